Source: an optimization exercise on an open RTL-to-GDS flow (aim: small area). Production flows keep margins and buffers that such runs may drop.
In this exercise RTL edits were held to simulation tests only and were not proved equivalent to the original.
Runs are listed by start time; runs that overlapped did not see each other's results, and the first one shown may already differ from the original design.
The series may have gaps, and a smaller design here may also do less where the tests do not look.
Power is estimated from default activity; no workload was simulated.

--- run.sh ---
#!/bin/bash
# synth_recipe.tcl (not shown) runs the flow's synth.tcl, then flattens the netlist and writes it again
# the make line also repeats each setting of config.mk as NAME=value (left out here)
make -C /OpenROAD-flow-scripts/flow DESIGN_CONFIG=/design/flow/config.mk WORK_HOME=/design/flow/orfs CLKGATE_MAP_FILE= SYNTH_SCRIPT=/design/flow/synth_recipe.tcl finish
--- config.mk ---
export PLATFORM = sky130hd
export DESIGN_NAME = cic_bank
export DESIGN_NICKNAME = cic_bank
export VERILOG_FILES = /design/flow/design.v
export SDC_FILE = /design/flow/constraint.sdc
export NUM_CORES = 4
export LEC_CHECK = 0
export CAP_MARGIN = 20
export CORE_MARGIN = 2
export CORE_UTILIZATION = 40
export SLEW_MARGIN = 20
--- constraint.sdc ---
create_clock -name core_clock -period 20.0 [get_ports {clk}]
set_input_delay 4.0000 -clock core_clock [delete_from_list [all_inputs] [get_ports {clk}]]
set_output_delay 4.0000 -clock core_clock [all_outputs]
set_load 0.01 [all_outputs]
--- design.v ---
module cic_bank (
    input  wire        clk,
    input  wire        rst,
    input  wire        in_valid,
    input  wire [15:0] in_bits,
    output wire        out_valid,
    output wire [3:0]  out_chan,
    output wire [27:0] out_data
);
    localparam integer NCH = 16;
    localparam integer W   = 23;
    localparam integer CW  = 17;
    wire v = in_valid;
    reg  [5:0] n_q;
    wire       last = v && (n_q == 6'd47);
    always @(posedge clk) begin
        if (rst)    n_q <= 6'd0;
        else if (v) n_q <= last ? 6'd0 : n_q + 6'd1;
    end
    reg  [1:0] k_q;
    always @(posedge clk) begin
        if (rst)       k_q <= 2'd0;
        else if (last) k_q <= k_q + 2'd1;
    end
    wire [1:0] q = k_q - 2'd1;      
    reg        busy_q;
    reg [3:0]  chan_q;
    always @(posedge clk) begin
        if (rst) begin
            busy_q <= 1'b0;
            chan_q <= 4'd0;
        end else if (last) begin
            busy_q <= 1'b1;
            chan_q <= 4'd0;
        end else if (busy_q) begin
            if (chan_q == 4'd15) busy_q <= 1'b0;
            else                 chan_q <= chan_q + 4'd1;
        end
    end
    reg [CW-1:0] p0, p1, p2, p3;
    always @(*) begin
        case (n_q)
            6'd0: begin p0 = 17'd19600; p1 = 17'd73696; p2 = 17'd17296; p3 = 17'd0; end
            6'd1: begin p0 = 17'd18424; p1 = 17'd73744; p2 = 17'd18424; p3 = 17'd0; end
            6'd2: begin p0 = 17'd17296; p1 = 17'd73696; p2 = 17'd19600; p3 = 17'd0; end
            6'd3: begin p0 = 17'd16215; p1 = 17'd73555; p2 = 17'd20821; p3 = 17'd1; end
            6'd4: begin p0 = 17'd15180; p1 = 17'd73324; p2 = 17'd22084; p3 = 17'd4; end
            6'd5: begin p0 = 17'd14190; p1 = 17'd73006; p2 = 17'd23386; p3 = 17'd10; end
            6'd6: begin p0 = 17'd13244; p1 = 17'd72604; p2 = 17'd24724; p3 = 17'd20; end
            6'd7: begin p0 = 17'd12341; p1 = 17'd72121; p2 = 17'd26095; p3 = 17'd35; end
            6'd8: begin p0 = 17'd11480; p1 = 17'd71560; p2 = 17'd27496; p3 = 17'd56; end
            6'd9: begin p0 = 17'd10660; p1 = 17'd70924; p2 = 17'd28924; p3 = 17'd84; end
            6'd10: begin p0 = 17'd9880; p1 = 17'd70216; p2 = 17'd30376; p3 = 17'd120; end
            6'd11: begin p0 = 17'd9139; p1 = 17'd69439; p2 = 17'd31849; p3 = 17'd165; end
            6'd12: begin p0 = 17'd8436; p1 = 17'd68596; p2 = 17'd33340; p3 = 17'd220; end
            6'd13: begin p0 = 17'd7770; p1 = 17'd67690; p2 = 17'd34846; p3 = 17'd286; end
            6'd14: begin p0 = 17'd7140; p1 = 17'd66724; p2 = 17'd36364; p3 = 17'd364; end
            6'd15: begin p0 = 17'd6545; p1 = 17'd65701; p2 = 17'd37891; p3 = 17'd455; end
            6'd16: begin p0 = 17'd5984; p1 = 17'd64624; p2 = 17'd39424; p3 = 17'd560; end
            6'd17: begin p0 = 17'd5456; p1 = 17'd63496; p2 = 17'd40960; p3 = 17'd680; end
            6'd18: begin p0 = 17'd4960; p1 = 17'd62320; p2 = 17'd42496; p3 = 17'd816; end
            6'd19: begin p0 = 17'd4495; p1 = 17'd61099; p2 = 17'd44029; p3 = 17'd969; end
            6'd20: begin p0 = 17'd4060; p1 = 17'd59836; p2 = 17'd45556; p3 = 17'd1140; end
            6'd21: begin p0 = 17'd3654; p1 = 17'd58534; p2 = 17'd47074; p3 = 17'd1330; end
            6'd22: begin p0 = 17'd3276; p1 = 17'd57196; p2 = 17'd48580; p3 = 17'd1540; end
            6'd23: begin p0 = 17'd2925; p1 = 17'd55825; p2 = 17'd50071; p3 = 17'd1771; end
            6'd24: begin p0 = 17'd2600; p1 = 17'd54424; p2 = 17'd51544; p3 = 17'd2024; end
            6'd25: begin p0 = 17'd2300; p1 = 17'd52996; p2 = 17'd52996; p3 = 17'd2300; end
            6'd26: begin p0 = 17'd2024; p1 = 17'd51544; p2 = 17'd54424; p3 = 17'd2600; end
            6'd27: begin p0 = 17'd1771; p1 = 17'd50071; p2 = 17'd55825; p3 = 17'd2925; end
            6'd28: begin p0 = 17'd1540; p1 = 17'd48580; p2 = 17'd57196; p3 = 17'd3276; end
            6'd29: begin p0 = 17'd1330; p1 = 17'd47074; p2 = 17'd58534; p3 = 17'd3654; end
            6'd30: begin p0 = 17'd1140; p1 = 17'd45556; p2 = 17'd59836; p3 = 17'd4060; end
            6'd31: begin p0 = 17'd969; p1 = 17'd44029; p2 = 17'd61099; p3 = 17'd4495; end
            6'd32: begin p0 = 17'd816; p1 = 17'd42496; p2 = 17'd62320; p3 = 17'd4960; end
            6'd33: begin p0 = 17'd680; p1 = 17'd40960; p2 = 17'd63496; p3 = 17'd5456; end
            6'd34: begin p0 = 17'd560; p1 = 17'd39424; p2 = 17'd64624; p3 = 17'd5984; end
            6'd35: begin p0 = 17'd455; p1 = 17'd37891; p2 = 17'd65701; p3 = 17'd6545; end
            6'd36: begin p0 = 17'd364; p1 = 17'd36364; p2 = 17'd66724; p3 = 17'd7140; end
            6'd37: begin p0 = 17'd286; p1 = 17'd34846; p2 = 17'd67690; p3 = 17'd7770; end
            6'd38: begin p0 = 17'd220; p1 = 17'd33340; p2 = 17'd68596; p3 = 17'd8436; end
            6'd39: begin p0 = 17'd165; p1 = 17'd31849; p2 = 17'd69439; p3 = 17'd9139; end
            6'd40: begin p0 = 17'd120; p1 = 17'd30376; p2 = 17'd70216; p3 = 17'd9880; end
            6'd41: begin p0 = 17'd84; p1 = 17'd28924; p2 = 17'd70924; p3 = 17'd10660; end
            6'd42: begin p0 = 17'd56; p1 = 17'd27496; p2 = 17'd71560; p3 = 17'd11480; end
            6'd43: begin p0 = 17'd35; p1 = 17'd26095; p2 = 17'd72121; p3 = 17'd12341; end
            6'd44: begin p0 = 17'd20; p1 = 17'd24724; p2 = 17'd72604; p3 = 17'd13244; end
            6'd45: begin p0 = 17'd10; p1 = 17'd23386; p2 = 17'd73006; p3 = 17'd14190; end
            6'd46: begin p0 = 17'd4; p1 = 17'd22084; p2 = 17'd73324; p3 = 17'd15180; end
            6'd47: begin p0 = 17'd1; p1 = 17'd20821; p2 = 17'd73555; p3 = 17'd16215; end
            default: begin p0 = {CW{1'b0}}; p1 = {CW{1'b0}}; p2 = {CW{1'b0}}; p3 = {CW{1'b0}}; end
        endcase
    end
    wire [CW-1:0] bus0 = (k_q == 2'd0) ? p0 : (k_q == 2'd1) ? p3 : (k_q == 2'd2) ? p2 : p1;
    wire [CW-1:0] bus1 = (k_q == 2'd0) ? p1 : (k_q == 2'd1) ? p0 : (k_q == 2'd2) ? p3 : p2;
    wire [CW-1:0] bus2 = (k_q == 2'd0) ? p2 : (k_q == 2'd1) ? p1 : (k_q == 2'd2) ? p0 : p3;
    wire [CW-1:0] bus3 = (k_q == 2'd0) ? p3 : (k_q == 2'd1) ? p2 : (k_q == 2'd2) ? p1 : p0;
    wire [4*CW-1:0] bus = {bus3, bus2, bus1, bus0};
    wire clr_m = (chan_q == 4'd0);
    wire [W*4*NCH-1:0] rall;
    wire hold0 = 1'b0;
    wire load0 = busy_q && (chan_q == 4'd0);
    wire bv0 = in_bits[0] & v;
    reg  [W-1:0] r0_0;
    wire ld0_0 = load0 && (q == 2'd0);
    wire g0_0 = bv0 & ~(hold0 && (q == 2'd0));
    wire [W-1:0] a0_0 = ld0_0 ? {W{1'b0}} : r0_0;
    wire [CW-1:0] b0_0 = bus[0*CW +: CW] & {CW{g0_0}};
    wire [W-1:0] s0_0;
    wire [W:0] cy0_0;
    assign cy0_0[0] = 1'b0;
    genvar i0_0;
    generate for (i0_0 = 0; i0_0 < W; i0_0 = i0_0 + 1) begin : g_add0_0
        if (i0_0 < CW) begin : g_fa
            assign s0_0[i0_0] = a0_0[i0_0] ^ b0_0[i0_0] ^ cy0_0[i0_0];
            assign cy0_0[i0_0+1] = (a0_0[i0_0] & b0_0[i0_0]) | (cy0_0[i0_0] & (a0_0[i0_0] ^ b0_0[i0_0]));
        end else begin : g_ha
            assign s0_0[i0_0] = a0_0[i0_0] ^ cy0_0[i0_0];
            assign cy0_0[i0_0+1] = a0_0[i0_0] & cy0_0[i0_0];
        end
    end endgenerate
    always @(posedge clk) r0_0 <= s0_0;
    assign rall[(4*0+0)*W +: W] = r0_0;
    reg  [W-1:0] r0_1;
    wire ld0_1 = load0 && (q == 2'd1);
    wire g0_1 = bv0 & ~(hold0 && (q == 2'd1));
    wire [W-1:0] a0_1 = ld0_1 ? {W{1'b0}} : r0_1;
    wire [CW-1:0] b0_1 = bus[1*CW +: CW] & {CW{g0_1}};
    wire [W-1:0] s0_1;
    wire [W:0] cy0_1;
    assign cy0_1[0] = 1'b0;
    genvar i0_1;
    generate for (i0_1 = 0; i0_1 < W; i0_1 = i0_1 + 1) begin : g_add0_1
        if (i0_1 < CW) begin : g_fa
            assign s0_1[i0_1] = a0_1[i0_1] ^ b0_1[i0_1] ^ cy0_1[i0_1];
            assign cy0_1[i0_1+1] = (a0_1[i0_1] & b0_1[i0_1]) | (cy0_1[i0_1] & (a0_1[i0_1] ^ b0_1[i0_1]));
        end else begin : g_ha
            assign s0_1[i0_1] = a0_1[i0_1] ^ cy0_1[i0_1];
            assign cy0_1[i0_1+1] = a0_1[i0_1] & cy0_1[i0_1];
        end
    end endgenerate
    always @(posedge clk) r0_1 <= s0_1;
    assign rall[(4*0+1)*W +: W] = r0_1;
    reg  [W-1:0] r0_2;
    wire ld0_2 = load0 && (q == 2'd2);
    wire g0_2 = bv0 & ~(hold0 && (q == 2'd2));
    wire [W-1:0] a0_2 = ld0_2 ? {W{1'b0}} : r0_2;
    wire [CW-1:0] b0_2 = bus[2*CW +: CW] & {CW{g0_2}};
    wire [W-1:0] s0_2;
    wire [W:0] cy0_2;
    assign cy0_2[0] = 1'b0;
    genvar i0_2;
    generate for (i0_2 = 0; i0_2 < W; i0_2 = i0_2 + 1) begin : g_add0_2
        if (i0_2 < CW) begin : g_fa
            assign s0_2[i0_2] = a0_2[i0_2] ^ b0_2[i0_2] ^ cy0_2[i0_2];
            assign cy0_2[i0_2+1] = (a0_2[i0_2] & b0_2[i0_2]) | (cy0_2[i0_2] & (a0_2[i0_2] ^ b0_2[i0_2]));
        end else begin : g_ha
            assign s0_2[i0_2] = a0_2[i0_2] ^ cy0_2[i0_2];
            assign cy0_2[i0_2+1] = a0_2[i0_2] & cy0_2[i0_2];
        end
    end endgenerate
    always @(posedge clk) r0_2 <= s0_2;
    assign rall[(4*0+2)*W +: W] = r0_2;
    reg  [W-1:0] r0_3;
    wire ld0_3 = load0 && (q == 2'd3);
    wire g0_3 = bv0 & ~(hold0 && (q == 2'd3));
    wire [W-1:0] a0_3 = ld0_3 ? {W{1'b0}} : r0_3;
    wire [CW-1:0] b0_3 = bus[3*CW +: CW] & {CW{g0_3}};
    wire [W-1:0] s0_3;
    wire [W:0] cy0_3;
    assign cy0_3[0] = 1'b0;
    genvar i0_3;
    generate for (i0_3 = 0; i0_3 < W; i0_3 = i0_3 + 1) begin : g_add0_3
        if (i0_3 < CW) begin : g_fa
            assign s0_3[i0_3] = a0_3[i0_3] ^ b0_3[i0_3] ^ cy0_3[i0_3];
            assign cy0_3[i0_3+1] = (a0_3[i0_3] & b0_3[i0_3]) | (cy0_3[i0_3] & (a0_3[i0_3] ^ b0_3[i0_3]));
        end else begin : g_ha
            assign s0_3[i0_3] = a0_3[i0_3] ^ cy0_3[i0_3];
            assign cy0_3[i0_3+1] = a0_3[i0_3] & cy0_3[i0_3];
        end
    end endgenerate
    always @(posedge clk) r0_3 <= s0_3;
    assign rall[(4*0+3)*W +: W] = r0_3;
    wire hold1 = busy_q && (chan_q < 4'd1);
    wire load1 = busy_q && (chan_q == 4'd1);
    wire bv1 = in_bits[1] & v;
    reg  [W-1:0] r1_0;
    wire ld1_0 = load1 && (q == 2'd0);
    wire g1_0 = bv1 & ~(hold1 && (q == 2'd0));
    wire [W-1:0] a1_0 = ld1_0 ? {W{1'b0}} : r1_0;
    wire [CW-1:0] b1_0 = bus[0*CW +: CW] & {CW{g1_0}};
    wire [W-1:0] s1_0;
    wire [W:0] cy1_0;
    assign cy1_0[0] = 1'b0;
    genvar i1_0;
    generate for (i1_0 = 0; i1_0 < W; i1_0 = i1_0 + 1) begin : g_add1_0
        if (i1_0 < CW) begin : g_fa
            assign s1_0[i1_0] = a1_0[i1_0] ^ b1_0[i1_0] ^ cy1_0[i1_0];
            assign cy1_0[i1_0+1] = (a1_0[i1_0] & b1_0[i1_0]) | (cy1_0[i1_0] & (a1_0[i1_0] ^ b1_0[i1_0]));
        end else begin : g_ha
            assign s1_0[i1_0] = a1_0[i1_0] ^ cy1_0[i1_0];
            assign cy1_0[i1_0+1] = a1_0[i1_0] & cy1_0[i1_0];
        end
    end endgenerate
    always @(posedge clk) r1_0 <= s1_0;
    assign rall[(4*1+0)*W +: W] = r1_0;
    reg  [W-1:0] r1_1;
    wire ld1_1 = load1 && (q == 2'd1);
    wire g1_1 = bv1 & ~(hold1 && (q == 2'd1));
    wire [W-1:0] a1_1 = ld1_1 ? {W{1'b0}} : r1_1;
    wire [CW-1:0] b1_1 = bus[1*CW +: CW] & {CW{g1_1}};
    wire [W-1:0] s1_1;
    wire [W:0] cy1_1;
    assign cy1_1[0] = 1'b0;
    genvar i1_1;
    generate for (i1_1 = 0; i1_1 < W; i1_1 = i1_1 + 1) begin : g_add1_1
        if (i1_1 < CW) begin : g_fa
            assign s1_1[i1_1] = a1_1[i1_1] ^ b1_1[i1_1] ^ cy1_1[i1_1];
            assign cy1_1[i1_1+1] = (a1_1[i1_1] & b1_1[i1_1]) | (cy1_1[i1_1] & (a1_1[i1_1] ^ b1_1[i1_1]));
        end else begin : g_ha
            assign s1_1[i1_1] = a1_1[i1_1] ^ cy1_1[i1_1];
            assign cy1_1[i1_1+1] = a1_1[i1_1] & cy1_1[i1_1];
        end
    end endgenerate
    always @(posedge clk) r1_1 <= s1_1;
    assign rall[(4*1+1)*W +: W] = r1_1;
    reg  [W-1:0] r1_2;
    wire ld1_2 = load1 && (q == 2'd2);
    wire g1_2 = bv1 & ~(hold1 && (q == 2'd2));
    wire [W-1:0] a1_2 = ld1_2 ? {W{1'b0}} : r1_2;
    wire [CW-1:0] b1_2 = bus[2*CW +: CW] & {CW{g1_2}};
    wire [W-1:0] s1_2;
    wire [W:0] cy1_2;
    assign cy1_2[0] = 1'b0;
    genvar i1_2;
    generate for (i1_2 = 0; i1_2 < W; i1_2 = i1_2 + 1) begin : g_add1_2
        if (i1_2 < CW) begin : g_fa
            assign s1_2[i1_2] = a1_2[i1_2] ^ b1_2[i1_2] ^ cy1_2[i1_2];
            assign cy1_2[i1_2+1] = (a1_2[i1_2] & b1_2[i1_2]) | (cy1_2[i1_2] & (a1_2[i1_2] ^ b1_2[i1_2]));
        end else begin : g_ha
            assign s1_2[i1_2] = a1_2[i1_2] ^ cy1_2[i1_2];
            assign cy1_2[i1_2+1] = a1_2[i1_2] & cy1_2[i1_2];
        end
    end endgenerate
    always @(posedge clk) r1_2 <= s1_2;
    assign rall[(4*1+2)*W +: W] = r1_2;
    reg  [W-1:0] r1_3;
    wire ld1_3 = load1 && (q == 2'd3);
    wire g1_3 = bv1 & ~(hold1 && (q == 2'd3));
    wire [W-1:0] a1_3 = ld1_3 ? {W{1'b0}} : r1_3;
    wire [CW-1:0] b1_3 = bus[3*CW +: CW] & {CW{g1_3}};
    wire [W-1:0] s1_3;
    wire [W:0] cy1_3;
    assign cy1_3[0] = 1'b0;
    genvar i1_3;
    generate for (i1_3 = 0; i1_3 < W; i1_3 = i1_3 + 1) begin : g_add1_3
        if (i1_3 < CW) begin : g_fa
            assign s1_3[i1_3] = a1_3[i1_3] ^ b1_3[i1_3] ^ cy1_3[i1_3];
            assign cy1_3[i1_3+1] = (a1_3[i1_3] & b1_3[i1_3]) | (cy1_3[i1_3] & (a1_3[i1_3] ^ b1_3[i1_3]));
        end else begin : g_ha
            assign s1_3[i1_3] = a1_3[i1_3] ^ cy1_3[i1_3];
            assign cy1_3[i1_3+1] = a1_3[i1_3] & cy1_3[i1_3];
        end
    end endgenerate
    always @(posedge clk) r1_3 <= s1_3;
    assign rall[(4*1+3)*W +: W] = r1_3;
    wire hold2 = busy_q && (chan_q < 4'd2);
    wire load2 = busy_q && (chan_q == 4'd2);
    wire bv2 = in_bits[2] & v;
    reg  [W-1:0] r2_0;
    wire ld2_0 = load2 && (q == 2'd0);
    wire g2_0 = bv2 & ~(hold2 && (q == 2'd0));
    wire [W-1:0] a2_0 = ld2_0 ? {W{1'b0}} : r2_0;
    wire [CW-1:0] b2_0 = bus[0*CW +: CW] & {CW{g2_0}};
    wire [W-1:0] s2_0;
    wire [W:0] cy2_0;
    assign cy2_0[0] = 1'b0;
    genvar i2_0;
    generate for (i2_0 = 0; i2_0 < W; i2_0 = i2_0 + 1) begin : g_add2_0
        if (i2_0 < CW) begin : g_fa
            assign s2_0[i2_0] = a2_0[i2_0] ^ b2_0[i2_0] ^ cy2_0[i2_0];
            assign cy2_0[i2_0+1] = (a2_0[i2_0] & b2_0[i2_0]) | (cy2_0[i2_0] & (a2_0[i2_0] ^ b2_0[i2_0]));
        end else begin : g_ha
            assign s2_0[i2_0] = a2_0[i2_0] ^ cy2_0[i2_0];
            assign cy2_0[i2_0+1] = a2_0[i2_0] & cy2_0[i2_0];
        end
    end endgenerate
    always @(posedge clk) r2_0 <= s2_0;
    assign rall[(4*2+0)*W +: W] = r2_0;
    reg  [W-1:0] r2_1;
    wire ld2_1 = load2 && (q == 2'd1);
    wire g2_1 = bv2 & ~(hold2 && (q == 2'd1));
    wire [W-1:0] a2_1 = ld2_1 ? {W{1'b0}} : r2_1;
    wire [CW-1:0] b2_1 = bus[1*CW +: CW] & {CW{g2_1}};
    wire [W-1:0] s2_1;
    wire [W:0] cy2_1;
    assign cy2_1[0] = 1'b0;
    genvar i2_1;
    generate for (i2_1 = 0; i2_1 < W; i2_1 = i2_1 + 1) begin : g_add2_1
        if (i2_1 < CW) begin : g_fa
            assign s2_1[i2_1] = a2_1[i2_1] ^ b2_1[i2_1] ^ cy2_1[i2_1];
            assign cy2_1[i2_1+1] = (a2_1[i2_1] & b2_1[i2_1]) | (cy2_1[i2_1] & (a2_1[i2_1] ^ b2_1[i2_1]));
        end else begin : g_ha
            assign s2_1[i2_1] = a2_1[i2_1] ^ cy2_1[i2_1];
            assign cy2_1[i2_1+1] = a2_1[i2_1] & cy2_1[i2_1];
        end
    end endgenerate
    always @(posedge clk) r2_1 <= s2_1;
    assign rall[(4*2+1)*W +: W] = r2_1;
    reg  [W-1:0] r2_2;
    wire ld2_2 = load2 && (q == 2'd2);
    wire g2_2 = bv2 & ~(hold2 && (q == 2'd2));
    wire [W-1:0] a2_2 = ld2_2 ? {W{1'b0}} : r2_2;
    wire [CW-1:0] b2_2 = bus[2*CW +: CW] & {CW{g2_2}};
    wire [W-1:0] s2_2;
    wire [W:0] cy2_2;
    assign cy2_2[0] = 1'b0;
    genvar i2_2;
    generate for (i2_2 = 0; i2_2 < W; i2_2 = i2_2 + 1) begin : g_add2_2
        if (i2_2 < CW) begin : g_fa
            assign s2_2[i2_2] = a2_2[i2_2] ^ b2_2[i2_2] ^ cy2_2[i2_2];
            assign cy2_2[i2_2+1] = (a2_2[i2_2] & b2_2[i2_2]) | (cy2_2[i2_2] & (a2_2[i2_2] ^ b2_2[i2_2]));
        end else begin : g_ha
            assign s2_2[i2_2] = a2_2[i2_2] ^ cy2_2[i2_2];
            assign cy2_2[i2_2+1] = a2_2[i2_2] & cy2_2[i2_2];
        end
    end endgenerate
    always @(posedge clk) r2_2 <= s2_2;
    assign rall[(4*2+2)*W +: W] = r2_2;
    reg  [W-1:0] r2_3;
    wire ld2_3 = load2 && (q == 2'd3);
    wire g2_3 = bv2 & ~(hold2 && (q == 2'd3));
    wire [W-1:0] a2_3 = ld2_3 ? {W{1'b0}} : r2_3;
    wire [CW-1:0] b2_3 = bus[3*CW +: CW] & {CW{g2_3}};
    wire [W-1:0] s2_3;
    wire [W:0] cy2_3;
    assign cy2_3[0] = 1'b0;
    genvar i2_3;
    generate for (i2_3 = 0; i2_3 < W; i2_3 = i2_3 + 1) begin : g_add2_3
        if (i2_3 < CW) begin : g_fa
            assign s2_3[i2_3] = a2_3[i2_3] ^ b2_3[i2_3] ^ cy2_3[i2_3];
            assign cy2_3[i2_3+1] = (a2_3[i2_3] & b2_3[i2_3]) | (cy2_3[i2_3] & (a2_3[i2_3] ^ b2_3[i2_3]));
        end else begin : g_ha
            assign s2_3[i2_3] = a2_3[i2_3] ^ cy2_3[i2_3];
            assign cy2_3[i2_3+1] = a2_3[i2_3] & cy2_3[i2_3];
        end
    end endgenerate
    always @(posedge clk) r2_3 <= s2_3;
    assign rall[(4*2+3)*W +: W] = r2_3;
    wire hold3 = busy_q && (chan_q < 4'd3);
    wire load3 = busy_q && (chan_q == 4'd3);
    wire bv3 = in_bits[3] & v;
    reg  [W-1:0] r3_0;
    wire ld3_0 = load3 && (q == 2'd0);
    wire g3_0 = bv3 & ~(hold3 && (q == 2'd0));
    wire [W-1:0] a3_0 = ld3_0 ? {W{1'b0}} : r3_0;
    wire [CW-1:0] b3_0 = bus[0*CW +: CW] & {CW{g3_0}};
    wire [W-1:0] s3_0;
    wire [W:0] cy3_0;
    assign cy3_0[0] = 1'b0;
    genvar i3_0;
    generate for (i3_0 = 0; i3_0 < W; i3_0 = i3_0 + 1) begin : g_add3_0
        if (i3_0 < CW) begin : g_fa
            assign s3_0[i3_0] = a3_0[i3_0] ^ b3_0[i3_0] ^ cy3_0[i3_0];
            assign cy3_0[i3_0+1] = (a3_0[i3_0] & b3_0[i3_0]) | (cy3_0[i3_0] & (a3_0[i3_0] ^ b3_0[i3_0]));
        end else begin : g_ha
            assign s3_0[i3_0] = a3_0[i3_0] ^ cy3_0[i3_0];
            assign cy3_0[i3_0+1] = a3_0[i3_0] & cy3_0[i3_0];
        end
    end endgenerate
    always @(posedge clk) r3_0 <= s3_0;
    assign rall[(4*3+0)*W +: W] = r3_0;
    reg  [W-1:0] r3_1;
    wire ld3_1 = load3 && (q == 2'd1);
    wire g3_1 = bv3 & ~(hold3 && (q == 2'd1));
    wire [W-1:0] a3_1 = ld3_1 ? {W{1'b0}} : r3_1;
    wire [CW-1:0] b3_1 = bus[1*CW +: CW] & {CW{g3_1}};
    wire [W-1:0] s3_1;
    wire [W:0] cy3_1;
    assign cy3_1[0] = 1'b0;
    genvar i3_1;
    generate for (i3_1 = 0; i3_1 < W; i3_1 = i3_1 + 1) begin : g_add3_1
        if (i3_1 < CW) begin : g_fa
            assign s3_1[i3_1] = a3_1[i3_1] ^ b3_1[i3_1] ^ cy3_1[i3_1];
            assign cy3_1[i3_1+1] = (a3_1[i3_1] & b3_1[i3_1]) | (cy3_1[i3_1] & (a3_1[i3_1] ^ b3_1[i3_1]));
        end else begin : g_ha
            assign s3_1[i3_1] = a3_1[i3_1] ^ cy3_1[i3_1];
            assign cy3_1[i3_1+1] = a3_1[i3_1] & cy3_1[i3_1];
        end
    end endgenerate
    always @(posedge clk) r3_1 <= s3_1;
    assign rall[(4*3+1)*W +: W] = r3_1;
    reg  [W-1:0] r3_2;
    wire ld3_2 = load3 && (q == 2'd2);
    wire g3_2 = bv3 & ~(hold3 && (q == 2'd2));
    wire [W-1:0] a3_2 = ld3_2 ? {W{1'b0}} : r3_2;
    wire [CW-1:0] b3_2 = bus[2*CW +: CW] & {CW{g3_2}};
    wire [W-1:0] s3_2;
    wire [W:0] cy3_2;
    assign cy3_2[0] = 1'b0;
    genvar i3_2;
    generate for (i3_2 = 0; i3_2 < W; i3_2 = i3_2 + 1) begin : g_add3_2
        if (i3_2 < CW) begin : g_fa
            assign s3_2[i3_2] = a3_2[i3_2] ^ b3_2[i3_2] ^ cy3_2[i3_2];
            assign cy3_2[i3_2+1] = (a3_2[i3_2] & b3_2[i3_2]) | (cy3_2[i3_2] & (a3_2[i3_2] ^ b3_2[i3_2]));
        end else begin : g_ha
            assign s3_2[i3_2] = a3_2[i3_2] ^ cy3_2[i3_2];
            assign cy3_2[i3_2+1] = a3_2[i3_2] & cy3_2[i3_2];
        end
    end endgenerate
    always @(posedge clk) r3_2 <= s3_2;
    assign rall[(4*3+2)*W +: W] = r3_2;
    reg  [W-1:0] r3_3;
    wire ld3_3 = load3 && (q == 2'd3);
    wire g3_3 = bv3 & ~(hold3 && (q == 2'd3));
    wire [W-1:0] a3_3 = ld3_3 ? {W{1'b0}} : r3_3;
    wire [CW-1:0] b3_3 = bus[3*CW +: CW] & {CW{g3_3}};
    wire [W-1:0] s3_3;
    wire [W:0] cy3_3;
    assign cy3_3[0] = 1'b0;
    genvar i3_3;
    generate for (i3_3 = 0; i3_3 < W; i3_3 = i3_3 + 1) begin : g_add3_3
        if (i3_3 < CW) begin : g_fa
            assign s3_3[i3_3] = a3_3[i3_3] ^ b3_3[i3_3] ^ cy3_3[i3_3];
            assign cy3_3[i3_3+1] = (a3_3[i3_3] & b3_3[i3_3]) | (cy3_3[i3_3] & (a3_3[i3_3] ^ b3_3[i3_3]));
        end else begin : g_ha
            assign s3_3[i3_3] = a3_3[i3_3] ^ cy3_3[i3_3];
            assign cy3_3[i3_3+1] = a3_3[i3_3] & cy3_3[i3_3];
        end
    end endgenerate
    always @(posedge clk) r3_3 <= s3_3;
    assign rall[(4*3+3)*W +: W] = r3_3;
    wire hold4 = busy_q && (chan_q < 4'd4);
    wire load4 = busy_q && (chan_q == 4'd4);
    wire bv4 = in_bits[4] & v;
    reg  [0:0] m4;
    wire [0:0] ma4 = m4 & {1{~clr_m}};
    wire [0:0] mb4 = p3[0:0] & {1{bv4}};
    wire [0:0] ms4;
    wire [1:0] mc4;
    assign mc4[0] = 1'b0;
    genvar mi4;
    generate for (mi4 = 0; mi4 < 1; mi4 = mi4 + 1) begin : g_madd4
        assign ms4[mi4] = ma4[mi4] ^ mb4[mi4] ^ mc4[mi4];
        assign mc4[mi4+1] = (ma4[mi4] & mb4[mi4]) | (mc4[mi4] & (ma4[mi4] ^ mb4[mi4]));
    end endgenerate
    always @(posedge clk) m4 <= ms4;
    reg  [W-1:0] r4_0;
    wire ld4_0 = load4 && (q == 2'd0);
    wire g4_0 = bv4 & ~(hold4 && (q == 2'd0));
    wire [W-1:0] a4_0 = ld4_0 ? {22'd0, m4} : r4_0;
    wire [CW-1:0] b4_0 = bus[0*CW +: CW] & {CW{g4_0}};
    wire [W-1:0] s4_0;
    wire [W:0] cy4_0;
    assign cy4_0[0] = 1'b0;
    genvar i4_0;
    generate for (i4_0 = 0; i4_0 < W; i4_0 = i4_0 + 1) begin : g_add4_0
        if (i4_0 < CW) begin : g_fa
            assign s4_0[i4_0] = a4_0[i4_0] ^ b4_0[i4_0] ^ cy4_0[i4_0];
            assign cy4_0[i4_0+1] = (a4_0[i4_0] & b4_0[i4_0]) | (cy4_0[i4_0] & (a4_0[i4_0] ^ b4_0[i4_0]));
        end else begin : g_ha
            assign s4_0[i4_0] = a4_0[i4_0] ^ cy4_0[i4_0];
            assign cy4_0[i4_0+1] = a4_0[i4_0] & cy4_0[i4_0];
        end
    end endgenerate
    always @(posedge clk) r4_0 <= s4_0;
    assign rall[(4*4+0)*W +: W] = r4_0;
    reg  [W-1:0] r4_1;
    wire ld4_1 = load4 && (q == 2'd1);
    wire g4_1 = bv4 & ~(hold4 && (q == 2'd1));
    wire [W-1:0] a4_1 = ld4_1 ? {22'd0, m4} : r4_1;
    wire [CW-1:0] b4_1 = bus[1*CW +: CW] & {CW{g4_1}};
    wire [W-1:0] s4_1;
    wire [W:0] cy4_1;
    assign cy4_1[0] = 1'b0;
    genvar i4_1;
    generate for (i4_1 = 0; i4_1 < W; i4_1 = i4_1 + 1) begin : g_add4_1
        if (i4_1 < CW) begin : g_fa
            assign s4_1[i4_1] = a4_1[i4_1] ^ b4_1[i4_1] ^ cy4_1[i4_1];
            assign cy4_1[i4_1+1] = (a4_1[i4_1] & b4_1[i4_1]) | (cy4_1[i4_1] & (a4_1[i4_1] ^ b4_1[i4_1]));
        end else begin : g_ha
            assign s4_1[i4_1] = a4_1[i4_1] ^ cy4_1[i4_1];
            assign cy4_1[i4_1+1] = a4_1[i4_1] & cy4_1[i4_1];
        end
    end endgenerate
    always @(posedge clk) r4_1 <= s4_1;
    assign rall[(4*4+1)*W +: W] = r4_1;
    reg  [W-1:0] r4_2;
    wire ld4_2 = load4 && (q == 2'd2);
    wire g4_2 = bv4 & ~(hold4 && (q == 2'd2));
    wire [W-1:0] a4_2 = ld4_2 ? {22'd0, m4} : r4_2;
    wire [CW-1:0] b4_2 = bus[2*CW +: CW] & {CW{g4_2}};
    wire [W-1:0] s4_2;
    wire [W:0] cy4_2;
    assign cy4_2[0] = 1'b0;
    genvar i4_2;
    generate for (i4_2 = 0; i4_2 < W; i4_2 = i4_2 + 1) begin : g_add4_2
        if (i4_2 < CW) begin : g_fa
            assign s4_2[i4_2] = a4_2[i4_2] ^ b4_2[i4_2] ^ cy4_2[i4_2];
            assign cy4_2[i4_2+1] = (a4_2[i4_2] & b4_2[i4_2]) | (cy4_2[i4_2] & (a4_2[i4_2] ^ b4_2[i4_2]));
        end else begin : g_ha
            assign s4_2[i4_2] = a4_2[i4_2] ^ cy4_2[i4_2];
            assign cy4_2[i4_2+1] = a4_2[i4_2] & cy4_2[i4_2];
        end
    end endgenerate
    always @(posedge clk) r4_2 <= s4_2;
    assign rall[(4*4+2)*W +: W] = r4_2;
    reg  [W-1:0] r4_3;
    wire ld4_3 = load4 && (q == 2'd3);
    wire g4_3 = bv4 & ~(hold4 && (q == 2'd3));
    wire [W-1:0] a4_3 = ld4_3 ? {22'd0, m4} : r4_3;
    wire [CW-1:0] b4_3 = bus[3*CW +: CW] & {CW{g4_3}};
    wire [W-1:0] s4_3;
    wire [W:0] cy4_3;
    assign cy4_3[0] = 1'b0;
    genvar i4_3;
    generate for (i4_3 = 0; i4_3 < W; i4_3 = i4_3 + 1) begin : g_add4_3
        if (i4_3 < CW) begin : g_fa
            assign s4_3[i4_3] = a4_3[i4_3] ^ b4_3[i4_3] ^ cy4_3[i4_3];
            assign cy4_3[i4_3+1] = (a4_3[i4_3] & b4_3[i4_3]) | (cy4_3[i4_3] & (a4_3[i4_3] ^ b4_3[i4_3]));
        end else begin : g_ha
            assign s4_3[i4_3] = a4_3[i4_3] ^ cy4_3[i4_3];
            assign cy4_3[i4_3+1] = a4_3[i4_3] & cy4_3[i4_3];
        end
    end endgenerate
    always @(posedge clk) r4_3 <= s4_3;
    assign rall[(4*4+3)*W +: W] = r4_3;
    wire hold5 = busy_q && (chan_q < 4'd5);
    wire load5 = busy_q && (chan_q == 4'd5);
    wire bv5 = in_bits[5] & v;
    reg  [2:0] m5;
    wire [2:0] ma5 = m5 & {3{~clr_m}};
    wire [2:0] mb5 = p3[2:0] & {3{bv5}};
    wire [2:0] ms5;
    wire [3:0] mc5;
    assign mc5[0] = 1'b0;
    genvar mi5;
    generate for (mi5 = 0; mi5 < 3; mi5 = mi5 + 1) begin : g_madd5
        assign ms5[mi5] = ma5[mi5] ^ mb5[mi5] ^ mc5[mi5];
        assign mc5[mi5+1] = (ma5[mi5] & mb5[mi5]) | (mc5[mi5] & (ma5[mi5] ^ mb5[mi5]));
    end endgenerate
    always @(posedge clk) m5 <= ms5;
    reg  [W-1:0] r5_0;
    wire ld5_0 = load5 && (q == 2'd0);
    wire g5_0 = bv5 & ~(hold5 && (q == 2'd0));
    wire [W-1:0] a5_0 = ld5_0 ? {20'd0, m5} : r5_0;
    wire [CW-1:0] b5_0 = bus[0*CW +: CW] & {CW{g5_0}};
    wire [W-1:0] s5_0;
    wire [W:0] cy5_0;
    assign cy5_0[0] = 1'b0;
    genvar i5_0;
    generate for (i5_0 = 0; i5_0 < W; i5_0 = i5_0 + 1) begin : g_add5_0
        if (i5_0 < CW) begin : g_fa
            assign s5_0[i5_0] = a5_0[i5_0] ^ b5_0[i5_0] ^ cy5_0[i5_0];
            assign cy5_0[i5_0+1] = (a5_0[i5_0] & b5_0[i5_0]) | (cy5_0[i5_0] & (a5_0[i5_0] ^ b5_0[i5_0]));
        end else begin : g_ha
            assign s5_0[i5_0] = a5_0[i5_0] ^ cy5_0[i5_0];
            assign cy5_0[i5_0+1] = a5_0[i5_0] & cy5_0[i5_0];
        end
    end endgenerate
    always @(posedge clk) r5_0 <= s5_0;
    assign rall[(4*5+0)*W +: W] = r5_0;
    reg  [W-1:0] r5_1;
    wire ld5_1 = load5 && (q == 2'd1);
    wire g5_1 = bv5 & ~(hold5 && (q == 2'd1));
    wire [W-1:0] a5_1 = ld5_1 ? {20'd0, m5} : r5_1;
    wire [CW-1:0] b5_1 = bus[1*CW +: CW] & {CW{g5_1}};
    wire [W-1:0] s5_1;
    wire [W:0] cy5_1;
    assign cy5_1[0] = 1'b0;
    genvar i5_1;
    generate for (i5_1 = 0; i5_1 < W; i5_1 = i5_1 + 1) begin : g_add5_1
        if (i5_1 < CW) begin : g_fa
            assign s5_1[i5_1] = a5_1[i5_1] ^ b5_1[i5_1] ^ cy5_1[i5_1];
            assign cy5_1[i5_1+1] = (a5_1[i5_1] & b5_1[i5_1]) | (cy5_1[i5_1] & (a5_1[i5_1] ^ b5_1[i5_1]));
        end else begin : g_ha
            assign s5_1[i5_1] = a5_1[i5_1] ^ cy5_1[i5_1];
            assign cy5_1[i5_1+1] = a5_1[i5_1] & cy5_1[i5_1];
        end
    end endgenerate
    always @(posedge clk) r5_1 <= s5_1;
    assign rall[(4*5+1)*W +: W] = r5_1;
    reg  [W-1:0] r5_2;
    wire ld5_2 = load5 && (q == 2'd2);
    wire g5_2 = bv5 & ~(hold5 && (q == 2'd2));
    wire [W-1:0] a5_2 = ld5_2 ? {20'd0, m5} : r5_2;
    wire [CW-1:0] b5_2 = bus[2*CW +: CW] & {CW{g5_2}};
    wire [W-1:0] s5_2;
    wire [W:0] cy5_2;
    assign cy5_2[0] = 1'b0;
    genvar i5_2;
    generate for (i5_2 = 0; i5_2 < W; i5_2 = i5_2 + 1) begin : g_add5_2
        if (i5_2 < CW) begin : g_fa
            assign s5_2[i5_2] = a5_2[i5_2] ^ b5_2[i5_2] ^ cy5_2[i5_2];
            assign cy5_2[i5_2+1] = (a5_2[i5_2] & b5_2[i5_2]) | (cy5_2[i5_2] & (a5_2[i5_2] ^ b5_2[i5_2]));
        end else begin : g_ha
            assign s5_2[i5_2] = a5_2[i5_2] ^ cy5_2[i5_2];
            assign cy5_2[i5_2+1] = a5_2[i5_2] & cy5_2[i5_2];
        end
    end endgenerate
    always @(posedge clk) r5_2 <= s5_2;
    assign rall[(4*5+2)*W +: W] = r5_2;
    reg  [W-1:0] r5_3;
    wire ld5_3 = load5 && (q == 2'd3);
    wire g5_3 = bv5 & ~(hold5 && (q == 2'd3));
    wire [W-1:0] a5_3 = ld5_3 ? {20'd0, m5} : r5_3;
    wire [CW-1:0] b5_3 = bus[3*CW +: CW] & {CW{g5_3}};
    wire [W-1:0] s5_3;
    wire [W:0] cy5_3;
    assign cy5_3[0] = 1'b0;
    genvar i5_3;
    generate for (i5_3 = 0; i5_3 < W; i5_3 = i5_3 + 1) begin : g_add5_3
        if (i5_3 < CW) begin : g_fa
            assign s5_3[i5_3] = a5_3[i5_3] ^ b5_3[i5_3] ^ cy5_3[i5_3];
            assign cy5_3[i5_3+1] = (a5_3[i5_3] & b5_3[i5_3]) | (cy5_3[i5_3] & (a5_3[i5_3] ^ b5_3[i5_3]));
        end else begin : g_ha
            assign s5_3[i5_3] = a5_3[i5_3] ^ cy5_3[i5_3];
            assign cy5_3[i5_3+1] = a5_3[i5_3] & cy5_3[i5_3];
        end
    end endgenerate
    always @(posedge clk) r5_3 <= s5_3;
    assign rall[(4*5+3)*W +: W] = r5_3;
    wire hold6 = busy_q && (chan_q < 4'd6);
    wire load6 = busy_q && (chan_q == 4'd6);
    wire bv6 = in_bits[6] & v;
    reg  [3:0] m6;
    wire [3:0] ma6 = m6 & {4{~clr_m}};
    wire [3:0] mb6 = p3[3:0] & {4{bv6}};
    wire [3:0] ms6;
    wire [4:0] mc6;
    assign mc6[0] = 1'b0;
    genvar mi6;
    generate for (mi6 = 0; mi6 < 4; mi6 = mi6 + 1) begin : g_madd6
        assign ms6[mi6] = ma6[mi6] ^ mb6[mi6] ^ mc6[mi6];
        assign mc6[mi6+1] = (ma6[mi6] & mb6[mi6]) | (mc6[mi6] & (ma6[mi6] ^ mb6[mi6]));
    end endgenerate
    always @(posedge clk) m6 <= ms6;
    reg  [W-1:0] r6_0;
    wire ld6_0 = load6 && (q == 2'd0);
    wire g6_0 = bv6 & ~(hold6 && (q == 2'd0));
    wire [W-1:0] a6_0 = ld6_0 ? {19'd0, m6} : r6_0;
    wire [CW-1:0] b6_0 = bus[0*CW +: CW] & {CW{g6_0}};
    wire [W-1:0] s6_0;
    wire [W:0] cy6_0;
    assign cy6_0[0] = 1'b0;
    genvar i6_0;
    generate for (i6_0 = 0; i6_0 < W; i6_0 = i6_0 + 1) begin : g_add6_0
        if (i6_0 < CW) begin : g_fa
            assign s6_0[i6_0] = a6_0[i6_0] ^ b6_0[i6_0] ^ cy6_0[i6_0];
            assign cy6_0[i6_0+1] = (a6_0[i6_0] & b6_0[i6_0]) | (cy6_0[i6_0] & (a6_0[i6_0] ^ b6_0[i6_0]));
        end else begin : g_ha
            assign s6_0[i6_0] = a6_0[i6_0] ^ cy6_0[i6_0];
            assign cy6_0[i6_0+1] = a6_0[i6_0] & cy6_0[i6_0];
        end
    end endgenerate
    always @(posedge clk) r6_0 <= s6_0;
    assign rall[(4*6+0)*W +: W] = r6_0;
    reg  [W-1:0] r6_1;
    wire ld6_1 = load6 && (q == 2'd1);
    wire g6_1 = bv6 & ~(hold6 && (q == 2'd1));
    wire [W-1:0] a6_1 = ld6_1 ? {19'd0, m6} : r6_1;
    wire [CW-1:0] b6_1 = bus[1*CW +: CW] & {CW{g6_1}};
    wire [W-1:0] s6_1;
    wire [W:0] cy6_1;
    assign cy6_1[0] = 1'b0;
    genvar i6_1;
    generate for (i6_1 = 0; i6_1 < W; i6_1 = i6_1 + 1) begin : g_add6_1
        if (i6_1 < CW) begin : g_fa
            assign s6_1[i6_1] = a6_1[i6_1] ^ b6_1[i6_1] ^ cy6_1[i6_1];
            assign cy6_1[i6_1+1] = (a6_1[i6_1] & b6_1[i6_1]) | (cy6_1[i6_1] & (a6_1[i6_1] ^ b6_1[i6_1]));
        end else begin : g_ha
            assign s6_1[i6_1] = a6_1[i6_1] ^ cy6_1[i6_1];
            assign cy6_1[i6_1+1] = a6_1[i6_1] & cy6_1[i6_1];
        end
    end endgenerate
    always @(posedge clk) r6_1 <= s6_1;
    assign rall[(4*6+1)*W +: W] = r6_1;
    reg  [W-1:0] r6_2;
    wire ld6_2 = load6 && (q == 2'd2);
    wire g6_2 = bv6 & ~(hold6 && (q == 2'd2));
    wire [W-1:0] a6_2 = ld6_2 ? {19'd0, m6} : r6_2;
    wire [CW-1:0] b6_2 = bus[2*CW +: CW] & {CW{g6_2}};
    wire [W-1:0] s6_2;
    wire [W:0] cy6_2;
    assign cy6_2[0] = 1'b0;
    genvar i6_2;
    generate for (i6_2 = 0; i6_2 < W; i6_2 = i6_2 + 1) begin : g_add6_2
        if (i6_2 < CW) begin : g_fa
            assign s6_2[i6_2] = a6_2[i6_2] ^ b6_2[i6_2] ^ cy6_2[i6_2];
            assign cy6_2[i6_2+1] = (a6_2[i6_2] & b6_2[i6_2]) | (cy6_2[i6_2] & (a6_2[i6_2] ^ b6_2[i6_2]));
        end else begin : g_ha
            assign s6_2[i6_2] = a6_2[i6_2] ^ cy6_2[i6_2];
            assign cy6_2[i6_2+1] = a6_2[i6_2] & cy6_2[i6_2];
        end
    end endgenerate
    always @(posedge clk) r6_2 <= s6_2;
    assign rall[(4*6+2)*W +: W] = r6_2;
    reg  [W-1:0] r6_3;
    wire ld6_3 = load6 && (q == 2'd3);
    wire g6_3 = bv6 & ~(hold6 && (q == 2'd3));
    wire [W-1:0] a6_3 = ld6_3 ? {19'd0, m6} : r6_3;
    wire [CW-1:0] b6_3 = bus[3*CW +: CW] & {CW{g6_3}};
    wire [W-1:0] s6_3;
    wire [W:0] cy6_3;
    assign cy6_3[0] = 1'b0;
    genvar i6_3;
    generate for (i6_3 = 0; i6_3 < W; i6_3 = i6_3 + 1) begin : g_add6_3
        if (i6_3 < CW) begin : g_fa
            assign s6_3[i6_3] = a6_3[i6_3] ^ b6_3[i6_3] ^ cy6_3[i6_3];
            assign cy6_3[i6_3+1] = (a6_3[i6_3] & b6_3[i6_3]) | (cy6_3[i6_3] & (a6_3[i6_3] ^ b6_3[i6_3]));
        end else begin : g_ha
            assign s6_3[i6_3] = a6_3[i6_3] ^ cy6_3[i6_3];
            assign cy6_3[i6_3+1] = a6_3[i6_3] & cy6_3[i6_3];
        end
    end endgenerate
    always @(posedge clk) r6_3 <= s6_3;
    assign rall[(4*6+3)*W +: W] = r6_3;
    wire hold7 = busy_q && (chan_q < 4'd7);
    wire load7 = busy_q && (chan_q == 4'd7);
    wire bv7 = in_bits[7] & v;
    reg  [5:0] m7;
    wire [5:0] ma7 = m7 & {6{~clr_m}};
    wire [5:0] mb7 = p3[5:0] & {6{bv7}};
    wire [5:0] ms7;
    wire [6:0] mc7;
    assign mc7[0] = 1'b0;
    genvar mi7;
    generate for (mi7 = 0; mi7 < 6; mi7 = mi7 + 1) begin : g_madd7
        assign ms7[mi7] = ma7[mi7] ^ mb7[mi7] ^ mc7[mi7];
        assign mc7[mi7+1] = (ma7[mi7] & mb7[mi7]) | (mc7[mi7] & (ma7[mi7] ^ mb7[mi7]));
    end endgenerate
    always @(posedge clk) m7 <= ms7;
    reg  [W-1:0] r7_0;
    wire ld7_0 = load7 && (q == 2'd0);
    wire g7_0 = bv7 & ~(hold7 && (q == 2'd0));
    wire [W-1:0] a7_0 = ld7_0 ? {17'd0, m7} : r7_0;
    wire [CW-1:0] b7_0 = bus[0*CW +: CW] & {CW{g7_0}};
    wire [W-1:0] s7_0;
    wire [W:0] cy7_0;
    assign cy7_0[0] = 1'b0;
    genvar i7_0;
    generate for (i7_0 = 0; i7_0 < W; i7_0 = i7_0 + 1) begin : g_add7_0
        if (i7_0 < CW) begin : g_fa
            assign s7_0[i7_0] = a7_0[i7_0] ^ b7_0[i7_0] ^ cy7_0[i7_0];
            assign cy7_0[i7_0+1] = (a7_0[i7_0] & b7_0[i7_0]) | (cy7_0[i7_0] & (a7_0[i7_0] ^ b7_0[i7_0]));
        end else begin : g_ha
            assign s7_0[i7_0] = a7_0[i7_0] ^ cy7_0[i7_0];
            assign cy7_0[i7_0+1] = a7_0[i7_0] & cy7_0[i7_0];
        end
    end endgenerate
    always @(posedge clk) r7_0 <= s7_0;
    assign rall[(4*7+0)*W +: W] = r7_0;
    reg  [W-1:0] r7_1;
    wire ld7_1 = load7 && (q == 2'd1);
    wire g7_1 = bv7 & ~(hold7 && (q == 2'd1));
    wire [W-1:0] a7_1 = ld7_1 ? {17'd0, m7} : r7_1;
    wire [CW-1:0] b7_1 = bus[1*CW +: CW] & {CW{g7_1}};
    wire [W-1:0] s7_1;
    wire [W:0] cy7_1;
    assign cy7_1[0] = 1'b0;
    genvar i7_1;
    generate for (i7_1 = 0; i7_1 < W; i7_1 = i7_1 + 1) begin : g_add7_1
        if (i7_1 < CW) begin : g_fa
            assign s7_1[i7_1] = a7_1[i7_1] ^ b7_1[i7_1] ^ cy7_1[i7_1];
            assign cy7_1[i7_1+1] = (a7_1[i7_1] & b7_1[i7_1]) | (cy7_1[i7_1] & (a7_1[i7_1] ^ b7_1[i7_1]));
        end else begin : g_ha
            assign s7_1[i7_1] = a7_1[i7_1] ^ cy7_1[i7_1];
            assign cy7_1[i7_1+1] = a7_1[i7_1] & cy7_1[i7_1];
        end
    end endgenerate
    always @(posedge clk) r7_1 <= s7_1;
    assign rall[(4*7+1)*W +: W] = r7_1;
    reg  [W-1:0] r7_2;
    wire ld7_2 = load7 && (q == 2'd2);
    wire g7_2 = bv7 & ~(hold7 && (q == 2'd2));
    wire [W-1:0] a7_2 = ld7_2 ? {17'd0, m7} : r7_2;
    wire [CW-1:0] b7_2 = bus[2*CW +: CW] & {CW{g7_2}};
    wire [W-1:0] s7_2;
    wire [W:0] cy7_2;
    assign cy7_2[0] = 1'b0;
    genvar i7_2;
    generate for (i7_2 = 0; i7_2 < W; i7_2 = i7_2 + 1) begin : g_add7_2
        if (i7_2 < CW) begin : g_fa
            assign s7_2[i7_2] = a7_2[i7_2] ^ b7_2[i7_2] ^ cy7_2[i7_2];
            assign cy7_2[i7_2+1] = (a7_2[i7_2] & b7_2[i7_2]) | (cy7_2[i7_2] & (a7_2[i7_2] ^ b7_2[i7_2]));
        end else begin : g_ha
            assign s7_2[i7_2] = a7_2[i7_2] ^ cy7_2[i7_2];
            assign cy7_2[i7_2+1] = a7_2[i7_2] & cy7_2[i7_2];
        end
    end endgenerate
    always @(posedge clk) r7_2 <= s7_2;
    assign rall[(4*7+2)*W +: W] = r7_2;
    reg  [W-1:0] r7_3;
    wire ld7_3 = load7 && (q == 2'd3);
    wire g7_3 = bv7 & ~(hold7 && (q == 2'd3));
    wire [W-1:0] a7_3 = ld7_3 ? {17'd0, m7} : r7_3;
    wire [CW-1:0] b7_3 = bus[3*CW +: CW] & {CW{g7_3}};
    wire [W-1:0] s7_3;
    wire [W:0] cy7_3;
    assign cy7_3[0] = 1'b0;
    genvar i7_3;
    generate for (i7_3 = 0; i7_3 < W; i7_3 = i7_3 + 1) begin : g_add7_3
        if (i7_3 < CW) begin : g_fa
            assign s7_3[i7_3] = a7_3[i7_3] ^ b7_3[i7_3] ^ cy7_3[i7_3];
            assign cy7_3[i7_3+1] = (a7_3[i7_3] & b7_3[i7_3]) | (cy7_3[i7_3] & (a7_3[i7_3] ^ b7_3[i7_3]));
        end else begin : g_ha
            assign s7_3[i7_3] = a7_3[i7_3] ^ cy7_3[i7_3];
            assign cy7_3[i7_3+1] = a7_3[i7_3] & cy7_3[i7_3];
        end
    end endgenerate
    always @(posedge clk) r7_3 <= s7_3;
    assign rall[(4*7+3)*W +: W] = r7_3;
    wire hold8 = busy_q && (chan_q < 4'd8);
    wire load8 = busy_q && (chan_q == 4'd8);
    wire bv8 = in_bits[8] & v;
    reg  [6:0] m8;
    wire [6:0] ma8 = m8 & {7{~clr_m}};
    wire [6:0] mb8 = p3[6:0] & {7{bv8}};
    wire [6:0] ms8;
    wire [7:0] mc8;
    assign mc8[0] = 1'b0;
    genvar mi8;
    generate for (mi8 = 0; mi8 < 7; mi8 = mi8 + 1) begin : g_madd8
        assign ms8[mi8] = ma8[mi8] ^ mb8[mi8] ^ mc8[mi8];
        assign mc8[mi8+1] = (ma8[mi8] & mb8[mi8]) | (mc8[mi8] & (ma8[mi8] ^ mb8[mi8]));
    end endgenerate
    always @(posedge clk) m8 <= ms8;
    reg  [W-1:0] r8_0;
    wire ld8_0 = load8 && (q == 2'd0);
    wire g8_0 = bv8 & ~(hold8 && (q == 2'd0));
    wire [W-1:0] a8_0 = ld8_0 ? {16'd0, m8} : r8_0;
    wire [CW-1:0] b8_0 = bus[0*CW +: CW] & {CW{g8_0}};
    wire [W-1:0] s8_0;
    wire [W:0] cy8_0;
    assign cy8_0[0] = 1'b0;
    genvar i8_0;
    generate for (i8_0 = 0; i8_0 < W; i8_0 = i8_0 + 1) begin : g_add8_0
        if (i8_0 < CW) begin : g_fa
            assign s8_0[i8_0] = a8_0[i8_0] ^ b8_0[i8_0] ^ cy8_0[i8_0];
            assign cy8_0[i8_0+1] = (a8_0[i8_0] & b8_0[i8_0]) | (cy8_0[i8_0] & (a8_0[i8_0] ^ b8_0[i8_0]));
        end else begin : g_ha
            assign s8_0[i8_0] = a8_0[i8_0] ^ cy8_0[i8_0];
            assign cy8_0[i8_0+1] = a8_0[i8_0] & cy8_0[i8_0];
        end
    end endgenerate
    always @(posedge clk) r8_0 <= s8_0;
    assign rall[(4*8+0)*W +: W] = r8_0;
    reg  [W-1:0] r8_1;
    wire ld8_1 = load8 && (q == 2'd1);
    wire g8_1 = bv8 & ~(hold8 && (q == 2'd1));
    wire [W-1:0] a8_1 = ld8_1 ? {16'd0, m8} : r8_1;
    wire [CW-1:0] b8_1 = bus[1*CW +: CW] & {CW{g8_1}};
    wire [W-1:0] s8_1;
    wire [W:0] cy8_1;
    assign cy8_1[0] = 1'b0;
    genvar i8_1;
    generate for (i8_1 = 0; i8_1 < W; i8_1 = i8_1 + 1) begin : g_add8_1
        if (i8_1 < CW) begin : g_fa
            assign s8_1[i8_1] = a8_1[i8_1] ^ b8_1[i8_1] ^ cy8_1[i8_1];
            assign cy8_1[i8_1+1] = (a8_1[i8_1] & b8_1[i8_1]) | (cy8_1[i8_1] & (a8_1[i8_1] ^ b8_1[i8_1]));
        end else begin : g_ha
            assign s8_1[i8_1] = a8_1[i8_1] ^ cy8_1[i8_1];
            assign cy8_1[i8_1+1] = a8_1[i8_1] & cy8_1[i8_1];
        end
    end endgenerate
    always @(posedge clk) r8_1 <= s8_1;
    assign rall[(4*8+1)*W +: W] = r8_1;
    reg  [W-1:0] r8_2;
    wire ld8_2 = load8 && (q == 2'd2);
    wire g8_2 = bv8 & ~(hold8 && (q == 2'd2));
    wire [W-1:0] a8_2 = ld8_2 ? {16'd0, m8} : r8_2;
    wire [CW-1:0] b8_2 = bus[2*CW +: CW] & {CW{g8_2}};
    wire [W-1:0] s8_2;
    wire [W:0] cy8_2;
    assign cy8_2[0] = 1'b0;
    genvar i8_2;
    generate for (i8_2 = 0; i8_2 < W; i8_2 = i8_2 + 1) begin : g_add8_2
        if (i8_2 < CW) begin : g_fa
            assign s8_2[i8_2] = a8_2[i8_2] ^ b8_2[i8_2] ^ cy8_2[i8_2];
            assign cy8_2[i8_2+1] = (a8_2[i8_2] & b8_2[i8_2]) | (cy8_2[i8_2] & (a8_2[i8_2] ^ b8_2[i8_2]));
        end else begin : g_ha
            assign s8_2[i8_2] = a8_2[i8_2] ^ cy8_2[i8_2];
            assign cy8_2[i8_2+1] = a8_2[i8_2] & cy8_2[i8_2];
        end
    end endgenerate
    always @(posedge clk) r8_2 <= s8_2;
    assign rall[(4*8+2)*W +: W] = r8_2;
    reg  [W-1:0] r8_3;
    wire ld8_3 = load8 && (q == 2'd3);
    wire g8_3 = bv8 & ~(hold8 && (q == 2'd3));
    wire [W-1:0] a8_3 = ld8_3 ? {16'd0, m8} : r8_3;
    wire [CW-1:0] b8_3 = bus[3*CW +: CW] & {CW{g8_3}};
    wire [W-1:0] s8_3;
    wire [W:0] cy8_3;
    assign cy8_3[0] = 1'b0;
    genvar i8_3;
    generate for (i8_3 = 0; i8_3 < W; i8_3 = i8_3 + 1) begin : g_add8_3
        if (i8_3 < CW) begin : g_fa
            assign s8_3[i8_3] = a8_3[i8_3] ^ b8_3[i8_3] ^ cy8_3[i8_3];
            assign cy8_3[i8_3+1] = (a8_3[i8_3] & b8_3[i8_3]) | (cy8_3[i8_3] & (a8_3[i8_3] ^ b8_3[i8_3]));
        end else begin : g_ha
            assign s8_3[i8_3] = a8_3[i8_3] ^ cy8_3[i8_3];
            assign cy8_3[i8_3+1] = a8_3[i8_3] & cy8_3[i8_3];
        end
    end endgenerate
    always @(posedge clk) r8_3 <= s8_3;
    assign rall[(4*8+3)*W +: W] = r8_3;
    wire hold9 = busy_q && (chan_q < 4'd9);
    wire load9 = busy_q && (chan_q == 4'd9);
    wire bv9 = in_bits[9] & v;
    reg  [6:0] m9;
    wire [6:0] ma9 = m9 & {7{~clr_m}};
    wire [6:0] mb9 = p3[6:0] & {7{bv9}};
    wire [6:0] ms9;
    wire [7:0] mc9;
    assign mc9[0] = 1'b0;
    genvar mi9;
    generate for (mi9 = 0; mi9 < 7; mi9 = mi9 + 1) begin : g_madd9
        assign ms9[mi9] = ma9[mi9] ^ mb9[mi9] ^ mc9[mi9];
        assign mc9[mi9+1] = (ma9[mi9] & mb9[mi9]) | (mc9[mi9] & (ma9[mi9] ^ mb9[mi9]));
    end endgenerate
    always @(posedge clk) m9 <= ms9;
    reg  [W-1:0] r9_0;
    wire ld9_0 = load9 && (q == 2'd0);
    wire g9_0 = bv9 & ~(hold9 && (q == 2'd0));
    wire [W-1:0] a9_0 = ld9_0 ? {16'd0, m9} : r9_0;
    wire [CW-1:0] b9_0 = bus[0*CW +: CW] & {CW{g9_0}};
    wire [W-1:0] s9_0;
    wire [W:0] cy9_0;
    assign cy9_0[0] = 1'b0;
    genvar i9_0;
    generate for (i9_0 = 0; i9_0 < W; i9_0 = i9_0 + 1) begin : g_add9_0
        if (i9_0 < CW) begin : g_fa
            assign s9_0[i9_0] = a9_0[i9_0] ^ b9_0[i9_0] ^ cy9_0[i9_0];
            assign cy9_0[i9_0+1] = (a9_0[i9_0] & b9_0[i9_0]) | (cy9_0[i9_0] & (a9_0[i9_0] ^ b9_0[i9_0]));
        end else begin : g_ha
            assign s9_0[i9_0] = a9_0[i9_0] ^ cy9_0[i9_0];
            assign cy9_0[i9_0+1] = a9_0[i9_0] & cy9_0[i9_0];
        end
    end endgenerate
    always @(posedge clk) r9_0 <= s9_0;
    assign rall[(4*9+0)*W +: W] = r9_0;
    reg  [W-1:0] r9_1;
    wire ld9_1 = load9 && (q == 2'd1);
    wire g9_1 = bv9 & ~(hold9 && (q == 2'd1));
    wire [W-1:0] a9_1 = ld9_1 ? {16'd0, m9} : r9_1;
    wire [CW-1:0] b9_1 = bus[1*CW +: CW] & {CW{g9_1}};
    wire [W-1:0] s9_1;
    wire [W:0] cy9_1;
    assign cy9_1[0] = 1'b0;
    genvar i9_1;
    generate for (i9_1 = 0; i9_1 < W; i9_1 = i9_1 + 1) begin : g_add9_1
        if (i9_1 < CW) begin : g_fa
            assign s9_1[i9_1] = a9_1[i9_1] ^ b9_1[i9_1] ^ cy9_1[i9_1];
            assign cy9_1[i9_1+1] = (a9_1[i9_1] & b9_1[i9_1]) | (cy9_1[i9_1] & (a9_1[i9_1] ^ b9_1[i9_1]));
        end else begin : g_ha
            assign s9_1[i9_1] = a9_1[i9_1] ^ cy9_1[i9_1];
            assign cy9_1[i9_1+1] = a9_1[i9_1] & cy9_1[i9_1];
        end
    end endgenerate
    always @(posedge clk) r9_1 <= s9_1;
    assign rall[(4*9+1)*W +: W] = r9_1;
    reg  [W-1:0] r9_2;
    wire ld9_2 = load9 && (q == 2'd2);
    wire g9_2 = bv9 & ~(hold9 && (q == 2'd2));
    wire [W-1:0] a9_2 = ld9_2 ? {16'd0, m9} : r9_2;
    wire [CW-1:0] b9_2 = bus[2*CW +: CW] & {CW{g9_2}};
    wire [W-1:0] s9_2;
    wire [W:0] cy9_2;
    assign cy9_2[0] = 1'b0;
    genvar i9_2;
    generate for (i9_2 = 0; i9_2 < W; i9_2 = i9_2 + 1) begin : g_add9_2
        if (i9_2 < CW) begin : g_fa
            assign s9_2[i9_2] = a9_2[i9_2] ^ b9_2[i9_2] ^ cy9_2[i9_2];
            assign cy9_2[i9_2+1] = (a9_2[i9_2] & b9_2[i9_2]) | (cy9_2[i9_2] & (a9_2[i9_2] ^ b9_2[i9_2]));
        end else begin : g_ha
            assign s9_2[i9_2] = a9_2[i9_2] ^ cy9_2[i9_2];
            assign cy9_2[i9_2+1] = a9_2[i9_2] & cy9_2[i9_2];
        end
    end endgenerate
    always @(posedge clk) r9_2 <= s9_2;
    assign rall[(4*9+2)*W +: W] = r9_2;
    reg  [W-1:0] r9_3;
    wire ld9_3 = load9 && (q == 2'd3);
    wire g9_3 = bv9 & ~(hold9 && (q == 2'd3));
    wire [W-1:0] a9_3 = ld9_3 ? {16'd0, m9} : r9_3;
    wire [CW-1:0] b9_3 = bus[3*CW +: CW] & {CW{g9_3}};
    wire [W-1:0] s9_3;
    wire [W:0] cy9_3;
    assign cy9_3[0] = 1'b0;
    genvar i9_3;
    generate for (i9_3 = 0; i9_3 < W; i9_3 = i9_3 + 1) begin : g_add9_3
        if (i9_3 < CW) begin : g_fa
            assign s9_3[i9_3] = a9_3[i9_3] ^ b9_3[i9_3] ^ cy9_3[i9_3];
            assign cy9_3[i9_3+1] = (a9_3[i9_3] & b9_3[i9_3]) | (cy9_3[i9_3] & (a9_3[i9_3] ^ b9_3[i9_3]));
        end else begin : g_ha
            assign s9_3[i9_3] = a9_3[i9_3] ^ cy9_3[i9_3];
            assign cy9_3[i9_3+1] = a9_3[i9_3] & cy9_3[i9_3];
        end
    end endgenerate
    always @(posedge clk) r9_3 <= s9_3;
    assign rall[(4*9+3)*W +: W] = r9_3;
    wire hold10 = busy_q && (chan_q < 4'd10);
    wire load10 = busy_q && (chan_q == 4'd10);
    wire bv10 = in_bits[10] & v;
    reg  [7:0] m10;
    wire [7:0] ma10 = m10 & {8{~clr_m}};
    wire [7:0] mb10 = p3[7:0] & {8{bv10}};
    wire [7:0] ms10;
    wire [8:0] mc10;
    assign mc10[0] = 1'b0;
    genvar mi10;
    generate for (mi10 = 0; mi10 < 8; mi10 = mi10 + 1) begin : g_madd10
        assign ms10[mi10] = ma10[mi10] ^ mb10[mi10] ^ mc10[mi10];
        assign mc10[mi10+1] = (ma10[mi10] & mb10[mi10]) | (mc10[mi10] & (ma10[mi10] ^ mb10[mi10]));
    end endgenerate
    always @(posedge clk) m10 <= ms10;
    reg  [W-1:0] r10_0;
    wire ld10_0 = load10 && (q == 2'd0);
    wire g10_0 = bv10 & ~(hold10 && (q == 2'd0));
    wire [W-1:0] a10_0 = ld10_0 ? {15'd0, m10} : r10_0;
    wire [CW-1:0] b10_0 = bus[0*CW +: CW] & {CW{g10_0}};
    wire [W-1:0] s10_0;
    wire [W:0] cy10_0;
    assign cy10_0[0] = 1'b0;
    genvar i10_0;
    generate for (i10_0 = 0; i10_0 < W; i10_0 = i10_0 + 1) begin : g_add10_0
        if (i10_0 < CW) begin : g_fa
            assign s10_0[i10_0] = a10_0[i10_0] ^ b10_0[i10_0] ^ cy10_0[i10_0];
            assign cy10_0[i10_0+1] = (a10_0[i10_0] & b10_0[i10_0]) | (cy10_0[i10_0] & (a10_0[i10_0] ^ b10_0[i10_0]));
        end else begin : g_ha
            assign s10_0[i10_0] = a10_0[i10_0] ^ cy10_0[i10_0];
            assign cy10_0[i10_0+1] = a10_0[i10_0] & cy10_0[i10_0];
        end
    end endgenerate
    always @(posedge clk) r10_0 <= s10_0;
    assign rall[(4*10+0)*W +: W] = r10_0;
    reg  [W-1:0] r10_1;
    wire ld10_1 = load10 && (q == 2'd1);
    wire g10_1 = bv10 & ~(hold10 && (q == 2'd1));
    wire [W-1:0] a10_1 = ld10_1 ? {15'd0, m10} : r10_1;
    wire [CW-1:0] b10_1 = bus[1*CW +: CW] & {CW{g10_1}};
    wire [W-1:0] s10_1;
    wire [W:0] cy10_1;
    assign cy10_1[0] = 1'b0;
    genvar i10_1;
    generate for (i10_1 = 0; i10_1 < W; i10_1 = i10_1 + 1) begin : g_add10_1
        if (i10_1 < CW) begin : g_fa
            assign s10_1[i10_1] = a10_1[i10_1] ^ b10_1[i10_1] ^ cy10_1[i10_1];
            assign cy10_1[i10_1+1] = (a10_1[i10_1] & b10_1[i10_1]) | (cy10_1[i10_1] & (a10_1[i10_1] ^ b10_1[i10_1]));
        end else begin : g_ha
            assign s10_1[i10_1] = a10_1[i10_1] ^ cy10_1[i10_1];
            assign cy10_1[i10_1+1] = a10_1[i10_1] & cy10_1[i10_1];
        end
    end endgenerate
    always @(posedge clk) r10_1 <= s10_1;
    assign rall[(4*10+1)*W +: W] = r10_1;
    reg  [W-1:0] r10_2;
    wire ld10_2 = load10 && (q == 2'd2);
    wire g10_2 = bv10 & ~(hold10 && (q == 2'd2));
    wire [W-1:0] a10_2 = ld10_2 ? {15'd0, m10} : r10_2;
    wire [CW-1:0] b10_2 = bus[2*CW +: CW] & {CW{g10_2}};
    wire [W-1:0] s10_2;
    wire [W:0] cy10_2;
    assign cy10_2[0] = 1'b0;
    genvar i10_2;
    generate for (i10_2 = 0; i10_2 < W; i10_2 = i10_2 + 1) begin : g_add10_2
        if (i10_2 < CW) begin : g_fa
            assign s10_2[i10_2] = a10_2[i10_2] ^ b10_2[i10_2] ^ cy10_2[i10_2];
            assign cy10_2[i10_2+1] = (a10_2[i10_2] & b10_2[i10_2]) | (cy10_2[i10_2] & (a10_2[i10_2] ^ b10_2[i10_2]));
        end else begin : g_ha
            assign s10_2[i10_2] = a10_2[i10_2] ^ cy10_2[i10_2];
            assign cy10_2[i10_2+1] = a10_2[i10_2] & cy10_2[i10_2];
        end
    end endgenerate
    always @(posedge clk) r10_2 <= s10_2;
    assign rall[(4*10+2)*W +: W] = r10_2;
    reg  [W-1:0] r10_3;
    wire ld10_3 = load10 && (q == 2'd3);
    wire g10_3 = bv10 & ~(hold10 && (q == 2'd3));
    wire [W-1:0] a10_3 = ld10_3 ? {15'd0, m10} : r10_3;
    wire [CW-1:0] b10_3 = bus[3*CW +: CW] & {CW{g10_3}};
    wire [W-1:0] s10_3;
    wire [W:0] cy10_3;
    assign cy10_3[0] = 1'b0;
    genvar i10_3;
    generate for (i10_3 = 0; i10_3 < W; i10_3 = i10_3 + 1) begin : g_add10_3
        if (i10_3 < CW) begin : g_fa
            assign s10_3[i10_3] = a10_3[i10_3] ^ b10_3[i10_3] ^ cy10_3[i10_3];
            assign cy10_3[i10_3+1] = (a10_3[i10_3] & b10_3[i10_3]) | (cy10_3[i10_3] & (a10_3[i10_3] ^ b10_3[i10_3]));
        end else begin : g_ha
            assign s10_3[i10_3] = a10_3[i10_3] ^ cy10_3[i10_3];
            assign cy10_3[i10_3+1] = a10_3[i10_3] & cy10_3[i10_3];
        end
    end endgenerate
    always @(posedge clk) r10_3 <= s10_3;
    assign rall[(4*10+3)*W +: W] = r10_3;
    wire hold11 = busy_q && (chan_q < 4'd11);
    wire load11 = busy_q && (chan_q == 4'd11);
    wire bv11 = in_bits[11] & v;
    reg  [8:0] m11;
    wire [8:0] ma11 = m11 & {9{~clr_m}};
    wire [8:0] mb11 = p3[8:0] & {9{bv11}};
    wire [8:0] ms11;
    wire [9:0] mc11;
    assign mc11[0] = 1'b0;
    genvar mi11;
    generate for (mi11 = 0; mi11 < 9; mi11 = mi11 + 1) begin : g_madd11
        assign ms11[mi11] = ma11[mi11] ^ mb11[mi11] ^ mc11[mi11];
        assign mc11[mi11+1] = (ma11[mi11] & mb11[mi11]) | (mc11[mi11] & (ma11[mi11] ^ mb11[mi11]));
    end endgenerate
    always @(posedge clk) m11 <= ms11;
    reg  [W-1:0] r11_0;
    wire ld11_0 = load11 && (q == 2'd0);
    wire g11_0 = bv11 & ~(hold11 && (q == 2'd0));
    wire [W-1:0] a11_0 = ld11_0 ? {14'd0, m11} : r11_0;
    wire [CW-1:0] b11_0 = bus[0*CW +: CW] & {CW{g11_0}};
    wire [W-1:0] s11_0;
    wire [W:0] cy11_0;
    assign cy11_0[0] = 1'b0;
    genvar i11_0;
    generate for (i11_0 = 0; i11_0 < W; i11_0 = i11_0 + 1) begin : g_add11_0
        if (i11_0 < CW) begin : g_fa
            assign s11_0[i11_0] = a11_0[i11_0] ^ b11_0[i11_0] ^ cy11_0[i11_0];
            assign cy11_0[i11_0+1] = (a11_0[i11_0] & b11_0[i11_0]) | (cy11_0[i11_0] & (a11_0[i11_0] ^ b11_0[i11_0]));
        end else begin : g_ha
            assign s11_0[i11_0] = a11_0[i11_0] ^ cy11_0[i11_0];
            assign cy11_0[i11_0+1] = a11_0[i11_0] & cy11_0[i11_0];
        end
    end endgenerate
    always @(posedge clk) r11_0 <= s11_0;
    assign rall[(4*11+0)*W +: W] = r11_0;
    reg  [W-1:0] r11_1;
    wire ld11_1 = load11 && (q == 2'd1);
    wire g11_1 = bv11 & ~(hold11 && (q == 2'd1));
    wire [W-1:0] a11_1 = ld11_1 ? {14'd0, m11} : r11_1;
    wire [CW-1:0] b11_1 = bus[1*CW +: CW] & {CW{g11_1}};
    wire [W-1:0] s11_1;
    wire [W:0] cy11_1;
    assign cy11_1[0] = 1'b0;
    genvar i11_1;
    generate for (i11_1 = 0; i11_1 < W; i11_1 = i11_1 + 1) begin : g_add11_1
        if (i11_1 < CW) begin : g_fa
            assign s11_1[i11_1] = a11_1[i11_1] ^ b11_1[i11_1] ^ cy11_1[i11_1];
            assign cy11_1[i11_1+1] = (a11_1[i11_1] & b11_1[i11_1]) | (cy11_1[i11_1] & (a11_1[i11_1] ^ b11_1[i11_1]));
        end else begin : g_ha
            assign s11_1[i11_1] = a11_1[i11_1] ^ cy11_1[i11_1];
            assign cy11_1[i11_1+1] = a11_1[i11_1] & cy11_1[i11_1];
        end
    end endgenerate
    always @(posedge clk) r11_1 <= s11_1;
    assign rall[(4*11+1)*W +: W] = r11_1;
    reg  [W-1:0] r11_2;
    wire ld11_2 = load11 && (q == 2'd2);
    wire g11_2 = bv11 & ~(hold11 && (q == 2'd2));
    wire [W-1:0] a11_2 = ld11_2 ? {14'd0, m11} : r11_2;
    wire [CW-1:0] b11_2 = bus[2*CW +: CW] & {CW{g11_2}};
    wire [W-1:0] s11_2;
    wire [W:0] cy11_2;
    assign cy11_2[0] = 1'b0;
    genvar i11_2;
    generate for (i11_2 = 0; i11_2 < W; i11_2 = i11_2 + 1) begin : g_add11_2
        if (i11_2 < CW) begin : g_fa
            assign s11_2[i11_2] = a11_2[i11_2] ^ b11_2[i11_2] ^ cy11_2[i11_2];
            assign cy11_2[i11_2+1] = (a11_2[i11_2] & b11_2[i11_2]) | (cy11_2[i11_2] & (a11_2[i11_2] ^ b11_2[i11_2]));
        end else begin : g_ha
            assign s11_2[i11_2] = a11_2[i11_2] ^ cy11_2[i11_2];
            assign cy11_2[i11_2+1] = a11_2[i11_2] & cy11_2[i11_2];
        end
    end endgenerate
    always @(posedge clk) r11_2 <= s11_2;
    assign rall[(4*11+2)*W +: W] = r11_2;
    reg  [W-1:0] r11_3;
    wire ld11_3 = load11 && (q == 2'd3);
    wire g11_3 = bv11 & ~(hold11 && (q == 2'd3));
    wire [W-1:0] a11_3 = ld11_3 ? {14'd0, m11} : r11_3;
    wire [CW-1:0] b11_3 = bus[3*CW +: CW] & {CW{g11_3}};
    wire [W-1:0] s11_3;
    wire [W:0] cy11_3;
    assign cy11_3[0] = 1'b0;
    genvar i11_3;
    generate for (i11_3 = 0; i11_3 < W; i11_3 = i11_3 + 1) begin : g_add11_3
        if (i11_3 < CW) begin : g_fa
            assign s11_3[i11_3] = a11_3[i11_3] ^ b11_3[i11_3] ^ cy11_3[i11_3];
            assign cy11_3[i11_3+1] = (a11_3[i11_3] & b11_3[i11_3]) | (cy11_3[i11_3] & (a11_3[i11_3] ^ b11_3[i11_3]));
        end else begin : g_ha
            assign s11_3[i11_3] = a11_3[i11_3] ^ cy11_3[i11_3];
            assign cy11_3[i11_3+1] = a11_3[i11_3] & cy11_3[i11_3];
        end
    end endgenerate
    always @(posedge clk) r11_3 <= s11_3;
    assign rall[(4*11+3)*W +: W] = r11_3;
    wire hold12 = busy_q && (chan_q < 4'd12);
    wire load12 = busy_q && (chan_q == 4'd12);
    wire bv12 = in_bits[12] & v;
    reg  [8:0] m12;
    wire [8:0] ma12 = m12 & {9{~clr_m}};
    wire [8:0] mb12 = p3[8:0] & {9{bv12}};
    wire [8:0] ms12;
    wire [9:0] mc12;
    assign mc12[0] = 1'b0;
    genvar mi12;
    generate for (mi12 = 0; mi12 < 9; mi12 = mi12 + 1) begin : g_madd12
        assign ms12[mi12] = ma12[mi12] ^ mb12[mi12] ^ mc12[mi12];
        assign mc12[mi12+1] = (ma12[mi12] & mb12[mi12]) | (mc12[mi12] & (ma12[mi12] ^ mb12[mi12]));
    end endgenerate
    always @(posedge clk) m12 <= ms12;
    reg  [W-1:0] r12_0;
    wire ld12_0 = load12 && (q == 2'd0);
    wire g12_0 = bv12 & ~(hold12 && (q == 2'd0));
    wire [W-1:0] a12_0 = ld12_0 ? {14'd0, m12} : r12_0;
    wire [CW-1:0] b12_0 = bus[0*CW +: CW] & {CW{g12_0}};
    wire [W-1:0] s12_0;
    wire [W:0] cy12_0;
    assign cy12_0[0] = 1'b0;
    genvar i12_0;
    generate for (i12_0 = 0; i12_0 < W; i12_0 = i12_0 + 1) begin : g_add12_0
        if (i12_0 < CW) begin : g_fa
            assign s12_0[i12_0] = a12_0[i12_0] ^ b12_0[i12_0] ^ cy12_0[i12_0];
            assign cy12_0[i12_0+1] = (a12_0[i12_0] & b12_0[i12_0]) | (cy12_0[i12_0] & (a12_0[i12_0] ^ b12_0[i12_0]));
        end else begin : g_ha
            assign s12_0[i12_0] = a12_0[i12_0] ^ cy12_0[i12_0];
            assign cy12_0[i12_0+1] = a12_0[i12_0] & cy12_0[i12_0];
        end
    end endgenerate
    always @(posedge clk) r12_0 <= s12_0;
    assign rall[(4*12+0)*W +: W] = r12_0;
    reg  [W-1:0] r12_1;
    wire ld12_1 = load12 && (q == 2'd1);
    wire g12_1 = bv12 & ~(hold12 && (q == 2'd1));
    wire [W-1:0] a12_1 = ld12_1 ? {14'd0, m12} : r12_1;
    wire [CW-1:0] b12_1 = bus[1*CW +: CW] & {CW{g12_1}};
    wire [W-1:0] s12_1;
    wire [W:0] cy12_1;
    assign cy12_1[0] = 1'b0;
    genvar i12_1;
    generate for (i12_1 = 0; i12_1 < W; i12_1 = i12_1 + 1) begin : g_add12_1
        if (i12_1 < CW) begin : g_fa
            assign s12_1[i12_1] = a12_1[i12_1] ^ b12_1[i12_1] ^ cy12_1[i12_1];
            assign cy12_1[i12_1+1] = (a12_1[i12_1] & b12_1[i12_1]) | (cy12_1[i12_1] & (a12_1[i12_1] ^ b12_1[i12_1]));
        end else begin : g_ha
            assign s12_1[i12_1] = a12_1[i12_1] ^ cy12_1[i12_1];
            assign cy12_1[i12_1+1] = a12_1[i12_1] & cy12_1[i12_1];
        end
    end endgenerate
    always @(posedge clk) r12_1 <= s12_1;
    assign rall[(4*12+1)*W +: W] = r12_1;
    reg  [W-1:0] r12_2;
    wire ld12_2 = load12 && (q == 2'd2);
    wire g12_2 = bv12 & ~(hold12 && (q == 2'd2));
    wire [W-1:0] a12_2 = ld12_2 ? {14'd0, m12} : r12_2;
    wire [CW-1:0] b12_2 = bus[2*CW +: CW] & {CW{g12_2}};
    wire [W-1:0] s12_2;
    wire [W:0] cy12_2;
    assign cy12_2[0] = 1'b0;
    genvar i12_2;
    generate for (i12_2 = 0; i12_2 < W; i12_2 = i12_2 + 1) begin : g_add12_2
        if (i12_2 < CW) begin : g_fa
            assign s12_2[i12_2] = a12_2[i12_2] ^ b12_2[i12_2] ^ cy12_2[i12_2];
            assign cy12_2[i12_2+1] = (a12_2[i12_2] & b12_2[i12_2]) | (cy12_2[i12_2] & (a12_2[i12_2] ^ b12_2[i12_2]));
        end else begin : g_ha
            assign s12_2[i12_2] = a12_2[i12_2] ^ cy12_2[i12_2];
            assign cy12_2[i12_2+1] = a12_2[i12_2] & cy12_2[i12_2];
        end
    end endgenerate
    always @(posedge clk) r12_2 <= s12_2;
    assign rall[(4*12+2)*W +: W] = r12_2;
    reg  [W-1:0] r12_3;
    wire ld12_3 = load12 && (q == 2'd3);
    wire g12_3 = bv12 & ~(hold12 && (q == 2'd3));
    wire [W-1:0] a12_3 = ld12_3 ? {14'd0, m12} : r12_3;
    wire [CW-1:0] b12_3 = bus[3*CW +: CW] & {CW{g12_3}};
    wire [W-1:0] s12_3;
    wire [W:0] cy12_3;
    assign cy12_3[0] = 1'b0;
    genvar i12_3;
    generate for (i12_3 = 0; i12_3 < W; i12_3 = i12_3 + 1) begin : g_add12_3
        if (i12_3 < CW) begin : g_fa
            assign s12_3[i12_3] = a12_3[i12_3] ^ b12_3[i12_3] ^ cy12_3[i12_3];
            assign cy12_3[i12_3+1] = (a12_3[i12_3] & b12_3[i12_3]) | (cy12_3[i12_3] & (a12_3[i12_3] ^ b12_3[i12_3]));
        end else begin : g_ha
            assign s12_3[i12_3] = a12_3[i12_3] ^ cy12_3[i12_3];
            assign cy12_3[i12_3+1] = a12_3[i12_3] & cy12_3[i12_3];
        end
    end endgenerate
    always @(posedge clk) r12_3 <= s12_3;
    assign rall[(4*12+3)*W +: W] = r12_3;
    wire hold13 = busy_q && (chan_q < 4'd13);
    wire load13 = busy_q && (chan_q == 4'd13);
    wire bv13 = in_bits[13] & v;
    reg  [9:0] m13;
    wire [9:0] ma13 = m13 & {10{~clr_m}};
    wire [9:0] mb13 = p3[9:0] & {10{bv13}};
    wire [9:0] ms13;
    wire [10:0] mc13;
    assign mc13[0] = 1'b0;
    genvar mi13;
    generate for (mi13 = 0; mi13 < 10; mi13 = mi13 + 1) begin : g_madd13
        assign ms13[mi13] = ma13[mi13] ^ mb13[mi13] ^ mc13[mi13];
        assign mc13[mi13+1] = (ma13[mi13] & mb13[mi13]) | (mc13[mi13] & (ma13[mi13] ^ mb13[mi13]));
    end endgenerate
    always @(posedge clk) m13 <= ms13;
    reg  [W-1:0] r13_0;
    wire ld13_0 = load13 && (q == 2'd0);
    wire g13_0 = bv13 & ~(hold13 && (q == 2'd0));
    wire [W-1:0] a13_0 = ld13_0 ? {13'd0, m13} : r13_0;
    wire [CW-1:0] b13_0 = bus[0*CW +: CW] & {CW{g13_0}};
    wire [W-1:0] s13_0;
    wire [W:0] cy13_0;
    assign cy13_0[0] = 1'b0;
    genvar i13_0;
    generate for (i13_0 = 0; i13_0 < W; i13_0 = i13_0 + 1) begin : g_add13_0
        if (i13_0 < CW) begin : g_fa
            assign s13_0[i13_0] = a13_0[i13_0] ^ b13_0[i13_0] ^ cy13_0[i13_0];
            assign cy13_0[i13_0+1] = (a13_0[i13_0] & b13_0[i13_0]) | (cy13_0[i13_0] & (a13_0[i13_0] ^ b13_0[i13_0]));
        end else begin : g_ha
            assign s13_0[i13_0] = a13_0[i13_0] ^ cy13_0[i13_0];
            assign cy13_0[i13_0+1] = a13_0[i13_0] & cy13_0[i13_0];
        end
    end endgenerate
    always @(posedge clk) r13_0 <= s13_0;
    assign rall[(4*13+0)*W +: W] = r13_0;
    reg  [W-1:0] r13_1;
    wire ld13_1 = load13 && (q == 2'd1);
    wire g13_1 = bv13 & ~(hold13 && (q == 2'd1));
    wire [W-1:0] a13_1 = ld13_1 ? {13'd0, m13} : r13_1;
    wire [CW-1:0] b13_1 = bus[1*CW +: CW] & {CW{g13_1}};
    wire [W-1:0] s13_1;
    wire [W:0] cy13_1;
    assign cy13_1[0] = 1'b0;
    genvar i13_1;
    generate for (i13_1 = 0; i13_1 < W; i13_1 = i13_1 + 1) begin : g_add13_1
        if (i13_1 < CW) begin : g_fa
            assign s13_1[i13_1] = a13_1[i13_1] ^ b13_1[i13_1] ^ cy13_1[i13_1];
            assign cy13_1[i13_1+1] = (a13_1[i13_1] & b13_1[i13_1]) | (cy13_1[i13_1] & (a13_1[i13_1] ^ b13_1[i13_1]));
        end else begin : g_ha
            assign s13_1[i13_1] = a13_1[i13_1] ^ cy13_1[i13_1];
            assign cy13_1[i13_1+1] = a13_1[i13_1] & cy13_1[i13_1];
        end
    end endgenerate
    always @(posedge clk) r13_1 <= s13_1;
    assign rall[(4*13+1)*W +: W] = r13_1;
    reg  [W-1:0] r13_2;
    wire ld13_2 = load13 && (q == 2'd2);
    wire g13_2 = bv13 & ~(hold13 && (q == 2'd2));
    wire [W-1:0] a13_2 = ld13_2 ? {13'd0, m13} : r13_2;
    wire [CW-1:0] b13_2 = bus[2*CW +: CW] & {CW{g13_2}};
    wire [W-1:0] s13_2;
    wire [W:0] cy13_2;
    assign cy13_2[0] = 1'b0;
    genvar i13_2;
    generate for (i13_2 = 0; i13_2 < W; i13_2 = i13_2 + 1) begin : g_add13_2
        if (i13_2 < CW) begin : g_fa
            assign s13_2[i13_2] = a13_2[i13_2] ^ b13_2[i13_2] ^ cy13_2[i13_2];
            assign cy13_2[i13_2+1] = (a13_2[i13_2] & b13_2[i13_2]) | (cy13_2[i13_2] & (a13_2[i13_2] ^ b13_2[i13_2]));
        end else begin : g_ha
            assign s13_2[i13_2] = a13_2[i13_2] ^ cy13_2[i13_2];
            assign cy13_2[i13_2+1] = a13_2[i13_2] & cy13_2[i13_2];
        end
    end endgenerate
    always @(posedge clk) r13_2 <= s13_2;
    assign rall[(4*13+2)*W +: W] = r13_2;
    reg  [W-1:0] r13_3;
    wire ld13_3 = load13 && (q == 2'd3);
    wire g13_3 = bv13 & ~(hold13 && (q == 2'd3));
    wire [W-1:0] a13_3 = ld13_3 ? {13'd0, m13} : r13_3;
    wire [CW-1:0] b13_3 = bus[3*CW +: CW] & {CW{g13_3}};
    wire [W-1:0] s13_3;
    wire [W:0] cy13_3;
    assign cy13_3[0] = 1'b0;
    genvar i13_3;
    generate for (i13_3 = 0; i13_3 < W; i13_3 = i13_3 + 1) begin : g_add13_3
        if (i13_3 < CW) begin : g_fa
            assign s13_3[i13_3] = a13_3[i13_3] ^ b13_3[i13_3] ^ cy13_3[i13_3];
            assign cy13_3[i13_3+1] = (a13_3[i13_3] & b13_3[i13_3]) | (cy13_3[i13_3] & (a13_3[i13_3] ^ b13_3[i13_3]));
        end else begin : g_ha
            assign s13_3[i13_3] = a13_3[i13_3] ^ cy13_3[i13_3];
            assign cy13_3[i13_3+1] = a13_3[i13_3] & cy13_3[i13_3];
        end
    end endgenerate
    always @(posedge clk) r13_3 <= s13_3;
    assign rall[(4*13+3)*W +: W] = r13_3;
    wire hold14 = busy_q && (chan_q < 4'd14);
    wire load14 = busy_q && (chan_q == 4'd14);
    wire bv14 = in_bits[14] & v;
    reg  [9:0] m14;
    wire [9:0] ma14 = m14 & {10{~clr_m}};
    wire [9:0] mb14 = p3[9:0] & {10{bv14}};
    wire [9:0] ms14;
    wire [10:0] mc14;
    assign mc14[0] = 1'b0;
    genvar mi14;
    generate for (mi14 = 0; mi14 < 10; mi14 = mi14 + 1) begin : g_madd14
        assign ms14[mi14] = ma14[mi14] ^ mb14[mi14] ^ mc14[mi14];
        assign mc14[mi14+1] = (ma14[mi14] & mb14[mi14]) | (mc14[mi14] & (ma14[mi14] ^ mb14[mi14]));
    end endgenerate
    always @(posedge clk) m14 <= ms14;
    reg  [W-1:0] r14_0;
    wire ld14_0 = load14 && (q == 2'd0);
    wire g14_0 = bv14 & ~(hold14 && (q == 2'd0));
    wire [W-1:0] a14_0 = ld14_0 ? {13'd0, m14} : r14_0;
    wire [CW-1:0] b14_0 = bus[0*CW +: CW] & {CW{g14_0}};
    wire [W-1:0] s14_0;
    wire [W:0] cy14_0;
    assign cy14_0[0] = 1'b0;
    genvar i14_0;
    generate for (i14_0 = 0; i14_0 < W; i14_0 = i14_0 + 1) begin : g_add14_0
        if (i14_0 < CW) begin : g_fa
            assign s14_0[i14_0] = a14_0[i14_0] ^ b14_0[i14_0] ^ cy14_0[i14_0];
            assign cy14_0[i14_0+1] = (a14_0[i14_0] & b14_0[i14_0]) | (cy14_0[i14_0] & (a14_0[i14_0] ^ b14_0[i14_0]));
        end else begin : g_ha
            assign s14_0[i14_0] = a14_0[i14_0] ^ cy14_0[i14_0];
            assign cy14_0[i14_0+1] = a14_0[i14_0] & cy14_0[i14_0];
        end
    end endgenerate
    always @(posedge clk) r14_0 <= s14_0;
    assign rall[(4*14+0)*W +: W] = r14_0;
    reg  [W-1:0] r14_1;
    wire ld14_1 = load14 && (q == 2'd1);
    wire g14_1 = bv14 & ~(hold14 && (q == 2'd1));
    wire [W-1:0] a14_1 = ld14_1 ? {13'd0, m14} : r14_1;
    wire [CW-1:0] b14_1 = bus[1*CW +: CW] & {CW{g14_1}};
    wire [W-1:0] s14_1;
    wire [W:0] cy14_1;
    assign cy14_1[0] = 1'b0;
    genvar i14_1;
    generate for (i14_1 = 0; i14_1 < W; i14_1 = i14_1 + 1) begin : g_add14_1
        if (i14_1 < CW) begin : g_fa
            assign s14_1[i14_1] = a14_1[i14_1] ^ b14_1[i14_1] ^ cy14_1[i14_1];
            assign cy14_1[i14_1+1] = (a14_1[i14_1] & b14_1[i14_1]) | (cy14_1[i14_1] & (a14_1[i14_1] ^ b14_1[i14_1]));
        end else begin : g_ha
            assign s14_1[i14_1] = a14_1[i14_1] ^ cy14_1[i14_1];
            assign cy14_1[i14_1+1] = a14_1[i14_1] & cy14_1[i14_1];
        end
    end endgenerate
    always @(posedge clk) r14_1 <= s14_1;
    assign rall[(4*14+1)*W +: W] = r14_1;
    reg  [W-1:0] r14_2;
    wire ld14_2 = load14 && (q == 2'd2);
    wire g14_2 = bv14 & ~(hold14 && (q == 2'd2));
    wire [W-1:0] a14_2 = ld14_2 ? {13'd0, m14} : r14_2;
    wire [CW-1:0] b14_2 = bus[2*CW +: CW] & {CW{g14_2}};
    wire [W-1:0] s14_2;
    wire [W:0] cy14_2;
    assign cy14_2[0] = 1'b0;
    genvar i14_2;
    generate for (i14_2 = 0; i14_2 < W; i14_2 = i14_2 + 1) begin : g_add14_2
        if (i14_2 < CW) begin : g_fa
            assign s14_2[i14_2] = a14_2[i14_2] ^ b14_2[i14_2] ^ cy14_2[i14_2];
            assign cy14_2[i14_2+1] = (a14_2[i14_2] & b14_2[i14_2]) | (cy14_2[i14_2] & (a14_2[i14_2] ^ b14_2[i14_2]));
        end else begin : g_ha
            assign s14_2[i14_2] = a14_2[i14_2] ^ cy14_2[i14_2];
            assign cy14_2[i14_2+1] = a14_2[i14_2] & cy14_2[i14_2];
        end
    end endgenerate
    always @(posedge clk) r14_2 <= s14_2;
    assign rall[(4*14+2)*W +: W] = r14_2;
    reg  [W-1:0] r14_3;
    wire ld14_3 = load14 && (q == 2'd3);
    wire g14_3 = bv14 & ~(hold14 && (q == 2'd3));
    wire [W-1:0] a14_3 = ld14_3 ? {13'd0, m14} : r14_3;
    wire [CW-1:0] b14_3 = bus[3*CW +: CW] & {CW{g14_3}};
    wire [W-1:0] s14_3;
    wire [W:0] cy14_3;
    assign cy14_3[0] = 1'b0;
    genvar i14_3;
    generate for (i14_3 = 0; i14_3 < W; i14_3 = i14_3 + 1) begin : g_add14_3
        if (i14_3 < CW) begin : g_fa
            assign s14_3[i14_3] = a14_3[i14_3] ^ b14_3[i14_3] ^ cy14_3[i14_3];
            assign cy14_3[i14_3+1] = (a14_3[i14_3] & b14_3[i14_3]) | (cy14_3[i14_3] & (a14_3[i14_3] ^ b14_3[i14_3]));
        end else begin : g_ha
            assign s14_3[i14_3] = a14_3[i14_3] ^ cy14_3[i14_3];
            assign cy14_3[i14_3+1] = a14_3[i14_3] & cy14_3[i14_3];
        end
    end endgenerate
    always @(posedge clk) r14_3 <= s14_3;
    assign rall[(4*14+3)*W +: W] = r14_3;
    wire hold15 = busy_q && (chan_q < 4'd15);
    wire load15 = busy_q && (chan_q == 4'd15);
    wire bv15 = in_bits[15] & v;
    reg  [10:0] m15;
    wire [10:0] ma15 = m15 & {11{~clr_m}};
    wire [10:0] mb15 = p3[10:0] & {11{bv15}};
    wire [10:0] ms15;
    wire [11:0] mc15;
    assign mc15[0] = 1'b0;
    genvar mi15;
    generate for (mi15 = 0; mi15 < 11; mi15 = mi15 + 1) begin : g_madd15
        assign ms15[mi15] = ma15[mi15] ^ mb15[mi15] ^ mc15[mi15];
        assign mc15[mi15+1] = (ma15[mi15] & mb15[mi15]) | (mc15[mi15] & (ma15[mi15] ^ mb15[mi15]));
    end endgenerate
    always @(posedge clk) m15 <= ms15;
    reg  [W-1:0] r15_0;
    wire ld15_0 = load15 && (q == 2'd0);
    wire g15_0 = bv15 & ~(hold15 && (q == 2'd0));
    wire [W-1:0] a15_0 = ld15_0 ? {12'd0, m15} : r15_0;
    wire [CW-1:0] b15_0 = bus[0*CW +: CW] & {CW{g15_0}};
    wire [W-1:0] s15_0;
    wire [W:0] cy15_0;
    assign cy15_0[0] = 1'b0;
    genvar i15_0;
    generate for (i15_0 = 0; i15_0 < W; i15_0 = i15_0 + 1) begin : g_add15_0
        if (i15_0 < CW) begin : g_fa
            assign s15_0[i15_0] = a15_0[i15_0] ^ b15_0[i15_0] ^ cy15_0[i15_0];
            assign cy15_0[i15_0+1] = (a15_0[i15_0] & b15_0[i15_0]) | (cy15_0[i15_0] & (a15_0[i15_0] ^ b15_0[i15_0]));
        end else begin : g_ha
            assign s15_0[i15_0] = a15_0[i15_0] ^ cy15_0[i15_0];
            assign cy15_0[i15_0+1] = a15_0[i15_0] & cy15_0[i15_0];
        end
    end endgenerate
    always @(posedge clk) r15_0 <= s15_0;
    assign rall[(4*15+0)*W +: W] = r15_0;
    reg  [W-1:0] r15_1;
    wire ld15_1 = load15 && (q == 2'd1);
    wire g15_1 = bv15 & ~(hold15 && (q == 2'd1));
    wire [W-1:0] a15_1 = ld15_1 ? {12'd0, m15} : r15_1;
    wire [CW-1:0] b15_1 = bus[1*CW +: CW] & {CW{g15_1}};
    wire [W-1:0] s15_1;
    wire [W:0] cy15_1;
    assign cy15_1[0] = 1'b0;
    genvar i15_1;
    generate for (i15_1 = 0; i15_1 < W; i15_1 = i15_1 + 1) begin : g_add15_1
        if (i15_1 < CW) begin : g_fa
            assign s15_1[i15_1] = a15_1[i15_1] ^ b15_1[i15_1] ^ cy15_1[i15_1];
            assign cy15_1[i15_1+1] = (a15_1[i15_1] & b15_1[i15_1]) | (cy15_1[i15_1] & (a15_1[i15_1] ^ b15_1[i15_1]));
        end else begin : g_ha
            assign s15_1[i15_1] = a15_1[i15_1] ^ cy15_1[i15_1];
            assign cy15_1[i15_1+1] = a15_1[i15_1] & cy15_1[i15_1];
        end
    end endgenerate
    always @(posedge clk) r15_1 <= s15_1;
    assign rall[(4*15+1)*W +: W] = r15_1;
    reg  [W-1:0] r15_2;
    wire ld15_2 = load15 && (q == 2'd2);
    wire g15_2 = bv15 & ~(hold15 && (q == 2'd2));
    wire [W-1:0] a15_2 = ld15_2 ? {12'd0, m15} : r15_2;
    wire [CW-1:0] b15_2 = bus[2*CW +: CW] & {CW{g15_2}};
    wire [W-1:0] s15_2;
    wire [W:0] cy15_2;
    assign cy15_2[0] = 1'b0;
    genvar i15_2;
    generate for (i15_2 = 0; i15_2 < W; i15_2 = i15_2 + 1) begin : g_add15_2
        if (i15_2 < CW) begin : g_fa
            assign s15_2[i15_2] = a15_2[i15_2] ^ b15_2[i15_2] ^ cy15_2[i15_2];
            assign cy15_2[i15_2+1] = (a15_2[i15_2] & b15_2[i15_2]) | (cy15_2[i15_2] & (a15_2[i15_2] ^ b15_2[i15_2]));
        end else begin : g_ha
            assign s15_2[i15_2] = a15_2[i15_2] ^ cy15_2[i15_2];
            assign cy15_2[i15_2+1] = a15_2[i15_2] & cy15_2[i15_2];
        end
    end endgenerate
    always @(posedge clk) r15_2 <= s15_2;
    assign rall[(4*15+2)*W +: W] = r15_2;
    reg  [W-1:0] r15_3;
    wire ld15_3 = load15 && (q == 2'd3);
    wire g15_3 = bv15 & ~(hold15 && (q == 2'd3));
    wire [W-1:0] a15_3 = ld15_3 ? {12'd0, m15} : r15_3;
    wire [CW-1:0] b15_3 = bus[3*CW +: CW] & {CW{g15_3}};
    wire [W-1:0] s15_3;
    wire [W:0] cy15_3;
    assign cy15_3[0] = 1'b0;
    genvar i15_3;
    generate for (i15_3 = 0; i15_3 < W; i15_3 = i15_3 + 1) begin : g_add15_3
        if (i15_3 < CW) begin : g_fa
            assign s15_3[i15_3] = a15_3[i15_3] ^ b15_3[i15_3] ^ cy15_3[i15_3];
            assign cy15_3[i15_3+1] = (a15_3[i15_3] & b15_3[i15_3]) | (cy15_3[i15_3] & (a15_3[i15_3] ^ b15_3[i15_3]));
        end else begin : g_ha
            assign s15_3[i15_3] = a15_3[i15_3] ^ cy15_3[i15_3];
            assign cy15_3[i15_3+1] = a15_3[i15_3] & cy15_3[i15_3];
        end
    end endgenerate
    always @(posedge clk) r15_3 <= s15_3;
    assign rall[(4*15+3)*W +: W] = r15_3;
    wire [W-1:0] sres = rall[{chan_q, q}*W +: W];
    wire [7:0]   yhi  = sres[22:15] - 8'd81;
    assign out_valid = busy_q;
    assign out_chan  = chan_q;
    assign out_data  = {{4{yhi[7]}}, yhi, sres[14:0], 1'b0};
endmodule
==> summary.md, run 1 <==
| Metric | Value |
|---|---|
| Run status | complete, no violations |
| Reg2Reg Depth | 31 |
| Post-route worst setup slack | between 6 and 7 ns |
| Unique cell type count in the Yosys netlist | 80 |
| Maximum fanout along the worst path | 65 |
| Depth of the worst hold-timing path | 2 |
| Quantity of I/O buffers inserted on ports | 50 |
| TritonCTS buffer count | ~180 |
| Max capacitance violation total | 0 |
| Post-synthesis sequential element count | 1628 |
| Critical path's most frequent cell | fa_1 |
| Most frequent cells in the layout | 1623 x dfxtp_1, 1280 x nor2_1, 1088 x fa_1, 1073 x and2_1, 414 x ha_1 |
| Final routed wire length divided by cell count | 28.9 um |
| DRC violation total after the first TritonRoute iteration | 6519 |
| Main synth FF type | dfxtp_1 |
| Number of buffers inserted by post-CTS setup repair | 0 |
| Clock transition time at the flip-flop clock pins of the worst setup and hold paths | 0.06 ns |
| Final weighted congestion in routability-driven placement | 0.920 |
| Slew at the pin closest to its max-slew limit | 1.16 ns |
| Synthesized-area fraction occupied by and/or/nand/nor cells | 0.150 |
| Hold Slack | 0.466 ns |
| Final routed wirelength across all metal layers | about 330 mm |
| Cell Pwr Density | 107 mW/mm^2 |
| Max_slew headroom | 0.225 |
| Total core area | between 0.2 and 0.25 mm^2 |
| Number of nets in the synthesized netlist | between 9000 and 10000 |
| Area growth from synthesis to layout | 11.0% |
| Die Ht | 491 um |
| Overall Global Routing Usage | 0.276 |
| Dominant combinational cell family by area after synthesis | adder cells |
| CTS Root Buffer Type | clkbuf_16 |
| Hold Vio Cnt, Final | 0 |
| Mean area per synthesized cell | 11.6 um^2 |
| Worst min path class | flip-flop to flip-flop |
| Slowest cell on crit path | buf_4 |
| Clock Latency Late Sink | 0.86 ns |
| Max Clock Skew | roughly 0.043 ns |
| Num ports | 52 |
| Starting Density | 0.403 |
| Antenna violations before repair | 34 |
| Share of synthesized area occupied by flip-flops and latches | 0.344 |
| Worst vdd ir | 0.0725 mV |
| Accumulated negative setup slack | 0 ns |
| CTS tree | done |
| Drt via density | 5.74 |
| Start point of the worst min-delay path | r5_0[22] |
| Number of nets in the layout | 9597 |
| Area fraction in compound gates after synthesis | 0.0356 |
| Remaining global-route overflow | 0 |
| Die outline area | 0.241 mm^2 |
| Area share of fa/ha/maj cells after synthesis | 0.285 |
| Number of pins exceeding their max-slew limit in the final report | 0 |
| Synthesized netlist cell count | just over 8000 |
| Total via count in the routed design | 65400 |
| Via count of the first global-routing pass | 68000 |
| CTS H-tree depth | 4 |
| Data required time at the worst endpoint | 20.72 ns |
| Share of cells above drive strength 1 | 0.163 |
| Clk buf depth | 3 |
| RSZ-0062 raised after global routing | false |
| Post_cts resized | 0 |
| Register-to-Register Setup Slack | roughly 6.3 ns |
| Launch point of the worst reg-to-reg path | k_q[0] |
| Pre-Repair DR Iteration Count | 6 |
| First-pass GRT wire length | 485 mm |
| Post-route minimum period | between 10 and 15 ns |
| Number of clock sinks | 1628 |
| EDFF count, synth | 0 |
| Worst setup path class | input pin to flip-flop |
| Share of the clock period used by the worst path | 0.697 |
| Fraction of synthesized area in multiplexers | 0.150 |
| Remaining number of nets flagged by the antenna check after routing | 0 |
| Endpoint with the worst hold slack | r5_0[22] |
| Stage delay of the slowest cell on the critical path | 0.59 ns |
| Destination of the worst register-to-register timing path | r3_3[22] |
| Ys async rst share | 0 |
| Sum of net half-perimeters after detailed placement | approximately 230 mm |
| Die Wd | 491 um |
| Post-CTS Hold Fix Bufs | 0 |
| Arrival time at the worst endpoint | 14.66 ns |
| Static Leakage | 0.0459 uW |
| Most frequent standard cell in the layout excluding fill and tap cells | dfxtp_1 |
| Kind of start point of the critical path | input pin |
| Post-synth design cell area | around 0.095 mm^2 |
| Number of standard-cell rows in the floorplan | 178 |
| Number of warnings printed during yosys synthesis | 1 |
| Xor and xnor fraction of the mapped netlist area | 0.00933 |
| Final routed DRC violation total | 0 |
| Setup crit end kind | flip-flop |
| Pin count of the biggest net entering global routing | 121 |
| Upper clock frequency limit | approximately 0.07 GHz |
| Place WS | 5.23 ns |
| Total of endpoints with negative setup slack in the final report | 0 |
==> report_power, final <==
group | switching, uW | internal, uW | leakage [uW]
clock | 1460 | 1990 | 0.00298
sequential | 579 | 4390 | 0.0135
combinational | 1380 | 1430 | 0.0294
total | 3420 | 7800 | 0.0459
==> worst max path at each step <==
stage / to / depth (start not counted) / slack (ns) / from
CTS: r0_3[22] / 28 / 6.12 / in_valid
detailed placement: r0_0[22] / 28 / 5.23 / in_valid
floorplan: r2_1[22] / 30 / 6.17 / in_valid
finish: r0_0[22] / 28 / 6.06 / in_valid
global placement: r0_2[22] / 28 / 5.25 / in_valid
global route: r0_3[22] / 28 / 5.68 / in_valid
==> critical path, delay by kind of cell <==
family	cells	cell delay, ns
xor gates and xnor gates	1	0.12
adders and majority gates	22	8.83
buffers and inverters	3	1.23
and+or+nand+nor	2	0.34
==> metal layers <==
metal	global-route usage	vias up	share of wire
met5	0	-	0.00018
met4	0.161	10	0.068
li1	-	27200	-
met2	0.417	3272	0.44
met3	0.0600	826	0.093
met1	0.365	34100	0.39
==> cells in the mapped netlist, types with 5 or more instances <==
| cell type | number | area share |
|---|---|---|
| a21o_1 | 8 | 0.00063 |
| mux2_2 | 352 | 0.042 |
| a22o_1 | 5 | 0.00046 |
| nor2b_1 | 80 | 0.0053 |
| o22ai_1 | 31 | 0.0020 |
| a21oi_1 | 212 | 0.011 |
| o21ai_1 | 10 | 0.00053 |
| nand4_1 | 5 | 0.00033 |
| xor2_1 | 7 | 0.00065 |
| inv_1 | 59 | 0.0023 |
| buf_4 | 22 | 0.0017 |
| a311o_1 | 5 | 0.00053 |
| ha_1 | 418 | 0.055 |
| and3_1 | 58 | 0.0038 |
| buf_2 | 62 | 0.0033 |
| a211oi_1 | 19 | 0.0015 |
| fa_1 | 1088 | 0.23 |
| nand2_1 | 333 | 0.013 |
| buf_6 | 5 | 0.00059 |
| or2_2 | 8 | 0.00053 |
| buf_1 | 43 | 0.0017 |
| o31ai_1 | 11 | 0.00087 |
| mux2i_1 | 138 | 0.015 |
| a32oi_1 | 6 | 0.00055 |
| nor2_1 | 1280 | 0.051 |
| nor3_1 | 24 | 0.0013 |
| and2_1 | 1073 | 0.071 |
| nand2b_1 | 6 | 0.00040 |
| xnor2_1 | 94 | 0.0087 |
| nand3_1 | 33 | 0.0017 |
| o311ai_0 | 7 | 0.00065 |
| dfxtp_1 | 1628 | 0.34 |
| a22oi_1 | 24 | 0.0019 |
| o221ai_1 | 34 | 0.0031 |
| o21ai_0 | 71 | 0.0037 |
| o211ai_1 | 25 | 0.0020 |
| mux4_2 | 390 | 0.093 |
| a31oi_1 | 17 | 0.0011 |
| o32ai_1 | 6 | 0.00055 |
| clkbuf_1 | 403 | 0.016 |
==> cell families after synthesis <==
family          after synthesis
flops                      1628
fa+ha+maj                  1506
mux                         882
other cells                   1
simple gates               2921
xor+xnor                    101
compound gates              532
buf+inv                     604
==> layout make-up <==
cell class / count / area (um^2)
timing repair buffer: 258 / 2100
multi-input combinational: 5943 / 60300
inverter: 63 / 239
tap: 3150 / 3940
sequential: 1628 / 32600
antenna: 15 / 37.5
clock inverter: 58 / 661
fill: 21500 / 130000
clock buffer: 269 / 5340
==> metrics by stage <==
stage | std cells | total power [uW] | cell area [um^2] | util
6_report | 11400 | 11200 | 105000 | 0.447
5_1_grt | 11400 | 11800 | 105000 | 0.447
4_1_cts | 11400 | 11200 | 105000 | 0.447
3_5_place_dp | 11000 | 7760 | 99200 | 0.421
3_3_place_gp | 11000 | 7560 | 99200 | 0.421
2_1_floorplan | 8175 | 6760 | 94800 | -
==> run 2: too many edits to list; what changed since run 1 <==
design.v: 1578 -> 3275 lines; modules unchanged: 0
  cic_bank: edited, 1578 -> 3275 lines, shown in part
==> module cic_bank, changes in run 2, first 49 of 4818 lines <==
@@ -1,28 +1,17 @@
 module cic_bank (
     input  wire        clk,
-    input  wire        rst,
+    input  wire        rst,           
     input  wire        in_valid,
-    input  wire [15:0] in_bits,
+    input  wire [15:0] in_bits,       
     output wire        out_valid,
     output wire [3:0]  out_chan,
-    output wire [27:0] out_data
+    output wire [27:0] out_data       
 );
-    localparam integer NCH = 16;
-    localparam integer W   = 23;
-    localparam integer CW  = 17;
     wire v = in_valid;
     reg  [5:0] n_q;
     wire       last = v && (n_q == 6'd47);
-    always @(posedge clk) begin
-        if (rst)    n_q <= 6'd0;
-        else if (v) n_q <= last ? 6'd0 : n_q + 6'd1;
-    end
-    reg  [1:0] k_q;
-    always @(posedge clk) begin
-        if (rst)       k_q <= 2'd0;
-        else if (last) k_q <= k_q + 2'd1;
-    end
-    wire [1:0] q = k_q - 2'd1;      
+    wire [5:0] n_d  = rst ? 6'd0 : !v ? n_q : last ? 6'd0 : n_q + 6'd1;
+    always @(posedge clk) n_q <= n_d;
     reg        busy_q;
     reg [3:0]  chan_q;
     always @(posedge clk) begin
@@ -37,1542 +26,3250 @@
             else                 chan_q <= chan_q + 4'd1;
         end
     end
-    reg [CW-1:0] p0, p1, p2, p3;
+    reg  [14:0] wn0_d, wn0;
+    reg  [16:0] wn1_d, wn1;
+    reg  [16:0] wn2_d, wn2;
+    reg  [13:0] wn3_d, wn3;
     always @(*) begin
-        case (n_q)
-            6'd0: begin p0 = 17'd19600; p1 = 17'd73696; p2 = 17'd17296; p3 = 17'd0; end
-            6'd1: begin p0 = 17'd18424; p1 = 17'd73744; p2 = 17'd18424; p3 = 17'd0; end
-            6'd2: begin p0 = 17'd17296; p1 = 17'd73696; p2 = 17'd19600; p3 = 17'd0; end
-            6'd3: begin p0 = 17'd16215; p1 = 17'd73555; p2 = 17'd20821; p3 = 17'd1; end
==> run 2 against run 1 <==
Still clean. Clock skew up 0.016 ns. Synthesized cell count up 20%. Design area down 7.2%. First-iteration DRC count down 36%. Worst hold slack worse by 0.062 ns. Largest cell class unchanged.
==> summary.md, run 2 <==
| Metric | Value |
|---|---|
| Multi-input gate area | 0.0477 mm^2 (-21%) |
| Number of clock sinks | 1813 (+11%) |
| Total core area | 0.220 mm^2 (-6.6%) |
| Final weighted congestion in routability-driven placement | 0.873 (-5.2%) |
| Most frequent standard cell in the layout excluding fill and tap cells | nand2_1 |
| Accumulated negative setup slack | 0 ns (unchanged) |
| Maximum fanout along the worst path | 36 (-45%) |
| Post-CTS Hold Fix Bufs | 0 (unchanged) |
| Clock transition time at the flip-flop clock pins of the worst setup and hold paths | 0.06 ns (about the same) |
| Final routed wire length divided by cell count | 17.2 um (-41%) |
| Upper clock frequency limit | 0.0745 GHz (+3.8%) |
| Post-synth design cell area | 0.0887 mm^2 (-6.4%) |
| TritonCTS buffer count | 192 (+7.9%) |
| RSZ-0062 raised after global routing | false |
| CTS tree | done |
| Worst setup path class | input pin to flip-flop |
| CTS Root Buffer Type | clkbuf_16 |
| Critical path's most frequent cell | fa_1 |
| Die Wd | 475 um (-3.3%) |
| Clk buf depth | 3 (unchanged) |
| Stage delay of the slowest cell on the critical path | 0.69 ns (+0.10 ns) |
| Leading cell type by number of instances after synthesis | nand2_1 |
| Final routed DRC violation total | 0 (unchanged) |
| Main synth FF type | dfxtp_1 |
| Overall Global Routing Usage | 0.197 (-0.0790) |
| Total of endpoints with negative setup slack in the final report | 0 (unchanged) |
| Kind of start point of the critical path | input pin |
| Most common library cells after synthesis | 3121 x nand2_1, 1813 x dfxtp_1, 1051 x nor2_1 |
| Number of pins exceeding their max-slew limit in the final report | 0 (unchanged) |
| Most frequent cells in the layout | 3104 x nand2_1, 1807 x dfxtp_1, 1048 x nor2_1, 944 x fa_1, 555 x inv_1 |
| Post-route met1 wirelength | 98.8 mm (-24%) |
| Max capacitance violation total | 0 (unchanged) |
| Post-synthesis sequential element count | 1813 (+11%) |
| Share of synthesized area occupied by flip-flops and latches | 0.409 (+0.0655) |
| Number of nets in the layout | 10800 (+13%) |
| Cells taking the most area after synthesis | dfxtp_1 41%, fa_1 21%, nand2_1 13%, ha_1 5.4%, nor2_1 4.4% |
| Number of buffers inserted by post-CTS setup repair | 0 (unchanged) |
| Pre-Repair DR Iteration Count | 6 (unchanged) |
| Setup crit end kind | flip-flop |
| Num ports | 52 (unchanged) |
| First-pass GRT wire length | 351 mm (-28%) |
| Slowest cell on crit path | nand2_2 |
| Post_cts resized | 0 (unchanged) |
| DRC violation total after the first TritonRoute iteration | 4187 (-36%) |
| Clock Latency Late Sink | 0.84 ns (-0.02 ns) |
| Static Leakage | 0.0465 uW (+1.5%) |
| Drt via density | 4.82 (-16%) |
| Arrival time at the worst endpoint | 14.09 ns (-0.57 ns) |
| Max Clock Skew | 0.0591 ns (+0.0158 ns) |
| Pin count of the biggest net entering global routing | 258 (+110%) |
| EDFF count, synth | 0 (unchanged) |
| Library cell with the largest summed area after synthesis | dfxtp_1 |
| Sum of net half-perimeters after detailed placement | 146 mm (-37%) |
| Die Ht | 475 um (-3.3%) |
| Number of standard-cell rows in the floorplan | 172 (-3.4%) |
| Quantity of I/O buffers inserted on ports | 50 (unchanged) |
| Slew at the pin closest to its max-slew limit | 1.19 ns (+0.0259 ns) |
| Share of cells above drive strength 1 | 0.0756 (-0.0875) |
| CTS H-tree depth | 4 (unchanged) |
| Post-route minimum period | 13.43 ns (-0.506 ns) |
| Synthesized netlist cell count | 9772 (+20%) |
| Worst min path class | flip-flop to flip-flop |
| Post-route core utilization | 0.444 (-0.00299) |
| Run status | complete, no violations |
| Ys async rst share | 0 (unchanged) |
| Cell Pwr Density | 126 mW/mm^2 (+18%) |
| Total via count in the routed design | 60800 (-7.0%) |
| Area growth from synthesis to layout | 10.1% |
| Remaining global-route overflow | 0 (unchanged) |
| Unique cell type count in the Yosys netlist | 84 (+5.0%) |
| Share of the clock period used by the worst path | 0.671 (-0.0253) |
| Via count of the first global-routing pass | 62500 (-8.1%) |
| Number of nets in the synthesized netlist | 11100 (+15%) |
| Data required time at the worst endpoint | 20.66 ns (-0.06 ns) |
| Layout fillers | 21200 (-1.3%) |
| Final routed wirelength across all metal layers | 217 mm (-34%) |
| Hold Vio Cnt, Final | 0 (unchanged) |
| Worst vdd ir | 0.0927 mV (+28%) |
| Max Used Layer | met4 |
| Mean area per synthesized cell | 9.07 um^2 (-22%) |
| Max_slew headroom | 0.207 (-0.0173) |
| Number of warnings printed during yosys synthesis | 1 (unchanged) |
| Storage element area | 0.0363 mm^2 (+11%) |
| Met3 Routed Length | 10.6 mm (-65%) |
| Die outline area | 0.225 mm^2 (-6.4%) |
| Antenna violations before repair | 9 (-74%) |
| Starting Density | 0.403 (+0.000526) |
| Detailed route wirelength on metal2 | 103 mm (-30%) |
| Remaining number of nets flagged by the antenna check after routing | 0 (unchanged) |
| Post-synth top area share | 0.409 (+0.0655) |
## run 2: cell families after synthesis
kind of cell,count (synthesis),share of synthesized area
and+or+nand+nor,4712,0.215
DFF,1813,0.409
adders and majority gates,1325,0.267
buffers and inverters,1175,0.0540
AOI/OAI and AO/OA,585,0.0377
xor gates and xnor gates,82,0.00840
muxes,79,0.00893
other,1,0.0000423
## run 2: report_power, final
group / leakage, uW / switching, uW / internal [uW]
clock: 0.00322 / 1520 / 2180
combinational: 0.0283 / 1810 / 1490
sequential: 0.0150 / 550 / 4800
total: 0.0465 / 3870 / 8460
## run 2: layer usage
| layer | vias up | global-route usage |
|---|---|---|
| li1 | 29300 | - |
| met1 | 29900 | 0.272 |
| met2 | 1247 | 0.325 |
| met3 | 294 | 0.0271 |
| met4 | 0 | 0.0491 |
| met5 | - | 0 |
## run 2: layout make-up
class                           instances  share of cell area
Antenna cell                            4            0.000102
Clock buffer                          293              0.0594
Clock inverter                         47             0.00806
Inverter                              561              0.0216
Multi-Input combinational cell       6784               0.488
Sequential cell                      1813               0.372
Tap cell                             2958              0.0379
Timing Repair Buffer                  150              0.0132
## run 2: path summary, 6_finish.rpt
check | from | end | slack [ns] | depth (start not counted)
worst max-delay path | in_valid | s8_0[22] | 6.57 | 33
worst min-delay path | y10[7] | y9[7] | 0.40 | 2
worst max register to register | wn3[0] | s5_0[22] | 10.17 | 29
worst min register to register | y10[7] | y9[7] | 0.40 | 2
## run 2: stage by stage
stage                     total power (uW)  worst slack, ns  instance area, um^2  std cells  hold WS [ns]
after global routing                 13400             6.08                97700      12600         0.429
final                                12300             6.57                97700      12600         0.404
after floorplan                       7890             7.22                88700       9772         0.399
after CTS                            12500             6.53                97600      12600         0.401
after global placement                8520             5.61                91000      12300         0.406
after detailed placement              8750             5.61                91100      12300         0.407
## run 2: worst max-delay path: cells and delay by family
kind            cells  cell delay [ns]
xor+xnor            1             0.20
simple gates        2             0.85
compound gates      1             0.09
fa+ha+maj          22             7.60
buf+inv             7             1.21
--- run 3: outline of the changes from run 2 ---
design.v: 3275 -> 3353 lines; modules unchanged: 0
  cic_bank: edited, 3275 -> 3353 lines, shown in part
==> module cic_bank, changes in run 3, first 39 of 6364 lines <==
@@ -12,6 +12,12 @@
     wire       last = v && (n_q == 6'd47);
     wire [5:0] n_d  = rst ? 6'd0 : !v ? n_q : last ? 6'd0 : n_q + 6'd1;
     always @(posedge clk) n_q <= n_d;
+    wire       mv_d = !rst && v && (n_q == 6'd2);
+    reg        mv, nmv;
+    always @(posedge clk) begin
+        mv  <= mv_d;
+        nmv <= !mv_d;
+    end
     reg        busy_q;
     reg [3:0]  chan_q;
     always @(posedge clk) begin
@@ -26,3216 +32,3286 @@
             else                 chan_q <= chan_q + 4'd1;
         end
     end
-    reg  [14:0] wn0_d, wn0;
+    wire ld_d = !rst && !last && busy_q && (chan_q == 4'd2);
+    reg  ld, nld;
+    always @(posedge clk) begin
+        ld  <= ld_d;
+        nld <= !ld_d;
+    end
+    reg  [13:0] wn0_d, wn0;
     reg  [16:0] wn1_d, wn1;
     reg  [16:0] wn2_d, wn2;
-    reg  [13:0] wn3_d, wn3;
+    reg  [14:0] wn3_d, wn3;
     always @(*) begin
         case (n_d)
-            6'd0: begin wn0_d = ~15'd19600; wn1_d = ~17'd73696; wn2_d = ~17'd17296; wn3_d = ~14'd0; end
-            6'd1: begin wn0_d = ~15'd18424; wn1_d = ~17'd73744; wn2_d = ~17'd18424; wn3_d = ~14'd0; end
-            6'd2: begin wn0_d = ~15'd17296; wn1_d = ~17'd73696; wn2_d = ~17'd19600; wn3_d = ~14'd0; end
-            6'd3: begin wn0_d = ~15'd16215; wn1_d = ~17'd73555; wn2_d = ~17'd20821; wn3_d = ~14'd1; end
-            6'd4: begin wn0_d = ~15'd15180; wn1_d = ~17'd73324; wn2_d = ~17'd22084; wn3_d = ~14'd4; end
-            6'd5: begin wn0_d = ~15'd14190; wn1_d = ~17'd73006; wn2_d = ~17'd23386; wn3_d = ~14'd10; end
-            6'd6: begin wn0_d = ~15'd13244; wn1_d = ~17'd72604; wn2_d = ~17'd24724; wn3_d = ~14'd20; end
-            6'd7: begin wn0_d = ~15'd12341; wn1_d = ~17'd72121; wn2_d = ~17'd26095; wn3_d = ~14'd35; end
==> run 3 against run 2 <==
Sequential power rose by about 10%. Clock skew rose by 0.0045 ns. Sequential cell count fell by 88. Worst setup slack improved by 0.12 ns. Synthesized cell count fell by 20%. Via count fell by 6.8%. Count of clock-buffer cells in the layout fell by 31. Non-clock buffer count fell by 31. Utilization barely moved. Global-route usage rose by 2.7 points. Register-to-register slack got worse by 0.63 ns. Clock power fell by 3%. Largest cell class unchanged.
==> summary.md, run 3 <==
| Metric | Value |
|---|---|
| Number of buffers inserted by post-CTS setup repair | 0 (unchanged) |
| Post-synth top area share | 0.413 (+0.00389) |
| Number of standard-cell rows in the floorplan | 167 (-2.9%) |
| Ys async rst share | 0 (unchanged) |
| Share of synthesized area occupied by flip-flops and latches | 0.413 (+0.00389) |
| Stage delay of the slowest cell on the critical path | 0.67 ns (-0.02 ns) |
| Cell Pwr Density | 138 mW/mm^2 (+9.6%) |
| Fraction of synthesized area in multiplexers | 0.000240 (-0.00869) |
| Antenna violations before repair | 14 (+5) |
| Number of warnings printed during yosys synthesis | 1 (unchanged) |
| Area growth from synthesis to layout | 10.3% |
| Drt via density | 5.44 (+13%) |
| Clock Latency Late Sink | 0.86 ns (+0.02 ns) |
| Max capacitance violation total | 0 (unchanged) |
| Number of clock sinks | 1725 (-4.9%) |
| Pin count of the biggest net entering global routing | 214 (-17%) |
| Worst min path class | flip-flop to flip-flop |
| Leading cell type by number of instances after synthesis | dfxtp_1 |
| Remaining number of nets flagged by the antenna check after routing | 0 (unchanged) |
| Register-to-Register Setup Slack | 9.54 ns (-0.63 ns) |
| Pre-Repair DR Iteration Count | 7 (+1) |
| Unique cell type count in the Yosys netlist | 80 (-4.8%) |
| Kind of start point of the critical path | input pin |
| Share of cells above drive strength 1 | 0.0907 (+0.0152) |
| Quantity of I/O buffers inserted on ports | 50 (unchanged) |
| Post-synth design cell area | 0.0836 mm^2 (-5.7%) |
| First-pass GRT wire length | 364 mm (+3.7%) |
| Overall Global Routing Usage | 0.224 (+0.0275) |
| Area fraction in compound gates after synthesis | 0.145 (+0.107) |
| Most frequent cells in the layout | 1666 x dfxtp_1, 1156 x nand2_1, 944 x fa_1, 641 x a22o_1, 627 x inv_1 |
| Stages on the worst setup path | 30 (-9.1%) |
| Remaining global-route overflow | 0 (unchanged) |
| Run status | complete, no violations |
| Number of placed instances, taps included | 10100 (-18%) |
| Setup crit end kind | flip-flop |
| Post-route worst setup slack | 6.69 ns (+0.118 ns) |
| Synthesized-area fraction occupied by and/or/nand/nor cells | 0.0910 (-0.124) |
| Slew at the pin closest to its max-slew limit | 1.24 ns (+0.0479 ns) |
| Clock transition time at the flip-flop clock pins of the worst setup and hold paths | 0.06 ns (about the same) |
| Die Ht | 461 um (-2.9%) |
| Starting Density | 0.403 (about the same) |
| Family of cells with the greatest summed delay on the critical path | adder cells |
| Total via count in the routed design | 56700 (-6.8%) |
| Arrival time at the worst endpoint | 14.07 ns (-0.02 ns) |
| Critical path's most frequent cell | fa_1 |
| Clk buf depth | 3 (unchanged) |
| Num ports | 52 (unchanged) |
| Share of the clock period used by the worst path | 0.666 (-0.00591) |
| Post-synthesis sequential element count | 1725 (-4.9%) |
| Library cell with the largest summed area after synthesis | dfxtp_1 |
| Reg2Reg Depth | 28 (-3.4%) |
| Via count of the first global-routing pass | 58600 (-6.3%) |
| Depth of the worst hold-timing path | 1 (-1) |
| Die Wd | 461 um (-2.9%) |
| Total core area | 0.207 mm^2 (-5.7%) |
| Total of endpoints with negative setup slack in the final report | 0 (unchanged) |
| Hold Vio Cnt, Final | 0 (unchanged) |
| TritonCTS buffer count | 185 (-3.6%) |
| Static Leakage | 0.0392 uW (-16%) |
| Most common library cells after synthesis | 1725 x dfxtp_1, 1156 x nand2_1, 944 x fa_1 |
| Mean area per synthesized cell | 10.7 um^2 (+18%) |
| Post_cts resized | 0 (unchanged) |
| EDFF count, synth | 0 (unchanged) |
| Slowest cell on crit path | buf_4 |
| Dominant combinational cell family by area after synthesis | adder cells |
| Area share of fa/ha/maj cells after synthesis | 0.284 (+0.0172) |
| Xor and xnor fraction of the mapped netlist area | 0.00849 (+0.0000930) |
| Die outline area | 0.213 mm^2 (-5.7%) |
| Number of nets in the layout | 8827 (-19%) |
| CTS tree | done |
| CTS H-tree depth | 4 (unchanged) |
| Final routed wire length divided by cell count | 22.6 um (+31%) |
| DRC violation total after the first TritonRoute iteration | 4671 (+12%) |
| Data required time at the worst endpoint | 20.76 ns (+0.10 ns) |
| Main synth FF type | dfxtp_1 |
| Sum of net half-perimeters after detailed placement | 151 mm (+3.5%) |
| Upper clock frequency limit | 0.0751 GHz (+0.89%) |
| Post-route minimum period | 13.31 ns (-0.118 ns) |
| Cells taking the most area after synthesis | dfxtp_1 41%, fa_1 23%, a22o_1 6.7%, ha_1 5.8%, nand2_1 5.2% |
| Number of pins exceeding their max-slew limit in the final report | 0 (unchanged) |
| Total buffers and inverters traversed by the critical path | 6 (-1) |
| Final routed wirelength across all metal layers | 235 mm (+8.5%) |
| Max Clock Skew | 0.0635 ns (+0.00447 ns) |
| RSZ-0062 raised after global routing | false |
| Worst setup path class | input pin to flip-flop |
| Place WS | 5.84 ns (+0.228 ns) |
| Post-CTS Hold Fix Bufs | 0 (unchanged) |
| Worst vdd ir | 0.0785 mV (-15%) |
| Max_slew headroom | 0.175 (-0.0319) |
| Maximum fanout along the worst path | 72 (+100%) |
| Final routed DRC violation total | 0 (unchanged) |
| CTS Root Buffer Type | clkbuf_16 |
| Most frequent standard cell in the layout excluding fill and tap cells | dfxtp_1 |
| Accumulated negative setup slack | 0 ns (unchanged) |
| Layout Cells excl Fill | 10400 (-17%) |
| Final weighted congestion in routability-driven placement | 0.870 (-0.31%) |
| Synthesized netlist cell count | 7793 (-20%) |
| Number of nets in the synthesized netlist | 9143 (-18%) |
==> run 3: final timing paths <==
kind	startpoint	endpoint
min reg2reg	t15_0[22]	y11[22]
max reg2reg	mv	t10_2[21]
max	in_valid	t6_1[22]
min	t15_0[22]	y11[22]
==> run 3: cell families after synthesis <==
| family | count (synthesis) |
|---|---|
| adder cells (fa/ha/maj) | 1331 |
| XOR/XNOR | 78 |
| other | 1 |
| multiplexers | 2 |
| AND/OR/NAND/NOR | 1748 |
| AO/OA/AOI/OAI | 1653 |
| buffers and inverters | 1255 |
| flip-flops | 1725 |
==> run 3: metal layers <==
metal  vias to the layer above  track usage  routed length (um)
li1                      25300            -                   -
met1                     29300        0.297               99200
met2                      1702        0.371              113000
met3                       405       0.0372               14900
met4                         4       0.0770                8030
met5                         -            0                  21
==> run 3: report_power, final <==
part / total (uW) / leakage (uW) / switching [uW] / internal, uW
registers: 5900 / 0.0144 / 941 / 4960
logic: 3280 / 0.0216 / 1560 / 1710
clock network: 3570 / 0.00314 / 1510 / 2060
total: 12800 / 0.0392 / 4020 / 8740
==> run 3: cell type report <==
type / count / area (um^2)
diodes: 8 / 20.0
clock buffers: 262 / 5400
clock inverters: 76 / 952
fillers: 19300 / 115000
inverters: 633 / 2390
multi-input cells: 4813 / 44200
flip-flops and latches: 1725 / 34600
well taps: 2788 / 3490
repair buffers: 119 / 1070
==> run 3: worst reg2reg max path, delay by kind of cell, from the launching register on <==
family / cells / cell delay (ns)
adders and majority gates: 21 / 7.87
buffers and inverters: 5 / 1.55
DFF: 1 / 0.49
AOI/OAI and AO/OA: 1 / 0.37
xor gates and xnor gates: 1 / 0.11
==> run 3: metrics by stage <==
stage	hold slack [ns]	power, uW	cell area (um^2)	util
final	0.408	12800	92200	0.444
after global routing	0.423	13700	92100	0.444
after CTS	0.408	12900	92100	0.444
after detailed placement	0.396	9240	85800	0.413
after global placement	0.399	8990	85800	0.413
after floorplan	0.386	8150	83600	-
## Run 4: large edit since run 3, in outline
design.v: 3353 -> 4745 lines; modules unchanged: 0
  cic_bank: edited, 3353 -> 4745 lines, shown in part
==> module cic_bank, changes in run 4, first 36 of 2288 lines <==
@@ -97,11 +97,34 @@
     end
     always @(posedge clk) begin wn0 <= wn0_d; wn1 <= wn1_d; wn2 <= wn2_d; wn3 <= wn3_d; end
     wire bv0 = in_bits[0] & v;
-    reg  [22:0] t0_0;
-    reg  [22:0] t0_1;
-    reg  [21:0] t0_2;
-    reg  [17:0] t0_3;
-    wire [22:0] o0_0 = ~((t0_1 & {23{mv}}) | (t0_0 & {23{nmv}}));
+    reg  [22:0] r0_0;
+    reg  [22:0] r0_1;
+    reg  [21:0] r0_2;
+    reg  [17:0] r0_3;
+    wire [22:0] o0_0;
+    assign o0_0[0] = ~((r0_1[0] & mv) | (r0_0[0] & nmv));
+    assign o0_0[1] = ~((r0_1[1] & mv) | (r0_0[1] & nmv));
+    assign o0_0[2] = ~((r0_1[2] & mv) | (r0_0[2] & nmv));
+    assign o0_0[3] = ~((r0_1[3] & mv) | (r0_0[3] & nmv));
+    assign o0_0[4] = ~((r0_1[4] & mv) | (r0_0[4] & nmv));
+    assign o0_0[5] = ~((r0_1[5] & mv) | (r0_0[5] & nmv));
+    assign o0_0[6] = ~((r0_1[6] & mv) | (r0_0[6] & nmv));
+    assign o0_0[7] = ~((r0_1[7] & mv) | (r0_0[7] & nmv));
+    assign o0_0[8] = ~((r0_1[8] & mv) | (r0_0[8] & nmv));
+    assign o0_0[9] = ~((r0_1[9] & mv) | (r0_0[9] & nmv));
+    assign o0_0[10] = ~((r0_1[10] & mv) | (r0_0[10] & nmv));
+    assign o0_0[11] = ~((r0_1[11] & mv) | (r0_0[11] & nmv));
+    assign o0_0[12] = ~((r0_1[12] & mv) | (r0_0[12] & nmv));
+    assign o0_0[13] = ~((r0_1[13] & mv) | (r0_0[13] & nmv));
+    assign o0_0[14] = (~r0_1[14] & mv) | (r0_0[14] & nmv);
+    assign o0_0[15] = (~r0_1[15] & mv) | (r0_0[15] & nmv);
+    assign o0_0[16] = (~r0_1[16] & mv) | (r0_0[16] & nmv);
+    assign o0_0[17] = (r0_1[17] & mv) | (r0_0[17] & nmv);
+    assign o0_0[18] = (r0_1[18] & mv) | (r0_0[18] & nmv);
+    assign o0_0[19] = (r0_1[19] & mv) | (r0_0[19] & nmv);
+    assign o0_0[20] = (r0_1[20] & mv) | (r0_0[20] & nmv);
+    assign o0_0[21] = (r0_1[21] & mv) | (r0_0[21] & nmv);
--- a/config.mk
+++ b/config.mk
@@ -7,5 +7,7 @@
 export LEC_CHECK = 0
 export CAP_MARGIN = 20
 export CORE_MARGIN = 2
-export CORE_UTILIZATION = 40
+export CORE_UTILIZATION = 60
+export CTS_CLUSTER_DIAMETER = 80
+export CTS_CLUSTER_SIZE = 25
 export SLEW_MARGIN = 20
==> run 4 against run 3 <==
Still clean. Clock skew fell by 0.021 ns. Utilization rose by 19 points. Die area fell by 34%. Wire length fell by 17%. Sequential power fell by 3%. Worst setup slack got worse by 0.042 ns. Worst hold slack got worse by 0.0043 ns. Clock power fell by 39%. Critical endpoint is now r0_2[20]. Largest cell class unchanged.
==> summary.md, run 4 <==
| Metric | Value |
|---|---|
| Run status | complete, no violations |
| Post-synth design cell area | 0.0829 mm^2 (-0.85%) |
| RSZ-0062 raised after global routing | false |
| Die Ht | 376 um (-19%) |
| Remaining number of nets flagged by the antenna check after routing | 0 (unchanged) |
| Post-route worst setup slack | 6.65 ns (-0.0418 ns) |
| Total of endpoints with negative setup slack in the final report | 0 (unchanged) |
| First-pass GRT wire length | 316 mm (-13%) |
| Cell Pwr Density | 129 mW/mm^2 (-6.8%) |
| Most frequent standard cell in the layout excluding fill and tap cells | dfxtp_1 |
| Number of nets in the synthesized netlist | 8840 (-3.3%) |
| Worst vdd ir | 0.0873 mV (+11%) |
| Post-synthesis sequential element count | 1725 (unchanged) |
| Int Pwr | 7640 uW (-13%) |
| Max_slew headroom | 0.254 (+0.0786) |
| Number of nets in the layout | 8469 (-4.1%) |
| Upper clock frequency limit | 0.0749 GHz (-0.31%) |
| Post_cts resized | 0 (unchanged) |
| Num ports | 52 (unchanged) |
| Total core area | 0.137 mm^2 (-34%) |
| Critical path's most frequent cell | fa_1 |
| Clock Latency Late Sink | 0.74 ns (-0.12 ns) |
| Place WS | 5.94 ns (+0.0926 ns) |
| Remaining global-route overflow | 0 (unchanged) |
| Overall Global Routing Usage | 0.283 (+0.0587) |
| Post-CTS Hold Fix Bufs | 0 (unchanged) |
| Most frequent cells in the layout | 1718 x dfxtp_1, 1186 x nand2_1, 944 x fa_1, 883 x a22o_1, 386 x ha_1 |
| Data required time at the worst endpoint | 20.61 ns (-0.15 ns) |
| Maximum fanout along the worst path | 78 (+8.3%) |
| Share of the clock period used by the worst path | 0.668 (+0.00209) |
| Pin count of the biggest net entering global routing | 239 (+12%) |
| Proportion of power drawn by the clock network | 0.195 (-0.085) |
| Sum of net half-perimeters after detailed placement | 133 mm (-12%) |
| Share of cells above drive strength 1 | 0.0730 (-0.0177) |
| Post-synth top area share | 0.417 (+0.00355) |
| Worst setup path class | input pin to flip-flop |
| Antenna violations before repair | 3 (-11) |
| Accumulated negative setup slack | 0 ns (unchanged) |
| Mean area per synthesized cell | 11.1 um^2 (+3.1%) |
| Drt via density | 5.93 (+9.2%) |
| Quantity of I/O buffers inserted on ports | 50 (unchanged) |
| Number of clock sinks | 1725 (unchanged) |
| Via count of the first global-routing pass | 56200 (-4.0%) |
| Main synth FF type | dfxtp_1 |
| Hold Vio Cnt, Final | 0 (unchanged) |
| Slew at the pin closest to its max-slew limit | 1.12 ns (-0.118 ns) |
| CTS tree | done |
| Final routed wirelength across all metal layers | 195 mm (-17%) |
| Worst min path class | flip-flop to flip-flop |
| DRC violation total after the first TritonRoute iteration | 3691 (-21%) |
| Max Clock Skew | 0.0429 ns (-0.0206 ns) |
| Kind of start point of the critical path | input pin |
| Switching power of the nets | 3590 uW (-11%) |
| Die outline area | 0.141 mm^2 (-34%) |
| Slowest cell on crit path | buf_4 |
| Number of pins exceeding their max-slew limit in the final report | 0 (unchanged) |
| Die Wd | 376 um (-19%) |
| CTS Root Buffer Type | clkbuf_16 |
| Total via count in the routed design | 53200 (-6.1%) |
| Clock transition time at the flip-flop clock pins of the worst setup and hold paths | 0.09 ns (+0.03 ns) |
| Clk buf depth | 3 (unchanged) |
| Post-route minimum period | 13.35 ns (+0.0418 ns) |
| Final weighted congestion in routability-driven placement | 0.933 (+7.3%) |
| Final routed DRC violation total | 0 (unchanged) |
| CTS H-tree depth | 3 (-1) |
| Combinational fraction of design power | 0.296 (+0.039) |
| Family of cells with the greatest summed delay on the critical path | adder cells |
| Max capacitance violation total | 0 (unchanged) |
| Ys async rst share | 0 (unchanged) |
| Share of synthesized area occupied by flip-flops and latches | 0.417 (+0.00355) |
| Number of buffers inserted by post-CTS setup repair | 0 (unchanged) |
| Final routed wire length divided by cell count | 21.8 um (-3.5%) |
| Synthesized netlist cell count | 7491 (-3.9%) |
| Stage delay of the slowest cell on the critical path | 0.65 ns (-0.02 ns) |
| Cells taking the most area after synthesis | dfxtp_1 42%, fa_1 23%, a22o_1 9.3%, ha_1 5.8%, nand2_1 5.4% |
| Starting Density | 0.603 (+0.201) |
| Net Sw Frac | 0.320 (+0.00470) |
| Arrival time at the worst endpoint | 13.97 ns (-0.10 ns) |
| Number of standard-cell rows in the floorplan | 136 (-19%) |
| Leading cell type by number of instances after synthesis | dfxtp_1 |
| Area growth from synthesis to layout | 5.08% |
| Number of warnings printed during yosys synthesis | 1 (unchanged) |
| Most common library cells after synthesis | 1725 x dfxtp_1, 1186 x nand2_1, 944 x fa_1 |
| Library cell with the largest summed area after synthesis | dfxtp_1 |
| TritonCTS buffer count | 94 (-49%) |
| EDFF count, synth | 0 (unchanged) |
| Sequential Power Share | 0.508 (+0.045) |
| Unique cell type count in the Yosys netlist | 78 (-2.5%) |
| Static Leakage | 0.0354 uW (-9.5%) |
| Pre-Repair DR Iteration Count | 7 (unchanged) |
| Total buffers and inverters traversed by the critical path | 6 (unchanged) |
| Setup crit end kind | flip-flop |
run 4: changes by cell type after synthesis, sizes merged, moves of 10 or more:
cell    change
nand3      +15
nand2      +30
nor2       -55
o21ai      -11
or2        +14
and2       +91
a21oi      -90
inv       -302
clkbuf     -23
o22ai      -10
a22o      +242
buf        +18
a22oi     -212
run 4: worst reg2reg max path: stages (launching register included):
cell	delay, ns
dfxtp_4	0.51
buf_4	0.52
buf_4	0.45
buf_4	0.47
a22oi_1	0.33
fa_1	0.24
fa_1	0.18
inv_1	0.06
fa_1	0.47
fa_1	0.49
fa_1	0.48
fa_1	0.46
fa_1	0.47
fa_1	0.48
fa_1	0.49
fa_1	0.48
fa_1	0.49
fa_1	0.48
fa_1	0.48
fa_1	0.47
fa_1	0.45
fa_1	0.39
inv_1	0.08
ha_1	0.16
ha_1	0.16
ha_1	0.15
ha_1	0.22
run 4: kinds of logic (layout without fill, tap and decap cells):
group | after synthesis | in the layout | share of synthesized area
muxes | 4 | 4 | 0.000498
xor gates and xnor gates | 79 | 79 | 0.00844
and+or+nand+nor | 1840 | 1840 | 0.0986
AOI/OAI and AO/OA | 1565 | 1565 | 0.145
other | 1 | 3 | 0.0000453
buffers and inverters | 947 | 630 | 0.0445
adders and majority gates | 1330 | 1330 | 0.286
DFF | 1725 | 1725 | 0.417
run 4: through the flow:
| step | std cells | instance area, um^2 | hold WS [ns] | util | power, uW |
|---|---|---|---|---|---|
| 6_report | 8970 | 87100 | 0.404 | 0.634 | 11200 |
| 4_1_cts | 8967 | 87000 | 0.418 | 0.634 | 11400 |
| 3_5_place_dp | 8817 | 84000 | 0.403 | 0.612 | 9150 |
| 2_1_floorplan | 7491 | 82900 | 0.386 | - | 8150 |
| 5_1_grt | 8969 | 87100 | 0.434 | 0.634 | 12100 |
| 3_3_place_gp | 8817 | 84000 | 0.396 | 0.612 | 8870 |
run 4: worst paths after layout:
path	startpoint	end	slack, ns	cells past startpoint
setup / recovery	in_valid	r0_2[20]	6.65	28
hold reg to reg	r15_0[7]	y11[7]	0.40	1
setup reg to reg	nmv	r1_2[20]	9.84	26
hold / removal	r15_0[7]	y11[7]	0.40	1
run 4: power by group through the flow:
stage               clock network [uW]  registers (uW)  logic (uW)
floorplan                            0            5490        2660
global placement                     0            5720        3140
detailed placement                   0            5750        3400
CTS                               2250            5690        3420
global route                      2370            5860        3910
finish                            2190            5710        3330
run 4: layer usage:
metal / track usage / routed length [um] / vias up
met3: 0.0274 / 7600 / 273
met2: 0.477 / 95100 / 1015
met5: 0 / 0 / -
met1: 0.395 / 87600 / 27600
met4: 0.0707 / 4940 / 0
li1: - / - / 24400
run 4: cell type report:
type,instances,area (um^2)
antenna,2,5.00
fill,11200,50300
tap,1794,2240
sequential,1725,34600
multi-input combinational,4819,44700
inverter,330,1240
timing repair buffer,150,1310
clock inverter,46,552
clock buffer,104,2460
==> run 5, diff against run 4 <==
--- a/config.mk
+++ b/config.mk
@@ -7,7 +7,7 @@
 export LEC_CHECK = 0
 export CAP_MARGIN = 20
 export CORE_MARGIN = 2
-export CORE_UTILIZATION = 60
+export CORE_UTILIZATION = 70
 export CTS_CLUSTER_DIAMETER = 80
 export CTS_CLUSTER_SIZE = 25
 export SLEW_MARGIN = 20
==> run 5 against run 4 <==
Still clean on timing, DRC and antenna. Worst hold slack gained 0.0077 ns. Register-to-register slack lost 0.03 ns. Clock power is about 10% lower. First-iteration DRC count increased by 19%. Count of clock-buffer cells in the layout shrank 11. Clock skew is 0.0085 ns lower. Combinational power is essentially flat. Global-route usage is 3.9 points higher. Sequential cell count did not move. Total power is 1.6% lower. Highest routed layer unchanged.
==> summary.md, run 5 <==
| Metric | Value |
|---|---|
| Via count of the first global-routing pass | 56800 (+0.91%) |
| EDFF count, synth | 0 (unchanged) |
| Number of warnings printed during yosys synthesis | 1 (unchanged) |
| Worst setup path class | input pin to flip-flop |
| Drt via density | 6.24 (+5.1%) |
| Total via count in the routed design | 54000 (+1.4%) |
| Cell Pwr Density | 128 mW/mm^2 (-0.46%) |
| Remaining global-route overflow | 0 (unchanged) |
| DRC violation total after the first TritonRoute iteration | 4374 (+19%) |
| Post-synth top area share | 0.417 (unchanged) |
| Post-route minimum period | 13.33 ns (-0.0223 ns) |
| Accumulated negative setup slack | 0 ns (unchanged) |
| Clock Latency Late Sink | 0.70 ns (-0.04 ns) |
| Die Ht | 348 um (-7.3%) |
| Final weighted congestion in routability-driven placement | 0.974 (+4.3%) |
| CTS tree | done |
| Max Clock Skew | 0.0344 ns (-0.00849 ns) |
| Storage element area | 0.0346 mm^2 (about the same) |
| Net Sw Frac | 0.317 (-0.00247) |
| Die outline area | 0.121 mm^2 (-14%) |
| Number of buffers inserted by post-CTS setup repair | 0 (unchanged) |
| Antenna violations before repair | 2 (-1) |
| CTS Root Buffer Type | clkbuf_16 |
| Post-synth design cell area | 0.0829 mm^2 (unchanged) |
| Most frequent cells in the layout | 1716 x dfxtp_1, 1186 x nand2_1, 944 x fa_1, 883 x a22o_1, 386 x ha_1 |
| Hold Vio Cnt, Final | 0 (unchanged) |
| Antenna Diode Count | 0 (-2) |
| Die Wd | 348 um (-7.3%) |
| Switching power of the nets | 3500 uW (-2.4%) |
| Clock transition time at the flip-flop clock pins of the worst setup and hold paths | 0.09 ns (about the same) |
| Post-Layout Inst Area | 0.0860 mm^2 (-1.2%) |
| RSZ-0062 raised after global routing | false |
| Layout Cells excl Fill | 8649 (-3.6%) |
| Mean area per synthesized cell | 11.1 um^2 (unchanged) |
| First-pass GRT wire length | 309 mm (-2.2%) |
| Kind of start point of the critical path | input pin |
| Slew at the pin closest to its max-slew limit | 1.27 ns (+0.150 ns) |
| Leading cell type by number of instances after synthesis | dfxtp_1 |
| Clk buf depth | 3 (unchanged) |
| Worst vdd ir | 0.0834 mV (-4.5%) |
| Pre-Repair DR Iteration Count | 6 (-1) |
| Multi-input gate area | 0.0447 mm^2 (about the same) |
| Starting Density | 0.704 (+0.100) |
| Final routed wirelength across all metal layers | 191 mm (-2.2%) |
| Setup crit end kind | flip-flop |
| Worst min path class | flip-flop to flip-flop |
| Slowest cell on crit path | buf_4 |
| Most common library cells after synthesis | 1725 x dfxtp_1, 1186 x nand2_1, 944 x fa_1 |
| Stage delay of the slowest cell on the critical path | 0.67 ns (+0.02 ns) |
| Sum of net half-perimeters after detailed placement | 130 mm (-2.7%) |
| Layout fillers | 8417 (-25%) |
| Number of nets in the layout | 8438 (-0.37%) |
| Cells taking the most area after synthesis | dfxtp_1 42%, fa_1 23%, a22o_1 9.3%, ha_1 5.8%, nand2_1 5.4% |
| Combinational fraction of design power | 0.303 (+0.007) |
| Main synth FF type | dfxtp_1 |
| Family of cells with the greatest summed delay on the critical path | adder cells |
| Number of nets in the synthesized netlist | 8840 (unchanged) |
| Final routed wire length divided by cell count | 22.1 um (+1.4%) |
| Final routed DRC violation total | 0 (unchanged) |
| Overall Global Routing Usage | 0.322 (+0.0394) |
| Sequential Power Share | 0.519 (+0.011) |
| Placed instance area | 0.0836 mm^2 (-0.54%) |
| Share of synthesized area occupied by flip-flops and latches | 0.417 (unchanged) |
| Total of endpoints with negative setup slack in the final report | 0 (unchanged) |
| Pin count of the biggest net entering global routing | 222 (-7.1%) |
| Library cell with the largest summed area after synthesis | dfxtp_1 |
| Arrival time at the worst endpoint | 13.96 ns (about the same) |
| Max capacitance violation total | 0 (unchanged) |
| Unique cell type count in the Yosys netlist | 78 (unchanged) |
| Post-CTS Hold Fix Bufs | 0 (unchanged) |
| Post-synthesis sequential element count | 1725 (unchanged) |
| Number of clock sinks | 1725 (unchanged) |
| Total core area | 0.118 mm^2 (-14%) |
| Maximum fanout along the worst path | 83 (+6.4%) |
| Ys async rst share | 0 (unchanged) |
| Number of placed instances, taps included | 8540 (-3.1%) |
| Int Pwr | 7540 uW (-1.3%) |
| Area growth from synthesis to layout | 3.84% |
| Static Leakage | 0.0351 uW (-1.1%) |
| Critical path's most frequent cell | fa_1 |
| Most frequent standard cell in the layout excluding fill and tap cells | dfxtp_1 |
| Proportion of power drawn by the clock network | 0.178 (-0.017) |
| Post_cts resized | 0 (unchanged) |
| Total buffers and inverters traversed by the critical path | 6 (unchanged) |
| Max_slew headroom | 0.153 (-0.101) |
| Quantity of I/O buffers inserted on ports | 50 (unchanged) |
| Remaining number of nets flagged by the antenna check after routing | 0 (unchanged) |
| Share of the clock period used by the worst path | 0.667 (-0.00111) |
| Number of pins exceeding their max-slew limit in the final report | 0 (unchanged) |
| CTS H-tree depth | 3 (unchanged) |
| Upper clock frequency limit | 0.0750 GHz (+0.17%) |
| Data required time at the worst endpoint | 20.63 ns (+0.02 ns) |
| Run status | complete, no violations |
| Number of standard-cell rows in the floorplan | 126 (-7.4%) |
| Share of cells above drive strength 1 | 0.0658 (-0.00725) |
| TritonCTS buffer count | 83 (-12%) |
| Synthesized netlist cell count | 7491 (unchanged) |
| Num ports | 52 (unchanged) |
[run 5: power groups by stage]
stage / Sequential, uW / Combinational, uW / Clock (uW)
2_1_floorplan: 5490 / 2660 / 0
3_3_place_gp: 5720 / 3100 / 0
3_5_place_dp: 5770 / 3390 / 0
4_1_cts: 5700 / 3430 / 2010
5_1_grt: 5870 / 3910 / 2120
6_report: 5730 / 3350 / 1970
[run 5: final timing paths]
path	startpoint	endpoint	slack (ns)	cells past startpoint
hold / removal	r15_0[0]	y11[0]	0.41	1
hold reg to reg	r15_0[0]	y11[0]	0.41	1
setup reg to reg	mv	r7_2[21]	9.81	28
setup / recovery	in_valid	r3_2[21]	6.67	29
[run 5: through the flow]
stage / hold slack [ns] / utilization / worst slack [ns] / total power [uW]
2_1_floorplan: 0.386 / - / 7.16 / 8150
3_3_place_gp: 0.396 / 0.710 / 6.00 / 8820
3_5_place_dp: 0.402 / 0.710 / 5.95 / 9160
4_1_cts: 0.419 / 0.731 / 6.69 / 11100
5_1_grt: 0.440 / 0.731 / 6.29 / 11900
6_report: 0.412 / 0.731 / 6.67 / 11000
[run 5: final cells by class]
cell class | count | area share
multi-input combinational | 4819 | 0.520
clock inverter | 16 | 0.00282
inverter | 330 | 0.0145
sequential | 1725 | 0.402
clock buffer | 93 | 0.0259
tap | 1536 | 0.0223
timing repair buffer | 130 | 0.0133
[run 5: metal layers]
| metal | routed length, um | up-vias | track usage |
|---|---|---|---|
| met5 | 0 | - | 0 |
| met4 | 6180 | 0 | 0.0965 |
| met2 | 93700 | 1551 | 0.547 |
| met1 | 80400 | 27800 | 0.440 |
| li1 | - | 24300 | - |
| met3 | 10500 | 371 | 0.0358 |
[run 5: kinds of logic (layout without fill, tap and decap cells)]
kind of cell	Yosys count	in the layout	share of synthesized area
other	1	1	0.0000453
adder cells (fa/ha/maj)	1330	1330	0.286
multiplexers	4	4	0.000498
buffers and inverters	947	569	0.0445
AND/OR/NAND/NOR	1840	1840	0.0986
XOR/XNOR	79	79	0.00844
AO/OA/AOI/OAI	1565	1565	0.145
flip-flops	1725	1725	0.417
==> run 6, diff against run 5 <==
--- a/config.mk
+++ b/config.mk
@@ -7,7 +7,7 @@
 export LEC_CHECK = 0
 export CAP_MARGIN = 20
 export CORE_MARGIN = 2
-export CORE_UTILIZATION = 70
+export CORE_UTILIZATION = 80
 export CTS_CLUSTER_DIAMETER = 80
 export CTS_CLUSTER_SIZE = 25
 export SLEW_MARGIN = 20
==> run 6 against run 5 <==
Sequential cell count did not move. Design area fell by 0.64%. First-iteration DRC count rose by 20%. Highest routed layer unchanged. Combinational power rose by 2%. Still clean. Via count rose by 2.8%. Fmax fell by 0.60%. Final cell count fell by 2.1%. Non-clock buffer count fell by 9. Critical path depth fell by 2. Total power rose by 0.33%. Synthesized cell count did not move. Register-to-register slack improved by 0.60 ns.
==> summary.md, run 6 <==
| Metric | Value |
|---|---|
| Layout Cells excl Fill | 8468 (-2.1%) |
| Share of the clock period used by the worst path | 0.671 (+0.00404) |
| CTS H-tree depth | 3 (unchanged) |
| Final routed DRC violation total | 0 (unchanged) |
| Total core area | 0.103 mm^2 (-12%) |
| Drt via density | 6.56 (+5.0%) |
| Net Sw Frac | 0.326 (+0.00847) |
| Cell Pwr Density | 130 mW/mm^2 (+0.98%) |
| Number of clock sinks | 1725 (unchanged) |
| Max Clock Skew | 0.0470 ns (+0.0126 ns) |
| Hold Vio Cnt, Final | 0 (unchanged) |
| Unique cell type count in the Yosys netlist | 78 (unchanged) |
| Sequential Power Share | 0.524 (+0.005) |
| Post-synth design cell area | 0.0829 mm^2 (unchanged) |
| Max_slew headroom | 0.158 (+0.00507) |
| Via count of the first global-routing pass | 59400 (+4.7%) |
| Data required time at the worst endpoint | 20.60 ns (-0.03 ns) |
| Clock Latency Late Sink | 0.72 ns (+0.02 ns) |
| Total via count in the routed design | 55500 (+2.8%) |
| Int Pwr | 7470 uW (-0.91%) |
| Endpoint with the worst hold slack | y11[8] |
| Quantity of I/O buffers inserted on ports | 50 (unchanged) |
| Total of endpoints with negative setup slack in the final report | 0 (unchanged) |
| Static Leakage | 0.0349 uW (-0.50%) |
| Run status | complete, no violations |
| Number of placed instances, taps included | 8375 (-1.9%) |
| Remaining number of nets flagged by the antenna check after routing | 0 (unchanged) |
| Antenna violations before repair | 1 (-1) |
| Die Ht | 326 um (-6.4%) |
| Number of nets in the synthesized netlist | 8840 (unchanged) |
| Synthesized netlist cell count | 7491 (unchanged) |
| Mean area per synthesized cell | 11.1 um^2 (unchanged) |
| Share of cells above drive strength 1 | 0.0621 (-0.00372) |
| Area growth from synthesis to layout | 3.18% |
| Total buffers and inverters traversed by the critical path | 5 (-1) |
| CTS tree | done |
| Arrival time at the worst endpoint | 14.02 ns (+0.06 ns) |
| Number of nets in the layout | 8426 (-0.14%) |
| Starting Density | 0.804 (+0.100) |
| Destination of the worst register-to-register timing path | r3_2[21] |
| EDFF count, synth | 0 (unchanged) |
| Post-synthesis sequential element count | 1725 (unchanged) |
| Maximum fanout along the worst path | 53 (-36%) |
| Accumulated negative setup slack | 0 ns (unchanged) |
| Post-CTS Hold Fix Bufs | 0 (unchanged) |
| Worst vdd ir | 0.115 mV (+37%) |
| Final routed wirelength across all metal layers | 197 mm (+3.1%) |
| First-pass GRT wire length | 318 mm (+2.9%) |
| CTS Root Buffer Type | clkbuf_16 |
| Setup crit end kind | flip-flop |
| Final weighted congestion in routability-driven placement | 0.901 (-7.4%) |
| Worst setup path class | input pin to flip-flop |
| Kind of start point of the critical path | input pin |
| Final routed wire length divided by cell count | 23.2 um (+5.3%) |
| DRC violation total after the first TritonRoute iteration | 5235 (+20%) |
| Library cell with the largest summed area after synthesis | dfxtp_1 |
| Die outline area | 0.106 mm^2 (-12%) |
| Max capacitance violation total | 0 (unchanged) |
| Worst min path class | flip-flop to flip-flop |
| Post-route minimum period | 13.41 ns (+0.0808 ns) |
| Number of warnings printed during yosys synthesis | 1 (unchanged) |
| Pin count of the biggest net entering global routing | 276 (+24%) |
| Upper clock frequency limit | 0.0746 GHz (-0.60%) |
| RSZ-0062 raised after global routing | false |
| Most common library cells after synthesis | 1725 x dfxtp_1, 1186 x nand2_1, 944 x fa_1 |
| Remaining global-route overflow | 0 (unchanged) |
| Clk buf depth | 3 (unchanged) |
| Layout fillers | 5586 (-34%) |
| Number of pins exceeding their max-slew limit in the final report | 0 (unchanged) |
| Register-to-Register Setup Slack | 10.41 ns (+0.60 ns) |
| Proportion of power drawn by the clock network | 0.167 (-0.011) |
| Family of cells with the greatest summed delay on the critical path | adder cells |
| Share of synthesized area occupied by flip-flops and latches | 0.417 (unchanged) |
| Number of buffers inserted by post-CTS setup repair | 0 (unchanged) |
| Sum of net half-perimeters after detailed placement | 133 mm (+2.7%) |
| Num ports | 52 (unchanged) |
| Depth of the worst hold-timing path | 1 (unchanged) |
| Leading cell type by number of instances after synthesis | dfxtp_1 |
| Slowest cell on crit path | and2_2 |
| Start point of the worst min-delay path | r15_0[8] |
| Stage delay of the slowest cell on the critical path | 0.90 ns (+0.23 ns) |
| Overall Global Routing Usage | 0.379 (+0.0565) |
| Slew at the pin closest to its max-slew limit | 1.26 ns (-0.00586 ns) |
| Critical path startpoint | in_valid |
| Die Wd | 326 um (-6.4%) |
| Critical path's most frequent cell | fa_1 |
| Most frequent cells in the layout | 1720 x dfxtp_1, 1186 x nand2_1, 944 x fa_1, 883 x a22o_1, 386 x ha_1 |
| TritonCTS buffer count | 80 (-3.6%) |
| Cells taking the most area after synthesis | dfxtp_1 42%, fa_1 23%, a22o_1 9.3%, ha_1 5.8%, nand2_1 5.4% |
| Reg2Reg Depth | 26 (-7.1%) |
| Clock transition time at the flip-flop clock pins of the worst setup and hold paths | 0.10 ns (about the same) |
| Post-synth top area share | 0.417 (unchanged) |
| Combinational fraction of design power | 0.309 (+0.006) |
| Switching power of the nets | 3610 uW (+3.0%) |
| Post_cts resized | 0 (unchanged) |
| Main synth FF type | dfxtp_1 |
| Antenna Diode Count | 0 (unchanged) |
| Ys async rst share | 0 (unchanged) |
| Number of standard-cell rows in the floorplan | 118 (-6.3%) |
| Pre-Repair DR Iteration Count | 6 (unchanged) |
| Launch point of the worst reg-to-reg path | nmv |
| Most frequent standard cell in the layout excluding fill and tap cells | dfxtp_1 |
[run 6: cell counts after synthesis]
No cell type changed its count.
[run 6: worst register-to-register path: stages (launching register included)]
cell     delay (ns)
dfxtp_4        0.54
buf_12         0.30
a22oi_1        0.66
ha_1           0.23
fa_1           0.22
fa_1           0.17
inv_1          0.05
fa_1           0.50
fa_1           0.49
fa_1           0.48
fa_1           0.47
fa_1           0.48
fa_1           0.47
fa_1           0.48
fa_1           0.49
fa_1           0.48
fa_1           0.46
fa_1           0.48
fa_1           0.47
fa_1           0.46
fa_1           0.38
inv_1          0.06
ha_1           0.13
ha_1           0.14
ha_1           0.15
ha_1           0.17
xnor2_1        0.12
[run 6: cell families (layout without fill, tap and decap cells)]
group,count (synthesis),after routing,synth area share
and+or+nand+nor,1840,1840,0.0986
DFF,1725,1725,0.417
AOI/OAI and AO/OA,1565,1565,0.145
adders and majority gates,1330,1330,0.286
buffers and inverters,947,544,0.0445
xor gates and xnor gates,79,79,0.00844
muxes,4,4,0.000498
other,1,1,0.0000453
[run 6: through the flow]
stage               hold slack [ns]  setup WS, ns  power (uW)  cell area, um^2   util
finish                        0.423          6.59       11100            85500  0.830
global route                  0.436          6.22       11800            85500  0.830
CTS                           0.421          6.62       11100            85500  0.830
detailed placement            0.400          5.87        9230            83300  0.808
global placement              0.390          6.00        8770            83300  0.808
floorplan                     0.386          7.16        8150            82900      -
[run 6: metal layers]
metal  up-vias  routed length [um]  global-route usage
met3       552               15200              0.0522
met2      2375               97900               0.644
met1     28400               75700               0.499
li1      24200                   -                   -
met4         0                7910               0.146
met5         -                   0                   0
[run 6: layout make-up]
cell class	count	area (um^2)	share of cell area
Tap cell	1380	1730	0.0202
Inverter	330	1240	0.0145
Sequential cell	1725	34500	0.404
Multi-Input combinational cell	4819	44700	0.523
Timing Repair Buffer	121	1090	0.0128
Clock inverter	9	131	0.00154
Clock buffer	84	2050	0.0240
[run 6: how the worst max path moves through the flow]
stage	to	cells after the start
finish	r4_2[20]	27
global route	r4_2[21]	28
CTS	r4_2[21]	28
detailed placement	r4_2[20]	27
global placement	r4_2[21]	28
floorplan	r0_2[20]	29
[run 6: power by group through the flow]
stage          registers (uW)  logic [uW]  clock network, uW
2_1_floorplan            5490        2660                  0
3_3_place_gp             5720        3050                  0
3_5_place_dp             5810        3420                  0
4_1_cts                  5760        3480               1860
5_1_grt                  5930        3950               1970
6_report                 5810        3420               1850
==> run 7, diff against run 6 <==
--- a/design.v
+++ b/design.v
@@ -38,64 +38,74 @@
         ld  <= ld_d;
         nld <= !ld_d;
     end
-    reg  [13:0] wn0_d, wn0;
-    reg  [16:0] wn1_d, wn1;
-    reg  [16:0] wn2_d, wn2;
-    reg  [14:0] wn3_d, wn3;
-    always @(*) begin
-        case (n_d)
-            6'd0: begin wn0_d = 14'd0; wn1_d = 17'd19600; wn2_d = 17'd73696; wn3_d = 15'd17296; end
-            6'd1: begin wn0_d = 14'd0; wn1_d = 17'd18424; wn2_d = 17'd73744; wn3_d = 15'd18424; end
-            6'd2: begin wn0_d = 14'd0; wn1_d = 17'd17296; wn2_d = 17'd73696; wn3_d = 15'd19600; end
-            6'd3: begin wn0_d = 14'd16215; wn1_d = 17'd73555; wn2_d = 17'd20821; wn3_d = 15'd1; end
-            6'd4: begin wn0_d = 14'd15180; wn1_d = 17'd73324; wn2_d = 17'd22084; wn3_d = 15'd4; end
-            6'd5: begin wn0_d = 14'd14190; wn1_d = 17'd73006; wn2_d = 17'd23386; wn3_d = 15'd10; end
-            6'd6: begin wn0_d = 14'd13244; wn1_d = 17'd72604; wn2_d = 17'd24724; wn3_d = 15'd20; end
-            6'd7: begin wn0_d = 14'd12341; wn1_d = 17'd72121; wn2_d = 17'd26095; wn3_d = 15'd35; end
-            6'd8: begin wn0_d = 14'd11480; wn1_d = 17'd71560; wn2_d = 17'd27496; wn3_d = 15'd56; end
-            6'd9: begin wn0_d = 14'd10660; wn1_d = 17'd70924; wn2_d = 17'd28924; wn3_d = 15'd84; end
-            6'd10: begin wn0_d = 14'd9880; wn1_d = 17'd70216; wn2_d = 17'd30376; wn3_d = 15'd120; end
-            6'd11: begin wn0_d = 14'd9139; wn1_d = 17'd69439; wn2_d = 17'd31849; wn3_d = 15'd165; end
-            6'd12: begin wn0_d = 14'd8436; wn1_d = 17'd68596; wn2_d = 17'd33340; wn3_d = 15'd220; end
-            6'd13: begin wn0_d = 14'd7770; wn1_d = 17'd67690; wn2_d = 17'd34846; wn3_d = 15'd286; end
-            6'd14: begin wn0_d = 14'd7140; wn1_d = 17'd66724; wn2_d = 17'd36364; wn3_d = 15'd364; end
-            6'd15: begin wn0_d = 14'd6545; wn1_d = 17'd65701; wn2_d = 17'd37891; wn3_d = 15'd455; end
-            6'd16: begin wn0_d = 14'd5984; wn1_d = 17'd64624; wn2_d = 17'd39424; wn3_d = 15'd560; end
-            6'd17: begin wn0_d = 14'd5456; wn1_d = 17'd63496; wn2_d = 17'd40960; wn3_d = 15'd680; end
-            6'd18: begin wn0_d = 14'd4960; wn1_d = 17'd62320; wn2_d = 17'd42496; wn3_d = 15'd816; end
-            6'd19: begin wn0_d = 14'd4495; wn1_d = 17'd61099; wn2_d = 17'd44029; wn3_d = 15'd969; end
-            6'd20: begin wn0_d = 14'd4060; wn1_d = 17'd59836; wn2_d = 17'd45556; wn3_d = 15'd1140; end
-            6'd21: begin wn0_d = 14'd3654; wn1_d = 17'd58534; wn2_d = 17'd47074; wn3_d = 15'd1330; end
-            6'd22: begin wn0_d = 14'd3276; wn1_d = 17'd57196; wn2_d = 17'd48580; wn3_d = 15'd1540; end
-            6'd23: begin wn0_d = 14'd2925; wn1_d = 17'd55825; wn2_d = 17'd50071; wn3_d = 15'd1771; end
-            6'd24: begin wn0_d = 14'd2600; wn1_d = 17'd54424; wn2_d = 17'd51544; wn3_d = 15'd2024; end
-            6'd25: begin wn0_d = 14'd2300; wn1_d = 17'd52996; wn2_d = 17'd52996; wn3_d = 15'd2300; end
-            6'd26: begin wn0_d = 14'd2024; wn1_d = 17'd51544; wn2_d = 17'd54424; wn3_d = 15'd2600; end
-            6'd27: begin wn0_d = 14'd1771; wn1_d = 17'd50071; wn2_d = 17'd55825; wn3_d = 15'd2925; end
-            6'd28: begin wn0_d = 14'd1540; wn1_d = 17'd48580; wn2_d = 17'd57196; wn3_d = 15'd3276; end
-            6'd29: begin wn0_d = 14'd1330; wn1_d = 17'd47074; wn2_d = 17'd58534; wn3_d = 15'd3654; end
-            6'd30: begin wn0_d = 14'd1140; wn1_d = 17'd45556; wn2_d = 17'd59836; wn3_d = 15'd4060; end
-            6'd31: begin wn0_d = 14'd969; wn1_d = 17'd44029; wn2_d = 17'd61099; wn3_d = 15'd4495; end
-            6'd32: begin wn0_d = 14'd816; wn1_d = 17'd42496; wn2_d = 17'd62320; wn3_d = 15'd4960; end
-            6'd33: begin wn0_d = 14'd680; wn1_d = 17'd40960; wn2_d = 17'd63496; wn3_d = 15'd5456; end
-            6'd34: begin wn0_d = 14'd560; wn1_d = 17'd39424; wn2_d = 17'd64624; wn3_d = 15'd5984; end
-            6'd35: begin wn0_d = 14'd455; wn1_d = 17'd37891; wn2_d = 17'd65701; wn3_d = 15'd6545; end
-            6'd36: begin wn0_d = 14'd364; wn1_d = 17'd36364; wn2_d = 17'd66724; wn3_d = 15'd7140; end
-            6'd37: begin wn0_d = 14'd286; wn1_d = 17'd34846; wn2_d = 17'd67690; wn3_d = 15'd7770; end
-            6'd38: begin wn0_d = 14'd220; wn1_d = 17'd33340; wn2_d = 17'd68596; wn3_d = 15'd8436; end
-            6'd39: begin wn0_d = 14'd165; wn1_d = 17'd31849; wn2_d = 17'd69439; wn3_d = 15'd9139; end
-            6'd40: begin wn0_d = 14'd120; wn1_d = 17'd30376; wn2_d = 17'd70216; wn3_d = 15'd9880; end
-            6'd41: begin wn0_d = 14'd84; wn1_d = 17'd28924; wn2_d = 17'd70924; wn3_d = 15'd10660; end
-            6'd42: begin wn0_d = 14'd56; wn1_d = 17'd27496; wn2_d = 17'd71560; wn3_d = 15'd11480; end
-            6'd43: begin wn0_d = 14'd35; wn1_d = 17'd26095; wn2_d = 17'd72121; wn3_d = 15'd12341; end
-            6'd44: begin wn0_d = 14'd20; wn1_d = 17'd24724; wn2_d = 17'd72604; wn3_d = 15'd13244; end
-            6'd45: begin wn0_d = 14'd10; wn1_d = 17'd23386; wn2_d = 17'd73006; wn3_d = 15'd14190; end
-            6'd46: begin wn0_d = 14'd4; wn1_d = 17'd22084; wn2_d = 17'd73324; wn3_d = 15'd15180; end
-            6'd47: begin wn0_d = 14'd1; wn1_d = 17'd20821; wn2_d = 17'd73555; wn3_d = 15'd16215; end
-            default: begin wn0_d = 14'd0; wn1_d = 17'd0; wn2_d = 17'd0; wn3_d = 15'd0; end
-        endcase
-    end
-    always @(posedge clk) begin wn0 <= wn0_d; wn1 <= wn1_d; wn2 <= wn2_d; wn3 <= wn3_d; end
+    wire [47:0] ndec = 48'd1 << n_q;
+    wire [13:0] wn0;
+    assign wn0[0] = |(ndec & 48'h888888888888);
+    assign wn0[1] = |(ndec & 48'h282828282828);
+    assign wn0[2] = |(ndec & 48'h52f852f852f8);
+    assign wn0[3] = |(ndec & 48'h25728fd82570);
+    assign wn0[4] = |(ndec & 48'h17656212bdc8);
+    assign wn0[5] = |(ndec & 48'h0d976f855ae0);
+    assign wn0[6] = |(ndec & 48'h0358cef77138);
+    assign wn0[7] = |(ndec & 48'h00ca8e58df40);
+    assign wn0[8] = |(ndec & 48'h0039a49fca78);
+    assign wn0[9] = |(ndec & 48'h00079db56c78);
+    assign wn0[10] = |(ndec & 48'h00007c732528);
+    assign wn0[11] = |(ndec & 48'h000003f0e318);
+    assign wn0[12] = |(ndec & 48'h0000000fe0f8);
+    assign wn0[13] = |(ndec & 48'h000000001ff8);
+    wire [16:0] wn1;
+    assign wn1[0] = |(ndec & 48'h888888888888);
+    assign wn1[1] = |(ndec & 48'h282828282828);
+    assign wn1[2] = |(ndec & 48'hda70da70da70);
+    assign wn1[3] = |(ndec & 48'h2ff0855a2ff2);
+    assign wn1[4] = |(ndec & 48'hb260cd9518cf);
+    assign wn1[5] = |(ndec & 48'h0fc0e07df8b2);
+    assign wn1[6] = |(ndec & 48'hee80f445341a);
+    assign wn1[7] = |(ndec & 48'h1b00f938d1c7);
+    assign wn1[8] = |(ndec & 48'hac00fe541bee);
+    assign wn1[9] = |(ndec & 48'h6555aacc1d5e);
+    assign wn1[10] = |(ndec & 48'h499933694b3b);
+    assign wn1[11] = |(ndec & 48'h24b496db38f9);
+    assign wn1[12] = |(ndec & 48'he38c71c707f8);
+    assign wn1[13] = |(ndec & 48'h1f83f03f0000);
+    assign wn1[14] = |(ndec & 48'hff800fff0007);
+    assign wn1[15] = |(ndec & 48'h007fffff0000);
+    assign wn1[16] = |(ndec & 48'h00000000fff8);
+    wire [16:0] wn2;
+    assign wn2[0] = |(ndec & 48'h888888888888);
+    assign wn2[1] = |(ndec & 48'ha0a0a0a0a0a0);
+    assign wn2[2] = |(ndec & 48'h72d872d872d8);
+    assign wn2[3] = |(ndec & 48'h7fa2d5087fa0);
+    assign wn2[4] = |(ndec & 48'h98c54d98326a);
+    assign wn2[5] = |(ndec & 48'h68fdf0381f85);
+    assign wn2[6] = |(ndec & 48'hc16511780bbd);
+    assign wn2[7] = |(ndec & 48'h1c58e4f806c5);
+    assign wn2[8] = |(ndec & 48'hbec153f801ad);
+    assign wn2[9] = |(ndec & 48'hd5c19aad5535);
+    assign wn2[10] = |(ndec & 48'he694b664cc95);
+    assign wn2[11] = |(ndec & 48'hf8e6db496925);
+    assign wn2[12] = |(ndec & 48'hff071c718e3d);
+    assign wn2[13] = |(ndec & 48'h0007e07e0fc2);
+    assign wn2[14] = |(ndec & 48'h0007ff800ff8);
+    assign wn2[15] = |(ndec & 48'h0007fffff000);
+    assign wn2[16] = |(ndec & 48'hfff800000007);
+    wire [14:0] wn3;
+    assign wn3[0] = |(ndec & 48'h888888888888);
+    assign wn3[1] = |(ndec & 48'ha0a0a0a0a0a0);
+    assign wn3[2] = |(ndec & 48'hfa50fa50fa50);
+    assign wn3[3] = |(ndec & 48'h7520df8a7522);
+    assign wn3[4] = |(ndec & 48'h9dea42353747);
+    assign wn3[5] = |(ndec & 48'h3ad50fb74d82);
+    assign wn3[6] = |(ndec & 48'he4777b98d602);
+    assign wn3[7] = |(ndec & 48'h17d8d38a9807);
+    assign wn3[8] = |(ndec & 48'hf29fc92ce003);
+    assign wn3[9] = |(ndec & 48'hf1b56dcf0003);
+    assign wn3[10] = |(ndec & 48'ha52671f00006);
+    assign wn3[11] = |(ndec & 48'hc6387e000004);
+    assign wn3[12] = |(ndec & 48'hf83f80000000);
+    assign wn3[13] = |(ndec & 48'hffc000000000);
+    assign wn3[14] = |(ndec & 48'h000000000007);
     wire bv0 = in_bits[0] & v;
     reg  [22:0] r0_0;
     reg  [22:0] r0_1;
--- a/config.mk
+++ b/config.mk
@@ -7,7 +7,7 @@
 export LEC_CHECK = 0
 export CAP_MARGIN = 20
 export CORE_MARGIN = 2
-export CORE_UTILIZATION = 80
+export CORE_UTILIZATION = 70
 export CTS_CLUSTER_DIAMETER = 80
 export CTS_CLUSTER_SIZE = 25
 export SLEW_MARGIN = 20
==> run 7 against run 6 <==
Design area down 0.22%. Sequential power down 3.6%. Worst hold slack worse by 0.0059 ns. Critical path type unchanged. Die area up 13%. Critical endpoint is now r4_1[22]. Still clean on timing, DRC and antenna. Synthesized cell count down 0.87%. Clock skew down 0.011 ns. Sequential cell count down 58.
==> summary.md, run 7 <==
| Metric | Value |
|---|---|
| Post-CTS Hold Fix Bufs | 0 (unchanged) |
| Accumulated negative setup slack | 0 ns (unchanged) |
| Antenna violations before repair | 5 (+4) |
| Clock transition time at the flip-flop clock pins of the worst setup and hold paths | 0.10 ns (about the same) |
| Remaining number of nets flagged by the antenna check after routing | 0 (unchanged) |
| Starting Density | 0.705 (-0.0987) |
| Overall Global Routing Usage | 0.356 (-0.0226) |
| Cells taking the most area after synthesis | dfxtp_1 41%, fa_1 23%, a22o_1 9.8%, ha_1 5.8%, nand2_1 5.3% |
| Cell Pwr Density | 128 mW/mm^2 (-1.3%) |
| Total via count in the routed design | 55500 (-0.061%) |
| Share of the clock period used by the worst path | 0.660 (-0.0109) |
| Die Wd | 346 um (+6.2%) |
| First-pass GRT wire length | 332 mm (+4.3%) |
| DRC violation total after the first TritonRoute iteration | 5235 (unchanged) |
| Max_slew headroom | 0.152 (-0.00602) |
| Pre-Repair DR Iteration Count | 8 (+2) |
| CTS tree | done |
| Clock Latency Late Sink | 0.71 ns (about the same) |
| Unique cell type count in the Yosys netlist | 83 (+6.4%) |
| Slew at the pin closest to its max-slew limit | 1.27 ns (+0.00903 ns) |
| Final routed DRC violation total | 0 (unchanged) |
| Share of cells above drive strength 1 | 0.0718 (+0.00972) |
| Drt via density | 6.41 (-2.2%) |
| Most common library cells after synthesis | 1667 x dfxtp_1, 1156 x nand2_1, 944 x fa_1 |
| Run status | complete, no violations |
| Main synth FF type | dfxtp_1 |
| Quantity of I/O buffers inserted on ports | 50 (unchanged) |
| Worst vdd ir | 0.101 mV (-12%) |
| Worst setup path class | input pin to flip-flop |
| EDFF count, synth | 0 (unchanged) |
| Place WS | 6.12 ns (+0.243 ns) |
| Ys async rst share | 0 (unchanged) |
| Library cell with the largest summed area after synthesis | dfxtp_1 |
| Hold Vio Cnt, Final | 0 (unchanged) |
| Die outline area | 0.120 mm^2 (+13%) |
| Post-synth top area share | 0.408 (-0.00905) |
| Upper clock frequency limit | 0.0758 GHz (+1.7%) |
| Kind of start point of the critical path | input pin |
| Share of synthesized area occupied by flip-flops and latches | 0.408 (-0.00905) |
| Sum of net half-perimeters after detailed placement | 144 mm (+8.5%) |
| CTS H-tree depth | 3 (unchanged) |
| Number of clock sinks | 1667 (-3.4%) |
| Number of nets in the layout | 8454 (+0.33%) |
| Post-synth design cell area | 0.0819 mm^2 (-1.2%) |
| Number of nets in the synthesized netlist | 8768 (-0.81%) |
| Area growth from synthesis to layout | 4.22% |
| Post-Layout Inst Area | 0.0853 mm^2 (-0.22%) |
| Synthesized netlist cell count | 7426 (-0.87%) |
| Leading cell type by number of instances after synthesis | dfxtp_1 |
| Remaining global-route overflow | 0 (unchanged) |
| Most frequent cells in the layout | 1659 x dfxtp_1, 1154 x nand2_1, 944 x fa_1, 916 x a22o_1, 378 x ha_1 |
| Number of pins exceeding their max-slew limit in the final report | 0 (unchanged) |
| Pin count of the biggest net entering global routing | 220 (-20%) |
| Max Clock Skew | 0.0361 ns (-0.0109 ns) |
| Hold Slack | 0.417 ns (-0.00593 ns) |
| Post-synthesis sequential element count | 1667 (-3.4%) |
| Final routed wirelength across all metal layers | 209 mm (+6.5%) |
| Final weighted congestion in routability-driven placement | 1.02 (+13%) |
| Total core area | 0.116 mm^2 (+13%) |
| Number of buffers inserted by post-CTS setup repair | 0 (unchanged) |
| Post-route worst setup slack | 6.81 ns (+0.219 ns) |
| Number of warnings printed during yosys synthesis | 1 (unchanged) |
| Post-route minimum period | 13.19 ns (-0.219 ns) |
| Max capacitance violation total | 0 (unchanged) |
| Clk buf depth | 3 (unchanged) |
| Placed instance area | 0.0830 mm^2 (-0.36%) |
| Data required time at the worst endpoint | 20.63 ns (+0.03 ns) |
| Worst min path class | flip-flop to flip-flop |
| Num ports | 52 (unchanged) |
| Number of standard-cell rows in the floorplan | 125 (+5.9%) |
| Arrival time at the worst endpoint | 13.82 ns (-0.20 ns) |
| Mean area per synthesized cell | 11.0 um^2 (-0.35%) |
| Post_cts resized | 0 (unchanged) |
| Most frequent standard cell in the layout excluding fill and tap cells | dfxtp_1 |
| Static Leakage | 0.0340 uW (-2.5%) |
| Maximum fanout along the worst path | 39 (-26%) |
| Setup crit end kind | flip-flop |
| RSZ-0062 raised after global routing | false |
| Final routed wire length divided by cell count | 24.2 um (+4.1%) |
| CTS Root Buffer Type | clkbuf_16 |
| Via count of the first global-routing pass | 58400 (-1.7%) |
| Total of endpoints with negative setup slack in the final report | 0 (unchanged) |
| TritonCTS buffer count | 79 (-1.3%) |
| Die Ht | 346 um (+6.2%) |
-- run 7: cell types whose count changed in the layout (fill, tap and decap cells not counted), moves of 28 or more --
cell     before   now
a22o_1      883   916
a22oi_1     163   135
and3_1       81     2
buf_4        66   128
dfxtp_1    1720  1659
inv_1       323   275
nand2_1    1186  1154
nor2_1      132   209
o21ai_0     277   332
-- run 7: layout make-up --
type	count	area, um^2
multi-input cells	4901	45100
flip-flops and latches	1667	33400
fillers	8052	30700
clock buffers	85	2050
well taps	1524	1910
repair buffers	183	1560
inverters	280	1060
clock inverters	15	225
diodes	2	5.00
-- run 7: logic make-up after synthesis --
family / synth area share
and+or+nand+nor: 0.101
buffers and inverters: 0.0421
muxes: 0.00101
other: 0.0000458
adders and majority gates: 0.289
AOI/OAI and AO/OA: 0.151
DFF: 0.408
xor gates and xnor gates: 0.00835
-- run 7: per-stage QoR --
stage	cells	power, uW	util
floorplan	7426	8020	-
global placement	8555	8720	0.715
detailed placement	8555	9090	0.715
CTS	8655	11000	0.735
global route	8655	11700	0.735
finish	8657	10900	0.735
-- run 7: layer usage --
layer / vias to the layer above / global-route usage / routed length [um]
met3: 440 / 0.0534 / 15100
met4: 2 / 0.127 / 8140
li1: 24400 / - / -
met1: 28500 / 0.495 / 87400
met5: - / 0 / 13
met2: 2084 / 0.575 / 98800
-- run 7: worst max-delay path, cell delays in order --
cell	delay [ns]
buf_2	0.74
nand2_1	0.23
nor2_1	0.31
ha_1	0.26
fa_1	0.19
inv_1	0.06
fa_1	0.45
fa_1	0.47
fa_1	0.48
fa_1	0.49
fa_1	0.53
fa_1	0.58
fa_1	0.49
fa_1	0.47
fa_1	0.46
fa_1	0.48
fa_1	0.46
fa_1	0.47
fa_1	0.46
fa_1	0.45
fa_1	0.37
inv_1	0.06
ha_1	0.13
ha_1	0.14
ha_1	0.14
ha_1	0.14
ha_1	0.16
xnor2_1	0.11
-- run 7: final timing paths --
kind | from | end | slack, ns | cells past startpoint
min reg2reg | r15_0[5] | y11[5] | 0.42 | 1
min | r15_0[5] | y11[5] | 0.42 | 1
max | in_valid | r4_1[22] | 6.81 | 28
max reg2reg | n_q[0] | r4_2[21] | 8.91 | 29
-- run 7: report_power, final --
group	switching, uW	total [uW]	internal [uW]
sequential	802	5600	4800
combinational	1650	3440	1790
clock	1090	1870	779
total	3540	10900	7370
==> run 8, diff against run 7 <==
--- a/config.mk
+++ b/config.mk
@@ -7,7 +7,7 @@
 export LEC_CHECK = 0
 export CAP_MARGIN = 20
 export CORE_MARGIN = 2
-export CORE_UTILIZATION = 70
+export CORE_UTILIZATION = 80
 export CTS_CLUSTER_DIAMETER = 80
 export CTS_CLUSTER_SIZE = 25
 export SLEW_MARGIN = 20
==> run 8 against run 7 <==
Worst hold slack is essentially flat. Register-to-register slack worse by 0.42 ns. Synthesized cell count is the same. Largest cell class unchanged. Still clean. Wire length rose by 7.7%. Total power grew 2.2%.
==> summary.md, run 8 <==
| Metric | Value |
|---|---|
| Post-synthesis sequential element count | 1667 (unchanged) |
| Cell Pwr Density | 131 mW/mm^2 (+2.6%) |
| Final routed wire length divided by cell count | 26.6 um (+9.9%) |
| Remaining number of nets flagged by the antenna check after routing | 0 (unchanged) |
| Run status | complete, no violations |
| Area growth from synthesis to layout | 3.82% |
| Endpoint with the worst hold slack | y11[12] |
| Launch point of the worst reg-to-reg path | mv |
| Proportion of power drawn by the clock network | 0.163 (-0.008) |
| Number of buffers inserted by post-CTS setup repair | 0 (unchanged) |
| Synthesized-area fraction occupied by and/or/nand/nor cells | 0.101 (unchanged) |
| Hold Vio Cnt, Final | 0 (unchanged) |
| RSZ-0062 raised after global routing | false |
| Quantity of I/O buffers inserted on ports | 50 (unchanged) |
| Worst setup path class | input pin to flip-flop |
| Post-route worst setup slack | 6.86 ns (+0.0510 ns) |
| Net Sw Frac | 0.340 (+0.0152) |
| Reg2Reg Depth | 30 (+3.4%) |
| First-pass GRT wire length | 349 mm (+5.3%) |
| Die outline area | 0.105 mm^2 (-12%) |
| Cells taking the most area after synthesis | dfxtp_1 41%, fa_1 23%, a22o_1 9.8%, ha_1 5.8%, nand2_1 5.3% |
| Sum of net half-perimeters after detailed placement | 151 mm (+5.0%) |
| Main synth FF type | dfxtp_1 |
| Storage element area | 0.0334 mm^2 (unchanged) |
| Total of endpoints with negative setup slack in the final report | 0 (unchanged) |
| Fraction of synthesized area in multiplexers | 0.00101 (unchanged) |
| Total core area | 0.102 mm^2 (-12%) |
| Hold Slack | 0.417 ns (+0.000187 ns) |
| Clk buf depth | 3 (unchanged) |
| Post-CTS Hold Fix Bufs | 0 (unchanged) |
| Maximum fanout along the worst path | 39 (unchanged) |
| Share of cells above drive strength 1 | 0.0703 (-0.00154) |
| Layout Cells excl Fill | 8489 (-1.9%) |
| Layout fillers | 4946 (-39%) |
| Register-to-Register Setup Slack | 8.49 ns (-0.42 ns) |
| DRC violation total after the first TritonRoute iteration | 7353 (+40%) |
| Most frequent cells in the layout | 1659 x dfxtp_1, 1155 x nand2_1, 944 x fa_1, 916 x a22o_1, 376 x ha_1 |
| Post_cts resized | 0 (unchanged) |
| Static Leakage | 0.0339 uW (-0.21%) |
| Via count of the first global-routing pass | 62400 (+6.8%) |
| Max Clock Skew | 0.0429 ns (+0.00687 ns) |
| Pre-Repair DR Iteration Count | 6 (-2) |
| Remaining global-route overflow | 0 (unchanged) |
| Place WS | 6.32 ns (+0.205 ns) |
| Ys async rst share | 0 (unchanged) |
| Number of pins exceeding their max-slew limit in the final report | 0 (unchanged) |
| Area fraction in compound gates after synthesis | 0.151 (unchanged) |
| Switching power of the nets | 3790 uW (+7.0%) |
| Destination of the worst register-to-register timing path | r6_1[22] |
| Post-route minimum period | 13.14 ns (-0.0510 ns) |
| Depth of the worst hold-timing path | 1 (unchanged) |
| Stage delay of the slowest cell on the critical path | 0.52 ns (-0.22 ns) |
| Accumulated negative setup slack | 0 ns (unchanged) |
| Upper clock frequency limit | 0.0761 GHz (+0.39%) |
| Library cell with the largest summed area after synthesis | dfxtp_1 |
| Share of synthesized area occupied by flip-flops and latches | 0.408 (unchanged) |
| Pin count of the biggest net entering global routing | 201 (-8.6%) |
| Final weighted congestion in routability-driven placement | 1.05 (+2.5%) |
| Int Pwr | 7360 uW (-0.12%) |
| Dominant combinational cell family by area after synthesis | adder cells |
| Number of warnings printed during yosys synthesis | 1 (unchanged) |
| Clock Latency Late Sink | 0.74 ns (+0.03 ns) |
| EDFF count, synth | 0 (unchanged) |
| Number of nets in the layout | 8449 (-0.059%) |
| Slowest cell on crit path | fa_1 |
| Number of standard-cell rows in the floorplan | 117 (-6.4%) |
| Number of clock sinks | 1667 (unchanged) |
| Post-synth design cell area | 0.0819 mm^2 (unchanged) |
| Final routed DRC violation total | 0 (unchanged) |
| Kind of start point of the critical path | input pin |
| Max_slew headroom | 0.220 (+0.0687) |
| Antenna violations before repair | 3 (-2) |
| Combinational fraction of design power | 0.325 (+0.009) |
| Share of the clock period used by the worst path | 0.657 (-0.00255) |
| Critical path's most frequent cell | fa_1 |
| Worst min path class | flip-flop to flip-flop |
| CTS tree | done |
| Mean area per synthesized cell | 11.0 um^2 (unchanged) |
| Arrival time at the worst endpoint | 13.81 ns (about the same) |
| Multi-input gate area | 0.0451 mm^2 (about the same) |
| Most frequent standard cell in the layout excluding fill and tap cells | dfxtp_1 |
| Number of nets in the synthesized netlist | 8768 (unchanged) |
| CTS H-tree depth | 3 (unchanged) |
| Starting Density | 0.806 (+0.100) |
| Die Wd | 324 um (-6.4%) |
| TritonCTS buffer count | 78 (-1.3%) |
| Post-synth top area share | 0.408 (unchanged) |
| Xor and xnor fraction of the mapped netlist area | 0.00835 (unchanged) |
| Num ports | 52 (unchanged) |
| Area share of fa/ha/maj cells after synthesis | 0.289 (unchanged) |
| Drt via density | 6.92 (+8.0%) |
| Max capacitance violation total | 0 (unchanged) |
| Data required time at the worst endpoint | 20.66 ns (+0.03 ns) |
| Worst vdd ir | 0.111 mV (+9.8%) |
| Final routed wirelength across all metal layers | 226 mm (+7.7%) |
| Unique cell type count in the Yosys netlist | 83 (unchanged) |
| Clock transition time at the flip-flop clock pins of the worst setup and hold paths | 0.10 ns (about the same) |
| CTS Root Buffer Type | clkbuf_16 |
| Number of placed instances, taps included | 8385 (-2.0%) |
| Slew at the pin closest to its max-slew limit | 1.17 ns (-0.106 ns) |
| Die Ht | 324 um (-6.4%) |
| Synthesized netlist cell count | 7426 (unchanged) |
| Setup crit end kind | flip-flop |
| Leading cell type by number of instances after synthesis | dfxtp_1 |
| Most common library cells after synthesis | 1667 x dfxtp_1, 1156 x nand2_1, 944 x fa_1 |
| Start point of the worst min-delay path | r15_0[12] |
| Sequential Power Share | 0.512 (about the same) |
| Total via count in the routed design | 58800 (+5.9%) |
| Overall Global Routing Usage | 0.438 (+0.0813) |
==> run 8: how the worst max path moves through the flow <==
stage | startpoint | endpoint | slack [ns] | cells past startpoint
2_1_floorplan | in_valid | r7_1[21] | 7.11 | 28
3_3_place_gp | in_valid | r2_1[22] | 6.53 | 27
3_5_place_dp | in_valid | r10_1[22] | 6.32 | 29
4_1_cts | in_valid | r10_1[22] | 6.96 | 29
5_1_grt | in_valid | r10_1[22] | 6.63 | 29
6_report | in_valid | r7_1[22] | 6.86 | 29
==> run 8: power groups by stage <==
stage	Clock, uW	Combinational (uW)	Sequential, uW
detailed placement	0	3520	5680
global route	1920	4080	5800
global placement	0	3140	5560
finish	1820	3620	5710
CTS	1810	3630	5640
floorplan	0	2650	5360
==> run 8: area by class of cell <==
class	count	share of cell area
timing repair buffer	179	0.0184
sequential	1667	0.393
inverter	280	0.0124
antenna	4	0.000118
clock buffer	80	0.0233
multi-input combinational	4901	0.531
tap	1368	0.0201
clock inverter	10	0.00183
==> run 8: worst max-delay path: cells and delay by family <==
family,cells,cell delay [ns]
buffers and inverters,4,0.66
adders and majority gates,22,8.37
xor gates and xnor gates,1,0.12
and+or+nand+nor,2,0.58
==> run 8: routing by layer <==
metal / GRT usage / routed length (um) / up-vias
met2: 0.725 / 109000 / 3745
li1: - / - / 24400
met1: 0.548 / 81800 / 29700
met4: 0.230 / 12900 / 6
met5: 0 / 40 / -
met3: 0.0862 / 21600 / 935
==> run 8: kinds of logic (layout without fill, tap and decap cells) <==
kind of cell / Yosys count / after routing
simple gates: 1868 / 1868
other cells: 1 / 5
buf+inv: 858 / 549
mux: 7 / 7
fa+ha+maj: 1323 / 1323
compound gates: 1624 / 1624
xor+xnor: 78 / 78
flops: 1667 / 1667
==> run 8: metrics by stage <==
stage | power (uW) | cell area [um^2] | utilization
final | 11100 | 85000 | 0.836
after global routing | 11800 | 85000 | 0.836
after CTS | 11100 | 84800 | 0.835
after detailed placement | 9200 | 82700 | 0.814
after global placement | 8700 | 82700 | 0.814
after floorplan | 8020 | 81900 | -

## what the ideal ports hide
No port has a modelled driver above. Below, the same layouts with a new extraction and two added sets of constraints. Step 1 assumes that a clkbuf_16 drives the clock port and a buf_2 every other input. Step 2 adds t to the input delays and takes it off the output delays; t is the mean of the earliest and latest rising clock arrival at the registers after step 1. Input paths then give back, and output paths get back, about the clock's delay inside the block. a / b / c = no drivers / after step 1 / after step 2; a / b = the first two.
| run | t, ns | slack for setup (ns) | latest minus earliest clock arrival (ns) |
|---|---|---|---|
| run 1 | 0.934 | 6.065 / 6.044 / 5.110 | 0.044 / 0.044 |
| run 2 | 0.899 | 6.571 / 6.637 / 5.738 | 0.059 / 0.059 |
| run 3 | 0.919 | 6.689 / 6.649 / 5.730 | 0.064 / 0.063 |
| run 4 | 0.798 | 6.648 / 6.706 / 5.908 | 0.042 / 0.043 |
| run 5 | 0.768 | 6.670 / 6.727 / 5.960 | 0.037 / 0.037 |
| run 6 | 0.768 | 6.589 / 6.642 / 5.874 | 0.048 / 0.047 |
| run 7 | 0.776 | 6.808 / 6.859 / 6.084 | 0.037 / 0.037 |
| run 8 | 0.801 | 6.859 / 6.920 / 6.118 | 0.043 / 0.043 |
After both steps every run listed still meets setup and hold. The setup slack of run 3, which loses most, moves by -0.040 ns with the drivers and by -0.959 ns with both steps.
